What follows belongs to an exercise in optimizing a design on an open flow for small area, a short achievable clock period and few clock cycles per item; a production flow would make more cautious choices. Where RTL was checked, it was by simulation tests only, not by an equivalence proof against the original. The runs stand in the order in which they began. Some may have run side by side, so a run need not build on the results above it, and the first need not be the original design. Not every run is shown, and edits may drop behaviour that the tests do not exercise. Function not checked in runs 2 to 5: the RTL went through the layout flow alone. Power figures rest on the tool's default switching activity, not on a simulated workload.

==> flow/design.v <==
module mf_thresh #(
    parameter T = 8
) (
    input  wire               clk,
    input  wire               rst,           
    input  wire               in_valid,
    output wire               in_ready,
    input  wire               in_kind,       
    input  wire        [15:0] in_chan,
    input  wire signed [31:0] in_value,
    input  wire        [7:0]  in_flags,      
    input  wire        [15:0] in_tout,       
    input  wire        [15:0] in_tag,
    input  wire        [2:0]  in_thr,
    input  wire        [2:0]  in_field,      
    input  wire        [31:0] in_data,
    output wire               rep_valid,
    input  wire               rep_ready,
    output reg         [2:0]  rep_thr,
    output reg         [1:0]  rep_old,
    output reg         [1:0]  rep_new,
    output reg  signed [31:0] rep_value,
    output reg         [15:0] rep_tag
);
    localparam [1:0] UNKNOWN = 2'd0, BELOW = 2'd1, INSIDE = 2'd2, ABOVE = 2'd3;
    localparam [15:0] NONE = 16'hFFFF;
    reg        [15:0] chan  [0:T-1];
    reg signed [31:0] upper [0:T-1];
    reg signed [31:0] lower [0:T-1];
    reg        [31:0] hyst  [0:T-1];
    reg        [15:0] dwell [0:T-1];
    reg        [1:0]  zone  [0:T-1];
    reg        [1:0]  cand  [0:T-1];
    reg        [15:0] cnt   [0:T-1];
    reg               s_valid;
    reg               s_kind;
    reg        [15:0] s_chan;
    reg signed [31:0] s_value;
    reg        [7:0]  s_flags;
    reg        [15:0] s_tout;
    reg        [15:0] s_tag;
    reg        [2:0]  s_thr;
    reg        [2:0]  s_field;
    reg        [31:0] s_data;
    reg        [T-1:0] pend;
    reg        [1:0]   p_old [0:T-1];
    reg        [1:0]   p_new [0:T-1];
    reg signed [31:0]  p_value;
    reg        [15:0]  p_tag;
    assign in_ready  = ~s_valid & ~|pend;
    assign rep_valid = |pend;
    integer t;
    reg [2:0] first;
    always @* begin
        first = 3'd0;
        for (t = T - 1; t >= 0; t = t - 1)
            if (pend[t]) first = t[2:0];
        rep_thr   = first;
        rep_old   = p_old[first];
        rep_new   = p_new[first];
        rep_value = p_value;
        rep_tag   = p_tag;
    end
    reg        [T-1:0] act, fire;
    reg        [1:0]   n_zone [0:T-1];
    reg        [1:0]   n_cand [0:T-1];
    reg        [15:0]  n_cnt  [0:T-1];
    reg        [1:0]   z0, c;
    reg signed [33:0]  v64, up64, lo64, up_m_h, lo_p_h;
    reg        [31:0]  held;
    reg        [1:0]   p_new_c [0:T-1];
    reg        [1:0]   p_old_c [0:T-1];
    always @* begin
        v64 = {{2{s_value[31]}}, s_value};
        for (t = 0; t < T; t = t + 1) begin
            n_zone[t] = zone[t];
            n_cand[t] = cand[t];
            n_cnt[t]  = cnt[t];
            fire[t]   = 1'b0;
            act[t]    = (chan[t] != NONE) && (chan[t] == s_chan);
            z0        = zone[t];
            c         = INSIDE;
            up64      = {{2{upper[t][31]}}, upper[t]};
            lo64      = {{2{lower[t][31]}}, lower[t]};
            up_m_h    = up64 - $signed({2'b00, hyst[t]});
            lo_p_h    = lo64 + $signed({2'b00, hyst[t]});
            held      = 32'd0;
            if (act[t]) begin
                if (s_flags[7]) begin            
                    z0        = UNKNOWN;
                    n_zone[t] = UNKNOWN;
                    n_cand[t] = UNKNOWN;
                    n_cnt[t]  = 16'd0;
                end
                if (!(s_flags[0] || s_flags[1])) begin    
                    if (v64 > up64)
                        c = ABOVE;
                    else if (v64 < lo64)
                        c = BELOW;
                    else if (z0 == ABOVE && v64 >= up_m_h)
                        c = ABOVE;
                    else if (z0 == BELOW && v64 <= lo_p_h)
                        c = BELOW;
                    else
                        c = INSIDE;
                    if (c == z0) begin
                        n_cand[t] = z0;
                        n_cnt[t]  = 16'd0;
                    end else begin
                        n_cnt[t] = ((c != n_cand[t]) ? 16'd0 : n_cnt[t]) + 16'd1;
                        n_cand[t] = c;
                        held = n_cnt[t] * s_tout;
                        if (held >= {16'd0, dwell[t]}) begin
                            fire[t]   = 1'b1;
                            n_zone[t] = c;
                            n_cand[t] = c;
                            n_cnt[t]  = 16'd0;
                        end
                    end
                end
            end
            p_new_c[t] = c;
            p_old_c[t] = z0;
        end
    end
    always @(posedge clk) begin
        if (rst) begin
            s_valid <= 1'b0;
            pend    <= {T{1'b0}};
            for (t = 0; t < T; t = t + 1) begin
                chan[t]  <= NONE;
                upper[t] <= 32'sh7FFFFFFF;
                lower[t] <= 32'sh80000000;
                hyst[t]  <= 32'd0;
                dwell[t] <= 16'd0;
                zone[t]  <= UNKNOWN;
                cand[t]  <= UNKNOWN;
                cnt[t]   <= 16'd0;
            end
        end else begin
            if (in_valid && in_ready) begin
                s_valid <= 1'b1;
                s_kind  <= in_kind;
                s_chan  <= in_chan;
                s_value <= in_value;
                s_flags <= in_flags;
                s_tout  <= in_tout;
                s_tag   <= in_tag;
                s_thr   <= in_thr;
                s_field <= in_field;
                s_data  <= in_data;
            end
            if (s_valid) begin
                s_valid <= 1'b0;
                if (s_kind) begin
                    case (s_field)
                        3'd0: begin
                            chan[s_thr] <= s_data[15:0];
                            zone[s_thr] <= UNKNOWN;
                            cand[s_thr] <= UNKNOWN;
                            cnt[s_thr]  <= 16'd0;
                        end
                        3'd1: begin upper[s_thr] <= s_data;       cnt[s_thr] <= 16'd0; end
                        3'd2: begin lower[s_thr] <= s_data;       cnt[s_thr] <= 16'd0; end
                        3'd3: begin hyst[s_thr]  <= s_data;       cnt[s_thr] <= 16'd0; end
                        3'd4: begin dwell[s_thr] <= s_data[15:0]; cnt[s_thr] <= 16'd0; end
                        default: ;
                    endcase
                end else begin
                    for (t = 0; t < T; t = t + 1) begin
                        zone[t]  <= n_zone[t];
                        cand[t]  <= n_cand[t];
                        cnt[t]   <= n_cnt[t];
                        p_old[t] <= p_old_c[t];
                        p_new[t] <= p_new_c[t];
                    end
                    pend    <= fire;
                    p_value <= s_value;
                    p_tag   <= s_tag;
                end
            end else if (rep_valid && rep_ready) begin
                pend[first] <= 1'b0;
            end
        end
    end
endmodule
==> flow/run.sh <==
#!/bin/bash
# synth_recipe.tcl (not shown) runs the flow's synth.tcl, then flattens the netlist and writes it again
# the make line also repeats each setting of config.mk as NAME=value (left out here)
make -C /OpenROAD-flow-scripts/flow DESIGN_CONFIG=/design/flow/config.mk WORK_HOME=/design/flow/orfs CLKGATE_MAP_FILE= SYNTH_SCRIPT=/design/flow/synth_recipe.tcl finish
==> flow/config.mk <==
export PLATFORM = sky130hd
export DESIGN_NAME = mf_thresh
export DESIGN_NICKNAME = mf_thresh
export VERILOG_FILES = /design/flow/design.v
export SDC_FILE = /design/flow/constraint.sdc
export NUM_CORES = 4
export LEC_CHECK = 0
export CAP_MARGIN = 30
export CORE_MARGIN = 2
export CORE_UTILIZATION = 30
export PLACE_DENSITY = 0.5
export SLEW_MARGIN = 30
==> flow/constraint.sdc <==
create_clock -name core_clock -period 18.0 [get_ports {clk}]
set_input_delay 3.6000 -clock core_clock [delete_from_list [all_inputs] [get_ports {clk}]]
set_output_delay 3.6000 -clock core_clock [all_outputs]
set_load 0.01 [all_outputs]
==> results of run 1 <==
## state kept, by name (all words and copies together) (netlist names), 32 cells and up
| signal | cells |
|---|---|
| chan | 128 |
| cnt | 128 |
| dwell | 128 |
| hyst | 256 |
| lower | 256 |
| p_value | 32 |
| s_data | 32 |
| s_value | 32 |
| upper | 256 |
## repair_timing
item	CTS	global route
setup buffers	0	4
resized for setup	0	5
setup endpoints to repair	0	50
## metal layers
layer | wire (um) | track usage | vias up
met3 | 33200 | 0.0229 | 615
met5 | 41 | 0 | -
met1 | 263000 | 0.261 | 68300
met2 | 266000 | 0.312 | 3398
li1 | - | - | 65300
met4 | 15900 | 0.0540 | 6
## where the power goes
part	switching (mW)	total, mW	internal [mW]
combinational	0.932	1.47	0.535
clock	1.70	4.04	2.34
sequential	0.0542	3.63	3.58
total	2.69	9.14	6.45
## cell families after synthesis
family	share of synthesized area
simple gates	0.181
fa+ha+maj	0.355
buf+inv	0.0774
compound gates	0.117
flops	0.225
xor+xnor	0.0415
mux	0.00295
## path summary, 6_finish.rpt
kind	from	endpoint	slack, ps
setup / recovery	hyst[6][1]	zone[6][0]	930
hold / removal	s_tag[6]	p_tag[6]	410
setup reg to reg	hyst[6][1]	zone[6][0]	930
hold reg to reg	s_tag[6]	p_tag[6]	410
## cell usage after synthesis, drive strengths merged (59+ instances only)
master  number  area, um^2
a211oi     114         856
a21o       623        4680
a21oi      861        4320
a31oi       80         515
and2      1574        9850
and3       111         694
clkbuf     618        2320
dfxtp      169        3380
edfxtp    1226       36800
fa        1568       31400
ha        2549       31900
inv       3003       11300
nand2     1677        6290
nand2b     199        1240
nand3      297        1490
nand4      304        1900
nor2       765        2870
nor2b      219        1370
nor3       202        1020
nor4       100         638
o211ai      84         636
o21a       147        1100
o21ai      498        2490
o21bai      89         668
o31ai       59         443
or2        433        2710
or3         97         607
xnor2      373        3270
xor2       471        4130
## worst max-delay path: cells and delay by family (launching register included)
| kind | cells | cell delay, ps |
|---|---|---|
| flip-flops | 1 | 400 |
| XOR/XNOR | 3 | 410 |
| AND/OR/NAND/NOR | 21 | 5590 |
| AO/OA/AOI/OAI | 22 | 5320 |
| adder cells (fa/ha/maj) | 11 | 4720 |
| buffers and inverters | 4 | 370 |
## through the flow
| stage | cells | setup WS, ps | instance area (um^2) | power [mW] |
|---|---|---|---|---|
| floorplan | 19400 | 319 | 178000 | 4.62 |
| global placement | 27100 | 845 | 191000 | 5.14 |
| detailed placement | 27100 | 784 | 191000 | 5.16 |
| CTS | 27500 | 551 | 197000 | 9.25 |
| global route | 27500 | 1.31 | 197000 | 9.51 |
| finish | 27500 | 934 | 198000 | 9.14 |
## layout make-up
| type | instances | area (um^2) |
|---|---|---|
| Multi-Input combinational cell | 14300 | 125000 |
| Fill cell | 61100 | 395000 |
| Clock inverter | 117 | 1360 |
| Timing Repair Buffer | 561 | 4920 |
| Clock buffer | 237 | 5090 |
| Sequential cell | 1395 | 40200 |
| Tap cell | 7837 | 9810 |
| Inverter | 3003 | 11300 |
| Antenna cell | 71 | 178 |
==> results.txt, run 1 <==
- Status: no timing/DRC/antenna violations
- Drt total wl: ~580000 um
- Min cycle time layout: approximately 17000 ps
- Final Skew: between 100 and 150 ps
- Netlist cell types: around 100
- Vias in the first global route: 139000
- CP Capture Type: register
- Setup TNS: 0 ps
- Worst Hold Depth: 0
- Mapped Avg Cell Area: 9.21 um^2
- Fin util: 0.333
- Critical Path Start Type: register
- Max stage delay on crit path: 710 ps
- Via count: 138000
- Share of cells above drive strength 1: 0.0657
- Clock Tree Buf Depth: 4
- CTS tree: done
- CP max-delay cell: nor4_1
- Routed WL per cell: between 20 and 25 um
- Placer's final routability congestion estimate: 0.871
- Final Max Tran Viols: 0
- Synth-to-layout area growth: 10.8%
- First-pass DRT Iterations: 6
- Largest net degree at the start of global routing: ~110
- Sequential fraction of the synthesis area: 0.225
- Fmax: 58.6 MHz
- Synthesized area: approximately 180000 um^2
- Clk sinks: 1395
- Reg2reg path depth: a little over 60
- Vias per cell: around 5
- Die height: 775 um
- Grt ovf: 0
- PortBufs: 182
- Max-Cap Viols: 0
- Final setup vio count: 0
- Unrepaired setup endpoints after global routing: no
- Residual DRC: 0
- Synth warn: 8
- # hold bufs at CTS: 0
- Most frequent cells in the layout: 3000 x inv_1, 2549 x ha_1, 1674 x nand2_1, 1573 x and2_1, 1568 x fa_1
- DRT antenna net count: 0
- First-pass GRT wire length: roughly 870000 um
- CP most frequent cell: fa_1
- Leakage: around 91 nW
- Antenna violations before repair: 53
- CTS Buf Count: 193
- Die Wd: 775 um
- Fin. Hold Viols: 0
- Tightest Hold Check Type: reg -> reg
- Number of flops mapped to enable cells by yosys: 1226
- Row count: 283
- Crit path DAT: 17830 ps
- Hold Slack: 409 ps
- Kind of critical path: reg -> reg
- CTS root buf: clkbuf_16
- Clk slew on worst S/H paths: roughly 60 ps
- Nets: between 20000 and 25000
- VDD IR max: 83.6 uV
- Crit share post-route: 0.948
- Post-synth top flop: edfxtp_1
- Worst skew pair latency: 980 ps
- Pwr/cell area: 46.2 nW/um^2
- DIE AREA: 601000 um^2
- GRT Util Overall: 0.189
- Drt initial violations: 9669
- Ports: 188
- Most common cell after layout, fill and taps aside: inv_1
- Initial Utilization: 0.301
- Async set-or-reset flop fraction in the synthesized netlist: 0
- FF+latch count, synth: 1395
- Worst-Margin Slew: 1070 ps
- Core area: around 600000 um^2
- Critical Path RT: 18770 ps
- Slew HR: 0.285
- Net count after synthesis: 23600
- H-tree depth: 4
- DP Wirelength: 421000 um
- Mapped Cells: 19400
- Worst Path Max Fanout: 8
Testbench counts, summed over its fixed seeds: cycles 65,799, items 32,320.
==> inputs of run 2 (changes only) <==
==> flow/design.v (replaced) <==
module mf_thresh #(
    parameter T = 8
) (
    input  wire               clk,
    input  wire               rst,           
    input  wire               in_valid,
    output wire               in_ready,
    input  wire               in_kind,       
    input  wire        [15:0] in_chan,
    input  wire signed [31:0] in_value,
    input  wire        [7:0]  in_flags,      
    input  wire        [15:0] in_tout,       
    input  wire        [15:0] in_tag,
    input  wire        [2:0]  in_thr,
    input  wire        [2:0]  in_field,      
    input  wire        [31:0] in_data,
    output wire               rep_valid,
    input  wire               rep_ready,
    output reg         [2:0]  rep_thr,
    output reg         [1:0]  rep_old,
    output reg         [1:0]  rep_new,
    output reg  signed [31:0] rep_value,
    output reg         [15:0] rep_tag
);
    localparam [1:0] UNKNOWN = 2'd0, BELOW = 2'd1, INSIDE = 2'd2, ABOVE = 2'd3;
    localparam [15:0] NONE = 16'hFFFF;
    integer t;
    reg        [15:0] chan  [0:T-1];
    reg signed [31:0] upper [0:T-1];
    reg signed [31:0] lower [0:T-1];
    reg        [31:0] hyst  [0:T-1];
    reg        [15:0] dwell [0:T-1];
    reg        [1:0]  zone  [0:T-1];
    reg        [1:0]  cand  [0:T-1];
    reg        [15:0] rem   [0:T-1];
    reg        [15:0] tl    [0:T-1];
    reg  rdy;
    assign in_ready = rdy;
    wire acc  = in_valid & rdy;
    wire accw = acc & in_kind;
    reg [T-1:0] in_m;
    always @* begin
        for (t = 0; t < T; t = t + 1)
            in_m[t] = (chan[t] != NONE) && (chan[t] == in_chan);
    end
    reg               s1v, s1k, s1clr, s1skip;
    reg        [T-1:0] s1m;
    reg signed [31:0] s1val;
    reg        [15:0] s1tout, s1tag;
    reg               s2v, s2k, s2clr, s2skip;
    reg        [T-1:0] s2m, s2gtu, s2ltl, s2hu, s2hl, s2ne;
    reg signed [31:0] s2val;
    reg        [15:0] s2tout, s2tag;
    reg               rv;
    reg        [T-1:0] gf;
    reg        [1:0]  gold [0:T-1];
    reg        [1:0]  gnew [0:T-1];
    assign rep_valid = rv;
    reg               sact, srun;
    reg        [2:0]  sidx;
    reg        [3:0]  scnt;
    reg        [15:0] sq, sr, sp;
    reg               ssat;
    reg [T-1:0] c_gtu, c_ltl, c_hu, c_hl, c_ne;
    reg signed [32:0] du, dl;
    always @* begin
        for (t = 0; t < T; t = t + 1) begin
            du = {upper[t][31], upper[t]} - {s1val[31], s1val};    
            dl = {s1val[31], s1val} - {lower[t][31], lower[t]};    
            c_gtu[t] = du[32];
            c_ltl[t] = dl[32];
            c_hu[t]  = du[31:0] <= hyst[t];
            c_hl[t]  = dl[31:0] <= hyst[t];
            if (s2v && !s2k && s2m[t] && !s2skip)
                c_ne[t] = s1m[t] && !s1skip && (s2tout != s1tout);
            else
                c_ne[t] = s1m[t] && !s1skip && (tl[t] != s1tout) && (rem[t] != 16'd0);
        end
    end
    wire        s2go = s2v & (s2k | (~rv & ~|s2ne));
    wire        s1go = ~s2v | s2go;
    wire [2:0]  w_thr   = s2tag[2:0];
    wire [2:0]  w_field = s2tag[5:3];
    reg [T-1:0] fire, upd;
    reg [1:0]   z0 [0:T-1];
    reg [1:0]   cc [0:T-1];
    reg [1:0]   n_zone [0:T-1];
    reg [1:0]   n_cand [0:T-1];
    reg [15:0]  n_rem  [0:T-1];
    reg [1:0]   cd0;
    reg [15:0]  r0, rs;
    reg [16:0]  dd;
    reg         proc, same, cont, ok, wt;
    always @* begin
        for (t = 0; t < T; t = t + 1) begin
            z0[t] = s2clr ? UNKNOWN : zone[t];
            cd0   = s2clr ? UNKNOWN : cand[t];
            r0    = s2clr ? 16'd0 : rem[t];
            proc  = !s2skip;
            if (s2gtu[t])                       cc[t] = ABOVE;
            else if (s2ltl[t])                  cc[t] = BELOW;
            else if (z0[t] == ABOVE && s2hu[t]) cc[t] = ABOVE;
            else if (z0[t] == BELOW && s2hl[t]) cc[t] = BELOW;
            else                                cc[t] = INSIDE;
            same = cc[t] == z0[t];
            cont = (cc[t] == cd0) && (r0 != 16'd0);
            rs   = cont ? r0 : dwell[t];
            dd   = {1'b0, rs} - {1'b0, s2tout};
            ok   = dd[16] || (dd[15:0] == 16'd0);           
            fire[t] = s2v && !s2k && s2m[t] && proc && !same && ok;
            wt   = s2k && (w_thr == t) && (w_field <= 3'd4);
            upd[t] = s2v && ((!s2k && s2m[t]) || wt);
            if (s2k) begin
                n_zone[t] = (w_field == 3'd0) ? UNKNOWN : zone[t];
                n_cand[t] = (w_field == 3'd0) ? UNKNOWN : cand[t];
                n_rem[t]  = 16'd0;
            end else if (!proc) begin
                n_zone[t] = z0[t];
                n_cand[t] = cd0;
                n_rem[t]  = r0;
            end else begin
                n_zone[t] = (!same && ok) ? cc[t] : z0[t];
                n_cand[t] = cc[t];
                n_rem[t]  = (same || ok) ? 16'd0 : dd[15:0];
            end
        end
    end
    wire [T-1:0] ff  = fire & (~fire + 1'b1);
    wire [T-1:0] gff = gf & (~gf + 1'b1);
    reg  [2:0]   ff_thr, gff_thr;
    reg  [1:0]   ff_old, ff_new, gff_old, gff_new;
    always @* begin
        ff_thr = 3'd0; ff_old = 2'd0; ff_new = 2'd0;
        gff_thr = 3'd0; gff_old = 2'd0; gff_new = 2'd0;
        for (t = 0; t < T; t = t + 1) begin
            if (ff[t]) begin
                ff_thr = ff_thr | t[2:0];
                ff_old = ff_old | z0[t];
                ff_new = ff_new | cc[t];
            end
            if (gff[t]) begin
                gff_thr = gff_thr | t[2:0];
                gff_old = gff_old | gold[t];
                gff_new = gff_new | gnew[t];
            end
        end
    end
    reg  [T-1:0] s_low;
    always @* s_low = s2ne & (~s2ne + 1'b1);
    reg  [15:0] s_dw, s_rem, s_tl;
    always @* begin
        s_dw = dwell[sidx]; s_rem = rem[sidx]; s_tl = tl[sidx];
    end
    wire [16:0] s_r2  = {sr, sq[15]};
    wire        s_ge  = s_r2 >= {1'b0, s_tl};
    wire [16:0] s_r2m = s_r2 - {1'b0, s_tl};
    wire [17:0] s_p2  = {1'b0, sp, 1'b0} + (s_ge ? {2'b00, s2tout} : 18'd0);
    wire        s_fin = srun && scnt == 4'd15;
    wire        s_big = ssat || s_p2[17:16] != 2'd0;
    wire [16:0] s_left = {1'b0, s_dw} - {1'b0, s_p2[15:0]};
    wire [15:0] s_res = (s_big || s_left[16] || s_left[15:0] == 16'd0) ? 16'd1 : s_left[15:0];
    wire        s_need = (s_rem != 16'd0) && (s_tl != s2tout);
    wire        s1v_n = acc | (s1v & ~s1go);
    wire        s2v_n = s1go ? s1v : s2v;
    wire        s2k_n = s1go ? s1k : s2k;
    reg [T-1:0] s2ne_n;
    reg         rv_n;
    always @* begin
        s2ne_n = s2ne;
        if (s1go) s2ne_n = s1v ? c_ne : {T{1'b0}};
        else if (sact && !srun && !s_need) s2ne_n = s2ne & ~(8'd1 << sidx);
        else if (s_fin) s2ne_n = s2ne & ~(8'd1 << sidx);
        rv_n = rv;
        if (s2go && !s2k && |fire) rv_n = 1'b1;
        else if (rv && rep_ready && gf == {T{1'b0}}) rv_n = 1'b0;
    end
    always @(posedge clk) begin
        if (rst) begin
            rdy  <= 1'b1;
            s1v  <= 1'b0;
            s2v  <= 1'b0;
            s2ne <= {T{1'b0}};
            rv   <= 1'b0;
            gf   <= {T{1'b0}};
            sact <= 1'b0;
            srun <= 1'b0;
            for (t = 0; t < T; t = t + 1) begin
                chan[t]  <= NONE;
                upper[t] <= 32'sh7FFFFFFF;
                lower[t] <= 32'sh80000000;
                hyst[t]  <= 32'd0;
                dwell[t] <= 16'd0;
                zone[t]  <= UNKNOWN;
                cand[t]  <= UNKNOWN;
                rem[t]   <= 16'd0;
            end
        end else begin
            rdy <= ~s1v_n | ~s2v_n | s2k_n | (~rv_n & ~|s2ne_n);
            if (accw) begin
                for (t = 0; t < T; t = t + 1) begin
                    if (in_thr == t) begin
                        case (in_field)
                            3'd0: chan[t]  <= in_data[15:0];
                            3'd1: upper[t] <= in_data;
                            3'd2: lower[t] <= in_data;
                            3'd3: hyst[t]  <= in_data;
                            default: ;
                        endcase
                    end
                end
            end
            s1v <= s1v_n;
            if (acc) begin
                s1k    <= in_kind;
                s1m    <= in_kind ? {T{1'b0}} : in_m;
                s1clr  <= in_flags[7];
                s1skip <= in_flags[0] | in_flags[1];
                s1val  <= in_kind ? in_data : in_value;
                s1tout <= in_tout;
                s1tag  <= in_kind ? {10'd0, in_field, in_thr} : in_tag;
            end
            s2v  <= s2v_n;
            s2ne <= s2ne_n;
            if (s1go) begin
                s2k    <= s1k;
                s2m    <= s1m;
                s2clr  <= s1clr;
                s2skip <= s1skip;
                s2val  <= s1val;
                s2tout <= s1tout;
                s2tag  <= s1tag;
                s2gtu  <= c_gtu;
                s2ltl  <= c_ltl;
                s2hu   <= c_hu;
                s2hl   <= c_hl;
            end
            if (s2go) begin
                for (t = 0; t < T; t = t + 1) begin
                    if (upd[t]) begin
                        zone[t] <= n_zone[t];
                        cand[t] <= n_cand[t];
                        rem[t]  <= n_rem[t];
                        if (!s2k && !s2skip) tl[t] <= s2tout;
                    end
                    if (s2k && w_thr == t && w_field == 3'd4)
                        dwell[t] <= s2val[15:0];
                end
            end
            rv <= rv_n;
            if (s2go && !s2k && |fire) begin
                rep_thr   <= ff_thr;
                rep_old   <= ff_old;
                rep_new   <= ff_new;
                rep_value <= s2val;
                rep_tag   <= s2tag;
                gf        <= fire & ~ff;
                for (t = 0; t < T; t = t + 1) begin
                    gold[t] <= z0[t];
                    gnew[t] <= cc[t];
                end
            end else if (rv && rep_ready && gf != {T{1'b0}}) begin
                rep_thr <= gff_thr;
                rep_old <= gff_old;
                rep_new <= gff_new;
                gf      <= gf & ~gff;
            end
            if (!sact) begin
                if (s2v && !s2k && s2ne != {T{1'b0}}) begin
                    sact <= 1'b1;
                    for (t = T - 1; t >= 0; t = t - 1)
                        if (s_low[t]) sidx <= t[2:0];
                end
            end else if (!srun) begin
                if (s_need) begin
                    srun <= 1'b1;
                    scnt <= 4'd0;
                    sq   <= s_dw - s_rem;
                    sr   <= 16'd0;
                    sp   <= 16'd0;
                    ssat <= 1'b0;
                end else
                    sact <= 1'b0;
            end else begin
                scnt <= scnt + 4'd1;
                sq   <= {sq[14:0], 1'b0};
                sr   <= s_ge ? s_r2m[15:0] : s_r2[15:0];
                sp   <= s_p2[15:0];
                ssat <= s_big;
                if (s_fin) begin
                    srun <= 1'b0;
                    sact <= 1'b0;
                    rem[sidx] <= s_res;
                    tl[sidx]  <= s2tout;
                end
            end
        end
    end
endmodule
==> run 2 against run 1 <==
Still clean on timing, DRC and antenna. Power increased by 8.2%. Hold slack got worse by 14 ps. Clock power increased by 9.2%.
==> results.txt, run 2 <==
- Status: no timing/DRC/antenna violations
- Mapped Avg Cell Area: 8.46 um^2 (-8.1%)
- Nets: 15000 (-37%)
- Most common cell after layout, fill and taps aside: nand2_1
- PortBufs: 182 (unchanged)
- Mapped Cells: 13600 (-30%)
- Drt initial violations: 9073 (-6.2%)
- Unrepaired setup endpoints after global routing: no
- Worst Hold Depth: 0 (unchanged)
- Die height: 624 um (-20%)
- Psw: 2.87 mW (+6.9%)
- Net count after synthesis: 15000 (-37%)
- Min cycle time layout: 10190 ps (-6870 ps)
- Fin. Hold Viols: 0 (unchanged)
- Vias in the first global route: 96700 (-31%)
- Kind of critical path: reg -> reg
- Critical Path Start Type: register
- R2r endpoint: rem[1][0]
- Row count: 227 (-20%)
- Switch share: 0.290 (-0.00352)
- Slew HR: 0.273 (-0.0119)
- Most frequent cells in the layout: 2341 x nand2_1, 1352 x a21oi_1, 1216 x ha_1, 1077 x dfxtp_1, 805 x inv_1
- Pwr/cell area: 75.8 nW/um^2 (+64%)
- Final setup vio count: 0 (unchanged)
- Share of cells above drive strength 1: 0.0681 (+0.00238)
- Max stage delay on crit path: 600 ps (-110 ps)
- Routed WL per cell: 24.6 um (+17%)
- CTS tree: done
- Residual DRC: 0 (unchanged)
- Logic gate share of total power: 0.151 (-0.010)
- Area contributors post-synth: dfxtp_1 19%, edfxtp_1 15%, ha_1 13%
- Compound-Gate Fraction of Synth Area: 0.180 (+0.0627)
- Die Wd: 624 um (-20%)
- # hold bufs at CTS: 0 (unchanged)
- Hold Slack: 396 ps (-13.8 ps)
- Largest net degree at the start of global routing: 135 (+27%)
- Max-Cap Viols: 0 (unchanged)
- Fin util: 0.341 (+0.00790)
- Worst skew pair latency: 940 ps (-40 ps)
- CTS root buf: clkbuf_16
- Worst-Margin Slew: 1080 ps (+15.3 ps)
- Clock Tree Buf Depth: 4 (unchanged)
- Seq pwr share: 0.402 (+0.004)
- Mux contribution to synthesized area: 0.0553 (+0.0524)
- Final Skew: 78.8 ps (-44.8 ps)
- Area share of the largest cell type after synthesis: 0.187 (-0.0192)
- Synthesized-area fraction occupied by adder cells: 0.137 (-0.218)
- Async set-or-reset flop fraction in the synthesized netlist: 0 (unchanged)
- VDD IR max: 67.0 uV (-20%)
- Count leader, synth: nand2_1
- Post-synth top flop: dfxtp_1
- Reg2Reg Setup Slack: 7810 ps (+6870 ps)
- Tightest Hold Check Type: reg -> reg
- DRT antenna net count: 0 (unchanged)
- Grt ovf: 0 (unchanged)
- Clk slew on worst S/H paths: 60 ps (about the same)
- DP Worst Slack: 7930 ps (+7150 ps)
- Vias per cell: 5.37 (+7.5%)
- Antenna violations before repair: 33 (-38%)
- Top cells by count, synth: 2345 x nand2_1, 1352 x a21oi_1, 1216 x ha_1
- DIE AREA: 389000 um^2 (-35%)
- Synth warn: 15 (+7)
- Crit share post-route: 0.566 (-0.382)
- Postcts setup bufs: 0 (unchanged)
- Largest area contributor in the netlist: dfxtp_1
- Core area: 382000 um^2 (-36%)
- Final Non-Filler Cells: 18900 (-31%)
- Final Worst Setup Slack: 7810 ps (+6870 ps)
- Top Registers: hyst: 256 flops, lower: 256 flops, upper: 256 flops
- Worst Path Max Fanout: 32 (+24)
- Critical Path RT: 18730 ps (-40 ps)
- Fillers: 40100 (-34%)
- Netlist cell types: 112 (+8.7%)
- Placer's final routability congestion estimate: 0.968 (+11%)
- Fmax: 98.1 MHz (+67%)
- CP Capture Type: register
- Post-cts sizing count: 0 (unchanged)
- GRT Util Overall: 0.231 (+0.0414)
- First-pass GRT wire length: 666000 um (-24%)
- Final Max Tran Viols: 0 (unchanged)
- Placed Instance Area: 123000 um^2 (-35%)
- Drt total wl: 465000 um (-20%)
- Sequential fraction of the synthesis area: 0.338 (+0.112)
- Synthesized area: 115000 um^2 (-35%)
- Via count: 101000 (-26%)
- First-pass DRT Iterations: 6 (unchanged)
- Setup TNS: 0 ps (unchanged)
- Fin area: 130000 um^2 (-34%)
- FF+latch count, synth: 1654 (+19%)
- Synth-to-layout area growth: 13.2%
- H-tree depth: 4 (unchanged)
- Leakage: 46.7 nW (-49%)
- Placed cell count: 18500 (-32%)
- XOR/XNOR share of the synthesized area: 0.0639 (+0.0225)
- Main combinational cell family by area after synthesis: compound AO/OA/AOI/OAI gates
- Hold EP: s2tag[15]
- Crit path DAT: 10920 ps (-6910 ps)
- Clk sinks: 1654 (+19%)
- Number of flops mapped to enable cells by yosys: 577 (-53%)
- Initial Utilization: 0.301 (+0.000548)
- DP Wirelength: 332000 um (-21%)
- RR Startpoint: sidx[0]
- Reg2reg path depth: 37 (-39%)
- Total power: 9.89 mW (+8.2%)
- Worst hold start: s1tag[15]
- CTS Buf Count: 208 (+7.8%)
- Int Pwr: 7.02 mW (+8.8%)
- Ports: 188 (unchanged)
- CP max-delay cell: mux4_2
- Simple-gate portion of the synthesized area: 0.178 (-0.00295)
- Clock power frac: 0.446 (+0.004)
==> run 2: final cells by class <==
class                   count  area [um^2]  share of cell area
clock inverters            89         1050             0.00807
well taps                5038         6300              0.0483
clock buffers             292         5930              0.0455
inverters                 817         3080              0.0236
multi-input cells       10500        71300               0.547
diodes                     12         30.0            0.000230
repair buffers            454         3820              0.0293
flip-flops and latches   1654        38900               0.298
==> run 2: worst max path at each step <==
stage	from	depth (start not counted)	end
final	sidx[0]	37	rem[1][0]
after global routing	sidx[0]	37	rem[2][4]
after CTS	sidx[0]	37	rem[2][11]
after detailed placement	sidx[0]	37	rem[2][11]
after global placement	sidx[0]	37	rem[1][0]
after floorplan	rst	5	s2clr
==> run 2: layer usage <==
| layer | GRT usage | routed length (um) |
|---|---|---|
| met1 | 0.296 | 196000 |
| met5 | 0 | 31 |
| met3 | 0.0298 | 29800 |
| met4 | 0.114 | 26000 |
| met2 | 0.381 | 213000 |
==> run 2: critical path, delay by kind of cell (launching register included) <==
family,cells,cell delay (ps)
AOI/OAI and AO/OA,18,3970
xor gates and xnor gates,2,440
adders and majority gates,3,850
buffers and inverters,6,1570
DFF,1,340
muxes,2,1040
and+or+nand+nor,6,1790
==> run 2: logic make-up after synthesis <==
group                    Yosys count
AO/OA/AOI/OAI                   3344
XOR/XNOR                         841
adder cells (fa/ha/maj)         1244
buffers and inverters           1459
flip-flops                      1654
multiplexers                     543
AND/OR/NAND/NOR                 4531
==> run 2: power groups by stage <==
stage,combinational (mW),sequential [mW],clock (mW)
2_1_floorplan,0.958,4.02,0
3_3_place_gp,1.47,4.06,0
3_5_place_dp,1.47,4.06,0
4_1_cts,1.48,3.98,4.50
5_1_grt,1.63,3.98,4.63
6_report,1.49,3.98,4.41
==> inputs of run 3 (changes only) <==
--- a/flow/design.v
+++ b/flow/design.v
@@ -38,11 +38,4 @@
     assign in_ready = rdy;
-    wire acc  = in_valid & rdy;
-    wire accw = acc & in_kind;
-    reg [T-1:0] in_m;
-    always @* begin
-        for (t = 0; t < T; t = t + 1)
-            in_m[t] = (chan[t] != NONE) && (chan[t] == in_chan);
-    end
     reg               s1v, s1k, s1clr, s1skip;
-    reg        [T-1:0] s1m;
+    reg        [15:0] s1chan;
     reg signed [31:0] s1val;
@@ -58,8 +51,12 @@
     assign rep_valid = rv;
-    reg               sact, srun;
+    reg        [2:0]  sph;           
     reg        [2:0]  sidx;
     reg        [3:0]  scnt;
-    reg        [15:0] sq, sr, sp;
+    reg        [15:0] sdw, stl, sq, sr, sp;
     reg               ssat;
-    reg [T-1:0] c_gtu, c_ltl, c_hu, c_hl, c_ne;
+    wire s2go = s2v & (s2k | (~rv & ~|s2ne));
+    wire s1go = ~s2v | s2go;
+    wire [2:0] s1thr   = s1chan[2:0];
+    wire [2:0] s1field = s1chan[5:3];
+    reg [T-1:0] c_m, c_gtu, c_ltl, c_hu, c_hl, c_ne;
     reg signed [32:0] du, dl;
@@ -67,2 +64,3 @@
         for (t = 0; t < T; t = t + 1) begin
+            c_m[t] = s1v && !s1k && (chan[t] != NONE) && (chan[t] == s1chan);
             du = {upper[t][31], upper[t]} - {s1val[31], s1val};    
@@ -74,9 +72,7 @@
             if (s2v && !s2k && s2m[t] && !s2skip)
-                c_ne[t] = s1m[t] && !s1skip && (s2tout != s1tout);
+                c_ne[t] = c_m[t] && !s1skip && (s2tout != s1tout);
             else
-                c_ne[t] = s1m[t] && !s1skip && (tl[t] != s1tout) && (rem[t] != 16'd0);
-        end
-    end
-    wire        s2go = s2v & (s2k | (~rv & ~|s2ne));
-    wire        s1go = ~s2v | s2go;
+                c_ne[t] = c_m[t] && !s1skip && (tl[t] != s1tout) && (rem[t] != 16'd0);
+        end
+    end
     wire [2:0]  w_thr   = s2tag[2:0];
@@ -92,3 +88,3 @@
     reg [16:0]  dd;
-    reg         proc, same, cont, ok, wt;
+    reg         same, cont, ok, wt;
     always @* begin
@@ -98,3 +94,2 @@
             r0    = s2clr ? 16'd0 : rem[t];
-            proc  = !s2skip;
             if (s2gtu[t])                       cc[t] = ABOVE;
@@ -109,5 +104,5 @@
             ok   = dd[16] || (dd[15:0] == 16'd0);           
-            fire[t] = s2v && !s2k && s2m[t] && proc && !same && ok;
+            fire[t] = !s2k && s2m[t] && !s2skip && !same && ok;
             wt   = s2k && (w_thr == t) && (w_field <= 3'd4);
-            upd[t] = s2v && ((!s2k && s2m[t]) || wt);
+            upd[t] = (!s2k && s2m[t]) || wt;
             if (s2k) begin
@@ -116,3 +111,3 @@
                 n_rem[t]  = 16'd0;
-            end else if (!proc) begin
+            end else if (s2skip) begin
                 n_zone[t] = z0[t];
@@ -147,18 +142,10 @@
     end
-    reg  [T-1:0] s_low;
-    always @* s_low = s2ne & (~s2ne + 1'b1);
-    reg  [15:0] s_dw, s_rem, s_tl;
-    always @* begin
-        s_dw = dwell[sidx]; s_rem = rem[sidx]; s_tl = tl[sidx];
-    end
-    wire [16:0] s_r2  = {sr, sq[15]};
-    wire        s_ge  = s_r2 >= {1'b0, s_tl};
-    wire [16:0] s_r2m = s_r2 - {1'b0, s_tl};
-    wire [17:0] s_p2  = {1'b0, sp, 1'b0} + (s_ge ? {2'b00, s2tout} : 18'd0);
-    wire        s_fin = srun && scnt == 4'd15;
-    wire        s_big = ssat || s_p2[17:16] != 2'd0;
-    wire [16:0] s_left = {1'b0, s_dw} - {1'b0, s_p2[15:0]};
-    wire [15:0] s_res = (s_big || s_left[16] || s_left[15:0] == 16'd0) ? 16'd1 : s_left[15:0];
-    wire        s_need = (s_rem != 16'd0) && (s_tl != s2tout);
-    wire        s1v_n = acc | (s1v & ~s1go);
+    wire [T-1:0] s_low  = s2ne & (~s2ne + 1'b1);
+    wire [16:0]  s_r2   = {sr, sq[15]};
+    wire [16:0]  s_r2m  = s_r2 - {1'b0, stl};
+    wire [17:0]  s_p2   = {1'b0, sp, 1'b0} + (s_r2m[16] ? 18'd0 : {2'b00, s2tout});
+    wire [16:0]  s_left = {1'b0, sdw} - {1'b0, sp};
+    wire [15:0]  s_res  = (ssat || s_left[16] || s_left[15:0] == 16'd0) ? 16'd1 : s_left[15:0];
+    wire         s_need = (rem[sidx] != 16'd0) && (tl[sidx] != s2tout);
+    wire        s1v_n = (in_valid & rdy) | (s1v & ~s1go);
     wire        s2v_n = s1go ? s1v : s2v;
@@ -169,7 +156,6 @@
         s2ne_n = s2ne;
-        if (s1go) s2ne_n = s1v ? c_ne : {T{1'b0}};
-        else if (sact && !srun && !s_need) s2ne_n = s2ne & ~(8'd1 << sidx);
-        else if (s_fin) s2ne_n = s2ne & ~(8'd1 << sidx);
+        if (s1go) s2ne_n = c_ne;
+        else if ((sph == 3'd1 && !s_need) || sph == 3'd4) s2ne_n = s2ne & ~(8'd1 << sidx);
         rv_n = rv;
-        if (s2go && !s2k && |fire) rv_n = 1'b1;
+        if (s2go && !s2k) rv_n = |fire;
         else if (rv && rep_ready && gf == {T{1'b0}}) rv_n = 1'b0;
@@ -184,4 +170,3 @@
             gf   <= {T{1'b0}};
-            sact <= 1'b0;
-            srun <= 1'b0;
+            sph  <= 3'd0;
             for (t = 0; t < T; t = t + 1) begin
@@ -198,19 +183,6 @@
             rdy <= ~s1v_n | ~s2v_n | s2k_n | (~rv_n & ~|s2ne_n);
-            if (accw) begin
-                for (t = 0; t < T; t = t + 1) begin
-                    if (in_thr == t) begin
-                        case (in_field)
-                            3'd0: chan[t]  <= in_data[15:0];
-                            3'd1: upper[t] <= in_data;
-                            3'd2: lower[t] <= in_data;
-                            3'd3: hyst[t]  <= in_data;
-                            default: ;
-                        endcase
-                    end
-                end
-            end
             s1v <= s1v_n;
-            if (acc) begin
+            if (rdy) begin
                 s1k    <= in_kind;
-                s1m    <= in_kind ? {T{1'b0}} : in_m;
+                s1chan <= in_kind ? {10'd0, in_field, in_thr} : in_chan;
                 s1clr  <= in_flags[7];
@@ -219,3 +191,16 @@
                 s1tout <= in_tout;
-                s1tag  <= in_kind ? {10'd0, in_field, in_thr} : in_tag;
+                s1tag  <= in_tag;
+            end
+            if (s1go && s1v && s1k) begin
+                for (t = 0; t < T; t = t + 1) begin
+                    if (s1thr == t) begin
+                        case (s1field)
+                            3'd0: chan[t]  <= s1val[15:0];
+                            3'd1: upper[t] <= s1val;
+                            3'd2: lower[t] <= s1val;
+                            3'd3: hyst[t]  <= s1val;
+                            default: ;
+                        endcase
+                    end
+                end
             end
@@ -225,3 +210,3 @@
                 s2k    <= s1k;
-                s2m    <= s1m;
+                s2m    <= c_m;
                 s2clr  <= s1clr;
@@ -230,3 +215,3 @@
                 s2tout <= s1tout;
-                s2tag  <= s1tag;
+                s2tag  <= s1k ? {10'd0, s1chan[5:0]} : s1tag;
                 s2gtu  <= c_gtu;
@@ -249,3 +234,3 @@
             rv <= rv_n;
-            if (s2go && !s2k && |fire) begin
+            if (s2go && !s2k) begin
                 rep_thr   <= ff_thr;
@@ -266,5 +251,5 @@
             end
-            if (!sact) begin
-                if (s2v && !s2k && s2ne != {T{1'b0}}) begin
-                    sact <= 1'b1;
+            case (sph)
+                3'd0: if (s2v && !s2k && s2ne != {T{1'b0}}) begin
+                    sph <= 3'd1;
                     for (t = T - 1; t >= 0; t = t - 1)
@@ -272,7 +257,10 @@
                 end
-            end else if (!srun) begin
-                if (s_need) begin
-                    srun <= 1'b1;
-                    scnt <= 4'd0;
-                    sq   <= s_dw - s_rem;
+                3'd1: begin
+                    sdw <= dwell[sidx];
+                    stl <= tl[sidx];
+                    sq  <= rem[sidx];
+                    sph <= s_need ? 3'd2 : 3'd0;
+                end
+                3'd2: begin
+                    sq   <= sdw - sq;
                     sr   <= 16'd0;
@@ -280,13 +268,15 @@
                     ssat <= 1'b0;
-                end else
-                    sact <= 1'b0;
-            end else begin
-                scnt <= scnt + 4'd1;
-                sq   <= {sq[14:0], 1'b0};
-                sr   <= s_ge ? s_r2m[15:0] : s_r2[15:0];
-                sp   <= s_p2[15:0];
-                ssat <= s_big;
-                if (s_fin) begin
-                    srun <= 1'b0;
-                    sact <= 1'b0;
+                    scnt <= 4'd0;
+                    sph  <= 3'd3;
+                end
+                3'd3: begin
+                    scnt <= scnt + 4'd1;
+                    sq   <= {sq[14:0], 1'b0};
+                    sr   <= s_r2m[16] ? s_r2[15:0] : s_r2m[15:0];
+                    sp   <= s_p2[15:0];
+                    ssat <= ssat | (s_p2[17:16] != 2'd0);
+                    if (scnt == 4'd15) sph <= 3'd4;
+                end
+                default: begin
+                    sph <= 3'd0;
                     rem[sidx] <= s_res;
@@ -294,3 +284,3 @@
                 end
-            end
+            endcase
         end
==> run 3 against run 2 <==
Sequential power grew 4%. Utilization is 0.14 points higher. Final area increased by 1.3%. Global-route usage shrank 1.1 points. Clock skew decreased by 16 ps. Via count is 0.69% lower. Wire length shrank 4.3%. Sequential cell count is 41 higher. Critical path type unchanged. Highest routed layer unchanged.
==> results.txt, run 3 <==
- Status: no timing/DRC/antenna violations
- Compound-Gate Fraction of Synth Area: 0.192 (+0.0118)
- Worst-Margin Slew: 1130 ps (+46.6 ps)
- Mapped Cells: 13700 (+0.26%)
- Worst Path Max Fanout: 31 (-3.1%)
- DP Worst Slack: 9920 ps (+1990 ps)
- Area share of the largest cell type after synthesis: 0.186 (-0.00144)
- Most common cell after layout, fill and taps aside: nand2_1
- Reg2reg path depth: 25 (-32%)
- Main combinational cell family by area after synthesis: compound AO/OA/AOI/OAI gates
- XOR/XNOR share of the synthesized area: 0.0640 (about the same)
- Count leader, synth: nand2_1
- Simple-gate portion of the synthesized area: 0.177 (-0.00125)
- Row count: 228 (+0.44%)
- Antenna violations before repair: 32 (-3.0%)
- Placed Instance Area: 125000 um^2 (+1.2%)
- Die Wd: 626 um (+0.43%)
- Drt initial violations: 9185 (+1.2%)
- CTS tree: done
- Via count: 101000 (-0.69%)
- Reg2Reg Setup Slack: 9870 ps (+2060 ps)
- Netlist cell types: 109 (-2.7%)
- Tightest Hold Check Type: reg -> reg
- R2r endpoint: rdy
- Clock Tree Buf Depth: 4 (unchanged)
- Placed cell count: 18700 (+1.1%)
- H-tree depth: 4 (unchanged)
- Min cycle time layout: 8130 ps (-2060 ps)
- Final Max Tran Viols: 0 (unchanged)
- DRT antenna net count: 0 (unchanged)
- Crit path DAT: 8950 ps (-1970 ps)
- Number of flops mapped to enable cells by yosys: 617 (+6.9%)
- Async set-or-reset flop fraction in the synthesized netlist: 0 (unchanged)
- Slew HR: 0.248 (-0.0259)
- Largest area contributor in the netlist: dfxtp_1
- Global routing usage on met2: 0.346 (-0.0343)
- Critical Path Start Type: register
- Synth-to-layout area growth: 13.7%
- CTS root buf: clkbuf_16
- Critical Path RT: 18820 ps (+90 ps)
- Worst skew pair latency: 930 ps (about the same)
- Met3 usage: 0.0310 (+0.00123)
- GRT met1 Usage: 0.296 (about the same)
- Fmax: 123 MHz (+25%)
- Initial Utilization: 0.301 (about the same)
- Worst hold start: s2tag[7]
- CP Capture Type: register
- Crit share post-route: 0.452 (-0.114)
- Synthesized-area fraction occupied by adder cells: 0.136 (-0.00118)
- PortBufs: 182 (unchanged)
- Final setup vio count: 0 (unchanged)
- Synth warn: 15 (unchanged)
- Mux contribution to synthesized area: 0.0382 (-0.0171)
- Fin area: 132000 um^2 (+1.3%)
- Synthesized area: 116000 um^2 (+0.87%)
- Core area: 386000 um^2 (+0.89%)
- Clk slew on worst S/H paths: 70 ps (about the same)
- Post-synth top flop: dfxtp_1
- Largest net degree at the start of global routing: 185 (+37%)
- Top cells by count, synth: 2303 x nand2_1, 1330 x a21oi_1, 1216 x ha_1
- Nets: 15100 (+0.39%)
- Share of cells above drive strength 1: 0.0699 (+0.00179)
- Fin. Hold Viols: 0 (unchanged)
- DIE AREA: 392000 um^2 (+0.86%)
- Vias per cell: 5.28 (-1.7%)
- RR Startpoint: s2clr
- Postcts setup bufs: 0 (unchanged)
- Clk sinks: 1695 (+2.5%)
- Vias in the first global route: 94100 (-2.7%)
- GRT Util Overall: 0.220 (-0.0110)
- Final Non-Filler Cells: 19100 (+1.0%)
- Kind of critical path: reg -> reg
- Hold EP: rep_tag[7]
- Die height: 626 um (+0.43%)
- DP Wirelength: 320000 um (-3.5%)
- Drt total wl: 445000 um (-4.3%)
- Fillers: 40300 (+0.67%)
- VDD IR max: 78.0 uV (+16%)
- Setup TNS: 0 ps (unchanged)
- Mapped Avg Cell Area: 8.51 um^2 (+0.61%)
- Sequential fraction of the synthesis area: 0.345 (+0.00760)
- CTS Buf Count: 209 (+0.48%)
- Unrepaired setup endpoints after global routing: no
- Top Registers: hyst: 256 flops, lower: 256 flops, upper: 256 flops
- Most used routing layer: met2
- Worst Hold Depth: 0 (unchanged)
- First-pass GRT wire length: 644000 um (-3.3%)
- Most frequent cells in the layout: 2287 x nand2_1, 1330 x a21oi_1, 1216 x ha_1, 1078 x dfxtp_1, 818 x inv_1
- Final Skew: 62.7 ps (-16.1 ps)
- Hold Slack: 409 ps (+13.0 ps)
- Pwr/cell area: 79.6 nW/um^2 (+5.1%)
- # hold bufs at CTS: 0 (unchanged)
- Placer's final routability congestion estimate: 0.965 (-0.25%)
- Leakage: 48.2 nW (+3.3%)
- Area contributors post-synth: dfxtp_1 19%, edfxtp_1 16%, ha_1 13%
- First-pass DRT Iterations: 7 (+1)
- Ports: 188 (unchanged)
- Routed WL per cell: 23.4 um (-5.2%)
- Max-Cap Viols: 0 (unchanged)
- Net count after synthesis: 15000 (+0.23%)
- Final Worst Setup Slack: 9870 ps (+2060 ps)
- Post-cts sizing count: 0 (unchanged)
- Grt ovf: 0 (unchanged)
- FF+latch count, synth: 1695 (+2.5%)
- Residual DRC: 0 (unchanged)
[run 3: critical path, cell delays in order, from the launching register on]
cell and delay (ps):
edfxtp_1 390, buf_4 240, nor2b_1 570, a31oi_1 190, nand2_1 380, xnor2_1 170, nand3_1 90, o21ai_0 130
nand3_1 210, buf_4 310, nor3b_1 210, a21oi_1 70, ha_1 240, fa_1 450, nor2b_1 230, o2111ai_1 260
a21o_1 280, a311oi_1 330, o21ai_0 130, nand2b_1 240, inv_1 100, or2_2 510, a2111oi_4 980, a31oi_1 460
or4_1 660, o31ai_2 180
[run 3: cell type report]
type	instances	area, um^2	area share
multi-input cells	10500	70900	0.537
flip-flops and latches	1695	40100	0.304
well taps	5175	6470	0.0490
clock buffers	276	5970	0.0452
repair buffers	464	4200	0.0318
inverters	839	3160	0.0239
clock inverters	109	1230	0.00931
diodes	5	12.5	0.0000947
[run 3: how the worst max path moves through the flow]
| stage | from | to | slack [ps] |
|---|---|---|---|
| 5_1_grt | s2clr | rdy | 9560 |
| 4_1_cts | s2clr | rep_new[0] | 9890 |
| 6_report | s2clr | rdy | 9870 |
| 3_5_place_dp | s2clr | rep_new[0] | 9920 |
| 3_3_place_gp | s2clr | rep_new[0] | 9930 |
| 2_1_floorplan | rst | s2clr | 8790 |
[run 3: per-layer routing]
layer | wire length [um] | vias to the layer above
met5 | 9 | -
met4 | 23800 | 2
met3 | 28800 | 803
met2 | 195000 | 3247
met1 | 197000 | 47700
li1 | - | 48900
[run 3: cell families after synthesis]
kind of cell	Yosys count
compound gates	3528
xor+xnor	849
fa+ha+maj	1244
buf+inv	1469
flops	1695
mux	375
simple gates	4491
[run 3: power breakdown]
group          total (mW)  internal, mW  switching, mW
combinational        1.88         0.722           1.16
clock                4.52          2.65           1.87
sequential           4.12          4.03         0.0886
total                10.5          7.41           3.12
[run 3: stage by stage]
stage                     power (mW)  utilization
final                           10.5        0.343
after global routing            11.0        0.343
after CTS                       10.6        0.342
after detailed placement        6.06        0.324
after global placement          6.05        0.323
after floorplan                 5.40            -
==> inputs of run 4 (changes only) <==
--- a/flow/config.mk
+++ b/flow/config.mk
@@ -9,4 +9,4 @@
 export CORE_MARGIN = 2
-export CORE_UTILIZATION = 30
-export PLACE_DENSITY = 0.5
+export CORE_UTILIZATION = 55
+export PLACE_DENSITY = 0.7
 export SLEW_MARGIN = 30
==> run 4 against run 3 <==
Still clean on timing, DRC and antenna. Global-route usage grew 15 points. Non-clock buffer count down 42. Sequential share of layout area grew 0.95 points. First-iteration DRC count rose by 18%. Clock power shrank 8.2%. Synthesized cell count stayed put. Register-to-register slack got worse by 40 ps. Worst setup slack worse by 42 ps. Utilization rose by 27 points.
==> results.txt, run 4 <==
- Status: no timing/DRC/antenna violations
- Core area: 210000 um^2 (-46%)
- Vias per cell: 6.31 (+20%)
- Pwr/cell area: 79.0 nW/um^2 (-0.76%)
- DP Worst Slack: 10170 ps (+248 ps)
- Final Max Tran Viols: 0 (unchanged)
- Grt ovf: 0 (unchanged)
- Psw: 2.96 mW (-4.9%)
- Crit path DAT: 8960 ps (about the same)
- Unrepaired setup endpoints after global routing: no
- Critical Path Start Type: register
- Slew HR: 0.227 (-0.0203)
- GRT Util Overall: 0.368 (+0.149)
- H-tree depth: 4 (unchanged)
- Net count after synthesis: 15000 (unchanged)
- Share of cells above drive strength 1: 0.0642 (-0.00566)
- CTS root buf: clkbuf_16
- Synthesized area: 116000 um^2 (unchanged)
- CTS Buf Count: 190 (-9.1%)
- Async set-or-reset flop fraction in the synthesized netlist: 0 (unchanged)
- Switch share: 0.293 (-0.00357)
- Clk sinks: 1695 (unchanged)
- Initial Utilization: 0.554 (+0.253)
- Via count: 105000 (+4.3%)
- Largest area contributor in the netlist: dfxtp_1
- Largest net degree at the start of global routing: 182 (-1.6%)
- CP Capture Type: register
- Vias in the first global route: 99400 (+5.7%)
- Post-cts sizing count: 0 (unchanged)
- Clock power frac: 0.410 (-0.020)
- Final Worst Setup Slack: 9830 ps (-41.6 ps)
- CTS tree: done
- PortBufs: 182 (unchanged)
- Clk slew on worst S/H paths: 70 ps (about the same)
- Placed cell count: 16200 (-13%)
- Sequential fraction of the synthesis area: 0.345 (unchanged)
- Area contributors post-synth: dfxtp_1 19%, edfxtp_1 16%, ha_1 13%
- Fin. Hold Viols: 0 (unchanged)
- Worst-Margin Slew: 1160 ps (+31.7 ps)
- Drt total wl: 412000 um (-7.3%)
- Int Pwr: 7.16 mW (-3.3%)
- Die Wd: 464 um (-26%)
- Netlist cell types: 109 (unchanged)
- Min cycle time layout: 8170 ps (+41.6 ps)
- DRT antenna net count: 0 (unchanged)
- # hold bufs at CTS: 0 (unchanged)
- Antenna violations before repair: 15 (-53%)
- Nets: 15000 (-0.40%)
- Max-Cap Viols: 0 (unchanged)
- Mapped Avg Cell Area: 8.51 um^2 (unchanged)
- VDD IR max: 107 uV (+37%)
- Placer's final routability congestion estimate: 1.10 (+14%)
- Routed WL per cell: 24.8 um (+6.2%)
- Number of flops mapped to enable cells by yosys: 617 (unchanged)
- Final Skew: 34.9 ps (-27.7 ps)
- Post-synth top flop: dfxtp_1
- Synth-to-layout area growth: 10.2%
- Most frequent cells in the layout: 2286 x nand2_1, 1330 x a21oi_1, 1216 x ha_1, 1078 x dfxtp_1, 818 x inv_1
- Clock Tree Buf Depth: 3 (-1)
- Count leader, synth: nand2_1
- FF+latch count, synth: 1695 (unchanged)
- First-pass GRT wire length: 607000 um (-5.8%)
- Leakage: 47.6 nW (-1.2%)
- DP Wirelength: 299000 um (-6.7%)
- Most common cell after layout, fill and taps aside: nand2_1
- First-pass DRT Iterations: 7 (unchanged)
- Final setup vio count: 0 (unchanged)
- Mapped Cells: 13700 (unchanged)
- Kind of critical path: reg -> reg
- Drt initial violations: 10800 (+18%)
- Area share of the largest cell type after synthesis: 0.186 (unchanged)
- Worst skew pair latency: 880 ps (-50 ps)
- Postcts setup bufs: 0 (unchanged)
- Worst Path Max Fanout: 41 (+32%)
- Logic gate share of total power: 0.182 (+0.003)
- Crit share post-route: 0.454 (+0.00231)
- Row count: 168 (-26%)
- Top cells by count, synth: 2303 x nand2_1, 1330 x a21oi_1, 1216 x ha_1
- Setup TNS: 0 ps (unchanged)
- Residual DRC: 0 (unchanged)
- Die height: 464 um (-26%)
- Ports: 188 (unchanged)
- Synth warn: 15 (unchanged)
- Fmax: 122 MHz (-0.51%)
- Seq pwr share: 0.408 (+0.016)
- DIE AREA: 215000 um^2 (-45%)
- Final Non-Filler Cells: 16600 (-13%)
- Top Registers: hyst: 256 flops, lower: 256 flops, upper: 256 flops
- Critical Path RT: 18780 ps (-40 ps)
- Tightest Hold Check Type: reg -> reg
==> run 4: cell count changes in the layout (fill, tap and decap cells not counted), sizes merged <==
cell	change
buf	-42
clkbuf	-27
diode	+10
clkinv	-5
clkinvlp	+3
bufinv	+1
inv	-1
==> run 4: final timing paths <==
check | startpoint | to | slack, ps | depth (start not counted)
min reg2reg | s2tag[9] | rep_tag[9] | 420 | 0
max reg2reg | s2clr | rdy | 9830 | 25
max | s2clr | rdy | 9830 | 25
min | s2tag[9] | rep_tag[9] | 420 | 0
==> run 4: area by class of cell <==
cell class,count,area [um^2]
fill,18100,81700
multi-input combinational,10500,70900
sequential,1695,40100
clock buffer,249,5310
timing repair buffer,422,3820
tap,2805,3510
inverter,839,3160
clock inverter,107,1260
antenna,15,37.5
==> run 4: layer usage <==
metal | global-route usage | vias up | share of wire
li1 | - | 48700 | -
met1 | 0.454 | 49800 | 0.39
met2 | 0.578 | 5071 | 0.44
met3 | 0.0751 | 1356 | 0.095
met4 | 0.253 | 8 | 0.082
met5 | 0 | - | 0.00019
==> run 4: power by group through the flow <==
stage | sequential [mW] | combinational [mW] | clock, mW
after floorplan | 4.15 | 1.25 | 0
after global placement | 4.20 | 1.73 | 0
after detailed placement | 4.21 | 1.79 | 0
after CTS | 4.12 | 1.80 | 4.17
after global routing | 4.13 | 2.02 | 4.31
final | 4.13 | 1.85 | 4.15
==> run 4: logic make-up after synthesis <==
group	Yosys count	share of synthesized area
xor gates and xnor gates	849	0.0640
adders and majority gates	1244	0.136
buffers and inverters	1469	0.0485
and+or+nand+nor	4491	0.177
DFF	1695	0.345
AOI/OAI and AO/OA	3528	0.192
muxes	375	0.0382
==> run 4: stage by stage <==
stage                     utilization  power [mW]  hold WS [ps]  area, um^2
after floorplan                     -        5.40           400      116000
after global placement          0.577        5.93           402      121000
after detailed placement        0.579        6.00           405      121000
after CTS                       0.610        10.1           417      128000
after global routing            0.611        10.5           423      128000
final                           0.611        10.1           416      128000
==> run 4: worst max-delay path, cell delays in order, from the launching register on <==
cell       delay, ps
edfxtp_1         320
buf_4            590
nor2b_1          310
a31oi_1          280
nand2_1          290
xnor2_1          230
nand3_1           90
o21ai_0          160
nand3_1          250
buf_4            340
nor3b_1          210
a21oi_1           70
ha_1             240
fa_1             460
nor2b_1          240
o2111ai_1        270
a21o_1           300
a211oi_1         210
o21bai_1         190
or4_1            160
nor4_1            60
or2_2            490
a2111oi_4        910
a31oi_1          560
or4_1            650
o31ai_2          180
==> inputs of run 5 (changes only) <==
--- a/flow/design.v
+++ b/flow/design.v
@@ -34,4 +34,5 @@
     reg        [1:0]  cand  [0:T-1];
-    reg        [15:0] rem   [0:T-1];
-    reg        [15:0] tl    [0:T-1];
+    reg        [T-1:0] nz;              
+    reg        [15:0] rr    [0:T-1];    
+    reg        [15:0] tl    [0:T-1];    
     reg  rdy;
@@ -43,5 +44,9 @@
     reg               s2v, s2k, s2clr, s2skip;
-    reg        [T-1:0] s2m, s2gtu, s2ltl, s2hu, s2hl, s2ne;
+    reg        [T-1:0] s2m, s2bu, s2leu, s2bl, s2lel;
     reg signed [31:0] s2val;
     reg        [15:0] s2tout, s2tag;
+    reg               s3v, s3k, s3clr, s3skip;
+    reg        [T-1:0] s3m, s3gtu, s3ltl, s3hu, s3hl, s3ne;
+    reg signed [31:0] s3val;
+    reg        [15:0] s3tout, s3tag;
     reg               rv;
@@ -56,3 +61,4 @@
     reg               ssat;
-    wire s2go = s2v & (s2k | (~rv & ~|s2ne));
+    wire s3go = s3v & (s3k | (~rv & ~|s3ne));
+    wire s2go = ~s3v | s3go;
     wire s1go = ~s2v | s2go;
@@ -60,22 +66,34 @@
     wire [2:0] s1field = s1chan[5:3];
-    reg [T-1:0] c_m, c_gtu, c_ltl, c_hu, c_hl, c_ne;
-    reg signed [32:0] du, dl;
+    reg [T-1:0] c_m, c_bu, c_leu, c_bl, c_lel;
+    reg [16:0]  dul, dll;
     always @* begin
         for (t = 0; t < T; t = t + 1) begin
-            c_m[t] = s1v && !s1k && (chan[t] != NONE) && (chan[t] == s1chan);
-            du = {upper[t][31], upper[t]} - {s1val[31], s1val};    
-            dl = {s1val[31], s1val} - {lower[t][31], lower[t]};    
-            c_gtu[t] = du[32];
-            c_ltl[t] = dl[32];
-            c_hu[t]  = du[31:0] <= hyst[t];
-            c_hl[t]  = dl[31:0] <= hyst[t];
-            if (s2v && !s2k && s2m[t] && !s2skip)
-                c_ne[t] = c_m[t] && !s1skip && (s2tout != s1tout);
+            c_m[t]   = s1v && !s1k && (chan[t] != NONE) && (chan[t] == s1chan);
+            dul      = {1'b0, upper[t][15:0]} - {1'b0, s1val[15:0]};
+            dll      = {1'b0, s1val[15:0]} - {1'b0, lower[t][15:0]};
+            c_bu[t]  = dul[16];
+            c_bl[t]  = dll[16];
+            c_leu[t] = dul[15:0] <= hyst[t][15:0];
+            c_lel[t] = dll[15:0] <= hyst[t][15:0];
+        end
+    end
+    reg [T-1:0] c_gtu, c_ltl, c_hu, c_hl, c_ne;
+    reg [16:0]  duh, dlh;
+    always @* begin
+        for (t = 0; t < T; t = t + 1) begin
+            duh = {upper[t][31], upper[t][31:16]} - {s2val[31], s2val[31:16]} - s2bu[t];
+            dlh = {s2val[31], s2val[31:16]} - {lower[t][31], lower[t][31:16]} - s2bl[t];
+            c_gtu[t] = duh[16];
+            c_ltl[t] = dlh[16];
+            c_hu[t]  = (duh[15:0] < hyst[t][31:16]) || (duh[15:0] == hyst[t][31:16] && s2leu[t]);
+            c_hl[t]  = (dlh[15:0] < hyst[t][31:16]) || (dlh[15:0] == hyst[t][31:16] && s2lel[t]);
+            if (s3v && !s3k && s3m[t] && !s3skip)
+                c_ne[t] = s2m[t] && !s2skip && (s3tout != s2tout);
             else
-                c_ne[t] = c_m[t] && !s1skip && (tl[t] != s1tout) && (rem[t] != 16'd0);
+                c_ne[t] = s2m[t] && !s2skip && (tl[t] != s2tout) && nz[t];
         end
     end
-    wire [2:0]  w_thr   = s2tag[2:0];
-    wire [2:0]  w_field = s2tag[5:3];
-    reg [T-1:0] fire, upd;
+    wire [2:0]  w_thr   = s3tag[2:0];
+    wire [2:0]  w_field = s3tag[5:3];
+    reg [T-1:0] fire, upd, n_nz;
     reg [1:0]   z0 [0:T-1];
@@ -84,6 +102,5 @@
     reg [1:0]   n_cand [0:T-1];
-    reg [15:0]  n_rem  [0:T-1];
+    reg [15:0]  n_rr   [0:T-1];
     reg [1:0]   cd0;
-    reg [15:0]  r0, rs;
-    reg [16:0]  dd;
+    reg [16:0]  dc, dn;
     reg         same, cont, ok, wt;
@@ -91,26 +108,26 @@
         for (t = 0; t < T; t = t + 1) begin
-            z0[t] = s2clr ? UNKNOWN : zone[t];
-            cd0   = s2clr ? UNKNOWN : cand[t];
-            r0    = s2clr ? 16'd0 : rem[t];
-            if (s2gtu[t])                       cc[t] = ABOVE;
-            else if (s2ltl[t])                  cc[t] = BELOW;
-            else if (z0[t] == ABOVE && s2hu[t]) cc[t] = ABOVE;
-            else if (z0[t] == BELOW && s2hl[t]) cc[t] = BELOW;
+            z0[t] = s3clr ? UNKNOWN : zone[t];
+            cd0   = s3clr ? UNKNOWN : cand[t];
+            if (s3gtu[t])                       cc[t] = ABOVE;
+            else if (s3ltl[t])                  cc[t] = BELOW;
+            else if (z0[t] == ABOVE && s3hu[t]) cc[t] = ABOVE;
+            else if (z0[t] == BELOW && s3hl[t]) cc[t] = BELOW;
             else                                cc[t] = INSIDE;
             same = cc[t] == z0[t];
-            cont = (cc[t] == cd0) && (r0 != 16'd0);
-            rs   = cont ? r0 : dwell[t];
-            dd   = {1'b0, rs} - {1'b0, s2tout};
-            ok   = dd[16] || (dd[15:0] == 16'd0);           
-            fire[t] = !s2k && s2m[t] && !s2skip && !same && ok;
-            wt   = s2k && (w_thr == t) && (w_field <= 3'd4);
-            upd[t] = (!s2k && s2m[t]) || wt;
-            if (s2k) begin
+            cont = (cc[t] == cd0) && nz[t] && !s3clr;
+            dc   = {1'b0, rr[t]} + {1'b0, ~s3tout} + 17'd1;
+            dn   = {1'b0, dwell[t]} + {1'b0, ~s3tout};
+            ok   = cont ? !dc[16] : !dn[16];
+            fire[t] = !s3k && s3m[t] && !s3skip && !same && ok;
+            wt   = s3k && (w_thr == t) && (w_field <= 3'd4);
+            upd[t] = (!s3k && s3m[t]) || wt;
+            n_rr[t] = cont ? dc[15:0] : dn[15:0];
+            if (s3k) begin
                 n_zone[t] = (w_field == 3'd0) ? UNKNOWN : zone[t];
                 n_cand[t] = (w_field == 3'd0) ? UNKNOWN : cand[t];
-                n_rem[t]  = 16'd0;
-            end else if (s2skip) begin
+                n_nz[t]   = 1'b0;
+            end else if (s3skip) begin
                 n_zone[t] = z0[t];
                 n_cand[t] = cd0;
-                n_rem[t]  = r0;
+                n_nz[t]   = nz[t] && !s3clr;
             end else begin
@@ -118,3 +135,3 @@
                 n_cand[t] = cc[t];
-                n_rem[t]  = (same || ok) ? 16'd0 : dd[15:0];
+                n_nz[t]   = !same && !ok;
             end
@@ -142,20 +159,21 @@
     end
-    wire [T-1:0] s_low  = s2ne & (~s2ne + 1'b1);
+    wire [T-1:0] s_low  = s3ne & (~s3ne + 1'b1);
     wire [16:0]  s_r2   = {sr, sq[15]};
     wire [16:0]  s_r2m  = s_r2 - {1'b0, stl};
-    wire [17:0]  s_p2   = {1'b0, sp, 1'b0} + (s_r2m[16] ? 18'd0 : {2'b00, s2tout});
-    wire [16:0]  s_left = {1'b0, sdw} - {1'b0, sp};
-    wire [15:0]  s_res  = (ssat || s_left[16] || s_left[15:0] == 16'd0) ? 16'd1 : s_left[15:0];
-    wire         s_need = (rem[sidx] != 16'd0) && (tl[sidx] != s2tout);
+    wire [17:0]  s_p2   = {1'b0, sp, 1'b0} + (s_r2m[16] ? 18'd0 : {2'b00, s3tout});
+    wire [16:0]  s_left = {1'b0, sdw} + {1'b0, ~sp};      
+    wire [15:0]  s_res  = (ssat || !s_left[16]) ? 16'd0 : s_left[15:0];
+    wire         s_need = nz[sidx] && (tl[sidx] != s3tout);
     wire        s1v_n = (in_valid & rdy) | (s1v & ~s1go);
     wire        s2v_n = s1go ? s1v : s2v;
-    wire        s2k_n = s1go ? s1k : s2k;
-    reg [T-1:0] s2ne_n;
+    wire        s3v_n = s2go ? s2v : s3v;
+    wire        s3k_n = s2go ? s2k : s3k;
+    reg [T-1:0] s3ne_n;
     reg         rv_n;
     always @* begin
-        s2ne_n = s2ne;
-        if (s1go) s2ne_n = c_ne;
-        else if ((sph == 3'd1 && !s_need) || sph == 3'd4) s2ne_n = s2ne & ~(8'd1 << sidx);
+        s3ne_n = s3ne;
+        if (s2go) s3ne_n = c_ne;
+        else if ((sph == 3'd1 && !s_need) || sph == 3'd4) s3ne_n = s3ne & ~(8'd1 << sidx);
         rv_n = rv;
-        if (s2go && !s2k) rv_n = |fire;
+        if (s3go && !s3k) rv_n = |fire;
         else if (rv && rep_ready && gf == {T{1'b0}}) rv_n = 1'b0;
@@ -167,3 +185,4 @@
             s2v  <= 1'b0;
-            s2ne <= {T{1'b0}};
+            s3v  <= 1'b0;
+            s3ne <= {T{1'b0}};
             rv   <= 1'b0;
@@ -171,2 +190,3 @@
             sph  <= 3'd0;
+            nz   <= {T{1'b0}};
             for (t = 0; t < T; t = t + 1) begin
@@ -179,6 +199,5 @@
                 cand[t]  <= UNKNOWN;
-                rem[t]   <= 16'd0;
             end
         end else begin
-            rdy <= ~s1v_n | ~s2v_n | s2k_n | (~rv_n & ~|s2ne_n);
+            rdy <= ~s1v_n | ~s2v_n | ~s3v_n | s3k_n | (~rv_n & ~|s3ne_n);
             s1v <= s1v_n;
@@ -206,4 +225,3 @@
             end
-            s2v  <= s2v_n;
-            s2ne <= s2ne_n;
+            s2v <= s2v_n;
             if (s1go) begin
@@ -216,8 +234,23 @@
                 s2tag  <= s1k ? {10'd0, s1chan[5:0]} : s1tag;
-                s2gtu  <= c_gtu;
-                s2ltl  <= c_ltl;
-                s2hu   <= c_hu;
-                s2hl   <= c_hl;
+                s2bu   <= c_bu;
+                s2leu  <= c_leu;
+                s2bl   <= c_bl;
+                s2lel  <= c_lel;
             end
+            s3v  <= s3v_n;
+            s3ne <= s3ne_n;
             if (s2go) begin
+                s3k    <= s2k;
+                s3m    <= s2m;
+                s3clr  <= s2clr;
+                s3skip <= s2skip;
+                s3val  <= s2val;
+                s3tout <= s2tout;
+                s3tag  <= s2tag;
+                s3gtu  <= c_gtu;
+                s3ltl  <= c_ltl;
+                s3hu   <= c_hu;
+                s3hl   <= c_hl;
+            end
+            if (s3go) begin
                 for (t = 0; t < T; t = t + 1) begin
@@ -226,7 +259,10 @@
                         cand[t] <= n_cand[t];
-                        rem[t]  <= n_rem[t];
-                        if (!s2k && !s2skip) tl[t] <= s2tout;
+                        nz[t]   <= n_nz[t];
+                        if (!s3k && !s3skip) begin
+                            rr[t] <= n_rr[t];
+                            tl[t] <= s3tout;
+                        end
                     end
-                    if (s2k && w_thr == t && w_field == 3'd4)
-                        dwell[t] <= s2val[15:0];
+                    if (s3k && w_thr == t && w_field == 3'd4)
+                        dwell[t] <= s3val[15:0];
                 end
@@ -234,3 +270,3 @@
             rv <= rv_n;
-            if (s2go && !s2k) begin
+            if (s3go && !s3k) begin
                 rep_thr   <= ff_thr;
@@ -238,4 +274,4 @@
                 rep_new   <= ff_new;
-                rep_value <= s2val;
-                rep_tag   <= s2tag;
+                rep_value <= s3val;
+                rep_tag   <= s3tag;
                 gf        <= fire & ~ff;
@@ -252,3 +288,3 @@
             case (sph)
-                3'd0: if (s2v && !s2k && s2ne != {T{1'b0}}) begin
+                3'd0: if (s3v && !s3k && s3ne != {T{1'b0}}) begin
                     sph <= 3'd1;
@@ -260,3 +296,3 @@
                     stl <= tl[sidx];
-                    sq  <= rem[sidx];
+                    sq  <= rr[sidx];
                     sph <= s_need ? 3'd2 : 3'd0;
@@ -264,3 +300,3 @@
                 3'd2: begin
-                    sq   <= sdw - sq;
+                    sq   <= sdw + ~sq;           
                     sr   <= 16'd0;
@@ -281,4 +317,4 @@
                     sph <= 3'd0;
-                    rem[sidx] <= s_res;
-                    tl[sidx]  <= s2tout;
+                    rr[sidx] <= s_res;
+                    tl[sidx] <= s3tout;
                 end
--- a/flow/config.mk
+++ b/flow/config.mk
@@ -9,4 +9,4 @@
 export CORE_MARGIN = 2
-export CORE_UTILIZATION = 55
-export PLACE_DENSITY = 0.7
+export CORE_UTILIZATION = 30
+export PLACE_DENSITY = 0.5
 export SLEW_MARGIN = 30
==> run 5 against run 4 <==
Area after synthesis grew 6.4%. Worst setup slack gained 2100 ps. Power rose by 5.3%. Critical endpoint is now sp[15].
==> results.txt, run 5 <==
- Mapped Avg Cell Area: 8.72 um^2 (+2.5%)
- Seq pwr share: 0.413 (+0.005)
- Row count: 235 (+40%)
- Critical Path RT: 18680 ps (-100 ps)
- Top Family by Delay on Critical Path: compound AO/OA/AOI/OAI gates
- RR Startpoint: sq[15]
- Most used routing layer: met2
- Clock Tree Buf Depth: 4 (+1)
- Synth warn: 15 (unchanged)
- Setup TNS: 0 ps (unchanged)
- Final Skew: 57.7 ps (+22.7 ps)
- Critical Path End: sp[15]
- Post-synth top flop: dfxtp_1
- DP Worst Slack: 11350 ps (+1180 ps)
- Final Non-Filler Cells: 19900 (+20%)
- Worst skew pair latency: 940 ps (+60 ps)
- CTS root buf: clkbuf_16
- Min cycle time layout: 6120 ps (-2060 ps)
- Compound-Gate Fraction of Synth Area: 0.169 (-0.0223)
- Multi-input logic area: 73000 um^2 (+2.9%)
- CP most frequent cell: o21ai_0
- Clk slew on worst S/H paths: 60 ps (about the same)
- DIE AREA: 417000 um^2 (+94%)
- Final setup vio count: 0 (unchanged)
- Initial Utilization: 0.302 (-0.252)
- Die height: 646 um (+39%)
- Psw: 3.03 mW (+2.3%)
- Max-Cap Viols: 0 (unchanged)
- # hold bufs at CTS: 0 (unchanged)
- Number of flops mapped to enable cells by yosys: 724 (+17%)
- Seq. cell area: 43500 um^2 (+8.5%)
- Postcts setup bufs: 0 (unchanged)
- H-tree depth: 4 (unchanged)
- Placer's final routability congestion estimate: 0.892 (-19%)
- Crit share post-route: 0.340 (-0.114)
- Tightest Hold Check Type: reg -> reg
- Reg2reg path depth: 26 (+4.0%)
- Critical Path Start Type: register
- Mux contribution to synthesized area: 0.0337 (-0.00453)
- Met3 usage: 0.0182 (-0.0569)
- Unrepaired setup endpoints after global routing: no
- GRT Util Overall: 0.198 (-0.170)
- Int Pwr: 7.63 mW (+6.6%)
- CTS Buf Count: 219 (+15%)
- DRT antenna net count: 0 (unchanged)
- Area contributors post-synth: dfxtp_1 18%, edfxtp_1 18%, ha_1 16%
- XOR/XNOR share of the synthesized area: 0.0658 (+0.00182)
- Fin. Hold Viols: 0 (unchanged)
- Main combinational cell family by area after synthesis: adder cells
- Top Registers: hyst: 256 flops, lower: 256 flops, upper: 256 flops
- VDD IR max: 83.5 uV (-22%)
- Placed cell count: 19500 (+20%)
- Leakage: 55.8 nW (+17%)
- Drt initial violations: 7249 (-33%)
- Count leader, synth: nand2_1
- Buf/Inv on CP: 2 (unchanged)
- Switch share: 0.284 (-0.00831)
- CTS tree: done
- Worst Path Max Fanout: 32 (-22%)
- Async set-or-reset flop fraction in the synthesized netlist: 0 (unchanged)
- Final Worst Setup Slack: 11880 ps (+2060 ps)
- Post-cts sizing count: 0 (unchanged)
- Mapped Cells: 14200 (+3.8%)
- CP max-delay cell: edfxtp_1
- Antenna violations before repair: 16 (+1)
- First-pass GRT wire length: 623000 um (+2.6%)
- CP startpoint: sq[15]
- Max stage delay on crit path: 440 ps (-470 ps)
- Final Max Tran Viols: 0 (unchanged)
- Area share of the largest cell type after synthesis: 0.176 (-0.00971)
- Top cells by count, synth: 2114 x nand2_1, 1567 x ha_1, 1416 x inv_1
- FF+latch count, synth: 1811 (+6.8%)
- Fmax: 164 MHz (+34%)
- Kind of critical path: reg -> reg
- Fillers: 42700 (+140%)
- Grt ovf: 0 (unchanged)
- Slew HR: 0.253 (+0.0261)
- Synthesized-area fraction occupied by adder cells: 0.170 (+0.0338)
- PortBufs: 182 (unchanged)
- Nets: 16000 (+6.8%)
- Largest area contributor in the netlist: dfxtp_1
- First-pass DRT Iterations: 6 (-1)
- GRT met1 Usage: 0.257 (-0.197)
- Via count: 99700 (-5.0%)
- DP Wirelength: 306000 um (+2.5%)
- R2r endpoint: sp[15]
- Worst-Margin Slew: 1110 ps (-50.8 ps)
- Drt total wl: 427000 um (+3.6%)
- Reg2Reg Setup Slack: 11880 ps (+2060 ps)
- Ports: 188 (unchanged)
- Vias per cell: 5.01 (-21%)
- Logic gate share of total power: 0.156 (-0.026)
- Synth-to-layout area growth: 13.3%
- Share of cells above drive strength 1: 0.0598 (-0.00437)
- Crit path DAT: 6800 ps (-2160 ps)
- Global routing usage on met2: 0.341 (-0.238)
- Clk sinks: 1811 (+6.8%)
- Vias in the first global route: 93800 (-5.7%)
- Most frequent cells in the layout: 2100 x nand2_1, 1567 x ha_1, 1413 x inv_1, 1306 x a21oi_1, 1087 x dfxtp_1
- Core area: 410000 um^2 (+95%)
- Pwr/cell area: 76.2 nW/um^2 (-3.6%)
- Net count after synthesis: 15900 (+6.1%)
- Status: no timing/DRC/antenna violations
- Most common cell after layout, fill and taps aside: nand2_1
- CP Capture Type: register
- CP Depth: 26 (+4.0%)
- Synthesized area: 124000 um^2 (+6.4%)
- Residual DRC: 0 (unchanged)
- Die Wd: 646 um (+39%)
- Sequential fraction of the synthesis area: 0.352 (+0.00669)
- Netlist cell types: 90 (-17%)
- Routed WL per cell: 21.4 um (-14%)
- Largest net degree at the start of global routing: 161 (-12%)
- Clock power frac: 0.432 (+0.022)
- Total power: 10.7 mW (+5.3%)
- Simple-gate portion of the synthesized area: 0.148 (-0.0285)
[run 5: cell count changes in the layout (fill, tap and decap cells not counted), sizes merged, moves of 46 or more]
cell,before,now
o22ai,150,29
or2,58,12
nor2,624,695
a21o,286,223
a22oi,121,63
o21a,168,214
nand4,248,187
nand2,2303,2114
edfxtp,617,724
xnor2,494,608
inv,833,1436
ha,1216,1567
nor4,128,71
[run 5: layout make-up]
type	instances	area share
multi-input cells	10400	0.521
flip-flops and latches	1811	0.311
inverters	1425	0.0382
clock buffers	286	0.0432
well taps	5451	0.0487
diodes	2	0.0000357
clock inverters	122	0.00884
repair buffers	454	0.0290
[run 5: worst min-delay path by stage]
stage / startpoint / to / cells past startpoint
floorplan: s3tag[10] / rep_tag[10] / 0
global placement: s2val[1] / s3val[1] / 0
detailed placement: s3val[24] / rep_value[24] / 0
CTS: s3val[17] / rep_value[17] / 0
global route: s3val[17] / rep_value[17] / 0
finish: s3val[17] / rep_value[17] / 0
[run 5: power by group through the flow]
stage	sequential [mW]	clock [mW]	combinational (mW)
2_1_floorplan	4.45	0	1.12
3_3_place_gp	4.50	0	1.64
6_report	4.40	4.61	1.66
4_1_cts	4.40	4.71	1.67
3_5_place_dp	4.49	0	1.65
5_1_grt	4.40	4.87	1.86
[run 5: layer usage]
layer / up-vias / routed length [um] / share of wire
met5: - / 0 / 0
met4: 0 / 18000 / 0.042
met3: 576 / 18500 / 0.043
met2: 2309 / 203000 / 0.47
met1: 47100 / 188000 / 0.44
li1: 49700 / - / -
[run 5: metrics by stage]
step           hold WS, ps  utilization  cell area (um^2)
2_1_floorplan          400            -            124000
3_3_place_gp           400        0.323            132000
3_5_place_dp           405        0.324            133000
4_1_cts                401        0.341            140000
5_1_grt                406        0.342            140000
6_report               401        0.342            140000
[run 5: kinds of logic after synthesis]
group	Yosys count
simple gates	4096
flops	1811
buf+inv	2005
compound gates	3345
xor+xnor	929
fa+ha+maj	1635
mux	354
==> inputs of run 6 (changes only) <==
--- a/flow/design.v
+++ b/flow/design.v
@@ -39,2 +39,4 @@
     assign in_ready = rdy;
+    reg  rst_q;
+    always @(posedge clk) rst_q <= rst;
     reg               s1v, s1k, s1clr, s1skip;
@@ -44,3 +46,3 @@
     reg               s2v, s2k, s2clr, s2skip;
-    reg        [T-1:0] s2m, s2bu, s2leu, s2bl, s2lel;
+    reg        [T-1:0] s2m, s2bu, s2bl, s2au, s2cu, s2al, s2cl, s2ne;
     reg signed [31:0] s2val;
@@ -58,5 +60,7 @@
     reg        [2:0]  sidx;
-    reg        [3:0]  scnt;
+    reg        [4:0]  scnt;
     reg        [15:0] sdw, stl, sq, sr, sp;
     reg               ssat;
+    reg        [1:0]  sqb;
+    reg        [17:0] sto3, stl3;    
     wire s3go = s3v & (s3k | (~rv & ~|s3ne));
@@ -64,6 +68,35 @@
     wire s1go = ~s2v | s2go;
+    function automatic cy16(input [15:0] a, input [15:0] b, input ci);
+        reg [15:0] g, p;
+        reg [7:0]  g1, p1;
+        reg [3:0]  g2, p2;
+        reg [1:0]  g3, p3;
+        integer i;
+        begin
+            g = a & b;
+            p = a | b;
+            for (i = 0; i < 8; i = i + 1) begin
+                g1[i] = g[2*i+1] | (p[2*i+1] & g[2*i]);
+                p1[i] = p[2*i+1] & p[2*i];
+            end
+            for (i = 0; i < 4; i = i + 1) begin
+                g2[i] = g1[2*i+1] | (p1[2*i+1] & g1[2*i]);
+                p2[i] = p1[2*i+1] & p1[2*i];
+            end
+            for (i = 0; i < 2; i = i + 1) begin
+                g3[i] = g2[2*i+1] | (p2[2*i+1] & g2[2*i]);
+                p3[i] = p2[2*i+1] & p2[2*i];
+            end
+            cy16 = g3[1] | (p3[1] & g3[0]) | (p3[1] & p3[0] & ci);
+        end
+    endfunction
+    function automatic cy17(input [16:0] a, input [16:0] b, input ci);
+        begin
+            cy17 = (a[16] & b[16]) | ((a[16] | b[16]) & cy16(a[15:0], b[15:0], ci));
+        end
+    endfunction
     wire [2:0] s1thr   = s1chan[2:0];
     wire [2:0] s1field = s1chan[5:3];
-    reg [T-1:0] c_m, c_bu, c_leu, c_bl, c_lel;
-    reg [16:0]  dul, dll;
+    reg [T-1:0] c_m, c_bu, c_bl, c_au, c_cu, c_al, c_cl, c_ne;
+    reg [15:0]  lx, ly, lz, ls, lc;
     always @* begin
@@ -71,24 +104,45 @@
             c_m[t]   = s1v && !s1k && (chan[t] != NONE) && (chan[t] == s1chan);
-            dul      = {1'b0, upper[t][15:0]} - {1'b0, s1val[15:0]};
-            dll      = {1'b0, s1val[15:0]} - {1'b0, lower[t][15:0]};
-            c_bu[t]  = dul[16];
-            c_bl[t]  = dll[16];
-            c_leu[t] = dul[15:0] <= hyst[t][15:0];
-            c_lel[t] = dll[15:0] <= hyst[t][15:0];
+            c_bu[t]  = !cy16(upper[t][15:0], ~s1val[15:0], 1'b1);
+            c_bl[t]  = !cy16(s1val[15:0], ~lower[t][15:0], 1'b1);
+            lx = hyst[t][15:0]; ly = s1val[15:0]; lz = ~upper[t][15:0];
+            ls = lx ^ ly ^ lz;
+            lc = (lx & ly) | (lx & lz) | (ly & lz);
+            c_au[t]  = lc[15];
+            c_cu[t]  = cy16(ls, {lc[14:0], 1'b1}, 1'b0);
+            lx = hyst[t][15:0]; ly = lower[t][15:0]; lz = ~s1val[15:0];
+            ls = lx ^ ly ^ lz;
+            lc = (lx & ly) | (lx & lz) | (ly & lz);
+            c_al[t]  = lc[15];
+            c_cl[t]  = cy16(ls, {lc[14:0], 1'b1}, 1'b0);
+            if (s2v && !s2k && s2m[t] && !s2skip)
+                c_ne[t] = c_m[t] && !s1skip && (s2tout != s1tout);
+            else if (s3v && !s3k && s3m[t] && !s3skip)
+                c_ne[t] = c_m[t] && !s1skip && (s3tout != s1tout);
+            else
+                c_ne[t] = c_m[t] && !s1skip && (tl[t] != s1tout) && nz[t];
         end
     end
-    reg [T-1:0] c_gtu, c_ltl, c_hu, c_hl, c_ne;
-    reg [16:0]  duh, dlh;
+    reg [T-1:0] c_gtu, c_ltl, c_hu, c_hl;
+    reg [16:0]  ha, hb;
+    reg [17:0]  hx, hy, hz, hs, hc;
     always @* begin
         for (t = 0; t < T; t = t + 1) begin
-            duh = {upper[t][31], upper[t][31:16]} - {s2val[31], s2val[31:16]} - s2bu[t];
-            dlh = {s2val[31], s2val[31:16]} - {lower[t][31], lower[t][31:16]} - s2bl[t];
-            c_gtu[t] = duh[16];
-            c_ltl[t] = dlh[16];
-            c_hu[t]  = (duh[15:0] < hyst[t][31:16]) || (duh[15:0] == hyst[t][31:16] && s2leu[t]);
-            c_hl[t]  = (dlh[15:0] < hyst[t][31:16]) || (dlh[15:0] == hyst[t][31:16] && s2lel[t]);
-            if (s3v && !s3k && s3m[t] && !s3skip)
-                c_ne[t] = s2m[t] && !s2skip && (s3tout != s2tout);
-            else
-                c_ne[t] = s2m[t] && !s2skip && (tl[t] != s2tout) && nz[t];
+            ha = {upper[t][31], upper[t][31:16]};
+            hb = ~{s2val[31], s2val[31:16]};
+            c_gtu[t] = ha[16] ^ hb[16] ^ cy16(ha[15:0], hb[15:0], !s2bu[t]);
+            ha = {s2val[31], s2val[31:16]};
+            hb = ~{lower[t][31], lower[t][31:16]};
+            c_ltl[t] = ha[16] ^ hb[16] ^ cy16(ha[15:0], hb[15:0], !s2bl[t]);
+            hx = {2'b00, hyst[t][31:16]};
+            hy = {{2{s2val[31]}}, s2val[31:16]};
+            hz = ~{{2{upper[t][31]}}, upper[t][31:16]};
+            hs = hx ^ hy ^ hz;
+            hc = {(hx & hy) | (hx & hz) | (hy & hz), 1'b0} | {17'd0, s2au[t]};
+            c_hu[t]  = !(hs[17] ^ hc[17] ^ cy17(hs[16:0], hc[16:0], s2cu[t]));
+            hx = {2'b00, hyst[t][31:16]};
+            hy = {{2{lower[t][31]}}, lower[t][31:16]};
+            hz = ~{{2{s2val[31]}}, s2val[31:16]};
+            hs = hx ^ hy ^ hz;
+            hc = {(hx & hy) | (hx & hz) | (hy & hz), 1'b0} | {17'd0, s2al[t]};
+            c_hl[t]  = !(hs[17] ^ hc[17] ^ cy17(hs[16:0], hc[16:0], s2cl[t]));
         end
@@ -160,5 +214,12 @@
     wire [T-1:0] s_low  = s3ne & (~s3ne + 1'b1);
-    wire [16:0]  s_r2   = {sr, sq[15]};
-    wire [16:0]  s_r2m  = s_r2 - {1'b0, stl};
-    wire [17:0]  s_p2   = {1'b0, sp, 1'b0} + (s_r2m[16] ? 18'd0 : {2'b00, s3tout});
+    wire [17:0]  s_r4   = {sr, sq[15:14]};
+    wire [18:0]  s_d1   = {1'b0, s_r4} - {3'b000, stl};
+    wire [18:0]  s_d2   = {1'b0, s_r4} - {2'b00, stl, 1'b0};
+    wire [18:0]  s_d3   = {1'b0, s_r4} - {1'b0, stl3};
+    wire [1:0]   s_q    = !s_d3[18] ? 2'd3 : !s_d2[18] ? 2'd2 : !s_d1[18] ? 2'd1 : 2'd0;
+    wire [15:0]  s_rn   = !s_d3[18] ? s_d3[15:0] : !s_d2[18] ? s_d2[15:0] :
+                          !s_d1[18] ? s_d1[15:0] : s_r4[15:0];
+    wire [17:0]  s_qt   = (sqb == 2'd3) ? sto3 : (sqb == 2'd2) ? {1'b0, s3tout, 1'b0} :
+                          (sqb == 2'd1) ? {2'b00, s3tout} : 18'd0;
+    wire [18:0]  s_p2   = {1'b0, sp, 2'b00} + {1'b0, s_qt};
     wire [16:0]  s_left = {1'b0, sdw} + {1'b0, ~sp};      
@@ -171,2 +232,3 @@
     reg [T-1:0] s3ne_n;
+    wire [T-1:0] s2ne_n = s1go ? c_ne : s2ne;
     reg         rv_n;
@@ -174,3 +236,3 @@
         s3ne_n = s3ne;
-        if (s2go) s3ne_n = c_ne;
+        if (s2go) s3ne_n = s2ne;
         else if ((sph == 3'd1 && !s_need) || sph == 3'd4) s3ne_n = s3ne & ~(8'd1 << sidx);
@@ -186,2 +248,3 @@
             s3v  <= 1'b0;
+            s2ne <= {T{1'b0}};
             s3ne <= {T{1'b0}};
@@ -190,14 +253,4 @@
             sph  <= 3'd0;
-            nz   <= {T{1'b0}};
-            for (t = 0; t < T; t = t + 1) begin
-                chan[t]  <= NONE;
-                upper[t] <= 32'sh7FFFFFFF;
-                lower[t] <= 32'sh80000000;
-                hyst[t]  <= 32'd0;
-                dwell[t] <= 16'd0;
-                zone[t]  <= UNKNOWN;
-                cand[t]  <= UNKNOWN;
-            end
         end else begin
-            rdy <= ~s1v_n | ~s2v_n | ~s3v_n | s3k_n | (~rv_n & ~|s3ne_n);
+            rdy <= ~|s2ne_n & ~|s3ne_n & (~s1v_n | ~s2v_n | ~s3v_n | s3k_n | ~rv_n);
             s1v <= s1v_n;
@@ -212,3 +265,14 @@
             end
-            if (s1go && s1v && s1k) begin
+            if (rst_q) begin
+                nz <= {T{1'b0}};
+                for (t = 0; t < T; t = t + 1) begin
+                    chan[t]  <= NONE;
+                    upper[t] <= 32'sh7FFFFFFF;
+                    lower[t] <= 32'sh80000000;
+                    hyst[t]  <= 32'd0;
+                    dwell[t] <= 16'd0;
+                    zone[t]  <= UNKNOWN;
+                    cand[t]  <= UNKNOWN;
+                end
+            end else if (s1go && s1v && s1k) begin
                 for (t = 0; t < T; t = t + 1) begin
@@ -235,6 +299,9 @@
                 s2bu   <= c_bu;
-                s2leu  <= c_leu;
                 s2bl   <= c_bl;
-                s2lel  <= c_lel;
+                s2au   <= c_au;
+                s2cu   <= c_cu;
+                s2al   <= c_al;
+                s2cl   <= c_cl;
             end
+            s2ne <= s2ne_n;
             s3v  <= s3v_n;
@@ -304,3 +371,6 @@
                     ssat <= 1'b0;
-                    scnt <= 4'd0;
+                    sqb  <= 2'd0;
+                    sto3 <= {2'b00, s3tout} + {1'b0, s3tout, 1'b0};
+                    stl3 <= {2'b00, stl} + {1'b0, stl, 1'b0};
+                    scnt <= 5'd0;
                     sph  <= 3'd3;
@@ -308,8 +378,9 @@
                 3'd3: begin
-                    scnt <= scnt + 4'd1;
-                    sq   <= {sq[14:0], 1'b0};
-                    sr   <= s_r2m[16] ? s_r2[15:0] : s_r2m[15:0];
+                    scnt <= scnt + 5'd1;
+                    sq   <= {sq[13:0], 2'b00};
+                    sr   <= s_rn;
+                    sqb  <= s_q;
                     sp   <= s_p2[15:0];
-                    ssat <= ssat | (s_p2[17:16] != 2'd0);
-                    if (scnt == 4'd15) sph <= 3'd4;
+                    ssat <= ssat | (s_p2[18:16] != 3'd0);
+                    if (scnt == 5'd8) sph <= 3'd4;
                 end
==> flow/flow/run.sh (new file) <==
#!/bin/bash
# The standard layout, with its timing repair asked to leave extra setup
# slack on the design's clock, so that it also speeds up the paths the
# achieved period depends on. The constraints are the design's.
set -euo pipefail
bash standard.sh SETUP_SLACK_MARGIN=12.5 finish > standard_flow.log 2>&1
==> flow/standard.sh (new file) <==
#!/bin/bash
# synth_recipe.tcl (not shown) runs the flow's synth.tcl, then flattens the netlist and writes it again
# the make line also repeats each setting of config.mk as NAME=value (left out here)
make -C /OpenROAD-flow-scripts/flow DESIGN_CONFIG=/design/flow/config.mk WORK_HOME=/design/flow/orfs CLKGATE_MAP_FILE= SYNTH_SCRIPT=/design/flow/synth_recipe.tcl "${@:-finish}"
removed: flow/run.sh
==> run 6 against run 5 <==
Critical path type is now in -> reg. Largest power group is now sequential cells. Maximum frequency increased by 11%. Still clean. Utilization rose by 0.59 points. Final cell count is 19% lower. Clock power is 4% higher. Final area is 3.3% lower.
==> results.txt, run 6 <==
- Row count: 229 (-2.6%)
- Worst Path Max Fanout: 32 (unchanged)
- Multi-input logic area: 57000 um^2 (-22%)
- Crit path DAT: 6000 ps (-800 ps)
- Mapped Avg Cell Area: 11.4 um^2 (+31%)
- Vias per cell: 5.25 (+4.9%)
- Worst-Margin Slew: 1100 ps (-3.80 ps)
- Tightest Hold Check Type: reg -> reg
- Seq. cell area: 56000 um^2 (+29%)
- PortBufs: 182 (unchanged)
- Grt ovf: 0 (unchanged)
- Placed cell count: 15600 (-20%)
- Max stage delay on crit path: 460 ps (+20 ps)
- Mapped Cells: 10300 (-27%)
- Slew HR: 0.245 (-0.00870)
- Main combinational cell family by area after synthesis: adder cells
- Synthesized-area fraction occupied by adder cells: 0.171 (+0.00121)
- First-pass DRT Iterations: 9 (+3)
- Crit path cell chain: buf_2 > buf_4 > buf_4 > nor2b_2 > nand3_2 > o21ai_4 > buf_4
- Status: no timing/DRC/antenna violations
- First-pass GRT wire length: 576000 um (-7.6%)
- Vias in the first global route: 86400 (-7.9%)
- Unrepaired setup endpoints after global routing: yes
- VDD IR max: 72.8 uV (-13%)
- Final Non-Filler Cells: 16000 (-19%)
- Clock Tree Buf Depth: 4 (unchanged)
- Most common cell after layout, fill and taps aside: edfxtp_1
- Total power: 11.6 mW (+8.8%)
- Setup TNS: 0 ps (unchanged)
- Min cycle time layout: 5500 ps (-614 ps)
- Compound-Gate Fraction of Synth Area: 0.134 (-0.0350)
- CTS Buf Count: 224 (+2.3%)
- FF+latch count, synth: 1875 (+3.5%)
- DRT antenna net count: 0 (unchanged)
- Final Max Tran Viols: 0 (unchanged)
- Crit share post-route: 0.306 (-0.0341)
- Placed Instance Area: 127000 um^2 (-4.1%)
- Die height: 630 um (-2.5%)
- Netlist cell types: 89 (-1.1%)
- Fin util: 0.348 (+0.00588)
- Final Worst Setup Slack: 12500 ps (+614 ps)
- Via count: 84300 (-15%)
- Fin area: 135000 um^2 (-3.3%)
- CTS root buf: clkbuf_16
- Area share of the largest cell type after synthesis: 0.471 (+0.295)
- Top Registers: hyst: 256 flops, lower: 256 flops, upper: 256 flops
- Number of flops mapped to enable cells by yosys: 1843 (+150%)
- Most frequent cells in the layout: 1843 x edfxtp_1, 1091 x inv_1, 611 x nand2_1, 568 x nor2_1, 536 x fa_1
- Net count after synthesis: 11400 (-29%)
- Clk sinks: 1875 (+3.5%)
- CP most frequent cell: buf_4
- Initial Utilization: 0.302 (about the same)
- Post-synth top flop: edfxtp_1
- Final setup vio count: 0 (unchanged)
- Synth warn: 15 (unchanged)
- DIE AREA: 397000 um^2 (-4.9%)
- Ports: 188 (unchanged)
- Nets: 11700 (-27%)
- DP Worst Slack: 10830 ps (-523 ps)
- XOR/XNOR share of the synthesized area: 0.0428 (-0.0230)
- Core area: 390000 um^2 (-4.9%)
- CTS tree: done
- Fin. Hold Viols: 0 (unchanged)
- CP max-delay cell: nand3_2
- Count leader, synth: edfxtp_1
- Area contributors post-synth: edfxtp_1 47%, fa_1 9.1%, ha_1 4.5%
- Drt initial violations: 7285 (+0.50%)
- Async set-or-reset flop fraction in the synthesized netlist: 0 (unchanged)
- Simple-gate portion of the synthesized area: 0.103 (-0.0454)
- Top cells by count, synth: 1843 x edfxtp_1, 1105 x inv_1, 616 x nor2_1
- DP Wirelength: 291000 um (-4.8%)
- Final Skew: 74.7 ps (+17.0 ps)
- Share of cells above drive strength 1: 0.0955 (+0.0357)
- Largest area contributor in the netlist: edfxtp_1
- Sequential fraction of the synthesis area: 0.476 (+0.124)
- Synthesized area: 118000 um^2 (-4.9%)
- Kind of critical path: in -> reg
- Fillers: 38500 (-10%)
- Mux contribution to synthesized area: 0.0262 (-0.00753)
- Max-Cap Viols: 0 (unchanged)
- # hold bufs at CTS: 0 (unchanged)
- Largest net degree at the start of global routing: 125 (-22%)
- Pwr/cell area: 85.7 nW/um^2 (+12%)
- Die Wd: 630 um (-2.5%)
- Clk slew on worst S/H paths: 60 ps (about the same)
- GRT Util Overall: 0.194 (-0.00404)
- Hold Slack: 390 ps (-10.9 ps)
- Leakage: 49.4 nW (-11%)
- Worst skew pair latency: 920 ps (-20 ps)
- Placer's final routability congestion estimate: 0.925 (+3.7%)
- Critical Path RT: 18500 ps (-180 ps)
- Residual DRC: 0 (unchanged)
- Routed WL per cell: 24.5 um (+14%)
- Antenna violations before repair: 25 (+9)
- Drt total wl: 394000 um (-7.8%)
- Synth-to-layout area growth: 15.2%
- Fmax: 182 MHz (+11%)
- CP Capture Type: register
- Critical Path Start Type: primary input
- H-tree depth: 4 (unchanged)
==> run 6: what timing repair did <==
item	CTS	global route
pin swaps	2	1
setup buffers	14	17
gates cloned	1	1
setup endpoints to repair	1210	319
gates resized for setup	80	40
==> run 6: worst max-delay path, delay by kind of cell <==
kind	cells	cell delay, ps
compound gates	1	160
simple gates	2	880
buf+inv	4	1250
==> run 6: logic make-up after synthesis <==
group,Yosys count
AOI/OAI and AO/OA,2367
adders and majority gates,1363
DFF,1875
buffers and inverters,1454
and+or+nand+nor,2444
muxes,225
xor gates and xnor gates,575
==> run 6: cell type report <==
cell class,instances,area share
diodes,9,0.000166
clock buffers,268,0.0434
clock inverters,143,0.0125
inverters,1113,0.0312
multi-input cells,6975,0.421
flip-flops and latches,1875,0.413
well taps,5197,0.0480
repair buffers,462,0.0301
repair inverters,1,0.0000554
==> run 6: per-layer routing <==
| metal | routed length (um) | vias up | global-route usage |
|---|---|---|---|
| li1 | - | 38300 | - |
| met1 | 164000 | 42500 | 0.250 |
| met2 | 190000 | 2722 | 0.333 |
| met3 | 22000 | 683 | 0.0218 |
| met4 | 17600 | 6 | 0.0779 |
| met5 | 42 | - | 0 |
==> run 6: worst paths after layout <==
| check | slack (ps) | cells after the start | from | end |
|---|---|---|---|---|
| min reg2reg | 390 | 0 | s2val[7] | s3val[7] |
| min | 390 | 0 | s2val[7] | s3val[7] |
| max | 12500 | 7 | rst | rr[5][5] |
| max reg2reg | 12680 | 16 | s2val[17] | s3hu[2] |
==> run 6: power breakdown <==
part           leakage (nW)  switching (mW)  total [mW]  internal (mW)
clock network          3.68            1.96        4.78           2.83
registers              17.4           0.134        5.12           4.99
logic                  28.4            1.04        1.70          0.655
total                  49.4            3.13        11.6           8.47
Testbench counts for the RTL of run 6, summed over its fixed seeds: cycles 33,483, items 32,320.
==> inputs of run 7 (changes only) <==
--- a/flow/design.v
+++ b/flow/design.v
@@ -28,3 +28,3 @@
     reg        [15:0] chan  [0:T-1];
-    reg signed [31:0] upper [0:T-1];
+    reg signed [31:0] nupper [0:T-1];    
     reg signed [31:0] lower [0:T-1];
@@ -61,3 +61,3 @@
     reg        [4:0]  scnt;
-    reg        [15:0] sdw, stl, sq, sr, sp;
+    reg        [15:0] stl, sq, sr, sp;
     reg               ssat;
@@ -104,5 +104,5 @@
             c_m[t]   = s1v && !s1k && (chan[t] != NONE) && (chan[t] == s1chan);
-            c_bu[t]  = !cy16(upper[t][15:0], ~s1val[15:0], 1'b1);
-            c_bl[t]  = !cy16(s1val[15:0], ~lower[t][15:0], 1'b1);
-            lx = hyst[t][15:0]; ly = s1val[15:0]; lz = ~upper[t][15:0];
+            c_bu[t]  = cy16(s1val[15:0], nupper[t][15:0], 1'b0);
+            c_bl[t]  = cy16(lower[t][15:0], ~s1val[15:0], 1'b0);
+            lx = hyst[t][15:0]; ly = s1val[15:0]; lz = nupper[t][15:0];
             ls = lx ^ ly ^ lz;
@@ -129,11 +129,11 @@
         for (t = 0; t < T; t = t + 1) begin
-            ha = {upper[t][31], upper[t][31:16]};
-            hb = ~{s2val[31], s2val[31:16]};
-            c_gtu[t] = ha[16] ^ hb[16] ^ cy16(ha[15:0], hb[15:0], !s2bu[t]);
             ha = {s2val[31], s2val[31:16]};
-            hb = ~{lower[t][31], lower[t][31:16]};
-            c_ltl[t] = ha[16] ^ hb[16] ^ cy16(ha[15:0], hb[15:0], !s2bl[t]);
+            hb = {nupper[t][31], nupper[t][31:16]};
+            c_gtu[t] = !(ha[16] ^ hb[16] ^ cy16(ha[15:0], hb[15:0], s2bu[t]));
+            ha = {lower[t][31], lower[t][31:16]};
+            hb = ~{s2val[31], s2val[31:16]};
+            c_ltl[t] = !(ha[16] ^ hb[16] ^ cy16(ha[15:0], hb[15:0], s2bl[t]));
             hx = {2'b00, hyst[t][31:16]};
             hy = {{2{s2val[31]}}, s2val[31:16]};
-            hz = ~{{2{upper[t][31]}}, upper[t][31:16]};
+            hz = {{2{nupper[t][31]}}, nupper[t][31:16]};
             hs = hx ^ hy ^ hz;
@@ -224,3 +224,4 @@
     wire [18:0]  s_p2   = {1'b0, sp, 2'b00} + {1'b0, s_qt};
-    wire [16:0]  s_left = {1'b0, sdw} + {1'b0, ~sp};      
+    wire [15:0]  s_dw   = dwell[sidx];
+    wire [16:0]  s_left = {1'b0, s_dw} + {1'b0, ~sp};     
     wire [15:0]  s_res  = (ssat || !s_left[16]) ? 16'd0 : s_left[15:0];
@@ -269,3 +270,3 @@
                     chan[t]  <= NONE;
-                    upper[t] <= 32'sh7FFFFFFF;
+                    nupper[t] <= 32'sh80000000;
                     lower[t] <= 32'sh80000000;
@@ -281,3 +282,3 @@
                             3'd0: chan[t]  <= s1val[15:0];
-                            3'd1: upper[t] <= s1val;
+                            3'd1: nupper[t] <= ~s1val;
                             3'd2: lower[t] <= s1val;
@@ -361,3 +362,2 @@
                 3'd1: begin
-                    sdw <= dwell[sidx];
                     stl <= tl[sidx];
@@ -367,3 +367,3 @@
                 3'd2: begin
-                    sq   <= sdw + ~sq;           
+                    sq   <= s_dw + ~sq;          
                     sr   <= 16'd0;
--- a/flow/flow/run.sh
+++ b/flow/flow/run.sh
@@ -5,2 +5,2 @@
 set -euo pipefail
-bash standard.sh SETUP_SLACK_MARGIN=12.5 finish > standard_flow.log 2>&1
+bash standard.sh SETUP_SLACK_MARGIN=13 finish > standard_flow.log 2>&1
--- a/flow/config.mk
+++ b/flow/config.mk
@@ -10,2 +10,4 @@
 export CORE_UTILIZATION = 30
+export CTS_CLUSTER_DIAMETER = 100
+export CTS_CLUSTER_SIZE = 24
 export PLACE_DENSITY = 0.5
==> run 7 against run 6 <==
Still clean. Worst setup slack improved by 110 ps. Wire length shrank 1.5%. Final area down 2.2%. Hold slack improved by 36 ps. Sequential cell count fell by 16. Combinational power barely moved. Global-route usage decreased by 0.38 points. Clock power is 38% lower. Critical endpoint is now rep_value[13]. Largest power group unchanged. Highest routed layer is now met4.
==> results.txt, run 7 <==
- Status: no timing/DRC/antenna violations
- Clk slew on worst S/H paths: 100 ps (+40 ps)
- First-pass GRT wire length: 565000 um (-1.8%)
- Synth-to-layout area growth: 12.8%
- First-pass DRT Iterations: 8 (-1)
- Most common cell after layout, fill and taps aside: edfxtp_1
- Synth warn: 15 (unchanged)
- Area contributors post-synth: edfxtp_1 47%, fa_1 9.1%, ha_1 4.5%
- Kind of critical path: reg -> out
- Most frequent cells in the layout: 1827 x edfxtp_1, 1216 x inv_1, 662 x nand2_1, 556 x nor2_1, 537 x o21ai_0
- Via count: 83400 (-1.0%)
- Post-synth top flop: edfxtp_1
- Async set-or-reset flop fraction in the synthesized netlist: 0 (unchanged)
- Worst Path Max Fanout: 1 (-97%)
- Netlist cell types: 89 (unchanged)
- Ports: 188 (unchanged)
- Row count: 229 (unchanged)
- H-tree depth: 3 (-1)
- Total power: 9.75 mW (-16%)
- Final setup vio count: 0 (unchanged)
- Worst Hold Depth: 0 (unchanged)
- Placer's final routability congestion estimate: 0.899 (-2.7%)
- Top cells by count, synth: 1827 x edfxtp_1, 1226 x inv_1, 674 x nand2_1
- Min cycle time layout: 5390 ps (-110 ps)
- Final Non-Filler Cells: 16000 (-0.58%)
- Crit share post-route: 0.300 (-0.00608)
- Drt total wl: 388000 um (-1.5%)
- DIE AREA: 396000 um^2 (-0.18%)
- Fmax: 185 MHz (+2.0%)
- Core area: 389000 um^2 (-0.15%)
- Die height: 629 um (about the same)
- CTS Buf Count: 111 (-50%)
- Leakage: 49.0 nW (-0.88%)
- Crit path DAT: 1790 ps (-4210 ps)
- Worst-Margin Slew: 1050 ps (-53.6 ps)
- CP max-delay cell: edfxtp_1
- Count leader, synth: edfxtp_1
- Clk sinks: 1859 (-0.85%)
- Mapped Avg Cell Area: 11.2 um^2 (-1.4%)
- Routed WL per cell: 24.3 um (-0.97%)
- Reg2reg path depth: 15 (-1)
- Nets: 11800 (+0.20%)
- Crit path cell chain: buf_2
- Critical Path RT: 14400 ps (-4100 ps)
- Share of cells above drive strength 1: 0.0982 (+0.00273)
- Residual DRC: 0 (unchanged)
- Buf/Inv on CP: 1 (-3)
- CP Depth: 1 (-6)
- Net count after synthesis: 11500 (+1.1%)
- Sequential fraction of the synthesis area: 0.473 (-0.00324)
- Initial Utilization: 0.302 (about the same)
- Mapped Cells: 10400 (+1.3%)
- DP Wirelength: 284000 um (-2.5%)
- Drt initial violations: 7424 (+1.9%)
- # hold bufs at CTS: 0 (unchanged)
- Area share of the largest cell type after synthesis: 0.468 (-0.00325)
- Critical Path Start Type: register
- Unrepaired setup endpoints after global routing: yes
- Antenna violations before repair: 16 (-36%)
- Tightest Hold Check Type: reg -> reg
- Number of flops mapped to enable cells by yosys: 1827 (-0.87%)
- Fillers: 38700 (+0.72%)
- Final Max Tran Viols: 0 (unchanged)
- Top Family by Delay on Critical Path: flip-flops
- Max-Cap Viols: 0 (unchanged)
- PortBufs: 182 (unchanged)
- Fin area: 132000 um^2 (-2.2%)
- Final Skew: 86.8 ps (+12.1 ps)
- Fin. Hold Viols: 0 (unchanged)
- Hold Slack: 426 ps (+36.2 ps)
- CP Capture Type: output port
- Clock Tree Buf Depth: 4 (unchanged)
- VDD IR max: 75.1 uV (+3.2%)
- Pwr/cell area: 73.7 nW/um^2 (-14%)
- Vias in the first global route: 83700 (-3.1%)
- Largest net degree at the start of global routing: 129 (+3.2%)
- Max stage delay on crit path: 630 ps (+170 ps)
- Die Wd: 629 um (about the same)
- Setup TNS: 0 ps (unchanged)
- GRT Util Overall: 0.190 (-0.00376)
- Placed cell count: 15700 (+0.60%)
- FF+latch count, synth: 1859 (-0.85%)
- CTS tree: done
- Reg2Reg Setup Slack: 12830 ps (+150 ps)
- DRT antenna net count: 0 (unchanged)
- CTS root buf: clkbuf_16
- Top Registers: hyst: 256 flops, lower: 256 flops, nupper: 256 flops
- Synthesized area: 117000 um^2 (-0.18%)
- Grt ovf: 0 (unchanged)
- Largest area contributor in the netlist: edfxtp_1
- Slew HR: 0.290 (+0.0456)
- Worst skew pair latency: 930 ps (about the same)
- Placed Instance Area: 127000 um^2 (-0.38%)
- Vias per cell: 5.23 (-0.43%)
-- run 7: worst paths after layout --
kind                               startpoint             to
worst max-delay path            rep_value[13]  rep_value[13]
worst min-delay path                s3val[30]  rep_value[30]
worst max register to register       s1val[0]        s2cu[0]
worst min register to register      s3val[30]  rep_value[30]
-- run 7: cell type report --
class	instances	area, um^2	share of cell area
repair inverters	1	5.00	0.0000378
repair buffers	476	4660	0.0352
diodes	3	7.51	0.0000567
flip-flops and latches	1859	55500	0.419
clock inverters	59	731	0.00552
clock buffers	128	2850	0.0215
multi-input cells	6994	57500	0.434
well taps	5197	6500	0.0491
inverters	1233	4670	0.0352
-- run 7: repair_timing --
action	in CTS	in global routing
pin swaps	36	33
resized for setup	437	105
setup buffers	42	21
hold endpoints to repair	0	0
setup endpoints to repair	1241	561
cloned	8	4
-- run 7: cell families (layout without fill, tap and decap cells) --
family / after synthesis / after routing / synth area share
other: 0 / 3 / 0
flip-flops: 1859 / 1859 / 0.473
multiplexers: 196 / 196 / 0.0235
AO/OA/AOI/OAI: 2368 / 2368 / 0.132
AND/OR/NAND/NOR: 2425 / 2427 / 0.101
buffers and inverters: 1582 / 1897 / 0.0510
XOR/XNOR: 593 / 593 / 0.0443
adder cells (fa/ha/maj): 1410 / 1410 / 0.175
-- run 7: per-layer routing --
metal / up-vias / wire (um) / GRT usage
met4: 0 / 17400 / 0.0722
met5: - / 0 / 0
met1: 42200 / 166000 / 0.252
met3: 565 / 20900 / 0.0194
li1: 38100 / - / -
met2: 2585 / 183000 / 0.322
-- run 7: power by group --
group	switching, mW	internal [mW]
clock network	1.68	1.26
logic	1.04	0.688
registers	0.141	4.94
-- run 7: per-stage QoR --
step | util | setup WS [ps]
final | 0.340 | 12610
after global routing | 0.340 | 12520
after CTS | 0.338 | 12580
after detailed placement | 0.326 | 10320
after global placement | 0.325 | 10410
after floorplan | - | 10460
-- run 7: worst register-to-register path: stages (launching register included) --
cell and delay (ps):
edfxtp_1 420, buf_12 180, buf_16 180, fa_1 440
maj3_2 320, maj3_2 300, maj3_2 300, maj3_2 310
maj3_2 300, maj3_2 300, maj3_2 300, maj3_2 310
maj3_2 300, maj3_2 320, maj3_2 320, a211o_1 330
Testbench counts for the RTL of run 7, summed over its fixed seeds: cycles 33,483, items 32,320.
==> inputs of run 8 (changes only) <==
--- a/flow/design.v
+++ b/flow/design.v
@@ -213,2 +213,5 @@
     end
+    wire       r_ld1 = s3go & ~s3k;
+    wire       r_ld2 = rv & rep_ready & (gf != {T{1'b0}});
+    wire [6:0] r_f   = r_ld1 ? {ff_thr, ff_old, ff_new} : {gff_thr, gff_old, gff_new};
     wire [T-1:0] s_low  = s3ne & (~s3ne + 1'b1);
@@ -338,8 +341,7 @@
             rv <= rv_n;
-            if (s3go && !s3k) begin
-                rep_thr   <= ff_thr;
-                rep_old   <= ff_old;
-                rep_new   <= ff_new;
-                rep_value <= s3val;
-                rep_tag   <= s3tag;
+            {rep_thr, rep_old, rep_new} <= {rep_thr, rep_old, rep_new} ^
+                ({7{r_ld1 | r_ld2}} & (r_f ^ {rep_thr, rep_old, rep_new}));
+            {rep_value, rep_tag} <= {rep_value, rep_tag} ^
+                ({48{r_ld1}} & ({s3val, s3tag} ^ {rep_value, rep_tag}));
+            if (r_ld1) begin
                 gf        <= fire & ~ff;
@@ -349,6 +351,3 @@
                 end
-            end else if (rv && rep_ready && gf != {T{1'b0}}) begin
-                rep_thr <= gff_thr;
-                rep_old <= gff_old;
-                rep_new <= gff_new;
+            end else if (r_ld2) begin
                 gf      <= gf & ~gff;
==> run 8 against run 7 <==
Still clean on timing, DRC and antenna. Register-to-register slack better by 250 ps. Count of clock-buffer cells in the layout is 3 higher. Utilization is 0.30 points lower. Via count is 0.11% higher. Maximum frequency hardly changed. Synthesized cell count is 0.87% lower. Sequential share of layout area is 0.46 points higher. Largest cell class unchanged. Highest routed layer unchanged.
==> results.txt, run 8 <==
- Clk slew on worst S/H paths: 100 ps (about the same)
- Fmax: 185 MHz (about the same)
- Synth-to-layout area growth: 12.2%
- DRT antenna net count: 0 (unchanged)
- Netlist cell types: 107 (+20%)
- Most frequent cells in the layout: 1827 x edfxtp_1, 1197 x inv_1, 700 x nand2_1, 558 x nor2_1, 555 x a21oi_1
- Setup TNS: 0 ps (unchanged)
- Top cells by count, synth: 1827 x edfxtp_1, 1206 x inv_1, 713 x nand2_1
- Leakage: 48.2 nW (-1.7%)
- Status: no timing/DRC/antenna violations
- Synth warn: 15 (unchanged)
- Sequential fraction of the synthesis area: 0.475 (+0.00239)
- Mapped Cells: 10300 (-0.87%)
- CTS tree: done
- Pwr/cell area: 73.7 nW/um^2 (about the same)
- PortBufs: 182 (unchanged)
- Final setup vio count: 0 (unchanged)
- Async set-or-reset flop fraction in the synthesized netlist: 0 (unchanged)
- Final Max Tran Viols: 0 (unchanged)
- Kind of critical path: reg -> out
- Vias per cell: 5.27 (+0.78%)
- Top Registers: hyst: 256 flops, lower: 256 flops, nupper: 256 flops
- Placer's final routability congestion estimate: 0.932 (+3.6%)
- Mapped Avg Cell Area: 11.3 um^2 (+0.37%)
- Worst Path Max Fanout: 1 (unchanged)
- Antenna violations before repair: 8 (-8)
- Clk sinks: 1859 (unchanged)
- CP Capture Type: output port
- Die Wd: 628 um (-0.25%)
- Min cycle time layout: 5400 ps (+4.90 ps)
- Crit share post-route: 0.300 (about the same)
- Share of cells above drive strength 1: 0.0936 (-0.00465)
- Post-synth top flop: edfxtp_1
- Max-Cap Viols: 0 (unchanged)
- Buf/Inv on CP: 1 (unchanged)
- Clock Tree Buf Depth: 4 (unchanged)
- Drt initial violations: 7604 (+2.4%)
- Drt total wl: 389000 um (+0.44%)
- DIE AREA: 394000 um^2 (-0.50%)
- Unrepaired setup endpoints after global routing: yes
- Largest area contributor in the netlist: edfxtp_1
- Ports: 188 (unchanged)
- Fillers: 38500 (-0.68%)
- Int Pwr: 6.84 mW (-0.66%)
- Vias in the first global route: 84000 (+0.42%)
- Nets: 11700 (-0.91%)
- FF+latch count, synth: 1859 (unchanged)
- Seq pwr share: 0.527 (+0.006)
- Slew HR: 0.302 (+0.0118)
- Area contributors post-synth: edfxtp_1 47%, fa_1 9.2%, ha_1 4.5%
- First-pass DRT Iterations: 7 (-1)
- Initial Utilization: 0.301 (-0.000853)
- CP max-delay cell: edfxtp_1
- Routed WL per cell: 24.6 um (+1.1%)
- Tightest Hold Check Type: reg -> reg
- Fin. Hold Viols: 0 (unchanged)
- Row count: 229 (unchanged)
- GRT Util Overall: 0.194 (+0.00346)
- Largest net degree at the start of global routing: 77 (-40%)
- Switch share: 0.291 (-0.00275)
- Worst-Margin Slew: 1040 ps (-8.89 ps)
- Residual DRC: 0 (unchanged)
- Core area: 388000 um^2 (-0.22%)
- Final Skew: 84.5 ps (-2.27 ps)
- VDD IR max: 81.5 uV (+8.5%)
- Count leader, synth: edfxtp_1
- Critical Path Start Type: register
- CTS root buf: clkbuf_16
- Synthesized area: 117000 um^2 (-0.50%)
- Grt ovf: 0 (unchanged)
- Logic gate share of total power: 0.173 (-0.004)
- Via count: 83500 (+0.11%)
- Worst skew pair latency: 920 ps (about the same)
- Hold Slack: 418 ps (-7.86 ps)
- Crit path DAT: 1800 ps (about the same)
- Die height: 628 um (-0.25%)
- DP Wirelength: 292000 um (+2.8%)
- Fin area: 131000 um^2 (-1.1%)
- Clock power frac: 0.299 (-0.003)
- Number of flops mapped to enable cells by yosys: 1827 (unchanged)
- Area share of the largest cell type after synthesis: 0.470 (+0.00237)
- CTS Buf Count: 108 (-2.7%)
- H-tree depth: 3 (unchanged)
- Top Family by Delay on Critical Path: flip-flops
- Max stage delay on crit path: 670 ps (+40 ps)
- Most common cell after layout, fill and taps aside: edfxtp_1
- Critical Path RT: 14400 ps (about the same)
- Psw: 2.81 mW (-2.0%)
- Crit path cell chain: buf_2
- Placed Instance Area: 126000 um^2 (-0.60%)
- First-pass GRT wire length: 566000 um (+0.20%)
- Net count after synthesis: 11400 (-0.79%)
==> run 8: changes by cell type after synthesis, moves of 20 or more <==
cell      previous run  this run
nand3_1            108       152
nand2b_1           276       145
nand2_1            674       713
o21ai_0            568       483
inv_1             1226      1206
o22ai_1             71       102
maj3_1             406       344
o31ai_1             38        60
nor3_1             111       175
a21o_1             117        78
nor2b_1            229       209
or2_2               37        57
a211oi_1            81       143
==> run 8: layout make-up <==
| type | count | area (um^2) | area share |
|---|---|---|---|
| antenna | 3 | 7.51 | 0.0000573 |
| clock buffer | 131 | 2850 | 0.0218 |
| clock inverter | 53 | 652 | 0.00498 |
| inverter | 1219 | 4600 | 0.0352 |
| multi-input combinational | 6912 | 56600 | 0.432 |
| sequential | 1859 | 55500 | 0.424 |
| tap | 5197 | 6500 | 0.0497 |
| timing repair buffer | 468 | 4260 | 0.0325 |
| timing repair inverter | 1 | 5.00 | 0.0000382 |
==> run 8: logic make-up after synthesis <==
| kind of cell | synth area share |
|---|---|
| compound gates | 0.132 |
| xor+xnor | 0.0435 |
| fa+ha+maj | 0.170 |
| buf+inv | 0.0513 |
| flops | 0.475 |
| mux | 0.0269 |
| simple gates | 0.101 |
==> run 8: routing by layer <==
metal | part of all wire | wire (um) | vias to the layer above | GRT usage
li1 | - | - | 37800 | -
met1 | 0.43 | 169000 | 42600 | 0.262
met2 | 0.47 | 183000 | 2601 | 0.323
met3 | 0.057 | 22100 | 477 | 0.0197
met4 | 0.041 | 16000 | 0 | 0.0688
met5 | 0 | 0 | - | 0
==> run 8: power groups by stage <==
stage / Sequential (mW) / Clock, mW / Combinational, mW
floorplan: 5.13 / 0 / 1.08
global placement: 5.18 / 0 / 1.60
detailed placement: 5.18 / 0 / 1.63
CTS: 5.09 / 2.97 / 1.66
global route: 5.10 / 3.10 / 1.84
finish: 5.09 / 2.89 / 1.67
==> run 8: stage by stage <==
step	util	std cells	setup slack [ps]	power, mW
after floorplan	-	10300	11450	6.20
after global placement	0.324	15600	11090	6.78
after detailed placement	0.325	15600	11100	6.82
after CTS	0.336	15800	12550	9.72
after global routing	0.337	15800	12560	10.0
final	0.337	15800	12600	9.65
==> run 8: repair_timing <==
item                                    in CTS  in global routing
pin swaps                                   12                 21
gates resized for setup                    358                 81
endpoints found under the setup margin     755                356
hold endpoints to repair                     0                  0
cloned                                      10                  1
hold buffers                                 0                  0
setup buffers                               35                 18
==> run 8: path summary, 6_finish.rpt <==
path | start | endpoint | slack, ps | cells after the start
hold reg to reg | s3tag[7] | register | 420 | 0
hold / removal | s3tag[7] | register | 420 | 0
setup reg to reg | sidx[1] | rr[2][11] | 13080 | 16
setup / recovery | register | rep_value[7] | 12600 | 1
Testbench counts for the RTL of run 8, summed over its fixed seeds: cycles 33,483, items 32,320.
==> inputs of run 9 (changes only) <==
--- a/flow/config.mk
+++ b/flow/config.mk
@@ -9,6 +9,6 @@
 export CORE_MARGIN = 2
-export CORE_UTILIZATION = 30
+export CORE_UTILIZATION = 65
 export CTS_CLUSTER_DIAMETER = 100
 export CTS_CLUSTER_SIZE = 24
-export PLACE_DENSITY = 0.5
+export PLACE_DENSITY = 0.75
 export SLEW_MARGIN = 30
==> run 9 against run 8 <==
Maximum frequency up 4.7%. Utilization increased by 38 points. Still clean on timing, DRC and antenna. Critical path depth stayed put. Area after synthesis stayed put. Count of clock-buffer cells in the layout decreased by 16. Worst setup slack better by 240 ps. Register-to-register slack is essentially flat. Final area fell by 2.7%. Non-clock buffer count grew 41. Combinational power hardly changed. Sequential cell count stayed put. Global-route usage is 19 points higher.
==> results.txt, run 9 <==
- Switch share: 0.284 (-0.00664)
- Setup TNS: 0 ps (unchanged)
- CTS Buf Count: 91 (-16%)
- Number of flops mapped to enable cells by yosys: 1827 (unchanged)
- Pwr/cell area: 72.1 nW/um^2 (-2.2%)
- Worst Path Max Fanout: 1 (unchanged)
- PortBufs: 182 (unchanged)
- Routed length on met3: 31100 um (+40%)
- Psw: 2.61 mW (-7.0%)
- First-pass GRT wire length: 520000 um (-8.2%)
- Count leader, synth: edfxtp_1
- Mapped Cells: 10300 (unchanged)
- Int Pwr: 6.57 mW (-3.9%)
- Met1 Wirelength: 127000 um (-24%)
- Crit share post-route: 0.286 (-0.0135)
- Residual DRC: 0 (unchanged)
- Most frequent cells in the layout: 1827 x edfxtp_1, 1198 x inv_1, 699 x nand2_1, 558 x nor2_1, 557 x a21oi_1
- Tightest Hold Check Type: reg -> reg
- Critical Path Start Type: register
- CP max-delay cell: edfxtp_1
- Fillers: 12600 (-67%)
- DIE AREA: 183000 um^2 (-54%)
- DP Worst Slack: 11530 ps (+437 ps)
- Fin. Hold Viols: 0 (unchanged)
- Synthesized area: 117000 um^2 (unchanged)
- H-tree depth: 3 (unchanged)
- Mapped Avg Cell Area: 11.3 um^2 (unchanged)
- Max-Cap Viols: 0 (unchanged)
- Die height: 428 um (-32%)
- Worst-Margin Slew: 1080 ps (+33.0 ps)
- # hold bufs at CTS: 0 (unchanged)
- VDD IR max: 89.3 uV (+9.5%)
- Final setup vio count: 0 (unchanged)
- Post-synth top flop: edfxtp_1
- Top cells by count, synth: 1827 x edfxtp_1, 1206 x inv_1, 713 x nand2_1
- Core area: 178000 um^2 (-54%)
- Max stage delay on crit path: 560 ps (-110 ps)
- Clock Tree Buf Depth: 3 (-1)
- Share of cells above drive strength 1: 0.0910 (-0.00261)
- Seq. cell area: 55500 um^2 (about the same)
- First-pass DRT Iterations: 9 (+2)
- Crit path DAT: 1550 ps (-250 ps)
- CTS tree: done
- Buf/Inv on CP: 1 (unchanged)
- Initial Utilization: 0.654 (+0.354)
- Clock power frac: 0.263 (-0.036)
- Multi-input logic area: 56500 um^2 (-0.19%)
- Antenna violations before repair: 10 (+2)
- Final Max Tran Viols: 0 (unchanged)
- Placer's final routability congestion estimate: 1.02 (+9.5%)
- Routed WL per cell: 27.2 um (+11%)
- Met2 Wirelength: 166000 um (-9.3%)
- Netlist cell types: 107 (unchanged)
- Vias per cell: 6.63 (+26%)
- CTS root buf: clkbuf_16
- Slew HR: 0.283 (-0.0187)
- Min cycle time layout: 5150 ps (-242 ps)
- Worst skew pair latency: 820 ps (-100 ps)
- Largest area contributor in the netlist: edfxtp_1
- Top Registers: hyst: 256 flops, lower: 256 flops, nupper: 256 flops
- Net count after synthesis: 11400 (unchanged)
- Clk sinks: 1859 (unchanged)
- Nets: 11700 (+0.18%)
- Final Skew: 57.5 ps (-27.0 ps)
- Synth-to-layout area growth: 9.16%
- Area contributors post-synth: edfxtp_1 47%, fa_1 9.2%, ha_1 4.5%
- Top Family by Delay on Critical Path: flip-flops
- Logic gate share of total power: 0.185 (+0.012)
- DRT antenna net count: 0 (unchanged)
- Ports: 188 (unchanged)
- GRT Util Overall: 0.383 (+0.189)
- Synth warn: 15 (unchanged)
- Row count: 155 (-32%)
- Top Layer Used: met5
- Kind of critical path: reg -> out
- Drt initial violations: 10500 (+38%)
- Clk slew on worst S/H paths: 100 ps (about the same)
- Seq pwr share: 0.552 (+0.025)
- Unrepaired setup endpoints after global routing: yes
- Die Wd: 428 um (-32%)
- Sequential fraction of the synthesis area: 0.475 (unchanged)
- Grt ovf: 0 (unchanged)
- Most common cell after layout, fill and taps aside: edfxtp_1
- Fin util: 0.714 (+0.377)
- Status: no timing/DRC/antenna violations
- FF+latch count, synth: 1859 (unchanged)
- CP Capture Type: output port
- Fmax: 194 MHz (+4.7%)
- Drt total wl: 353000 um (-9.4%)
- Leakage: 48.2 nW (about the same)
- Async set-or-reset flop fraction in the synthesized netlist: 0 (unchanged)
- Final Worst Setup Slack: 12850 ps (+242 ps)
- Largest net degree at the start of global routing: 77 (unchanged)
- Critical Path RT: 14400 ps (about the same)
- Via count: 86200 (+3.1%)
- Crit path cell chain: buf_2
- Vias in the first global route: 85400 (+1.6%)
- Area share of the largest cell type after synthesis: 0.470 (unchanged)
- DP Wirelength: 259000 um (-11%)
## run 9: cell count changes in the layout (fill, tap and decap cells not counted), sizes merged, moves of 5 or more
cell,previous run,this run
buf,338,376
bufinv,6,0
clkbuf,132,117
clkinv,30,21
clkinvlp,12,7
inv,1225,1209
## run 9: repair_timing
action                                   CTS  global route
endpoints found under the setup margin  1319           550
pin swaps                                 28            31
setup buffers                             49            51
gates resized for setup                  347            88
gates cloned                               9             2
## run 9: layout make-up
| cell class | count | area share |
|---|---|---|
| Multi-Input combinational cell | 6910 | 0.443 |
| Sequential cell | 1859 | 0.436 |
| Timing Repair Buffer | 509 | 0.0415 |
| Inverter | 1219 | 0.0361 |
| Tap cell | 2355 | 0.0231 |
| Clock buffer | 115 | 0.0191 |
| Clock inverter | 18 | 0.00154 |
| Antenna cell | 4 | 0.0000785 |
## run 9: worst paths after layout
path | from | endpoint | slack [ps] | depth (start not counted)
worst max-delay path | register | rep_tag[1] | 12850 | 1
worst min-delay path | s2tag[14] | s3tag[14] | 420 | 0
worst max register to register | s3tout[4] | register | 13080 | 14
worst min register to register | s2tag[14] | s3tag[14] | 420 | 0
## run 9: kinds of logic (layout without fill, tap and decap cells)
group,Yosys count,count (layout),share of synthesized area
xor+xnor,580,580,0.0435
fa+ha+maj,1334,1334,0.170
buf+inv,1574,1861,0.0513
mux,214,214,0.0269
flops,1859,1859,0.475
other cells,0,4,0
simple gates,2456,2457,0.101
compound gates,2325,2325,0.132
## run 9: stage by stage
step / cell area [um^2] / cells / hold WS (ps) / power (mW)
6_report: 127000 / 13000 / 423 / 9.18
5_1_grt: 127000 / 13000 / 427 / 9.47
4_1_cts: 127000 / 12900 / 423 / 9.14
3_5_place_dp: 123000 / 12700 / 405 / 6.78
3_3_place_gp: 122000 / 12700 / 401 / 6.70
2_1_floorplan: 117000 / 10300 / 400 / 6.20
## run 9: worst register-to-register path: stages (launching register included)
cell      delay [ps]
edfxtp_1         360
buf_4            220
inv_1            670
ha_1             400
a21boi_0         160
o21a_1           220
o21ai_1          450
a21oi_1          240
o21a_1           270
a41oi_1          580
o211ai_1         250
buf_4            220
nor4_4           280
a32oi_1           90
a41oi_1          330
## run 9: power groups by stage
stage	Clock, mW	Combinational, mW	Sequential [mW]
3_3_place_gp	0	1.54	5.16
6_report	2.41	1.70	5.07
2_1_floorplan	0	1.08	5.13
4_1_cts	2.43	1.64	5.07
3_5_place_dp	0	1.61	5.17
5_1_grt	2.55	1.84	5.08
## run 9: layer usage
| layer | up-vias | GRT usage |
|---|---|---|
| li1 | 37900 | - |
| met2 | 4607 | 0.617 |
| met5 | - | 0 |
| met3 | 1077 | 0.0546 |
| met1 | 42600 | 0.482 |
| met4 | 8 | 0.263 |
==> inputs of run 10 (changes only) <==
--- a/flow/design.v
+++ b/flow/design.v
@@ -54,2 +54,7 @@
     reg               rv;
+    reg               qv;
+    reg        [2:0]  qthr;
+    reg        [1:0]  qold, qnew;
+    reg signed [31:0] qval;
+    reg        [15:0] qtag;
     reg        [T-1:0] gf;
@@ -65,3 +70,3 @@
     reg        [17:0] sto3, stl3;    
-    wire s3go = s3v & (s3k | (~rv & ~|s3ne));
+    wire s3go = s3v & (s3k | (~qv & ~|gf & ~|s3ne));
     wire s2go = ~s3v | s3go;
@@ -213,5 +218,11 @@
     end
-    wire       r_ld1 = s3go & ~s3k;
-    wire       r_ld2 = rv & rep_ready & (gf != {T{1'b0}});
-    wire [6:0] r_f   = r_ld1 ? {ff_thr, ff_old, ff_new} : {gff_thr, gff_old, gff_new};
+    wire       r_out = s3go & ~s3k;                   
+    wire       r_ld1 = r_out & ~rv;                   
+    wire       r_ldq = r_out & rv;                    
+    wire       r_fr  = ~rv | rep_ready;               
+    wire       r_q2o = qv & r_fr;
+    wire       r_g2o = ~qv & (gf != {T{1'b0}}) & r_fr;
+    wire [6:0] r_f   = r_ld1 ? {ff_thr, ff_old, ff_new} :
+                       r_q2o ? {qthr, qold, qnew} : {gff_thr, gff_old, gff_new};
+    wire [T-1:0] gf_n = r_out ? (fire & ~ff) : r_g2o ? (gf & ~gff) : gf;
     wire [T-1:0] s_low  = s3ne & (~s3ne + 1'b1);
@@ -237,3 +248,3 @@
     wire [T-1:0] s2ne_n = s1go ? c_ne : s2ne;
-    reg         rv_n;
+    reg         rv_n, qv_n;
     always @* begin
@@ -243,4 +254,8 @@
         rv_n = rv;
-        if (s3go && !s3k) rv_n = |fire;
-        else if (rv && rep_ready && gf == {T{1'b0}}) rv_n = 1'b0;
+        if (r_ld1) rv_n = |fire;
+        else if (r_q2o || r_g2o) rv_n = 1'b1;
+        else if (rep_ready) rv_n = 1'b0;
+        qv_n = qv;
+        if (r_ldq) qv_n = |fire;
+        else if (r_q2o) qv_n = 1'b0;
     end
@@ -255,2 +270,3 @@
             rv   <= 1'b0;
+            qv   <= 1'b0;
             gf   <= {T{1'b0}};
@@ -258,3 +274,3 @@
         end else begin
-            rdy <= ~|s2ne_n & ~|s3ne_n & (~s1v_n | ~s2v_n | ~s3v_n | s3k_n | ~rv_n);
+            rdy <= ~|s2ne_n & ~|s3ne_n & (~s1v_n | ~s2v_n | ~s3v_n | s3k_n | (~qv_n & ~|gf_n));
             s1v <= s1v_n;
@@ -341,8 +357,14 @@
             rv <= rv_n;
+            qv <= qv_n;
+            gf <= gf_n;
             {rep_thr, rep_old, rep_new} <= {rep_thr, rep_old, rep_new} ^
-                ({7{r_ld1 | r_ld2}} & (r_f ^ {rep_thr, rep_old, rep_new}));
+                ({7{r_ld1 | r_q2o | r_g2o}} & (r_f ^ {rep_thr, rep_old, rep_new}));
             {rep_value, rep_tag} <= {rep_value, rep_tag} ^
-                ({48{r_ld1}} & ({s3val, s3tag} ^ {rep_value, rep_tag}));
-            if (r_ld1) begin
-                gf        <= fire & ~ff;
+                ({48{r_ld1 | r_q2o}} & ((r_ld1 ? {s3val, s3tag} : {qval, qtag}) ^ {rep_value, rep_tag}));
+            if (r_ldq) begin
+                {qthr, qold, qnew} <= {ff_thr, ff_old, ff_new};
+                qval <= s3val;
+                qtag <= s3tag;
+            end
+            if (r_out) begin
                 for (t = 0; t < T; t = t + 1) begin
@@ -351,4 +373,2 @@
                 end
-            end else if (r_ld2) begin
-                gf      <= gf & ~gff;
             end
==> run 10 against run 9 <==
Combinational power is 5% higher. Die area up 3.5%. Register-to-register slack got worse by 110 ps. Hold slack got worse by 10 ps. Count of clock-buffer cells in the layout down 3. Power increased by 4.5%. Final cell count grew 5.2%. Still clean.
==> results.txt, run 10 <==
- Drt total wl: 391000 um (+11%)
- Min cycle time layout: 5200 ps (+46.3 ps)
- Crit path cell chain: buf_2
- Crit path DAT: 1600 ps (+50 ps)
- First-pass DRT Iterations: 9 (unchanged)
- Share of cells above drive strength 1: 0.0854 (-0.00554)
- Most frequent cells in the layout: 1886 x edfxtp_1, 1136 x inv_1, 778 x nand2_1, 592 x a21oi_1, 569 x o21ai_0
- Synth-to-layout area growth: 9.16% (about the same)
- Critical Path Start Type: register
- Worst Path Max Fanout: 1 (unchanged)
- Antenna violations before repair: 9 (-1)
- Worst skew pair latency: 820 ps (about the same)
- Mapped Avg Cell Area: 11.1 um^2 (-1.9%)
- Clk sinks: 1920 (+3.3%)
- Status: no timing/DRC/antenna violations
- Buf/Inv on CP: 1 (unchanged)
- Final setup vio count: 0 (unchanged)
- Synth warn: 15 (unchanged)
- Count leader, synth: edfxtp_1
- Core area: 185000 um^2 (+3.7%)
- Max-Cap Viols: 0 (unchanged)
- Row count: 158 (+1.9%)
- Placer's final routability congestion estimate: 1.05 (+3.0%)
- Final Skew: 43.1 ps (-14.4 ps)
- Slew HR: 0.222 (-0.0613)
- Post-synth top flop: edfxtp_1
- Async set-or-reset flop fraction in the synthesized netlist: 0 (unchanged)
- CTS Buf Count: 94 (+3.3%)
- Routed WL per cell: 28.6 um (+5.3%)
- Critical Path RT: 14400 ps (about the same)
- PortBufs: 182 (unchanged)
- Pwr/cell area: 72.7 nW/um^2 (+0.90%)
- CTS tree: done
- CP Capture Type: output port
- Area share of the largest cell type after synthesis: 0.469 (-0.00139)
- Net count after synthesis: 12000 (+5.0%)
- Nets: 12200 (+4.7%)
- Via count: 92300 (+7.1%)
- Die Wd: 435 um (+1.7%)
- Unrepaired setup endpoints after global routing: yes
- Die height: 435 um (+1.7%)
- DRT antenna net count: 0 (unchanged)
- DP Worst Slack: 11230 ps (-307 ps)
- Synthesized area: 121000 um^2 (+3.5%)
- Drt initial violations: 11800 (+12%)
- Ports: 188 (unchanged)
- GRT Util Overall: 0.407 (+0.0248)
- Top Family by Delay on Critical Path: flip-flops
- Grt ovf: 0 (unchanged)
- VDD IR max: 81.2 uV (-9.0%)
- Reg2Reg Setup Slack: 12970 ps (-110 ps)
- Placed Instance Area: 128000 um^2 (+3.9%)
- Area contributors post-synth: edfxtp_1 47%, fa_1 8.9%, ha_1 4.4%
- FF+latch count, synth: 1920 (+3.3%)
- Largest area contributor in the netlist: edfxtp_1
- Fillers: 13100 (+4.0%)
- Initial Utilization: 0.653 (-0.00110)
- DP Wirelength: 288000 um (+11%)
- Final Max Tran Viols: 0 (unchanged)
- CP max-delay cell: edfxtp_1
- Fmax: 192 MHz (-0.89%)
- Crit share post-route: 0.289 (+0.00257)
- Vias in the first global route: 90800 (+6.3%)
- Setup TNS: 0 ps (unchanged)
- Mapped Cells: 10900 (+5.6%)
- Kind of critical path: reg -> out
- Sequential fraction of the synthesis area: 0.474 (-0.00124)
- CTS root buf: clkbuf_16
- Residual DRC: 0 (unchanged)
- Top Registers: hyst: 256 flops, lower: 256 flops, nupper: 256 flops
- Seq. cell area: 57300 um^2 (+3.3%)
- Largest net degree at the start of global routing: 145 (+88%)
- Worst-Margin Slew: 1160 ps (+83.0 ps)
- Final Worst Setup Slack: 12800 ps (-46.3 ps)
- DIE AREA: 189000 um^2 (+3.5%)
- # hold bufs at CTS: 0 (unchanged)
- Leakage: 49.6 nW (+2.9%)
- Vias per cell: 6.75 (+1.8%)
- First-pass GRT wire length: 573000 um (+10%)
- Multi-input logic area: 59300 um^2 (+5.1%)
- Fin. Hold Viols: 0 (unchanged)
- Netlist cell types: 102 (-4.7%)
- Clk slew on worst S/H paths: 100 ps (about the same)
- H-tree depth: 3 (unchanged)
- Top cells by count, synth: 1886 x edfxtp_1, 1141 x inv_1, 797 x nand2_1
- Number of flops mapped to enable cells by yosys: 1886 (+3.2%)
- Clock Tree Buf Depth: 3 (unchanged)
- Max stage delay on crit path: 560 ps (about the same)
- Most common cell after layout, fill and taps aside: edfxtp_1
- Tightest Hold Check Type: reg -> reg
- Fin area: 132000 um^2 (+3.5%)
==> run 10: cell types whose count changed in the layout (fill, tap and decap cells not counted), moves of 39 or more <==
| cell | delta |
|---|---|
| nand2b_1 | +134 |
| nand2_1 | +79 |
| a221oi_1 | +39 |
| edfxtp_1 | +59 |
| o21ai_0 | +105 |
| o221ai_1 | -42 |
| mux4_2 | -56 |
| inv_1 | -62 |
==> run 10: final cells by class <==
class / instances / area share
clock inverters: 23 / 0.00257
inverters: 1150 / 0.0330
diodes: 10 / 0.000190
well taps: 2480 / 0.0235
clock buffers: 112 / 0.0187
repair inverters: 2 / 0.000180
flip-flops and latches: 1920 / 0.434
repair buffers: 491 / 0.0377
multi-input cells: 7481 / 0.450
==> run 10: per-stage QoR <==
step,total power [mW],cells,hold slack [ps],utilization
3_3_place_gp,6.96,13400,401,0.685
3_5_place_dp,7.05,13400,405,0.690
2_1_floorplan,6.42,10900,400,-
4_1_cts,9.52,13600,418,0.709
5_1_grt,9.88,13700,429,0.713
6_report,9.60,13700,413,0.713
==> run 10: routing by layer <==
metal / track usage / vias up / wire [um] / part of all wire
met3: 0.0703 / 1179 / 40400 / 0.10
met1: 0.521 / 45500 / 141000 / 0.36
met4: 0.254 / 2 / 29500 / 0.075
met2: 0.651 / 5485 / 180000 / 0.46
li1: - / 40100 / - / -
met5: 0 / - / 13 / 0.000033
==> run 10: what timing repair did <==
action	4_1_cts	5_1_grt
pin swaps	19	26
setup buffers	37	27
setup endpoints to repair	1560	563
cloned	10	1
resized for setup	348	106
==> run 10: kinds of logic after synthesis <==
kind of cell               count (synthesis)  synth area share
muxes                                    173            0.0169
xor gates and xnor gates                 590            0.0428
buffers and inverters                   1517            0.0473
DFF                                     1920             0.474
AOI/OAI and AO/OA                       2591             0.141
and+or+nand+nor                         2791             0.114
adders and majority gates               1334             0.164
==> run 10: path summary, 6_finish.rpt <==
kind                  start            to  cells after the start
setup / recovery   register  rep_value[8]                      1
hold / removal    s2val[10]     s3val[10]                      0
setup reg to reg    sidx[2]     rr[3][15]                     22
hold reg to reg   s2val[10]     s3val[10]                      0
==> run 10: report_power, final <==
| group | internal [mW] | switching (mW) |
|---|---|---|
| combinational | 0.686 | 1.11 |
| sequential | 5.09 | 0.158 |
| clock | 1.03 | 1.52 |
| total | 6.81 | 2.78 |
Testbench counts for the RTL of run 10, summed over its fixed seeds: cycles 32,562, items 32,320.
==> inputs of run 11 (changes only) <==
==> flow/design.v: back to that of run 8 <==
--- a/flow/config.mk
+++ b/flow/config.mk
@@ -9,6 +9,6 @@
 export CORE_MARGIN = 2
-export CORE_UTILIZATION = 65
+export CORE_UTILIZATION = 72
 export CTS_CLUSTER_DIAMETER = 100
 export CTS_CLUSTER_SIZE = 24
-export PLACE_DENSITY = 0.75
+export PLACE_DENSITY = 0.82
 export SLEW_MARGIN = 30
==> run 11 against run 10 <==
Area after synthesis decreased by 3.4%. Sequential share of layout area is 0.52 points higher. Final cell count fell by 6.9%. Count of clock-buffer cells in the layout rose by 11. Critical path depth unchanged. Synthesized cell count down 5.3%. Clock skew up 0.63 ps. Sequential cell count is 61 lower. Register-to-register slack barely moved. Wire length decreased by 8.8%. Die area shrank 13%. Hold slack better by 7.7 ps. Critical endpoint is now rep_value[12]. Largest power group unchanged.
==> results.txt, run 11 <==
- Status: no timing/DRC/antenna violations
- FF+latch count, synth: 1859 (-3.2%)
- DIE AREA: 165000 um^2 (-13%)
- Via count: 88000 (-4.6%)
- Clk slew on worst S/H paths: 110 ps (about the same)
- Sequential fraction of the synthesis area: 0.475 (+0.00124)
- Synthesized-area fraction occupied by adder cells: 0.170 (+0.00579)
- Setup TNS: 0 ps (unchanged)
- DRT antenna net count: 0 (unchanged)
- Final Max Tran Viols: 0 (unchanged)
- Slew HR: 0.252 (+0.0299)
- Critical Path Start Type: register
- Most frequent cells in the layout: 1827 x edfxtp_1, 1200 x inv_1, 699 x nand2_1, 555 x a21oi_1, 551 x nor2_1
- Hold Slack: 420 ps (+7.74 ps)
- Vias in the first global route: 87000 (-4.1%)
- Share of cells above drive strength 1: 0.0836 (-0.00181)
- Top Registers: hyst: 256 flops, lower: 256 flops, nupper: 256 flops
- First-pass DRT Iterations: 10 (+1)
- Core area: 161000 um^2 (-13%)
- Initial Utilization: 0.726 (+0.0730)
- Worst hold start: s2val[9]
- Unrepaired setup endpoints after global routing: yes
- # hold bufs at CTS: 0 (unchanged)
- Count leader, synth: edfxtp_1
- Vias per cell: 6.92 (+2.5%)
- Tightest Hold Check Type: reg -> reg
- CTS tree: done
- Simple-gate portion of the synthesized area: 0.101 (-0.0125)
- DP Wirelength: 259000 um (-10%)
- Reg2Reg Setup Slack: 12970 ps (about the same)
- Synth warn: 15 (unchanged)
- GRT Util Overall: 0.431 (+0.0238)
- Clk sinks: 1859 (-3.2%)
- Placer's final routability congestion estimate: 1.04 (-1.6%)
- Pwr/cell area: 72.5 nW/um^2 (-0.29%)
- Worst Hold Depth: 0 (unchanged)
- Leakage: 47.6 nW (-3.9%)
- Routed WL per cell: 28.1 um (-2.0%)
- Crit path DAT: 1580 ps (-20 ps)
- Mapped Avg Cell Area: 11.3 um^2 (+1.9%)
- Net count after synthesis: 11400 (-4.8%)
- Die Wd: 407 um (-6.6%)
- Most common cell after layout, fill and taps aside: edfxtp_1
- DP Worst Slack: 11510 ps (+284 ps)
- CP max-delay cell: edfxtp_1
- Final Worst Setup Slack: 12820 ps (+20.1 ps)
- Worst Path Max Fanout: 1 (unchanged)
- Buf/Inv on CP: 1 (unchanged)
- Synth-to-layout area growth: 8.15%
- Max stage delay on crit path: 600 ps (+40 ps)
- Row count: 147 (-7.0%)
- Worst skew pair latency: 770 ps (-50 ps)
- Fmax: 193 MHz (+0.39%)
- Reg2reg path depth: 14 (-36%)
- First-pass GRT wire length: 527000 um (-8.1%)
- Compound-Gate Fraction of Synth Area: 0.132 (-0.00938)
- Area contributors post-synth: edfxtp_1 47%, fa_1 9.2%, ha_1 4.5%
- Min cycle time layout: 5180 ps (-20.1 ps)
- VDD IR max: 87.2 uV (+7.3%)
- Crit share post-route: 0.288 (-0.00112)
- Area share of the largest cell type after synthesis: 0.470 (+0.00139)
- Async set-or-reset flop fraction in the synthesized netlist: 0 (unchanged)
- Netlist cell types: 107 (+4.9%)
- H-tree depth: 3 (unchanged)
- RR Startpoint: s2val[16]
- Crit path cell chain: buf_2
- Worst-Margin Slew: 1110 ps (-45.2 ps)
- Mapped Cells: 10300 (-5.3%)
- Drt initial violations: 12500 (+6.5%)
- CTS Buf Count: 88 (-6.4%)
- Mux contribution to synthesized area: 0.0269 (+0.0101)
- Max-Cap Viols: 0 (unchanged)
- Top cells by count, synth: 1827 x edfxtp_1, 1206 x inv_1, 713 x nand2_1
- Number of flops mapped to enable cells by yosys: 1827 (-3.1%)
- Clock Tree Buf Depth: 3 (unchanged)
- Residual DRC: 0 (unchanged)
- CP Capture Type: output port
- Grt ovf: 0 (unchanged)
- Antenna violations before repair: 14 (+5)
- Critical Path RT: 14400 ps (about the same)
- Main combinational cell family by area after synthesis: adder cells
- R2r endpoint: s3hl[6]
- Fin. Hold Viols: 0 (unchanged)
- Ports: 188 (unchanged)
- PortBufs: 182 (unchanged)
- Final setup vio count: 0 (unchanged)
- Die height: 407 um (-6.6%)
- Largest area contributor in the netlist: edfxtp_1
- Drt total wl: 357000 um (-8.8%)
- Hold EP: s3val[9]
- Nets: 11600 (-5.2%)
- Kind of critical path: reg -> out
- Final Skew: 43.8 ps (+0.635 ps)
- XOR/XNOR share of the synthesized area: 0.0435 (+0.000761)
- Synthesized area: 117000 um^2 (-3.4%)
- Top Family by Delay on Critical Path: flip-flops
- Largest net degree at the start of global routing: 74 (-49%)
- Post-synth top flop: edfxtp_1
- CTS root buf: clkbuf_16
run 11: report_power, final:
part,internal (mW),switching [mW]
Combinational,0.655,1.03
Clock,0.970,1.41
Sequential,4.94,0.152
run 11: worst max-delay path by stage:
stage          slack [ps]  cells past startpoint      from       endpoint
2_1_floorplan       11450                      5       rst      rr[4][11]
3_3_place_gp        11420                      7       rst       rr[0][9]
3_5_place_dp        11510                     19   sidx[2]      rr[3][15]
4_1_cts             12830                      1  register  rep_value[12]
5_1_grt             12780                      1  register  rep_value[11]
6_report            12820                      1  register  rep_value[12]
run 11: repair_timing:
item	CTS	global route
endpoints found under the setup margin	711	433
resized for setup	307	99
pin swaps	7	8
setup buffers	27	27
cloned	7	1
run 11: cells by family (layout without fill, tap and decap cells):
| family | count (synthesis) | count (layout) |
|---|---|---|
| AO/OA/AOI/OAI | 2325 | 2325 |
| buffers and inverters | 1574 | 1780 |
| XOR/XNOR | 580 | 580 |
| multiplexers | 214 | 214 |
| AND/OR/NAND/NOR | 2456 | 2456 |
| other | 0 | 14 |
| adder cells (fa/ha/maj) | 1334 | 1334 |
| flip-flops | 1859 | 1859 |
run 11: metal layers:
layer / vias up / part of all wire / GRT usage
met5: - / 0.00015 / 0
met4: 8 / 0.078 / 0.280
met3: 1307 / 0.12 / 0.0909
met2: 6163 / 0.46 / 0.674
met1: 42800 / 0.35 / 0.551
li1: 37800 / - / -
run 11: metrics by stage:
stage	power [mW]	std cells	utilization	instance area [um^2]
after floorplan	6.20	10300	-	117000
final	9.15	12700	0.785	126000
after detailed placement	6.77	12500	0.762	122000
after CTS	9.06	12700	0.781	126000
after global routing	9.40	12700	0.785	126000
after global placement	6.68	12500	0.756	122000
run 11: cell type report:
type	count	area (um^2)
tap	2160	2700
multi-input combinational	6909	56400
sequential	1859	55500
fill	9725	34500
antenna	14	35.0
clock buffer	123	2390
inverter	1219	4590
clock inverter	11	174
timing repair buffer	427	4470
Testbench counts for the RTL of run 11, summed over its fixed seeds: cycles 33,483, items 32,320.

## re-timing with driven ports
No port has a modelled driver above. Below, the same layouts with a new extraction and two added sets of constraints.
Step 1: set_driving_cell puts a clkbuf_16 on clk and a buf_2 on each other input, an assumption about the parent block.
Step 2 times the ports against the registers' clock, not the clock port: input delays grow and output delays shrink by t, the midpoint of the rising clock arrivals with the driver on.
a / b / c = ideal ports / drivers / drivers and shift; a / b = the first two.
| run | t (ns) | setup slack, ns | slew at the worst register clock pin (ns) | worst slew at a driven data input, ns | pins driven straight from the clock port |
|---|---|---|---|---|---|
| run 1 | 1.045 | 0.934 / 0.934 / 0.934 | 0.07 / 0.07 | 0.09 | 1 |
| run 2 | 1.023 | 7.809 / 7.809 / 7.809 | 0.07 / 0.07 | 0.19 | 1 |
| run 3 | 1.000 | 9.868 / 9.868 / 9.868 | 0.07 / 0.07 | 0.21 | 1 |
| run 4 | 0.951 | 9.826 / 9.826 / 9.826 | 0.07 / 0.07 | 0.06 | 1 |
| run 5 | 1.016 | 11.885 / 11.874 / 11.198 | 0.07 / 0.07 | 0.07 | 1 |
| run 6 | 0.987 | 12.499 / 12.481 / 11.560 | 0.07 / 0.07 | 0.11 | 1 |
| run 7 | 0.990 | 12.609 / 12.506 / 12.103 | 0.11 / 0.11 | 0.19 | 1 |
| run 8 | 0.985 | 12.604 / 12.499 / 12.059 | 0.11 / 0.11 | 0.21 | 1 |
| run 9 | 0.875 | 12.846 / 12.756 / 12.207 | 0.11 / 0.11 | 0.15 | 1 |
| run 10 | 0.901 | 12.800 / 12.706 / 12.204 | 0.11 / 0.11 | 0.11 | 1 |
| run 11 | 0.844 | 12.820 / 12.725 / 12.194 | 0.11 / 0.11 | 0.09 | 1 |
After both steps every run listed still meets setup and hold. For run 6, which loses most, drivers alone change the setup slack by -0.018 ns; drivers and shift together by -0.939 ns.
